Background: an optimization exercise with open tools, aiming at small area and a short achievable clock period. Do not read the settings as production practice.
Only simulation tests tie the RTL to the original design; equivalence was not proved.
Runs are listed by start time; runs that overlapped did not see each other's results, and the first one shown may already differ from the original design.
The series may have gaps, and a smaller design here may also do less where the tests do not look.

### run.sh
#!/bin/bash
# synth_recipe.tcl (not shown) runs the flow's synth.tcl, then flattens the netlist and writes it again
# the make line also repeats each setting of config.mk as NAME=value (left out here)
make -C /OpenROAD-flow-scripts/flow DESIGN_CONFIG=/design/flow/config.mk WORK_HOME=/design/flow/orfs CLKGATE_MAP_FILE= SYNTH_SCRIPT=/design/flow/synth_recipe.tcl finish
### config.mk
export PLATFORM = sky130hd
export DESIGN_NAME = gx_cmac
export DESIGN_NICKNAME = gx_cmac
export VERILOG_FILES = /design/flow/design.v
export SDC_FILE = /design/flow/constraint.sdc
export NUM_CORES = 4
export LEC_CHECK = 0
export CAP_MARGIN = 20
export CORE_MARGIN = 2
export CORE_UTILIZATION = 40
export SLEW_MARGIN = 20
### constraint.sdc
create_clock -name core_clock -period 11.0 [get_ports {clk}]
set_input_delay 2.2000 -clock core_clock [delete_from_list [all_inputs] [get_ports {clk}]]
set_output_delay 2.2000 -clock core_clock [all_outputs]
set_load 0.01 [all_outputs]
### design.v
module gx_cmac (
    input  wire        clk,
    input  wire        rst,          
    input  wire        in_valid,
    input  wire        in_first,     
    input  wire        in_last,      
    input  wire        in_conj,      
    input  wire        in_sat,       
    input  wire [1:0]  in_mode,      
    input  wire [5:0]  in_shift,     
    input  wire [39:0] in_a,         
    input  wire [39:0] in_c,         
    output reg         out_valid,
    output reg  [19:0] out_re,
    output reg  [19:0] out_im,
    output reg         out_ov        
);
    localparam [1:0] TRUNC = 2'd0;
    localparam [1:0] RHU   = 2'd1;
    localparam [1:0] RHE   = 2'd2;
    reg        s0_valid, s0_first, s0_last, s0_conj, s0_sat;
    reg [1:0]  s0_mode;
    reg [5:0]  s0_shift;
    reg signed [19:0] a_re, a_im, c_re, c_im;
    always @(posedge clk) begin
        if (rst)
            s0_valid <= 1'b0;
        else
            s0_valid <= in_valid;
        s0_first <= in_first;
        s0_last  <= in_last;
        s0_conj  <= in_conj;
        s0_sat   <= in_sat;
        s0_mode  <= in_mode;
        s0_shift <= in_shift;
        a_re     <= in_a[19:0];
        a_im     <= in_a[39:20];
        c_re     <= in_c[19:0];
        c_im     <= in_c[39:20];
    end
    wire signed [39:0] p_ac = a_re * c_re;
    wire signed [39:0] p_bd = a_im * c_im;
    wire signed [39:0] p_ad = a_re * c_im;
    wire signed [39:0] p_bc = a_im * c_re;
    wire signed [40:0] part_re = s0_conj ? (p_ac + p_bd) : (p_ac - p_bd);
    wire signed [40:0] part_im = s0_conj ? (p_bc - p_ad) : (p_ad + p_bc);
    reg        s1_valid, s1_first, s1_last, s1_sat;
    reg [1:0]  s1_mode;
    reg [5:0]  s1_shift;
    reg signed [40:0] s1_re, s1_im;
    always @(posedge clk) begin
        if (rst)
            s1_valid <= 1'b0;
        else
            s1_valid <= s0_valid;
        s1_first <= s0_first;
        s1_last  <= s0_last;
        s1_sat   <= s0_sat;
        s1_mode  <= s0_mode;
        s1_shift <= s0_shift;
        s1_re    <= part_re;
        s1_im    <= part_im;
    end
    function [48:0] acc_add(input [47:0] acc, input [40:0] part, input sat);
        reg signed [48:0] x;
        reg ovf;
        begin
            x   = $signed({acc[47], acc}) + $signed({{8{part[40]}}, part});
            ovf = (x[48] != x[47]);
            if (!ovf)
                acc_add = {1'b0, x[47:0]};
            else if (sat)
                acc_add = {1'b1, x[48] ? 48'h800000000000 : 48'h7FFFFFFFFFFF};
            else
                acc_add = {1'b1, x[47:0]};
        end
    endfunction
    reg  [47:0] acc_re, acc_im;
    reg         acc_ov;
    wire [47:0] base_re = s1_first ? 48'd0 : acc_re;
    wire [47:0] base_im = s1_first ? 48'd0 : acc_im;
    wire [48:0] sum_re  = acc_add(base_re, s1_re, s1_sat);
    wire [48:0] sum_im  = acc_add(base_im, s1_im, s1_sat);
    wire        sum_ov  = (s1_first ? 1'b0 : acc_ov) | sum_re[48] | sum_im[48];
    reg        s2_valid, s2_sat;
    reg [1:0]  s2_mode;
    reg [5:0]  s2_shift;
    always @(posedge clk) begin
        if (rst)
            s2_valid <= 1'b0;
        else
            s2_valid <= s1_valid && s1_last;
        if (s1_valid) begin
            acc_re <= sum_re[47:0];
            acc_im <= sum_im[47:0];
            acc_ov <= sum_ov;
        end
        s2_sat   <= s1_sat;
        s2_mode  <= s1_mode;
        s2_shift <= s1_shift;
    end
    function [20:0] narrow20(input [47:0] acc, input [5:0] s, input [1:0] mode, input sat);
        reg signed [48:0] x, q, y;
        reg        [47:0] f, h, mask;
        reg               up, fits;
        begin
            x    = $signed({acc[47], acc});
            q    = x >>> s;
            mask = (48'd1 << s) - 48'd1;
            f    = x[47:0] & mask;
            h    = (s == 6'd0) ? 48'd0 : (48'd1 << (s - 6'd1));
            if (s == 6'd0)
                up = 1'b0;
            else
                case (mode)
                    TRUNC:   up = 1'b0;
                    RHU:     up = (f >= h);
                    RHE:     up = (f > h) || (f == h && q[0]);
                    default: up = x[48] && (f != 48'd0);
                endcase
            y    = q + (up ? 49'sd1 : 49'sd0);
            fits = (y[48:19] == {30{y[19]}});
            if (fits)
                narrow20 = {1'b0, y[19:0]};
            else if (sat)
                narrow20 = {1'b1, y[48] ? 20'h80000 : 20'h7FFFF};
            else
                narrow20 = {1'b1, y[19:0]};
        end
    endfunction
    wire [20:0] n_re = narrow20(acc_re, s2_shift, s2_mode, s2_sat);
    wire [20:0] n_im = narrow20(acc_im, s2_shift, s2_mode, s2_sat);
    always @(posedge clk) begin
        if (rst)
            out_valid <= 1'b0;
        else
            out_valid <= s2_valid;
        out_re <= n_re[19:0];
        out_im <= n_im[19:0];
        out_ov <= acc_ov | n_re[20] | n_im[20];
    end
endmodule
==> impl_metrics.toml, run 1 <==
[grt]
grt_pass1_wl_microns = 478400
grt_pass1_vias = 77923
overflow = 0
antenna_found_initial = 30
grt_max_degree = 144
grt_use_total_pct = 26.48

[sta]
setup_ws_ps = 647.5
setup_violations = 0
final_max_slew_viol_count = 0
rsz0062_at_grt = "no"
max_freq_mhz = 96.60
period_needed_ps = 10350
finalHoldViolCount = 0
skew_ps = 45.15
fin_setup_tns_ps = 0
tightestPinTransition_ps = 1223
relSlewSlack_pct = 17.86
finalCritPeriodShare_pct = 94.11

[synth]
synth.distinct_cells = 110
yosysTopAreaCell = "fa_1"
ys_ff_latch = 336
synth_area_sq_um = 92920
synth-main-ff-cell = "dfxtp_1"
yosysSeqAreaShare_pct = 8.284
async_flop_share_pct = 0
synthTopCellsByArea = "fa_1 36%, ha_1 9.5%, inv_1 7.3%, and2_1 5.4%, dfxtp_1 5.1%"
synth_edf_count = 97
ys.warnings.count = 1
synth_cells = 10396
syn_area_per_cell_sq_um = 8.938
netlist.area_leader.share_pct = 36.28

[layout]
layout-drive-gt1-share_pct = 6.576
final_common_cell = "inv_1"
area_delta_synth_final_pct = 7.729
nNetsFinal = 12849
finalNonFillerCells = 13467
mostFrequentLayoutCells = "1818 x inv_1, 1684 x fa_1, 1169 x nand2_1, 805 x and2_1, 708 x ha_1"

[floorplan]
ios = 137
initial_utilization_pct = 40.30
die_x_microns = 486.0
fp.coreArea_sq_um = 230600
dieArea_sq_um = 236200
fp.dieH_microns = 486.0
num_rows = 176

[cts]
hold_buffers = 0
h-tree-depth = 2
worstSkewPairLatency_ps = 710
root_buffer = "clkbuf_16"
cts.path.max_buffers = 3
clk_pin_slew_ps = 60
numCtsBuffers = 48
cts_tree = "built"
clock-sinks = 336

[routing]
vias = 74044
wl_per_cell_microns = 23.04
drtPass1Iterations = 5
drc_errors = 0
antenna_left = 0
initialDrtViolationCount = 5713
routed_wirelength_microns = 310300
vias_per_cell = 5.498

[flow_run]
maxCapViolCount = 0

[critical_path]
cp_max_fo = 24
cp_common_cell = "fa_1"
cp-end-kind = "register"
cp_top_family = "adder cells"
worstPathBufferInverterCount = 5
required_ps = 11590
max_stage_delay_ps = 680
setup.worst_path.class = "register to register"
startpoint_type = "register"
crit_slowest_cell = "dfxtp_1"
arrival_ps = 10940

[place]
dp_hpwl_microns = 255300
place_inst = 13338
port_buffers = 136
place_congestion = 0.9657
place_ws_ps = 183.6

[outcome]
status = "timing/DRC/antenna clean"

[worst_hold_path]
hold_path_class = "register to register"
[per-layer routing]
metal / vias to the layer above / share of wire (%) / GRT usage (%)
met5: - / 0.022 / 0
met4: 10 / 4.7 / 10.61
met3: 553 / 7.2 / 4.086
met2: 2813 / 47 / 43.65
met1: 37722 / 41 / 34.82
li1: 32946 / - / -
[sequential cells by signal, summed over array words and instances (netlist names), 2 cells and up]
register,cells
acc_im,48
s1_shift,6
out_re,20
s1_im,41
c_re,20
s2_mode,2
s0_mode,2
s1_re,41
a_re,20
out_im,20
a_im,20
s1_mode,2
s0_shift,6
c_im,20
s2_shift,6
acc_re,48
[synthesized netlist by cell type (22+ instances only)]
cell      instances
edfxtp_1         97
a31oi_1          39
buf_1            23
o31ai_1          26
nor2b_1         187
nand2b_1        126
dfxtp_1         239
ha_1            708
a21o_1          102
nand4_1          56
clkbuf_1        423
xor2_1          164
mux2_2           55
o21a_1           65
nor4_1           34
and3_1           62
nand2_1        1169
xnor2_1         310
nor3_1          121
mux4_2          126
a21oi_1         456
o211ai_1         41
a211oi_1         35
nand3_1         134
or2_2            22
nor2_1          403
inv_1          1818
buf_4            22
mux2i_1         140
o21bai_1         38
or3_1            32
and2_1          805
fa_1           1684
o21ai_0         244
[worst register-to-register path, delay by kind of cell (launching register included)]
family | cells | cell delay (ps)
DFF | 1 | 680
xor gates and xnor gates | 3 | 910
AOI/OAI and AO/OA | 9 | 2240
buffers and inverters | 5 | 910
and+or+nand+nor | 9 | 1620
adders and majority gates | 9 | 3860
[cell type report]
class                   count  area [sq um]
multi-input cells        7736         76330
fillers                 22369        130500
clock buffers              58          1304
well taps                3026          3786
flip-flops and latches    336          7769
diodes                     39         97.59
repair buffers            417          3571
inverters                1823          6844
clock inverters            32         402.9
[metrics by stage]
stage | utilization (%) | area, sq um | hold WS [ps]
after CTS | 43.36 | 99970 | 320.4
after floorplan | - | 92920 | 309.6
after global routing | 43.41 | 100100 | 325.2
after global placement | 42.62 | 98260 | 313.4
after detailed placement | 42.62 | 98260 | 312.0
final | 43.42 | 100100 | 320.0
[path summary, 6_finish.rpt]
path / cells past startpoint / slack (ps) / from / endpoint
max: 35 / 650 / c_im[10] / s1_re[40]
min: 0 / 320 / s1_shift[4] / s2_shift[4]
max reg2reg: 35 / 650 / c_im[10] / s1_re[40]
min reg2reg: 0 / 320 / s1_shift[4] / s2_shift[4]
[kinds of logic after synthesis]
| logic type | synth area share [%] |
|---|---|
| AND/OR/NAND/NOR | 17.64 |
| adder cells (fa/ha/maj) | 45.82 |
| buffers and inverters | 9.633 |
| AO/OA/AOI/OAI | 8.791 |
| XOR/XNOR | 4.493 |
| flip-flops | 8.284 |
| multiplexers | 5.333 |
[what timing repair did]
item                       in CTS  in global routing
setup buffers                   0                  0
gates resized for setup         0                 11
setup endpoints to repair       0                 12
Power of run 1 is not shown: default switching activity piles up to over one toggle a cycle in this logic, so the estimate is an artifact.
--- run 2: outline of the changes from run 1 ---
design.v: 142 -> 2217 lines; modules unchanged: 0
  gx_cmac: edited, 142 -> 130 lines
  cmac_tree: new, 1655 lines, shown in part
  cmac_acc: new, 388 lines
  cmac_narrow: new, 27 lines
  cmac_pp: new, 3 lines
  cmac_pp0: new, 3 lines
  cmac_pps: new, 3 lines
  cmac_fa: new, 4 lines
  cmac_ha: new, 4 lines
==> module gx_cmac as of run 2 <==
module gx_cmac (
    input  wire        clk,
    input  wire        rst,          
    input  wire        in_valid,
    input  wire        in_first,     
    input  wire        in_last,      
    input  wire        in_conj,      
    input  wire        in_sat,       
    input  wire [1:0]  in_mode,      
    input  wire [5:0]  in_shift,     
    input  wire [39:0] in_a,         
    input  wire [39:0] in_c,         
    output reg         out_valid,
    output reg  [19:0] out_re,
    output reg  [19:0] out_im,
    output reg         out_ov        
);
    reg        s0_vlast, s0_first, s0_conj, s0_sat;
    reg [1:0]  s0_mode;
    reg [5:0]  s0_shift;
    reg [19:0] a_re, a_im, c_re, c_im;
    always @(posedge clk) begin
        if (rst)
            s0_vlast <= 1'b0;
        else
            s0_vlast <= in_valid & in_last;
        s0_first <= in_valid & in_first;
        s0_conj  <= in_conj;
        s0_sat   <= in_sat;
        s0_mode  <= in_mode;
        s0_shift <= in_shift;
        a_re     <= in_a[19:0];
        a_im     <= in_a[39:20];
        c_re     <= in_valid ? in_c[19:0]  : 20'd0;
        c_im     <= in_valid ? in_c[39:20] : 20'd0;
    end
    wire [20:0] cre_x = {c_re, 1'b0};
    wire [20:0] cim_x = {c_im, 1'b0};
    wire [9:0]  br_one, br_two, br_neg, bi_one, bi_two, ni_re, ni_im;
    genvar g;
    generate
        for (g = 0; g < 10; g = g + 1) begin : booth
            assign br_one[g] = cre_x[2*g+1] ^ cre_x[2*g];
            assign br_two[g] = (cre_x[2*g+2] & ~cre_x[2*g+1] & ~cre_x[2*g]) |
                               (~cre_x[2*g+2] & cre_x[2*g+1] & cre_x[2*g]);
            assign br_neg[g] = cre_x[2*g+2];
            assign bi_one[g] = cim_x[2*g+1] ^ cim_x[2*g];
            assign bi_two[g] = (cim_x[2*g+2] & ~cim_x[2*g+1] & ~cim_x[2*g]) |
                               (~cim_x[2*g+2] & cim_x[2*g+1] & cim_x[2*g]);
            assign ni_re[g] = cim_x[2*g+2] ^ ~s0_conj;
            assign ni_im[g] = cim_x[2*g+2] ^ s0_conj;
        end
    endgenerate
    wire [48:0] t_re1, t_re2, t_im1, t_im2;
    cmac_tree u_tree_re (.m0(a_re), .m1(a_im), .p_one(br_one), .p_two(br_two), .p_neg(br_neg),
                         .q_one(bi_one), .q_two(bi_two), .q_neg(ni_re), .r1(t_re1), .r2(t_re2));
    cmac_tree u_tree_im (.m0(a_im), .m1(a_re), .p_one(br_one), .p_two(br_two), .p_neg(br_neg),
                         .q_one(bi_one), .q_two(bi_two), .q_neg(ni_im), .r1(t_im1), .r2(t_im2));
    reg [39:0] cs_re1;
    always @(posedge clk) begin
        cs_re1[39:0] <= t_re1[39:0];
    end
    reg [39:0] cs_re2;
    always @(posedge clk) begin
        cs_re2[39:0] <= t_re2[39:0];
    end
    reg [39:0] cs_im1;
    always @(posedge clk) begin
        cs_im1[39:0] <= t_im1[39:0];
    end
    reg [39:0] cs_im2;
    always @(posedge clk) begin
        cs_im2[39:0] <= t_im2[39:0];
    end
    wire [48:0] r_re1 = {1'b1, 1'b1, 1'b1, 1'b1, 1'b1, 1'b1, 1'b1, 1'b1, 1'b1, cs_re1[39], cs_re1[38], cs_re1[37], cs_re1[36], cs_re1[35], cs_re1[34], cs_re1[33], cs_re1[32], cs_re1[31], cs_re1[30], cs_re1[29], cs_re1[28], cs_re1[27], cs_re1[26], cs_re1[25], cs_re1[24], cs_re1[23], cs_re1[22], cs_re1[21], cs_re1[20], cs_re1[19], cs_re1[18], cs_re1[17], cs_re1[16], cs_re1[15], cs_re1[14], cs_re1[13], cs_re1[12], cs_re1[11], cs_re1[10], cs_re1[9], cs_re1[8], cs_re1[7], cs_re1[6], cs_re1[5], cs_re1[4], cs_re1[3], cs_re1[2], cs_re1[1], cs_re1[0]};
    wire [48:0] r_re2 = {1'b0, 1'b0, 1'b0, 1'b0, 1'b0, 1'b0, 1'b0, 1'b0, 1'b0, cs_re2[39], cs_re2[38], cs_re2[37], cs_re2[36], cs_re2[35], cs_re2[34], cs_re2[33], cs_re2[32], cs_re2[31], cs_re2[30], cs_re2[29], cs_re2[28], cs_re2[27], cs_re2[26], cs_re2[25], cs_re2[24], cs_re2[23], cs_re2[22], cs_re2[21], cs_re2[20], cs_re2[19], cs_re2[18], cs_re2[17], cs_re2[16], cs_re2[15], cs_re2[14], cs_re2[13], cs_re2[12], cs_re2[11], cs_re2[10], cs_re2[9], cs_re2[8], cs_re2[7], cs_re2[6], cs_re2[5], cs_re2[4], cs_re2[3], cs_re2[2], cs_re2[1], cs_re2[0]};
    wire [48:0] r_im1 = {1'b1, 1'b1, 1'b1, 1'b1, 1'b1, 1'b1, 1'b1, 1'b1, 1'b1, cs_im1[39], cs_im1[38], cs_im1[37], cs_im1[36], cs_im1[35], cs_im1[34], cs_im1[33], cs_im1[32], cs_im1[31], cs_im1[30], cs_im1[29], cs_im1[28], cs_im1[27], cs_im1[26], cs_im1[25], cs_im1[24], cs_im1[23], cs_im1[22], cs_im1[21], cs_im1[20], cs_im1[19], cs_im1[18], cs_im1[17], cs_im1[16], cs_im1[15], cs_im1[14], cs_im1[13], cs_im1[12], cs_im1[11], cs_im1[10], cs_im1[9], cs_im1[8], cs_im1[7], cs_im1[6], cs_im1[5], cs_im1[4], cs_im1[3], cs_im1[2], cs_im1[1], cs_im1[0]};
    wire [48:0] r_im2 = {1'b0, 1'b0, 1'b0, 1'b0, 1'b0, 1'b0, 1'b0, 1'b0, 1'b0, cs_im2[39], cs_im2[38], cs_im2[37], cs_im2[36], cs_im2[35], cs_im2[34], cs_im2[33], cs_im2[32], cs_im2[31], cs_im2[30], cs_im2[29], cs_im2[28], cs_im2[27], cs_im2[26], cs_im2[25], cs_im2[24], cs_im2[23], cs_im2[22], cs_im2[21], cs_im2[20], cs_im2[19], cs_im2[18], cs_im2[17], cs_im2[16], cs_im2[15], cs_im2[14], cs_im2[13], cs_im2[12], cs_im2[11], cs_im2[10], cs_im2[9], cs_im2[8], cs_im2[7], cs_im2[6], cs_im2[5], cs_im2[4], cs_im2[3], cs_im2[2], cs_im2[1], cs_im2[0]};
    reg        s1_vlast, s1_first, s1_sat;
    reg [1:0]  s1_mode;
    reg [5:0]  s1_shift;
    always @(posedge clk) begin
        if (rst)
            s1_vlast <= 1'b0;
        else
            s1_vlast <= s0_vlast;
        s1_first <= s0_first;
        s1_sat   <= s0_sat;
        s1_mode  <= s0_mode;
        s1_shift <= s0_shift;
    end
    reg  [47:0] acc_re, acc_im;
    reg         acc_ov;
    wire [48:0] sum_re, sum_im;      
    cmac_acc u_acc_re (.acc(acc_re), .first(s1_first), .r1(r_re1), .r2(r_re2), .sat(s1_sat), .sum(sum_re));
    cmac_acc u_acc_im (.acc(acc_im), .first(s1_first), .r1(r_im1), .r2(r_im2), .sat(s1_sat), .sum(sum_im));
    reg        s2_vlast, s2_sat;
    reg [1:0]  s2_mode;
    reg [5:0]  s2_shift;
    always @(posedge clk) begin
        if (rst)
            s2_vlast <= 1'b0;
        else
            s2_vlast <= s1_vlast;
        acc_re   <= sum_re[47:0];
        acc_im   <= sum_im[47:0];
        acc_ov   <= (s1_first ? 1'b0 : acc_ov) | sum_re[48] | sum_im[48];
        s2_sat   <= s1_sat;
        s2_mode  <= s1_mode;
        s2_shift <= s1_shift;
    end
    wire [47:0] th;
    generate
        for (g = 0; g < 48; g = g + 1) begin : therm
            assign th[g] = (s2_shift > g);
        end
    endgenerate
    wire [20:0] n_re, n_im;          
    cmac_narrow u_nar_re (.x(acc_re), .s(s2_shift), .th(th), .mode(s2_mode), .sat(s2_sat), .n(n_re));
    cmac_narrow u_nar_im (.x(acc_im), .s(s2_shift), .th(th), .mode(s2_mode), .sat(s2_sat), .n(n_im));
    always @(posedge clk) begin
        if (rst)
            out_valid <= 1'b0;
        else
            out_valid <= s2_vlast;
        out_re <= n_re[19:0];
        out_im <= n_im[19:0];
        out_ov <= acc_ov | n_re[20] | n_im[20];
    end
endmodule
==> module cmac_tree as of run 2, first 38 of 1655 lines <==
module cmac_tree (
    input  wire [19:0] m0,
    input  wire [19:0] m1,
    input  wire [9:0]  p_one,
    input  wire [9:0]  p_two,
    input  wire [9:0]  p_neg,
    input  wire [9:0]  q_one,
    input  wire [9:0]  q_two,
    input  wire [9:0]  q_neg,
    output wire [48:0] r1,
    output wire [48:0] r2
);
    wire pp1;
    cmac_pp0 u_pp1 (.one(p_one[0]), .m0(m0[0]), .neg(p_neg[0]), .p(pp1));
    wire pp2;
    cmac_pp u_pp2 (.one(p_one[0]), .two(p_two[0]), .m0(m0[1]), .m1(m0[0]), .neg(p_neg[0]), .p(pp2));
    wire pp3;
    cmac_pp u_pp3 (.one(p_one[0]), .two(p_two[0]), .m0(m0[2]), .m1(m0[1]), .neg(p_neg[0]), .p(pp3));
    wire pp4;
    cmac_pp u_pp4 (.one(p_one[0]), .two(p_two[0]), .m0(m0[3]), .m1(m0[2]), .neg(p_neg[0]), .p(pp4));
    wire pp5;
    cmac_pp u_pp5 (.one(p_one[0]), .two(p_two[0]), .m0(m0[4]), .m1(m0[3]), .neg(p_neg[0]), .p(pp5));
    wire pp6;
    cmac_pp u_pp6 (.one(p_one[0]), .two(p_two[0]), .m0(m0[5]), .m1(m0[4]), .neg(p_neg[0]), .p(pp6));
    wire pp7;
    cmac_pp u_pp7 (.one(p_one[0]), .two(p_two[0]), .m0(m0[6]), .m1(m0[5]), .neg(p_neg[0]), .p(pp7));
    wire pp8;
    cmac_pp u_pp8 (.one(p_one[0]), .two(p_two[0]), .m0(m0[7]), .m1(m0[6]), .neg(p_neg[0]), .p(pp8));
    wire pp9;
    cmac_pp u_pp9 (.one(p_one[0]), .two(p_two[0]), .m0(m0[8]), .m1(m0[7]), .neg(p_neg[0]), .p(pp9));
    wire pp10;
    cmac_pp u_pp10 (.one(p_one[0]), .two(p_two[0]), .m0(m0[9]), .m1(m0[8]), .neg(p_neg[0]), .p(pp10));
    wire pp11;
    cmac_pp u_pp11 (.one(p_one[0]), .two(p_two[0]), .m0(m0[10]), .m1(m0[9]), .neg(p_neg[0]), .p(pp11));
    wire pp12;
    cmac_pp u_pp12 (.one(p_one[0]), .two(p_two[0]), .m0(m0[11]), .m1(m0[10]), .neg(p_neg[0]), .p(pp12));
    wire pp13;
    cmac_pp u_pp13 (.one(p_one[0]), .two(p_two[0]), .m0(m0[12]), .m1(m0[11]), .neg(p_neg[0]), .p(pp13));
==> module cmac_acc as of run 2 <==
module cmac_acc (
    input  wire [47:0] acc,
    input  wire        first,
    input  wire [48:0] r1,
    input  wire [48:0] r2,
    input  wire        sat,
    output wire [48:0] sum        
);
    wire [48:0] b = first ? 49'd0 : {acc[47], acc};
    wire as1221, ac1222;
    cmac_fa u_as1221 (.a(r1[0]), .b(r2[0]), .c(b[0]), .s(as1221), .co(ac1222));
    wire as1223, ac1224;
    cmac_fa u_as1223 (.a(r1[1]), .b(r2[1]), .c(b[1]), .s(as1223), .co(ac1224));
    wire as1225, ac1226;
    cmac_fa u_as1225 (.a(r1[2]), .b(r2[2]), .c(b[2]), .s(as1225), .co(ac1226));
    wire as1227, ac1228;
    cmac_fa u_as1227 (.a(r1[3]), .b(r2[3]), .c(b[3]), .s(as1227), .co(ac1228));
    wire as1229, ac1230;
    cmac_fa u_as1229 (.a(r1[4]), .b(r2[4]), .c(b[4]), .s(as1229), .co(ac1230));
    wire as1231, ac1232;
    cmac_fa u_as1231 (.a(r1[5]), .b(r2[5]), .c(b[5]), .s(as1231), .co(ac1232));
    wire as1233, ac1234;
    cmac_fa u_as1233 (.a(r1[6]), .b(r2[6]), .c(b[6]), .s(as1233), .co(ac1234));
    wire as1235, ac1236;
    cmac_fa u_as1235 (.a(r1[7]), .b(r2[7]), .c(b[7]), .s(as1235), .co(ac1236));
    wire as1237, ac1238;
    cmac_fa u_as1237 (.a(r1[8]), .b(r2[8]), .c(b[8]), .s(as1237), .co(ac1238));
    wire as1239, ac1240;
    cmac_fa u_as1239 (.a(r1[9]), .b(r2[9]), .c(b[9]), .s(as1239), .co(ac1240));
    wire as1241, ac1242;
    cmac_fa u_as1241 (.a(r1[10]), .b(r2[10]), .c(b[10]), .s(as1241), .co(ac1242));
    wire as1243, ac1244;
    cmac_fa u_as1243 (.a(r1[11]), .b(r2[11]), .c(b[11]), .s(as1243), .co(ac1244));
    wire as1245, ac1246;
    cmac_fa u_as1245 (.a(r1[12]), .b(r2[12]), .c(b[12]), .s(as1245), .co(ac1246));
    wire as1247, ac1248;
    cmac_fa u_as1247 (.a(r1[13]), .b(r2[13]), .c(b[13]), .s(as1247), .co(ac1248));
    wire as1249, ac1250;
    cmac_fa u_as1249 (.a(r1[14]), .b(r2[14]), .c(b[14]), .s(as1249), .co(ac1250));
    wire as1251, ac1252;
    cmac_fa u_as1251 (.a(r1[15]), .b(r2[15]), .c(b[15]), .s(as1251), .co(ac1252));
    wire as1253, ac1254;
    cmac_fa u_as1253 (.a(r1[16]), .b(r2[16]), .c(b[16]), .s(as1253), .co(ac1254));
    wire as1255, ac1256;
    cmac_fa u_as1255 (.a(r1[17]), .b(r2[17]), .c(b[17]), .s(as1255), .co(ac1256));
    wire as1257, ac1258;
    cmac_fa u_as1257 (.a(r1[18]), .b(r2[18]), .c(b[18]), .s(as1257), .co(ac1258));
    wire as1259, ac1260;
    cmac_fa u_as1259 (.a(r1[19]), .b(r2[19]), .c(b[19]), .s(as1259), .co(ac1260));
    wire as1261, ac1262;
    cmac_fa u_as1261 (.a(r1[20]), .b(r2[20]), .c(b[20]), .s(as1261), .co(ac1262));
    wire as1263, ac1264;
    cmac_fa u_as1263 (.a(r1[21]), .b(r2[21]), .c(b[21]), .s(as1263), .co(ac1264));
    wire as1265, ac1266;
    cmac_fa u_as1265 (.a(r1[22]), .b(r2[22]), .c(b[22]), .s(as1265), .co(ac1266));
    wire as1267, ac1268;
    cmac_fa u_as1267 (.a(r1[23]), .b(r2[23]), .c(b[23]), .s(as1267), .co(ac1268));
    wire as1269, ac1270;
    cmac_fa u_as1269 (.a(r1[24]), .b(r2[24]), .c(b[24]), .s(as1269), .co(ac1270));
    wire as1271, ac1272;
    cmac_fa u_as1271 (.a(r1[25]), .b(r2[25]), .c(b[25]), .s(as1271), .co(ac1272));
    wire as1273, ac1274;
    cmac_fa u_as1273 (.a(r1[26]), .b(r2[26]), .c(b[26]), .s(as1273), .co(ac1274));
    wire as1275, ac1276;
    cmac_fa u_as1275 (.a(r1[27]), .b(r2[27]), .c(b[27]), .s(as1275), .co(ac1276));
    wire as1277, ac1278;
    cmac_fa u_as1277 (.a(r1[28]), .b(r2[28]), .c(b[28]), .s(as1277), .co(ac1278));
    wire as1279, ac1280;
    cmac_fa u_as1279 (.a(r1[29]), .b(r2[29]), .c(b[29]), .s(as1279), .co(ac1280));
    wire as1281, ac1282;
    cmac_fa u_as1281 (.a(r1[30]), .b(r2[30]), .c(b[30]), .s(as1281), .co(ac1282));
    wire as1283, ac1284;
    cmac_fa u_as1283 (.a(r1[31]), .b(r2[31]), .c(b[31]), .s(as1283), .co(ac1284));
    wire as1285, ac1286;
    cmac_fa u_as1285 (.a(r1[32]), .b(r2[32]), .c(b[32]), .s(as1285), .co(ac1286));
    wire as1287, ac1288;
    cmac_fa u_as1287 (.a(r1[33]), .b(r2[33]), .c(b[33]), .s(as1287), .co(ac1288));
    wire as1289, ac1290;
    cmac_fa u_as1289 (.a(r1[34]), .b(r2[34]), .c(b[34]), .s(as1289), .co(ac1290));
    wire as1291, ac1292;
    cmac_fa u_as1291 (.a(r1[35]), .b(r2[35]), .c(b[35]), .s(as1291), .co(ac1292));
    wire as1293, ac1294;
    cmac_fa u_as1293 (.a(r1[36]), .b(r2[36]), .c(b[36]), .s(as1293), .co(ac1294));
    wire as1295, ac1296;
    cmac_fa u_as1295 (.a(r1[37]), .b(r2[37]), .c(b[37]), .s(as1295), .co(ac1296));
    wire as1297, ac1298;
    cmac_fa u_as1297 (.a(r1[38]), .b(r2[38]), .c(b[38]), .s(as1297), .co(ac1298));
    wire as1299, ac1300;
    cmac_fa u_as1299 (.a(r1[39]), .b(r2[39]), .c(b[39]), .s(as1299), .co(ac1300));
    wire as1301 = ~b[40];
    wire ac1302 = b[40];
    wire as1303 = ~b[41];
    wire ac1304 = b[41];
    wire as1305 = ~b[42];
    wire ac1306 = b[42];
    wire as1307 = ~b[43];
    wire ac1308 = b[43];
    wire as1309 = ~b[44];
    wire ac1310 = b[44];
    wire as1311 = ~b[45];
    wire ac1312 = b[45];
    wire as1313 = ~b[46];
    wire ac1314 = b[46];
    wire as1315 = ~b[47];
    wire ac1316 = b[47];
    wire as1317 = ~b[48];
    wire ac1318 = b[48];
    wire g1319 = as1221 & 1'b0;
    wire p1368 = as1221 ^ 1'b0;
    wire g1320 = as1223 & ac1222;
    wire p1369 = as1223 ^ ac1222;
    wire g1321 = as1225 & ac1224;
    wire p1370 = as1225 ^ ac1224;
    wire g1322 = as1227 & ac1226;
    wire p1371 = as1227 ^ ac1226;
    wire g1323 = as1229 & ac1228;
    wire p1372 = as1229 ^ ac1228;
    wire g1324 = as1231 & ac1230;
    wire p1373 = as1231 ^ ac1230;
    wire g1325 = as1233 & ac1232;
    wire p1374 = as1233 ^ ac1232;
    wire g1326 = as1235 & ac1234;
    wire p1375 = as1235 ^ ac1234;
    wire g1327 = as1237 & ac1236;
    wire p1376 = as1237 ^ ac1236;
    wire g1328 = as1239 & ac1238;
    wire p1377 = as1239 ^ ac1238;
    wire g1329 = as1241 & ac1240;
    wire p1378 = as1241 ^ ac1240;
    wire g1330 = as1243 & ac1242;
    wire p1379 = as1243 ^ ac1242;
    wire g1331 = as1245 & ac1244;
    wire p1380 = as1245 ^ ac1244;
    wire g1332 = as1247 & ac1246;
    wire p1381 = as1247 ^ ac1246;
    wire g1333 = as1249 & ac1248;
    wire p1382 = as1249 ^ ac1248;
    wire g1334 = as1251 & ac1250;
    wire p1383 = as1251 ^ ac1250;
    wire g1335 = as1253 & ac1252;
    wire p1384 = as1253 ^ ac1252;
    wire g1336 = as1255 & ac1254;
    wire p1385 = as1255 ^ ac1254;
    wire g1337 = as1257 & ac1256;
    wire p1386 = as1257 ^ ac1256;
    wire g1338 = as1259 & ac1258;
    wire p1387 = as1259 ^ ac1258;
    wire g1339 = as1261 & ac1260;
    wire p1388 = as1261 ^ ac1260;
    wire g1340 = as1263 & ac1262;
    wire p1389 = as1263 ^ ac1262;
    wire g1341 = as1265 & ac1264;
    wire p1390 = as1265 ^ ac1264;
    wire g1342 = as1267 & ac1266;
    wire p1391 = as1267 ^ ac1266;
    wire g1343 = as1269 & ac1268;
    wire p1392 = as1269 ^ ac1268;
    wire g1344 = as1271 & ac1270;
    wire p1393 = as1271 ^ ac1270;
    wire g1345 = as1273 & ac1272;
    wire p1394 = as1273 ^ ac1272;
    wire g1346 = as1275 & ac1274;
    wire p1395 = as1275 ^ ac1274;
    wire g1347 = as1277 & ac1276;
    wire p1396 = as1277 ^ ac1276;
    wire g1348 = as1279 & ac1278;
    wire p1397 = as1279 ^ ac1278;
    wire g1349 = as1281 & ac1280;
    wire p1398 = as1281 ^ ac1280;
    wire g1350 = as1283 & ac1282;
    wire p1399 = as1283 ^ ac1282;
    wire g1351 = as1285 & ac1284;
    wire p1400 = as1285 ^ ac1284;
    wire g1352 = as1287 & ac1286;
    wire p1401 = as1287 ^ ac1286;
    wire g1353 = as1289 & ac1288;
    wire p1402 = as1289 ^ ac1288;
    wire g1354 = as1291 & ac1290;
    wire p1403 = as1291 ^ ac1290;
    wire g1355 = as1293 & ac1292;
    wire p1404 = as1293 ^ ac1292;
    wire g1356 = as1295 & ac1294;
    wire p1405 = as1295 ^ ac1294;
    wire g1357 = as1297 & ac1296;
    wire p1406 = as1297 ^ ac1296;
    wire g1358 = as1299 & ac1298;
    wire p1407 = as1299 ^ ac1298;
    wire g1359 = as1301 & ac1300;
    wire p1408 = as1301 ^ ac1300;
    wire g1360 = as1303 & ac1302;
    wire p1409 = as1303 ^ ac1302;
    wire g1361 = as1305 & ac1304;
    wire p1410 = as1305 ^ ac1304;
    wire g1362 = as1307 & ac1306;
    wire p1411 = as1307 ^ ac1306;
    wire g1363 = as1309 & ac1308;
    wire p1412 = as1309 ^ ac1308;
    wire g1364 = as1311 & ac1310;
    wire p1413 = as1311 ^ ac1310;
    wire g1365 = as1313 & ac1312;
    wire p1414 = as1313 ^ ac1312;
    wire g1366 = as1315 & ac1314;
    wire p1415 = as1315 ^ ac1314;
    wire g1367 = as1317 & ac1316;
    wire p1416 = as1317 ^ ac1316;
    wire G1417 = g1320 | (p1369 & g1319);
    wire P1418 = p1369 & p1368;
    wire G1419 = g1322 | (p1371 & g1321);
    wire P1420 = p1371 & p1370;
    wire G1421 = g1324 | (p1373 & g1323);
    wire P1422 = p1373 & p1372;
    wire G1423 = g1326 | (p1375 & g1325);
    wire P1424 = p1375 & p1374;
    wire G1425 = g1328 | (p1377 & g1327);
    wire P1426 = p1377 & p1376;
    wire G1427 = g1330 | (p1379 & g1329);
    wire P1428 = p1379 & p1378;
    wire G1429 = g1332 | (p1381 & g1331);
    wire P1430 = p1381 & p1380;
    wire G1431 = g1334 | (p1383 & g1333);
    wire P1432 = p1383 & p1382;
    wire G1433 = g1336 | (p1385 & g1335);
    wire P1434 = p1385 & p1384;
    wire G1435 = g1338 | (p1387 & g1337);
    wire P1436 = p1387 & p1386;
    wire G1437 = g1340 | (p1389 & g1339);
    wire P1438 = p1389 & p1388;
    wire G1439 = g1342 | (p1391 & g1341);
    wire P1440 = p1391 & p1390;
    wire G1441 = g1344 | (p1393 & g1343);
    wire P1442 = p1393 & p1392;
    wire G1443 = g1346 | (p1395 & g1345);
    wire P1444 = p1395 & p1394;
    wire G1445 = g1348 | (p1397 & g1347);
    wire P1446 = p1397 & p1396;
    wire G1447 = g1350 | (p1399 & g1349);
    wire P1448 = p1399 & p1398;
    wire G1449 = g1352 | (p1401 & g1351);
    wire P1450 = p1401 & p1400;
    wire G1451 = g1354 | (p1403 & g1353);
    wire P1452 = p1403 & p1402;
    wire G1453 = g1356 | (p1405 & g1355);
    wire P1454 = p1405 & p1404;
    wire G1455 = g1358 | (p1407 & g1357);
    wire P1456 = p1407 & p1406;
    wire G1457 = g1360 | (p1409 & g1359);
    wire P1458 = p1409 & p1408;
    wire G1459 = g1362 | (p1411 & g1361);
    wire P1460 = p1411 & p1410;
    wire G1461 = g1364 | (p1413 & g1363);
    wire P1462 = p1413 & p1412;
    wire G1463 = g1366 | (p1415 & g1365);
    wire P1464 = p1415 & p1414;
    wire G1465 = G1419 | (P1420 & G1417);
    wire P1466 = P1420 & P1418;
    wire G1467 = G1423 | (P1424 & G1421);
    wire P1468 = P1424 & P1422;
    wire G1469 = G1427 | (P1428 & G1425);
    wire P1470 = P1428 & P1426;
    wire G1471 = G1431 | (P1432 & G1429);
    wire P1472 = P1432 & P1430;
    wire G1473 = G1435 | (P1436 & G1433);
    wire P1474 = P1436 & P1434;
    wire G1475 = G1439 | (P1440 & G1437);
    wire P1476 = P1440 & P1438;
    wire G1477 = G1443 | (P1444 & G1441);
    wire P1478 = P1444 & P1442;
    wire G1479 = G1447 | (P1448 & G1445);
    wire P1480 = P1448 & P1446;
    wire G1481 = G1451 | (P1452 & G1449);
    wire P1482 = P1452 & P1450;
    wire G1483 = G1455 | (P1456 & G1453);
    wire P1484 = P1456 & P1454;
    wire G1485 = G1459 | (P1460 & G1457);
    wire P1486 = P1460 & P1458;
    wire G1487 = G1463 | (P1464 & G1461);
    wire P1488 = P1464 & P1462;
    wire G1489 = G1467 | (P1468 & G1465);
    wire P1490 = P1468 & P1466;
    wire G1491 = G1471 | (P1472 & G1469);
    wire P1492 = P1472 & P1470;
    wire G1493 = G1475 | (P1476 & G1473);
    wire P1494 = P1476 & P1474;
    wire G1495 = G1479 | (P1480 & G1477);
    wire P1496 = P1480 & P1478;
    wire G1497 = G1483 | (P1484 & G1481);
    wire P1498 = P1484 & P1482;
    wire G1499 = G1487 | (P1488 & G1485);
    wire P1500 = P1488 & P1486;
    wire G1501 = G1491 | (P1492 & G1489);
    wire P1502 = P1492 & P1490;
    wire G1503 = G1495 | (P1496 & G1493);
    wire P1504 = P1496 & P1494;
    wire G1505 = G1499 | (P1500 & G1497);
    wire P1506 = P1500 & P1498;
    wire G1507 = G1503 | (P1504 & G1501);
    wire P1508 = P1504 & P1502;
    wire G1509 = G1505 | (P1506 & G1507);
    wire P1510 = P1506 & P1508;
    wire G1511 = G1493 | (P1494 & G1501);
    wire P1512 = P1494 & P1502;
    wire G1513 = G1497 | (P1498 & G1507);
    wire P1514 = P1498 & P1508;
    wire G1515 = G1469 | (P1470 & G1489);
    wire P1516 = P1470 & P1490;
    wire G1517 = G1473 | (P1474 & G1501);
    wire P1518 = P1474 & P1502;
    wire G1519 = G1477 | (P1478 & G1511);
    wire P1520 = P1478 & P1512;
    wire G1521 = G1481 | (P1482 & G1507);
    wire P1522 = P1482 & P1508;
    wire G1523 = G1485 | (P1486 & G1513);
    wire P1524 = P1486 & P1514;
    wire G1525 = G1421 | (P1422 & G1465);
    wire P1526 = P1422 & P1466;
    wire G1527 = G1425 | (P1426 & G1489);
    wire P1528 = P1426 & P1490;
    wire G1529 = G1429 | (P1430 & G1515);
    wire P1530 = P1430 & P1516;
    wire G1531 = G1433 | (P1434 & G1501);
    wire P1532 = P1434 & P1502;
    wire G1533 = G1437 | (P1438 & G1517);
    wire P1534 = P1438 & P1518;
    wire G1535 = G1441 | (P1442 & G1511);
    wire P1536 = P1442 & P1512;
    wire G1537 = G1445 | (P1446 & G1519);
    wire P1538 = P1446 & P1520;
    wire G1539 = G1449 | (P1450 & G1507);
    wire P1540 = P1450 & P1508;
    wire G1541 = G1453 | (P1454 & G1521);
    wire P1542 = P1454 & P1522;
    wire G1543 = G1457 | (P1458 & G1513);
    wire P1544 = P1458 & P1514;
    wire G1545 = G1461 | (P1462 & G1523);
    wire P1546 = P1462 & P1524;
    wire G1547 = g1321 | (p1370 & G1417);
    wire P1548 = p1370 & P1418;
    wire G1549 = g1323 | (p1372 & G1465);
    wire P1550 = p1372 & P1466;
    wire G1551 = g1325 | (p1374 & G1525);
    wire P1552 = p1374 & P1526;
    wire G1553 = g1327 | (p1376 & G1489);
    wire P1554 = p1376 & P1490;
    wire G1555 = g1329 | (p1378 & G1527);
    wire P1556 = p1378 & P1528;
    wire G1557 = g1331 | (p1380 & G1515);
    wire P1558 = p1380 & P1516;
    wire G1559 = g1333 | (p1382 & G1529);
    wire P1560 = p1382 & P1530;
    wire G1561 = g1335 | (p1384 & G1501);
    wire P1562 = p1384 & P1502;
    wire G1563 = g1337 | (p1386 & G1531);
    wire P1564 = p1386 & P1532;
    wire G1565 = g1339 | (p1388 & G1517);
    wire P1566 = p1388 & P1518;
    wire G1567 = g1341 | (p1390 & G1533);
    wire P1568 = p1390 & P1534;
    wire G1569 = g1343 | (p1392 & G1511);
    wire P1570 = p1392 & P1512;
    wire G1571 = g1345 | (p1394 & G1535);
    wire P1572 = p1394 & P1536;
    wire G1573 = g1347 | (p1396 & G1519);
    wire P1574 = p1396 & P1520;
    wire G1575 = g1349 | (p1398 & G1537);
    wire P1576 = p1398 & P1538;
    wire G1577 = g1351 | (p1400 & G1507);
    wire P1578 = p1400 & P1508;
    wire G1579 = g1353 | (p1402 & G1539);
    wire P1580 = p1402 & P1540;
    wire G1581 = g1355 | (p1404 & G1521);
    wire P1582 = p1404 & P1522;
    wire G1583 = g1357 | (p1406 & G1541);
    wire P1584 = p1406 & P1542;
    wire G1585 = g1359 | (p1408 & G1513);
    wire P1586 = p1408 & P1514;
    wire G1587 = g1361 | (p1410 & G1543);
    wire P1588 = p1410 & P1544;
    wire G1589 = g1363 | (p1412 & G1523);
    wire P1590 = p1412 & P1524;
    wire G1591 = g1365 | (p1414 & G1545);
    wire P1592 = p1414 & P1546;
    wire G1593 = g1367 | (p1416 & G1509);
    wire P1594 = p1416 & P1510;
    wire [48:0] x = {(p1416 ^ G1509), (p1415 ^ G1591), (p1414 ^ G1545), (p1413 ^ G1589), (p1412 ^ G1523), (p1411 ^ G1587), (p1410 ^ G1543), (p1409 ^ G1585), (p1408 ^ G1513), (p1407 ^ G1583), (p1406 ^ G1541), (p1405 ^ G1581), (p1404 ^ G1521), (p1403 ^ G1579), (p1402 ^ G1539), (p1401 ^ G1577), (p1400 ^ G1507), (p1399 ^ G1575), (p1398 ^ G1537), (p1397 ^ G1573), (p1396 ^ G1519), (p1395 ^ G1571), (p1394 ^ G1535), (p1393 ^ G1569), (p1392 ^ G1511), (p1391 ^ G1567), (p1390 ^ G1533), (p1389 ^ G1565), (p1388 ^ G1517), (p1387 ^ G1563), (p1386 ^ G1531), (p1385 ^ G1561), (p1384 ^ G1501), (p1383 ^ G1559), (p1382 ^ G1529), (p1381 ^ G1557), (p1380 ^ G1515), (p1379 ^ G1555), (p1378 ^ G1527), (p1377 ^ G1553), (p1376 ^ G1489), (p1375 ^ G1551), (p1374 ^ G1525), (p1373 ^ G1549), (p1372 ^ G1465), (p1371 ^ G1547), (p1370 ^ G1417), (p1369 ^ g1319), p1368};
    wire ovf = x[48] ^ x[47];
    assign sum[48]   = ovf;
    assign sum[47:0] = (ovf & sat) ? {x[48], {47{~x[48]}}} : x[47:0];
endmodule
==> module cmac_narrow as of run 2 <==
module cmac_narrow (
    input  wire [47:0] x,
    input  wire [5:0]  s,
    input  wire [47:0] th,
    input  wire [1:0]  mode,
    input  wire        sat,
    output wire [20:0] n
);
    wire [48:0] sh = $signed({x, 1'b0}) >>> s;
    wire [19:0] q  = sh[20:1];
    wire        rb = sh[0];
    wire        st = |(x[45:0] & th[46:1]);
    wire        fits = ~|((x[46:19] ^ {28{x[47]}}) & ~th[27:0]);
    reg         up;
    always @(*) begin
        case (mode)
            2'd0:    up = 1'b0;
            2'd1:    up = rb;
            2'd2:    up = rb & (st | q[0]);
            default: up = x[47] & (rb | st);
        endcase
    end
    wire [19:0] y  = q + {19'd0, up};
    wire        ov = ~fits | (up & ~q[19] & (&q[18:0]));
    assign n[20]   = ov;
    assign n[19:0] = (ov & sat) ? {x[47], {19{~x[47]}}} : y;
endmodule
==> module cmac_pp as of run 2 <==
module cmac_pp (input wire one, input wire two, input wire m0, input wire m1, input wire neg, output wire p);
    assign p = ((one & m0) | (two & m1)) ^ neg;
endmodule
==> module cmac_pp0 as of run 2 <==
module cmac_pp0 (input wire one, input wire m0, input wire neg, output wire p);
    assign p = (one & m0) ^ neg;
endmodule
==> module cmac_pps as of run 2 <==
module cmac_pps (input wire one, input wire two, input wire m0, input wire neg, output wire p);
    assign p = ~(((one | two) & m0) ^ neg);
endmodule
==> module cmac_fa as of run 2 <==
module cmac_fa (input wire a, input wire b, input wire c, output wire s, output wire co);
    assign s  = a ^ b ^ c;
    assign co = (a & b) | (a & c) | (b & c);
endmodule
==> module cmac_ha as of run 2 <==
module cmac_ha (input wire a, input wire b, output wire s, output wire co);
    assign s  = a ^ b;
    assign co = a & b;
endmodule
--- a/config.mk
+++ b/config.mk
@@ -10,2 +10,3 @@
 export CORE_UTILIZATION = 40
 export SLEW_MARGIN = 20
+export SYNTH_HIERARCHICAL = 1
==> impl_metrics.toml, run 2 <==
[outcome]
status = "timing/DRC/antenna clean"

[synth]
ys.warnings.count = 8
syn_area_per_cell_sq_um = 11.46
synth_cells = 5360
synth_area_sq_um = 61450

[floorplan]
dieArea_sq_um = 156800
fp.coreArea_sq_um = 152300
fp.dieH_microns = 395.9
die_x_microns = 395.9
ios = 137
num_rows = 143
initial_utilization_pct = 40.35

[cts]
clock-sinks = 412
clk_pin_slew_ps = 60
post_cts_buffers = 0
numCtsBuffers = 52
cts_resized = 0
h-tree-depth = 2
cts.path.max_buffers = 3
root_buffer = "clkbuf_16"
worstSkewPairLatency_ps = 690
hold_buffers = 0
cts_tree = "built"

[critical_path]
max_stage_delay_ps = 670
setup.worst_path.class = "register to register"
required_ps = 11560
r2r_start = "s1_first"
crit_end = "acc_im[2]"
cp.depth = 19
cp_max_fo = 65
cp-end-kind = "register"
crit_start = "s1_first"
arrival_ps = 6970
startpoint_type = "register"
worstPathBufferInverterCount = 2
regToRegSetupSlack_ps = 4580
crit_chain = "buf_4 -> nor2b_1 -> fa_1 -> ha_1 -> a21oi_1 -> o21ai_0 -> a221o_1 -> a21oi_1 -> and3_1 -> o21ai_0 -> a221oi_1 -> fa_1 -> xnor2_1 -> nand2_1 -> or3_1 -> o22ai_1 -> nor2_2 -> buf_4 -> a21oi_1"
crit_slowest_cell = "buf_4"
r2r-end = "acc_im[2]"
cp_top_family = "compound AO/OA/AOI/OAI gates"
cp_common_cell = "a21oi_1"
r2r_cells = 19

[layout]
largestRegisters = "acc_im: 48 flops, acc_re: 48 flops"
antennaDiodeCount = 0
area_delta_synth_final_pct = 8.664
regArea_sq_um = 8361
multiInputGateArea_sq_um = 50740
nNetsFinal = 6460
finalNonFillerCells = 7422
mostFrequentLayoutCells = "854 x fa_1, 830 x xnor2_1, 760 x a22oi_2, 352 x dfxtp_1, 233 x inv_1"
final_common_cell = "fa_1"
layout-drive-gt1-share_pct = 25.46
fillers = 14241

[routing]
initialDrtViolationCount = 5542
routed_wirelength_microns = 225600
drtPass1Iterations = 6
antenna_left = 0
vias = 47510
wl_per_cell_microns = 30.40
vias_per_cell = 6.401
drc_errors = 0

[sta]
skew_ps = 60.25
max_freq_mhz = 155.8
finalHoldViolCount = 0
final_max_slew_viol_count = 0
tightestPinTransition_ps = 1147
rsz0062_at_grt = "no"
finalCritPeriodShare_pct = 58.33
relSlewSlack_pct = 23.38
fin_setup_tns_ps = 0
period_needed_ps = 6417
setup_violations = 0

[place]
dp_hpwl_microns = 148300
place_inst = 7325
port_buffers = 136
place_congestion = 0.9383

[grt]
grt_use_total_pct = 28.48
grt_pass1_vias = 50032
top_usage_layer = "met2"
grt_max_degree = 72
antenna_found_initial = 6
grt_pass1_wl_microns = 335200
grt_util_met1_pct = 38.45
met2_usage_pct = 43.81
use_met3_pct = 6.325
overflow = 0

[flow_run]
maxCapViolCount = 0

[worst_hold_path]
hold_path_class = "register to register"
[run 2: stage by stage]
stage	hold WS (ps)	worst slack [ps]	instance area, sq um	utilization (%)
after floorplan	309.6	1803	61450	-
after global placement	315.3	4818	65010	42.69
after detailed placement	312.8	4677	65010	42.69
after CTS	327.4	4637	66770	43.85
after global routing	333.7	4161	66770	43.85
final	324.8	4583	66770	43.85
[run 2: how the worst min path moves through the flow]
stage,from,endpoint,slack (ps),cells after the start
final,s0_sat,s1_sat,320,0
after global routing,s0_sat,s1_sat,330,0
after CTS,s0_sat,s1_sat,330,0
after detailed placement,s0_mode[0],s1_mode[0],310,0
after global placement,s1_mode[0],s2_mode[0],320,0
after floorplan,s0_first,s1_first,310,0
[run 2: area by class of cell]
class	instances	area share [%]
inverter	242	1.360
timing repair buffer	282	3.680
multi-input combinational	4359	75.99
clock buffer	60	2.054
tap	2030	3.804
clock inverter	37	0.5865
sequential	412	12.52
[run 2: metal layers]
metal | share of wire (%) | routed length (microns) | vias up
li1 | - | - | 19160
met5 | 0.0093 | 21 | -
met2 | 44 | 100100 | 3216
met3 | 11 | 23880 | 719
met4 | 4.8 | 10910 | 4
met1 | 40 | 90740 | 24411
Power of run 2 is not shown: the default activity estimate is doubtful for this run.
==> inputs of run 3 (changes only) <==
--- a/design.v
+++ b/design.v
@@ -16,8 +16,25 @@
     output reg         out_ov        
 );
-    reg        s0_vlast, s0_first, s0_conj, s0_sat;
+    wire [19:0] cr_v = in_valid ? in_c[19:0]  : 20'd0;
+    wire [19:0] ci_v = in_valid ? in_c[39:20] : 20'd0;
+    wire [20:0] cre_x = {cr_v, 1'b0};
+    wire [20:0] cim_x = {ci_v, 1'b0};
+    wire [9:0]  e_br_one, e_br_two, e_bi_one, e_bi_two;
+    genvar g;
+    generate
+        for (g = 0; g < 10; g = g + 1) begin : booth
+            assign e_br_one[g] = cre_x[2*g+1] ^ cre_x[2*g];
+            assign e_br_two[g] = (cre_x[2*g+2] & ~cre_x[2*g+1] & ~cre_x[2*g]) |
+                                 (~cre_x[2*g+2] & cre_x[2*g+1] & cre_x[2*g]);
+            assign e_bi_one[g] = cim_x[2*g+1] ^ cim_x[2*g];
+            assign e_bi_two[g] = (cim_x[2*g+2] & ~cim_x[2*g+1] & ~cim_x[2*g]) |
+                                 (~cim_x[2*g+2] & cim_x[2*g+1] & cim_x[2*g]);
+        end
+    endgenerate
+    reg        s0_vlast, s0_first, s0_sat;
     reg [1:0]  s0_mode;
     reg [5:0]  s0_shift;
-    reg [19:0] a_re, a_im, c_re, c_im;
+    reg [19:0] a_re, a_im;
+    reg [9:0]  br_one, br_two, br_neg, bi_one, bi_two, ni_re, ni_im;
     always @(posedge clk) begin
         if (rst)
@@ -26,5 +43,4 @@
             s0_vlast <= in_valid & in_last;
         s0_first <= in_valid & in_first;
-        s0_conj  <= in_conj;
         s0_sat   <= in_sat;
         s0_mode  <= in_mode;
@@ -32,24 +48,12 @@
         a_re     <= in_a[19:0];
         a_im     <= in_a[39:20];
-        c_re     <= in_valid ? in_c[19:0]  : 20'd0;
-        c_im     <= in_valid ? in_c[39:20] : 20'd0;
+        br_one   <= e_br_one;
+        br_two   <= e_br_two;
+        br_neg   <= {cr_v[19], cr_v[17], cr_v[15], cr_v[13], cr_v[11], cr_v[9], cr_v[7], cr_v[5], cr_v[3], cr_v[1]};
+        bi_one   <= e_bi_one;
+        bi_two   <= e_bi_two;
+        ni_re    <= {ci_v[19], ci_v[17], ci_v[15], ci_v[13], ci_v[11], ci_v[9], ci_v[7], ci_v[5], ci_v[3], ci_v[1]} ^ {10{~in_conj}};
+        ni_im    <= {ci_v[19], ci_v[17], ci_v[15], ci_v[13], ci_v[11], ci_v[9], ci_v[7], ci_v[5], ci_v[3], ci_v[1]} ^ {10{in_conj}};
     end
-    wire [20:0] cre_x = {c_re, 1'b0};
-    wire [20:0] cim_x = {c_im, 1'b0};
-    wire [9:0]  br_one, br_two, br_neg, bi_one, bi_two, ni_re, ni_im;
-    genvar g;
-    generate
-        for (g = 0; g < 10; g = g + 1) begin : booth
-            assign br_one[g] = cre_x[2*g+1] ^ cre_x[2*g];
-            assign br_two[g] = (cre_x[2*g+2] & ~cre_x[2*g+1] & ~cre_x[2*g]) |
-                               (~cre_x[2*g+2] & cre_x[2*g+1] & cre_x[2*g]);
-            assign br_neg[g] = cre_x[2*g+2];
-            assign bi_one[g] = cim_x[2*g+1] ^ cim_x[2*g];
-            assign bi_two[g] = (cim_x[2*g+2] & ~cim_x[2*g+1] & ~cim_x[2*g]) |
-                               (~cim_x[2*g+2] & cim_x[2*g+1] & cim_x[2*g]);
-            assign ni_re[g] = cim_x[2*g+2] ^ ~s0_conj;
-            assign ni_im[g] = cim_x[2*g+2] ^ s0_conj;
-        end
-    endgenerate
     wire [48:0] t_re1, t_re2, t_im1, t_im2;
     cmac_tree u_tree_re (.m0(a_re), .m1(a_im), .p_one(br_one), .p_two(br_two), .p_neg(br_neg),
@@ -2180,5 +2184,192 @@
     output wire [20:0] n
 );
-    wire [48:0] sh = $signed({x, 1'b0}) >>> s;
+    wire [48:0] v = {x, 1'b0};
+    wire [48:0] l32;
+    assign l32[0] = s[5] ? v[32] : v[0];
+    assign l32[1] = s[5] ? v[33] : v[1];
+    assign l32[2] = s[5] ? v[34] : v[2];
+    assign l32[3] = s[5] ? v[35] : v[3];
+    assign l32[4] = s[5] ? v[36] : v[4];
+    assign l32[5] = s[5] ? v[37] : v[5];
+    assign l32[6] = s[5] ? v[38] : v[6];
+    assign l32[7] = s[5] ? v[39] : v[7];
+    assign l32[8] = s[5] ? v[40] : v[8];
+    assign l32[9] = s[5] ? v[41] : v[9];
+    assign l32[10] = s[5] ? v[42] : v[10];
+    assign l32[11] = s[5] ? v[43] : v[11];
+    assign l32[12] = s[5] ? v[44] : v[12];
+    assign l32[13] = s[5] ? v[45] : v[13];
+    assign l32[14] = s[5] ? v[46] : v[14];
+    assign l32[15] = s[5] ? v[47] : v[15];
+    assign l32[16] = s[5] ? v[48] : v[16];
+    assign l32[17] = s[5] ? x[47] : v[17];
+    assign l32[18] = s[5] ? x[47] : v[18];
+    assign l32[19] = s[5] ? x[47] : v[19];
+    assign l32[20] = s[5] ? x[47] : v[20];
+    assign l32[21] = s[5] ? x[47] : v[21];
+    assign l32[22] = s[5] ? x[47] : v[22];
+    assign l32[23] = s[5] ? x[47] : v[23];
+    assign l32[24] = s[5] ? x[47] : v[24];
+    assign l32[25] = s[5] ? x[47] : v[25];
+    assign l32[26] = s[5] ? x[47] : v[26];
+    assign l32[27] = s[5] ? x[47] : v[27];
+    assign l32[28] = s[5] ? x[47] : v[28];
+    assign l32[29] = s[5] ? x[47] : v[29];
+    assign l32[30] = s[5] ? x[47] : v[30];
+    assign l32[31] = s[5] ? x[47] : v[31];
+    assign l32[32] = s[5] ? x[47] : v[32];
+    assign l32[33] = s[5] ? x[47] : v[33];
+    assign l32[34] = s[5] ? x[47] : v[34];
+    assign l32[35] = s[5] ? x[47] : v[35];
+    assign l32[36] = s[5] ? x[47] : v[36];
+    assign l32[37] = s[5] ? x[47] : v[37];
+    assign l32[38] = s[5] ? x[47] : v[38];
+    assign l32[39] = s[5] ? x[47] : v[39];
+    assign l32[40] = s[5] ? x[47] : v[40];
+    assign l32[41] = s[5] ? x[47] : v[41];
+    assign l32[42] = s[5] ? x[47] : v[42];
+    assign l32[43] = s[5] ? x[47] : v[43];
+    assign l32[44] = s[5] ? x[47] : v[44];
+    assign l32[45] = s[5] ? x[47] : v[45];
+    assign l32[46] = s[5] ? x[47] : v[46];
+    assign l32[47] = s[5] ? x[47] : v[47];
+    assign l32[48] = s[5] ? x[47] : v[48];
+    wire [35:0] l16;
+    assign l16[0] = s[4] ? l32[16] : l32[0];
+    assign l16[1] = s[4] ? l32[17] : l32[1];
+    assign l16[2] = s[4] ? l32[18] : l32[2];
+    assign l16[3] = s[4] ? l32[19] : l32[3];
+    assign l16[4] = s[4] ? l32[20] : l32[4];
+    assign l16[5] = s[4] ? l32[21] : l32[5];
+    assign l16[6] = s[4] ? l32[22] : l32[6];
+    assign l16[7] = s[4] ? l32[23] : l32[7];
+    assign l16[8] = s[4] ? l32[24] : l32[8];
+    assign l16[9] = s[4] ? l32[25] : l32[9];
+    assign l16[10] = s[4] ? l32[26] : l32[10];
+    assign l16[11] = s[4] ? l32[27] : l32[11];
+    assign l16[12] = s[4] ? l32[28] : l32[12];
+    assign l16[13] = s[4] ? l32[29] : l32[13];
+    assign l16[14] = s[4] ? l32[30] : l32[14];
+    assign l16[15] = s[4] ? l32[31] : l32[15];
+    assign l16[16] = s[4] ? l32[32] : l32[16];
+    assign l16[17] = s[4] ? l32[33] : l32[17];
+    assign l16[18] = s[4] ? l32[34] : l32[18];
+    assign l16[19] = s[4] ? l32[35] : l32[19];
+    assign l16[20] = s[4] ? l32[36] : l32[20];
+    assign l16[21] = s[4] ? l32[37] : l32[21];
+    assign l16[22] = s[4] ? l32[38] : l32[22];
+    assign l16[23] = s[4] ? l32[39] : l32[23];
+    assign l16[24] = s[4] ? l32[40] : l32[24];
+    assign l16[25] = s[4] ? l32[41] : l32[25];
+    assign l16[26] = s[4] ? l32[42] : l32[26];
+    assign l16[27] = s[4] ? l32[43] : l32[27];
+    assign l16[28] = s[4] ? l32[44] : l32[28];
+    assign l16[29] = s[4] ? l32[45] : l32[29];
+    assign l16[30] = s[4] ? l32[46] : l32[30];
+    assign l16[31] = s[4] ? l32[47] : l32[31];
+    assign l16[32] = s[4] ? l32[48] : l32[32];
+    assign l16[33] = s[4] ? x[47] : l32[33];
+    assign l16[34] = s[4] ? x[47] : l32[34];
+    assign l16[35] = s[4] ? x[47] : l32[35];
+    wire [27:0] l8;
+    assign l8[0] = s[3] ? l16[8] : l16[0];
+    assign l8[1] = s[3] ? l16[9] : l16[1];
+    assign l8[2] = s[3] ? l16[10] : l16[2];
+    assign l8[3] = s[3] ? l16[11] : l16[3];
+    assign l8[4] = s[3] ? l16[12] : l16[4];
+    assign l8[5] = s[3] ? l16[13] : l16[5];
+    assign l8[6] = s[3] ? l16[14] : l16[6];
+    assign l8[7] = s[3] ? l16[15] : l16[7];
+    assign l8[8] = s[3] ? l16[16] : l16[8];
+    assign l8[9] = s[3] ? l16[17] : l16[9];
+    assign l8[10] = s[3] ? l16[18] : l16[10];
+    assign l8[11] = s[3] ? l16[19] : l16[11];
+    assign l8[12] = s[3] ? l16[20] : l16[12];
+    assign l8[13] = s[3] ? l16[21] : l16[13];
+    assign l8[14] = s[3] ? l16[22] : l16[14];
+    assign l8[15] = s[3] ? l16[23] : l16[15];
+    assign l8[16] = s[3] ? l16[24] : l16[16];
+    assign l8[17] = s[3] ? l16[25] : l16[17];
+    assign l8[18] = s[3] ? l16[26] : l16[18];
+    assign l8[19] = s[3] ? l16[27] : l16[19];
+    assign l8[20] = s[3] ? l16[28] : l16[20];
+    assign l8[21] = s[3] ? l16[29] : l16[21];
+    assign l8[22] = s[3] ? l16[30] : l16[22];
+    assign l8[23] = s[3] ? l16[31] : l16[23];
+    assign l8[24] = s[3] ? l16[32] : l16[24];
+    assign l8[25] = s[3] ? l16[33] : l16[25];
+    assign l8[26] = s[3] ? l16[34] : l16[26];
+    assign l8[27] = s[3] ? l16[35] : l16[27];
+    wire [23:0] l4;
+    assign l4[0] = s[2] ? l8[4] : l8[0];
+    assign l4[1] = s[2] ? l8[5] : l8[1];
+    assign l4[2] = s[2] ? l8[6] : l8[2];
+    assign l4[3] = s[2] ? l8[7] : l8[3];
+    assign l4[4] = s[2] ? l8[8] : l8[4];
+    assign l4[5] = s[2] ? l8[9] : l8[5];
+    assign l4[6] = s[2] ? l8[10] : l8[6];
+    assign l4[7] = s[2] ? l8[11] : l8[7];
+    assign l4[8] = s[2] ? l8[12] : l8[8];
+    assign l4[9] = s[2] ? l8[13] : l8[9];
+    assign l4[10] = s[2] ? l8[14] : l8[10];
+    assign l4[11] = s[2] ? l8[15] : l8[11];
+    assign l4[12] = s[2] ? l8[16] : l8[12];
+    assign l4[13] = s[2] ? l8[17] : l8[13];
+    assign l4[14] = s[2] ? l8[18] : l8[14];
+    assign l4[15] = s[2] ? l8[19] : l8[15];
+    assign l4[16] = s[2] ? l8[20] : l8[16];
+    assign l4[17] = s[2] ? l8[21] : l8[17];
+    assign l4[18] = s[2] ? l8[22] : l8[18];
+    assign l4[19] = s[2] ? l8[23] : l8[19];
+    assign l4[20] = s[2] ? l8[24] : l8[20];
+    assign l4[21] = s[2] ? l8[25] : l8[21];
+    assign l4[22] = s[2] ? l8[26] : l8[22];
+    assign l4[23] = s[2] ? l8[27] : l8[23];
+    wire [21:0] l2;
+    assign l2[0] = s[1] ? l4[2] : l4[0];
+    assign l2[1] = s[1] ? l4[3] : l4[1];
+    assign l2[2] = s[1] ? l4[4] : l4[2];
+    assign l2[3] = s[1] ? l4[5] : l4[3];
+    assign l2[4] = s[1] ? l4[6] : l4[4];
+    assign l2[5] = s[1] ? l4[7] : l4[5];
+    assign l2[6] = s[1] ? l4[8] : l4[6];
+    assign l2[7] = s[1] ? l4[9] : l4[7];
+    assign l2[8] = s[1] ? l4[10] : l4[8];
+    assign l2[9] = s[1] ? l4[11] : l4[9];
+    assign l2[10] = s[1] ? l4[12] : l4[10];
+    assign l2[11] = s[1] ? l4[13] : l4[11];
+    assign l2[12] = s[1] ? l4[14] : l4[12];
+    assign l2[13] = s[1] ? l4[15] : l4[13];
+    assign l2[14] = s[1] ? l4[16] : l4[14];
+    assign l2[15] = s[1] ? l4[17] : l4[15];
+    assign l2[16] = s[1] ? l4[18] : l4[16];
+    assign l2[17] = s[1] ? l4[19] : l4[17];
+    assign l2[18] = s[1] ? l4[20] : l4[18];
+    assign l2[19] = s[1] ? l4[21] : l4[19];
+    assign l2[20] = s[1] ? l4[22] : l4[20];
+    assign l2[21] = s[1] ? l4[23] : l4[21];
+    wire [20:0] l1;
+    assign l1[0] = s[0] ? l2[1] : l2[0];
+    assign l1[1] = s[0] ? l2[2] : l2[1];
+    assign l1[2] = s[0] ? l2[3] : l2[2];
+    assign l1[3] = s[0] ? l2[4] : l2[3];
+    assign l1[4] = s[0] ? l2[5] : l2[4];
+    assign l1[5] = s[0] ? l2[6] : l2[5];
+    assign l1[6] = s[0] ? l2[7] : l2[6];
+    assign l1[7] = s[0] ? l2[8] : l2[7];
+    assign l1[8] = s[0] ? l2[9] : l2[8];
+    assign l1[9] = s[0] ? l2[10] : l2[9];
+    assign l1[10] = s[0] ? l2[11] : l2[10];
+    assign l1[11] = s[0] ? l2[12] : l2[11];
+    assign l1[12] = s[0] ? l2[13] : l2[12];
+    assign l1[13] = s[0] ? l2[14] : l2[13];
+    assign l1[14] = s[0] ? l2[15] : l2[14];
+    assign l1[15] = s[0] ? l2[16] : l2[15];
+    assign l1[16] = s[0] ? l2[17] : l2[16];
+    assign l1[17] = s[0] ? l2[18] : l2[17];
+    assign l1[18] = s[0] ? l2[19] : l2[18];
+    assign l1[19] = s[0] ? l2[20] : l2[19];
+    assign l1[20] = s[0] ? l2[21] : l2[20];
+    wire [20:0] sh = l1;
     wire [19:0] q  = sh[20:1];
     wire        rb = sh[0];
==> impl_metrics.toml, run 3 <==
[outcome]
status = "timing/DRC/antenna clean"

[floorplan]
fp.dieH_microns = 396.4
initial_utilization_pct = 40.13
dieArea_sq_um = 157100
num_rows = 144
die_x_microns = 396.4
ios = 137
fp.coreArea_sq_um = 153500

[place]
place_congestion = 0.9380
port_buffers = 136
dp_hpwl_microns = 145600

[routing]
routed_wirelength_microns = 232100
initialDrtViolationCount = 5906
drc_errors = 0
vias_per_cell = 6.450
vias = 49053
drtPass1Iterations = 8
wl_per_cell_microns = 30.51
antenna_left = 0

[grt]
grt_pass1_vias = 51235
grt_use_total_pct = 28.94
antenna_found_initial = 8
grt_pass1_wl_microns = 341700
overflow = 0
grt_max_degree = 81

[sta]
relSlewSlack_pct = 18.68
max_freq_mhz = 173.6
skew_ps = 52.45
finalHoldViolCount = 0
setup_violations = 0
rsz0062_at_grt = "no"
tightestPinTransition_ps = 1220
final_max_slew_viol_count = 0
finalCritPeriodShare_pct = 52.38
fin_setup_tns_ps = 0
period_needed_ps = 5762

[worst_hold_path]
holdPathEnd = "s1_mode[1]"
holdPathStages = 0
min-delay-start = "s0_mode[1]"
hold_path_class = "register to register"

[layout]
mostFrequentLayoutCells = "854 x fa_1, 834 x xnor2_1, 760 x a22oi_2, 344 x dfxtp_1, 254 x inv_1"
largestRegisters = "acc_im: 48 flops, acc_re: 48 flops"
post-route-util_pct = 43.10
nNetsFinal = 6632
final_common_cell = "fa_1"
antennaDiodeCount = 0
layout-drive-gt1-share_pct = 23.18
area_delta_synth_final_pct = 7.406

[synth]
syn_area_per_cell_sq_um = 11.13
synth_area_sq_um = 61600
ys.warnings.count = 8
synth_cells = 5532

[cts]
numCtsBuffers = 52
post_cts_buffers = 0
hold_buffers = 0
root_buffer = "clkbuf_16"
cts_tree = "built"
clock-sinks = 441
clk_pin_slew_ps = 60
h-tree-depth = 2
worstSkewPairLatency_ps = 690
cts.path.max_buffers = 3
cts_resized = 0

[critical_path]
setup.worst_path.class = "register to register"
r2r_cells = 17
startpoint_type = "register"
regToRegSetupSlack_ps = 5240
arrival_ps = 6240
cp_max_fo = 64
cp-end-kind = "register"
r2r-end = "acc_re[31]"
r2r_start = "s1_first"
required_ps = 11480

[flow_run]
maxCapViolCount = 0
[run 3: worst max path at each step]
stage	start	to	cells after the start
floorplan	br_one[0]	cs_im2[22]	10
global placement	s2_shift[4]	out_re[10]	17
detailed placement	s1_first	acc_re[4]	17
CTS	s1_first	acc_re[31]	17
global route	s1_first	acc_re[35]	17
finish	s1_first	acc_re[31]	17
[run 3: metal layers]
metal / GRT usage [%] / share of wire, %
met1: 38.44 / 40
met2: 44.18 / 43
met3: 7.352 / 11
met4: 13.25 / 5.1
met5: 0 / 0.016
[run 3: layout make-up]
cell class	instances	area, sq um
inverters	260	975.9
clock buffers	68	1453
multi-input cells	4498	49570
repair buffers	268	2355
flip-flops and latches	441	8970
well taps	2044	2557
fillers	14595	87350
clock inverters	26	277.8
[run 3: stage by stage]
step	setup slack, ps	hold slack (ps)	instance area (sq um)	std cells
after floorplan	5762	309.6	61600	5532
after global placement	4968	312.7	64410	7510
after detailed placement	5276	311.8	64410	7510
after CTS	5267	331.8	66140	7604
after global routing	4844	334.3	66160	7605
final	5238	330.6	66160	7605
[run 3: worst max-delay path, cell delays in order (launching register included)]
cell and delay, ps:
dfxtp_4 610, buf_4 650, nor2b_1 130, fa_1 460, ha_1 360, and4_1 230
and3_1 170, o211ai_1 170, a211oi_2 280, nor3_2 120, or3_1 400, nand2_1 70
nor2_1 50, fa_1 440, and2_1 190, o21ai_0 150, a311o_2 840, a21oi_1 150
Power of run 3 is not shown: the default activity estimate is doubtful for this run.
==> inputs of run 4 (changes only) <==
==> design.v: back to that of run 2 <==
==> flow/run.sh (new file) <==
#!/bin/bash
# Standard ORFS layout, with timing repair aimed at a shorter period than the clock:
# repair_timing keeps working on paths with less than MARGIN ns of slack.
set -euo pipefail
MARGIN=7
bash standard.sh SETUP_SLACK_MARGIN=$MARGIN finish > standard.log 2>&1
==> standard.sh (new file) <==
#!/bin/bash
# synth_recipe.tcl (not shown) runs the flow's synth.tcl, then flattens the netlist and writes it again
# the make line also repeats each setting of config.mk as NAME=value (left out here)
make -C /OpenROAD-flow-scripts/flow DESIGN_CONFIG=/design/flow/config.mk WORK_HOME=/design/flow/orfs CLKGATE_MAP_FILE= SYNTH_SCRIPT=/design/flow/synth_recipe.tcl "${@:-finish}"
removed: run.sh
==> impl_metrics.toml, run 4 <==
[layout]
mostFrequentLayoutCells = "761 x a22oi_2, 725 x xnor2_1, 555 x fa_1, 305 x dfxtp_1, 299 x fa_2"
area_delta_synth_final_pct = 26.72
largestRegisters = "acc_im: 48 flops, acc_re: 48 flops"
nNetsFinal = 6940
layout-drive-gt1-share_pct = 43.06
final_common_cell = "a22oi_2"
fillers = 13095

[cts]
clock-sinks = 412
cts_tree = "built"
worstSkewPairLatency_ps = 690
h-tree-depth = 2
root_buffer = "clkbuf_16"
hold_buffers = 0
numCtsBuffers = 51
clk_pin_slew_ps = 60
cts.path.max_buffers = 3

[routing]
wl_met1_microns = 99920
vias_per_cell = 6.660
routed_wirelength_microns = 275200
wl_per_cell_microns = 34.82
initialDrtViolationCount = 6483
drc_errors = 0
drtPass1Iterations = 8
routed.top_layer = "met5"
antenna_left = 0
vias = 52645
wl_met2_microns = 117300
dr_wl_met3_microns = 35020

[place]
port_buffers = 136
place_congestion = 0.9404
dp_hpwl_microns = 150500

[floorplan]
fp.dieH_microns = 395.9
initial_utilization_pct = 40.35
dieArea_sq_um = 156800
ios = 137
die_x_microns = 395.9
num_rows = 143
fp.coreArea_sq_um = 152300

[grt]
grt_pass1_wl_microns = 392900
grt_use_total_pct = 34.24
grt_pass1_vias = 54827
antenna_found_initial = 15
overflow = 0
grt_max_degree = 85

[sta]
skew_ps = 48.09
fin_setup_tns_ps = 0
tightestPinTransition_ps = 1073
max_freq_mhz = 207.3
period_needed_ps = 4824
finalHoldViolCount = 0
finalCritPeriodShare_pct = 43.86
relSlewSlack_pct = 28.16
setup_violations = 0
rsz0062_at_grt = "yes"
final_max_slew_viol_count = 0

[flow_run]
maxCapViolCount = 0

[critical_path]
r2r-end = "acc_re[3]"
cp_max_fo = 17
arrival_ps = 5420
startpoint_type = "register"
r2r_start = "s1_first"
regToRegSetupSlack_ps = 6180
r2r_cells = 18
crit_end = "acc_re[3]"
cp-end-kind = "register"
required_ps = 11600
setup.worst_path.class = "register to register"
crit_start = "s1_first"

[synth]
ys.warnings.count = 8
syn_area_per_cell_sq_um = 11.46
synth_cells = 5360
synth_area_sq_um = 61450

[outcome]
status = "timing/DRC/antenna clean"

[worst_hold_path]
min-delay-start = "s0_shift[3]"
hold_path_class = "register to register"
==> run 4: what timing repair did <==
item,in CTS,in global routing
cloned,99,6
resized for setup,727,192
pin swaps,283,174
setup endpoints to repair,278,240
setup buffers,322,55
==> run 4: how the worst min path moves through the flow <==
stage / end / slack [ps] / cells after the start
after floorplan: s1_first / 310 / 0
after CTS: s1_shift[3] / 320 / 0
after global routing: s2_shift[5] / 330 / 0
after global placement: s2_shift[3] / 310 / 0
after detailed placement: s2_shift[1] / 310 / 0
final: s1_shift[3] / 320 / 0
==> run 4: worst max-delay path: stages (launching register included) <==
cell       delay, ps
dfxtp_4          480
buf_12           210
nor2b_2           80
fa_1             470
ha_1             310
and4_2           300
a221o_1          460
a21oi_2          250
and3_4           250
o21ai_4           70
a221oi_2         260
fa_2             280
xnor2_2          130
nand2_2          100
or3_4            410
a21oi_4          180
bufbuf_16        300
nor2_4            80
o21ai_1           90
==> run 4: metal layers <==
layer,GRT usage [%],vias up
li1,-,20245
met1,42.05,26735
met2,51.15,4277
met3,11.46,1376
met4,22.54,12
met5,0,-
==> run 4: area by class of cell <==
| cell class | count | area [sq um] | share of cell area [%] |
|---|---|---|---|
| clock inverter | 31 | 376.6 | 0.4837 |
| clock buffer | 64 | 1355 | 1.740 |
| timing repair buffer | 742 | 10110 | 12.98 |
| inverter | 242 | 935.9 | 1.202 |
| tap | 2030 | 2540 | 3.262 |
| antenna | 4 | 10.01 | 0.01286 |
| timing repair inverter | 5 | 37.54 | 0.04821 |
| sequential | 412 | 8484 | 10.90 |
| multi-input combinational | 4375 | 54010 | 69.37 |
==> run 4: per-stage QoR <==
stage / utilization (%) / setup slack, ps / cells / hold slack [ps] / area [sq um]
floorplan: - / 5639 / 5360 / 308.9 / 63530
global placement: 43.35 / 4900 / 7323 / 311.7 / 66010
detailed placement: 43.36 / 4736 / 7324 / 314.8 / 66030
CTS: 50.11 / 6327 / 7840 / 325.0 / 76290
global route: 51.13 / 6052 / 7901 / 331.5 / 77850
finish: 51.14 / 6176 / 7905 / 323.1 / 77860
Power of run 4 is not shown: the default activity estimate is doubtful for this run.
==> inputs of run 5 (changes only) <==
--- a/design.v
+++ b/design.v
@@ -16,8 +16,25 @@
     output reg         out_ov        
 );
-    reg        s0_vlast, s0_first, s0_conj, s0_sat;
+    wire [19:0] cr_v = in_valid ? in_c[19:0]  : 20'd0;
+    wire [19:0] ci_v = in_valid ? in_c[39:20] : 20'd0;
+    wire [20:0] cre_x = {cr_v, 1'b0};
+    wire [20:0] cim_x = {ci_v, 1'b0};
+    wire [9:0]  e_br_one, e_br_two, e_bi_one, e_bi_two;
+    genvar g;
+    generate
+        for (g = 0; g < 10; g = g + 1) begin : booth
+            assign e_br_one[g] = cre_x[2*g+1] ^ cre_x[2*g];
+            assign e_br_two[g] = (cre_x[2*g+2] & ~cre_x[2*g+1] & ~cre_x[2*g]) |
+                                 (~cre_x[2*g+2] & cre_x[2*g+1] & cre_x[2*g]);
+            assign e_bi_one[g] = cim_x[2*g+1] ^ cim_x[2*g];
+            assign e_bi_two[g] = (cim_x[2*g+2] & ~cim_x[2*g+1] & ~cim_x[2*g]) |
+                                 (~cim_x[2*g+2] & cim_x[2*g+1] & cim_x[2*g]);
+        end
+    endgenerate
+    reg        s0_vlast, s0_first, s0_sat;
     reg [1:0]  s0_mode;
     reg [5:0]  s0_shift;
-    reg [19:0] a_re, a_im, c_re, c_im;
+    reg [19:0] a_re, a_im;
+    reg [9:0]  br_one, br_two, br_neg, bi_one, bi_two, ni_re, ni_im;
     always @(posedge clk) begin
         if (rst)
@@ -26,5 +43,4 @@
             s0_vlast <= in_valid & in_last;
         s0_first <= in_valid & in_first;
-        s0_conj  <= in_conj;
         s0_sat   <= in_sat;
         s0_mode  <= in_mode;
@@ -32,24 +48,12 @@
         a_re     <= in_a[19:0];
         a_im     <= in_a[39:20];
-        c_re     <= in_valid ? in_c[19:0]  : 20'd0;
-        c_im     <= in_valid ? in_c[39:20] : 20'd0;
+        br_one   <= e_br_one;
+        br_two   <= e_br_two;
+        br_neg   <= {cr_v[19], cr_v[17], cr_v[15], cr_v[13], cr_v[11], cr_v[9], cr_v[7], cr_v[5], cr_v[3], cr_v[1]};
+        bi_one   <= e_bi_one;
+        bi_two   <= e_bi_two;
+        ni_re    <= {ci_v[19], ci_v[17], ci_v[15], ci_v[13], ci_v[11], ci_v[9], ci_v[7], ci_v[5], ci_v[3], ci_v[1]} ^ {10{~in_conj}};
+        ni_im    <= {ci_v[19], ci_v[17], ci_v[15], ci_v[13], ci_v[11], ci_v[9], ci_v[7], ci_v[5], ci_v[3], ci_v[1]} ^ {10{in_conj}};
     end
-    wire [20:0] cre_x = {c_re, 1'b0};
-    wire [20:0] cim_x = {c_im, 1'b0};
-    wire [9:0]  br_one, br_two, br_neg, bi_one, bi_two, ni_re, ni_im;
-    genvar g;
-    generate
-        for (g = 0; g < 10; g = g + 1) begin : booth
-            assign br_one[g] = cre_x[2*g+1] ^ cre_x[2*g];
-            assign br_two[g] = (cre_x[2*g+2] & ~cre_x[2*g+1] & ~cre_x[2*g]) |
-                               (~cre_x[2*g+2] & cre_x[2*g+1] & cre_x[2*g]);
-            assign br_neg[g] = cre_x[2*g+2];
-            assign bi_one[g] = cim_x[2*g+1] ^ cim_x[2*g];
-            assign bi_two[g] = (cim_x[2*g+2] & ~cim_x[2*g+1] & ~cim_x[2*g]) |
-                               (~cim_x[2*g+2] & cim_x[2*g+1] & cim_x[2*g]);
-            assign ni_re[g] = cim_x[2*g+2] ^ ~s0_conj;
-            assign ni_im[g] = cim_x[2*g+2] ^ s0_conj;
-        end
-    endgenerate
     wire [48:0] t_re1, t_re2, t_im1, t_im2;
     cmac_tree u_tree_re (.m0(a_re), .m1(a_im), .p_one(br_one), .p_two(br_two), .p_neg(br_neg),
@@ -116,15 +120,44 @@
         end
     endgenerate
+    wire [19:0] h_q_re, h_q_im;
+    wire        h_rb_re, h_rb_im, h_st_re, h_st_im, h_fit_re, h_fit_im;
+    cmac_nar_a u_na_re (.x(acc_re), .s(s2_shift), .th(th), .q(h_q_re), .rb(h_rb_re), .st(h_st_re), .fits(h_fit_re));
+    cmac_nar_a u_na_im (.x(acc_im), .s(s2_shift), .th(th), .q(h_q_im), .rb(h_rb_im), .st(h_st_im), .fits(h_fit_im));
+    reg        s3_vlast, s3_sat, s3_ov;
+    reg [1:0]  s3_mode;
+    reg [19:0] n_q_re, n_q_im;
+    reg        n_rb_re, n_rb_im, n_st_re, n_st_im, n_fit_re, n_fit_im, n_sg_re, n_sg_im;
+    always @(posedge clk) begin
+        if (rst)
+            s3_vlast <= 1'b0;
+        else
+            s3_vlast <= s2_vlast;
+        s3_sat   <= s2_sat;
+        s3_mode  <= s2_mode;
+        s3_ov    <= acc_ov;
+        n_q_re   <= h_q_re;
+        n_q_im   <= h_q_im;
+        n_rb_re  <= h_rb_re;
+        n_rb_im  <= h_rb_im;
+        n_st_re  <= h_st_re;
+        n_st_im  <= h_st_im;
+        n_fit_re <= h_fit_re;
+        n_fit_im <= h_fit_im;
+        n_sg_re  <= acc_re[47];
+        n_sg_im  <= acc_im[47];
+    end
     wire [20:0] n_re, n_im;          
-    cmac_narrow u_nar_re (.x(acc_re), .s(s2_shift), .th(th), .mode(s2_mode), .sat(s2_sat), .n(n_re));
-    cmac_narrow u_nar_im (.x(acc_im), .s(s2_shift), .th(th), .mode(s2_mode), .sat(s2_sat), .n(n_im));
+    cmac_nar_b u_nb_re (.q(n_q_re), .rb(n_rb_re), .st(n_st_re), .fits(n_fit_re), .sg(n_sg_re),
+                        .mode(s3_mode), .sat(s3_sat), .n(n_re));
+    cmac_nar_b u_nb_im (.q(n_q_im), .rb(n_rb_im), .st(n_st_im), .fits(n_fit_im), .sg(n_sg_im),
+                        .mode(s3_mode), .sat(s3_sat), .n(n_im));
     always @(posedge clk) begin
         if (rst)
             out_valid <= 1'b0;
         else
-            out_valid <= s2_vlast;
+            out_valid <= s3_vlast;
         out_re <= n_re[19:0];
         out_im <= n_im[19:0];
-        out_ov <= acc_ov | n_re[20] | n_im[20];
+        out_ov <= s3_ov | n_re[20] | n_im[20];
     end
 endmodule
@@ -1891,298 +1924,593 @@
     wire as1317 = ~b[48];
     wire ac1318 = b[48];
-    wire g1319 = as1221 & 1'b0;
-    wire p1368 = as1221 ^ 1'b0;
-    wire g1320 = as1223 & ac1222;
-    wire p1369 = as1223 ^ ac1222;
-    wire g1321 = as1225 & ac1224;
-    wire p1370 = as1225 ^ ac1224;
-    wire g1322 = as1227 & ac1226;
-    wire p1371 = as1227 ^ ac1226;
-    wire g1323 = as1229 & ac1228;
-    wire p1372 = as1229 ^ ac1228;
-    wire g1324 = as1231 & ac1230;
-    wire p1373 = as1231 ^ ac1230;
-    wire g1325 = as1233 & ac1232;
-    wire p1374 = as1233 ^ ac1232;
-    wire g1326 = as1235 & ac1234;
-    wire p1375 = as1235 ^ ac1234;
-    wire g1327 = as1237 & ac1236;
-    wire p1376 = as1237 ^ ac1236;
-    wire g1328 = as1239 & ac1238;
-    wire p1377 = as1239 ^ ac1238;
-    wire g1329 = as1241 & ac1240;
-    wire p1378 = as1241 ^ ac1240;
-    wire g1330 = as1243 & ac1242;
-    wire p1379 = as1243 ^ ac1242;
-    wire g1331 = as1245 & ac1244;
-    wire p1380 = as1245 ^ ac1244;
-    wire g1332 = as1247 & ac1246;
-    wire p1381 = as1247 ^ ac1246;
-    wire g1333 = as1249 & ac1248;
-    wire p1382 = as1249 ^ ac1248;
-    wire g1334 = as1251 & ac1250;
-    wire p1383 = as1251 ^ ac1250;
-    wire g1335 = as1253 & ac1252;
-    wire p1384 = as1253 ^ ac1252;
-    wire g1336 = as1255 & ac1254;
-    wire p1385 = as1255 ^ ac1254;
-    wire g1337 = as1257 & ac1256;
-    wire p1386 = as1257 ^ ac1256;
-    wire g1338 = as1259 & ac1258;
-    wire p1387 = as1259 ^ ac1258;
-    wire g1339 = as1261 & ac1260;
-    wire p1388 = as1261 ^ ac1260;
-    wire g1340 = as1263 & ac1262;
-    wire p1389 = as1263 ^ ac1262;
-    wire g1341 = as1265 & ac1264;
-    wire p1390 = as1265 ^ ac1264;
-    wire g1342 = as1267 & ac1266;
-    wire p1391 = as1267 ^ ac1266;
-    wire g1343 = as1269 & ac1268;
-    wire p1392 = as1269 ^ ac1268;
-    wire g1344 = as1271 & ac1270;
-    wire p1393 = as1271 ^ ac1270;
-    wire g1345 = as1273 & ac1272;
-    wire p1394 = as1273 ^ ac1272;
-    wire g1346 = as1275 & ac1274;
-    wire p1395 = as1275 ^ ac1274;
-    wire g1347 = as1277 & ac1276;
-    wire p1396 = as1277 ^ ac1276;
-    wire g1348 = as1279 & ac1278;
-    wire p1397 = as1279 ^ ac1278;
-    wire g1349 = as1281 & ac1280;
-    wire p1398 = as1281 ^ ac1280;
-    wire g1350 = as1283 & ac1282;
-    wire p1399 = as1283 ^ ac1282;
-    wire g1351 = as1285 & ac1284;
-    wire p1400 = as1285 ^ ac1284;
-    wire g1352 = as1287 & ac1286;
-    wire p1401 = as1287 ^ ac1286;
-    wire g1353 = as1289 & ac1288;
-    wire p1402 = as1289 ^ ac1288;
-    wire g1354 = as1291 & ac1290;
-    wire p1403 = as1291 ^ ac1290;
-    wire g1355 = as1293 & ac1292;
-    wire p1404 = as1293 ^ ac1292;
-    wire g1356 = as1295 & ac1294;
-    wire p1405 = as1295 ^ ac1294;
-    wire g1357 = as1297 & ac1296;
-    wire p1406 = as1297 ^ ac1296;
-    wire g1358 = as1299 & ac1298;
-    wire p1407 = as1299 ^ ac1298;
-    wire g1359 = as1301 & ac1300;
-    wire p1408 = as1301 ^ ac1300;
-    wire g1360 = as1303 & ac1302;
-    wire p1409 = as1303 ^ ac1302;
-    wire g1361 = as1305 & ac1304;
-    wire p1410 = as1305 ^ ac1304;
-    wire g1362 = as1307 & ac1306;
-    wire p1411 = as1307 ^ ac1306;
-    wire g1363 = as1309 & ac1308;
-    wire p1412 = as1309 ^ ac1308;
-    wire g1364 = as1311 & ac1310;
-    wire p1413 = as1311 ^ ac1310;
-    wire g1365 = as1313 & ac1312;
-    wire p1414 = as1313 ^ ac1312;
-    wire g1366 = as1315 & ac1314;
-    wire p1415 = as1315 ^ ac1314;
-    wire g1367 = as1317 & ac1316;
-    wire p1416 = as1317 ^ ac1316;
-    wire G1417 = g1320 | (p1369 & g1319);
-    wire P1418 = p1369 & p1368;
-    wire G1419 = g1322 | (p1371 & g1321);
-    wire P1420 = p1371 & p1370;
-    wire G1421 = g1324 | (p1373 & g1323);
-    wire P1422 = p1373 & p1372;
-    wire G1423 = g1326 | (p1375 & g1325);
-    wire P1424 = p1375 & p1374;
-    wire G1425 = g1328 | (p1377 & g1327);
-    wire P1426 = p1377 & p1376;
-    wire G1427 = g1330 | (p1379 & g1329);
-    wire P1428 = p1379 & p1378;
-    wire G1429 = g1332 | (p1381 & g1331);
-    wire P1430 = p1381 & p1380;
-    wire G1431 = g1334 | (p1383 & g1333);
-    wire P1432 = p1383 & p1382;
-    wire G1433 = g1336 | (p1385 & g1335);
-    wire P1434 = p1385 & p1384;
-    wire G1435 = g1338 | (p1387 & g1337);
-    wire P1436 = p1387 & p1386;
-    wire G1437 = g1340 | (p1389 & g1339);
-    wire P1438 = p1389 & p1388;
-    wire G1439 = g1342 | (p1391 & g1341);
-    wire P1440 = p1391 & p1390;
-    wire G1441 = g1344 | (p1393 & g1343);
-    wire P1442 = p1393 & p1392;
-    wire G1443 = g1346 | (p1395 & g1345);
-    wire P1444 = p1395 & p1394;
-    wire G1445 = g1348 | (p1397 & g1347);
-    wire P1446 = p1397 & p1396;
-    wire G1447 = g1350 | (p1399 & g1349);
-    wire P1448 = p1399 & p1398;
-    wire G1449 = g1352 | (p1401 & g1351);
-    wire P1450 = p1401 & p1400;
-    wire G1451 = g1354 | (p1403 & g1353);
-    wire P1452 = p1403 & p1402;
-    wire G1453 = g1356 | (p1405 & g1355);
-    wire P1454 = p1405 & p1404;
-    wire G1455 = g1358 | (p1407 & g1357);
-    wire P1456 = p1407 & p1406;
-    wire G1457 = g1360 | (p1409 & g1359);
-    wire P1458 = p1409 & p1408;
-    wire G1459 = g1362 | (p1411 & g1361);
-    wire P1460 = p1411 & p1410;
-    wire G1461 = g1364 | (p1413 & g1363);
-    wire P1462 = p1413 & p1412;
-    wire G1463 = g1366 | (p1415 & g1365);
-    wire P1464 = p1415 & p1414;
-    wire G1465 = G1419 | (P1420 & G1417);
-    wire P1466 = P1420 & P1418;
-    wire G1467 = G1423 | (P1424 & G1421);
-    wire P1468 = P1424 & P1422;
-    wire G1469 = G1427 | (P1428 & G1425);
-    wire P1470 = P1428 & P1426;
-    wire G1471 = G1431 | (P1432 & G1429);
-    wire P1472 = P1432 & P1430;
-    wire G1473 = G1435 | (P1436 & G1433);
-    wire P1474 = P1436 & P1434;
-    wire G1475 = G1439 | (P1440 & G1437);
-    wire P1476 = P1440 & P1438;
-    wire G1477 = G1443 | (P1444 & G1441);
-    wire P1478 = P1444 & P1442;
-    wire G1479 = G1447 | (P1448 & G1445);
-    wire P1480 = P1448 & P1446;
-    wire G1481 = G1451 | (P1452 & G1449);
-    wire P1482 = P1452 & P1450;
-    wire G1483 = G1455 | (P1456 & G1453);
-    wire P1484 = P1456 & P1454;
-    wire G1485 = G1459 | (P1460 & G1457);
-    wire P1486 = P1460 & P1458;
-    wire G1487 = G1463 | (P1464 & G1461);
-    wire P1488 = P1464 & P1462;
-    wire G1489 = G1467 | (P1468 & G1465);
-    wire P1490 = P1468 & P1466;
-    wire G1491 = G1471 | (P1472 & G1469);
-    wire P1492 = P1472 & P1470;
-    wire G1493 = G1475 | (P1476 & G1473);
-    wire P1494 = P1476 & P1474;
-    wire G1495 = G1479 | (P1480 & G1477);
-    wire P1496 = P1480 & P1478;
-    wire G1497 = G1483 | (P1484 & G1481);
-    wire P1498 = P1484 & P1482;
-    wire G1499 = G1487 | (P1488 & G1485);
-    wire P1500 = P1488 & P1486;
-    wire G1501 = G1491 | (P1492 & G1489);
-    wire P1502 = P1492 & P1490;
-    wire G1503 = G1495 | (P1496 & G1493);
-    wire P1504 = P1496 & P1494;
-    wire G1505 = G1499 | (P1500 & G1497);
-    wire P1506 = P1500 & P1498;
-    wire G1507 = G1503 | (P1504 & G1501);
-    wire P1508 = P1504 & P1502;
-    wire G1509 = G1505 | (P1506 & G1507);
-    wire P1510 = P1506 & P1508;
-    wire G1511 = G1493 | (P1494 & G1501);
-    wire P1512 = P1494 & P1502;
-    wire G1513 = G1497 | (P1498 & G1507);
-    wire P1514 = P1498 & P1508;
-    wire G1515 = G1469 | (P1470 & G1489);
-    wire P1516 = P1470 & P1490;
-    wire G1517 = G1473 | (P1474 & G1501);
-    wire P1518 = P1474 & P1502;
-    wire G1519 = G1477 | (P1478 & G1511);
-    wire P1520 = P1478 & P1512;
-    wire G1521 = G1481 | (P1482 & G1507);
-    wire P1522 = P1482 & P1508;
-    wire G1523 = G1485 | (P1486 & G1513);
-    wire P1524 = P1486 & P1514;
-    wire G1525 = G1421 | (P1422 & G1465);
-    wire P1526 = P1422 & P1466;
-    wire G1527 = G1425 | (P1426 & G1489);
-    wire P1528 = P1426 & P1490;
-    wire G1529 = G1429 | (P1430 & G1515);
-    wire P1530 = P1430 & P1516;
-    wire G1531 = G1433 | (P1434 & G1501);
-    wire P1532 = P1434 & P1502;
-    wire G1533 = G1437 | (P1438 & G1517);
-    wire P1534 = P1438 & P1518;
-    wire G1535 = G1441 | (P1442 & G1511);
-    wire P1536 = P1442 & P1512;
-    wire G1537 = G1445 | (P1446 & G1519);
-    wire P1538 = P1446 & P1520;
-    wire G1539 = G1449 | (P1450 & G1507);
-    wire P1540 = P1450 & P1508;
-    wire G1541 = G1453 | (P1454 & G1521);
-    wire P1542 = P1454 & P1522;
-    wire G1543 = G1457 | (P1458 & G1513);
-    wire P1544 = P1458 & P1514;
-    wire G1545 = G1461 | (P1462 & G1523);
-    wire P1546 = P1462 & P1524;
-    wire G1547 = g1321 | (p1370 & G1417);
-    wire P1548 = p1370 & P1418;
-    wire G1549 = g1323 | (p1372 & G1465);
-    wire P1550 = p1372 & P1466;
-    wire G1551 = g1325 | (p1374 & G1525);
-    wire P1552 = p1374 & P1526;
-    wire G1553 = g1327 | (p1376 & G1489);
-    wire P1554 = p1376 & P1490;
-    wire G1555 = g1329 | (p1378 & G1527);
-    wire P1556 = p1378 & P1528;
-    wire G1557 = g1331 | (p1380 & G1515);
-    wire P1558 = p1380 & P1516;
-    wire G1559 = g1333 | (p1382 & G1529);
-    wire P1560 = p1382 & P1530;
-    wire G1561 = g1335 | (p1384 & G1501);
-    wire P1562 = p1384 & P1502;
-    wire G1563 = g1337 | (p1386 & G1531);
-    wire P1564 = p1386 & P1532;
-    wire G1565 = g1339 | (p1388 & G1517);
-    wire P1566 = p1388 & P1518;
-    wire G1567 = g1341 | (p1390 & G1533);
-    wire P1568 = p1390 & P1534;
-    wire G1569 = g1343 | (p1392 & G1511);
-    wire P1570 = p1392 & P1512;
-    wire G1571 = g1345 | (p1394 & G1535);
-    wire P1572 = p1394 & P1536;
-    wire G1573 = g1347 | (p1396 & G1519);
-    wire P1574 = p1396 & P1520;
-    wire G1575 = g1349 | (p1398 & G1537);
-    wire P1576 = p1398 & P1538;
-    wire G1577 = g1351 | (p1400 & G1507);
-    wire P1578 = p1400 & P1508;
-    wire G1579 = g1353 | (p1402 & G1539);
-    wire P1580 = p1402 & P1540;
-    wire G1581 = g1355 | (p1404 & G1521);
-    wire P1582 = p1404 & P1522;
-    wire G1583 = g1357 | (p1406 & G1541);
-    wire P1584 = p1406 & P1542;
-    wire G1585 = g1359 | (p1408 & G1513);
-    wire P1586 = p1408 & P1514;
-    wire G1587 = g1361 | (p1410 & G1543);
-    wire P1588 = p1410 & P1544;
-    wire G1589 = g1363 | (p1412 & G1523);
-    wire P1590 = p1412 & P1524;
-    wire G1591 = g1365 | (p1414 & G1545);
-    wire P1592 = p1414 & P1546;
-    wire G1593 = g1367 | (p1416 & G1509);
-    wire P1594 = p1416 & P1510;
-    wire [48:0] x = {(p1416 ^ G1509), (p1415 ^ G1591), (p1414 ^ G1545), (p1413 ^ G1589), (p1412 ^ G1523), (p1411 ^ G1587), (p1410 ^ G1543), (p1409 ^ G1585), (p1408 ^ G1513), (p1407 ^ G1583), (p1406 ^ G1541), (p1405 ^ G1581), (p1404 ^ G1521), (p1403 ^ G1579), (p1402 ^ G1539), (p1401 ^ G1577), (p1400 ^ G1507), (p1399 ^ G1575), (p1398 ^ G1537), (p1397 ^ G1573), (p1396 ^ G1519), (p1395 ^ G1571), (p1394 ^ G1535), (p1393 ^ G1569), (p1392 ^ G1511), (p1391 ^ G1567), (p1390 ^ G1533), (p1389 ^ G1565), (p1388 ^ G1517), (p1387 ^ G1563), (p1386 ^ G1531), (p1385 ^ G1561), (p1384 ^ G1501), (p1383 ^ G1559), (p1382 ^ G1529), (p1381 ^ G1557), (p1380 ^ G1515), (p1379 ^ G1555), (p1378 ^ G1527), (p1377 ^ G1553), (p1376 ^ G1489), (p1375 ^ G1551), (p1374 ^ G1525), (p1373 ^ G1549), (p1372 ^ G1465), (p1371 ^ G1547), (p1370 ^ G1417), (p1369 ^ g1319), p1368};
+    wire g1319, p1368;
+    cmac_ha u_p1368 (.a(as1221), .b(1'b0), .s(p1368), .co(g1319));
+    wire g1320, p1369;
+    cmac_ha u_p1369 (.a(as1223), .b(ac1222), .s(p1369), .co(g1320));
+    wire g1321, p1370;
+    cmac_ha u_p1370 (.a(as1225), .b(ac1224), .s(p1370), .co(g1321));
+    wire g1322, p1371;
+    cmac_ha u_p1371 (.a(as1227), .b(ac1226), .s(p1371), .co(g1322));
+    wire g1323, p1372;
+    cmac_ha u_p1372 (.a(as1229), .b(ac1228), .s(p1372), .co(g1323));
+    wire g1324, p1373;
+    cmac_ha u_p1373 (.a(as1231), .b(ac1230), .s(p1373), .co(g1324));
+    wire g1325, p1374;
+    cmac_ha u_p1374 (.a(as1233), .b(ac1232), .s(p1374), .co(g1325));
+    wire g1326, p1375;
+    cmac_ha u_p1375 (.a(as1235), .b(ac1234), .s(p1375), .co(g1326));
+    wire g1327, p1376;
+    cmac_ha u_p1376 (.a(as1237), .b(ac1236), .s(p1376), .co(g1327));
+    wire g1328, p1377;
+    cmac_ha u_p1377 (.a(as1239), .b(ac1238), .s(p1377), .co(g1328));
+    wire g1329, p1378;
+    cmac_ha u_p1378 (.a(as1241), .b(ac1240), .s(p1378), .co(g1329));
+    wire g1330, p1379;
+    cmac_ha u_p1379 (.a(as1243), .b(ac1242), .s(p1379), .co(g1330));
+    wire g1331, p1380;
+    cmac_ha u_p1380 (.a(as1245), .b(ac1244), .s(p1380), .co(g1331));
+    wire g1332, p1381;
+    cmac_ha u_p1381 (.a(as1247), .b(ac1246), .s(p1381), .co(g1332));
+    wire g1333, p1382;
+    cmac_ha u_p1382 (.a(as1249), .b(ac1248), .s(p1382), .co(g1333));
+    wire g1334, p1383;
+    cmac_ha u_p1383 (.a(as1251), .b(ac1250), .s(p1383), .co(g1334));
+    wire g1335, p1384;
+    cmac_ha u_p1384 (.a(as1253), .b(ac1252), .s(p1384), .co(g1335));
+    wire g1336, p1385;
+    cmac_ha u_p1385 (.a(as1255), .b(ac1254), .s(p1385), .co(g1336));
+    wire g1337, p1386;
+    cmac_ha u_p1386 (.a(as1257), .b(ac1256), .s(p1386), .co(g1337));
+    wire g1338, p1387;
+    cmac_ha u_p1387 (.a(as1259), .b(ac1258), .s(p1387), .co(g1338));
+    wire g1339, p1388;
+    cmac_ha u_p1388 (.a(as1261), .b(ac1260), .s(p1388), .co(g1339));
+    wire g1340, p1389;
+    cmac_ha u_p1389 (.a(as1263), .b(ac1262), .s(p1389), .co(g1340));
+    wire g1341, p1390;
+    cmac_ha u_p1390 (.a(as1265), .b(ac1264), .s(p1390), .co(g1341));
+    wire g1342, p1391;
+    cmac_ha u_p1391 (.a(as1267), .b(ac1266), .s(p1391), .co(g1342));
+    wire g1343, p1392;
+    cmac_ha u_p1392 (.a(as1269), .b(ac1268), .s(p1392), .co(g1343));
+    wire g1344, p1393;
+    cmac_ha u_p1393 (.a(as1271), .b(ac1270), .s(p1393), .co(g1344));
+    wire g1345, p1394;
+    cmac_ha u_p1394 (.a(as1273), .b(ac1272), .s(p1394), .co(g1345));
+    wire g1346, p1395;
+    cmac_ha u_p1395 (.a(as1275), .b(ac1274), .s(p1395), .co(g1346));
+    wire g1347, p1396;
+    cmac_ha u_p1396 (.a(as1277), .b(ac1276), .s(p1396), .co(g1347));
+    wire g1348, p1397;
+    cmac_ha u_p1397 (.a(as1279), .b(ac1278), .s(p1397), .co(g1348));
+    wire g1349, p1398;
+    cmac_ha u_p1398 (.a(as1281), .b(ac1280), .s(p1398), .co(g1349));
+    wire g1350, p1399;
+    cmac_ha u_p1399 (.a(as1283), .b(ac1282), .s(p1399), .co(g1350));
+    wire g1351, p1400;
+    cmac_ha u_p1400 (.a(as1285), .b(ac1284), .s(p1400), .co(g1351));
+    wire g1352, p1401;
+    cmac_ha u_p1401 (.a(as1287), .b(ac1286), .s(p1401), .co(g1352));
+    wire g1353, p1402;
+    cmac_ha u_p1402 (.a(as1289), .b(ac1288), .s(p1402), .co(g1353));
+    wire g1354, p1403;
+    cmac_ha u_p1403 (.a(as1291), .b(ac1290), .s(p1403), .co(g1354));
+    wire g1355, p1404;
+    cmac_ha u_p1404 (.a(as1293), .b(ac1292), .s(p1404), .co(g1355));
+    wire g1356, p1405;
+    cmac_ha u_p1405 (.a(as1295), .b(ac1294), .s(p1405), .co(g1356));
+    wire g1357, p1406;
+    cmac_ha u_p1406 (.a(as1297), .b(ac1296), .s(p1406), .co(g1357));
+    wire g1358, p1407;
+    cmac_ha u_p1407 (.a(as1299), .b(ac1298), .s(p1407), .co(g1358));
+    wire g1359, p1408;
+    cmac_ha u_p1408 (.a(as1301), .b(ac1300), .s(p1408), .co(g1359));
+    wire g1360, p1409;
+    cmac_ha u_p1409 (.a(as1303), .b(ac1302), .s(p1409), .co(g1360));
+    wire g1361, p1410;
+    cmac_ha u_p1410 (.a(as1305), .b(ac1304), .s(p1410), .co(g1361));
+    wire g1362, p1411;
+    cmac_ha u_p1411 (.a(as1307), .b(ac1306), .s(p1411), .co(g1362));
+    wire g1363, p1412;
+    cmac_ha u_p1412 (.a(as1309), .b(ac1308), .s(p1412), .co(g1363));
+    wire g1364, p1413;
+    cmac_ha u_p1413 (.a(as1311), .b(ac1310), .s(p1413), .co(g1364));
+    wire g1365, p1414;
+    cmac_ha u_p1414 (.a(as1313), .b(ac1312), .s(p1414), .co(g1365));
+    wire g1366, p1415;
+    cmac_ha u_p1415 (.a(as1315), .b(ac1314), .s(p1415), .co(g1366));
+    wire g1367, p1416;
+    cmac_ha u_p1416 (.a(as1317), .b(ac1316), .s(p1416), .co(g1367));
+    wire G1417;
+    cmac_g u_G1417 (.g1(g1320), .p1(p1369), .g0(g1319), .g(G1417));
+    wire G1418, P1419;
+    cmac_gp u_G1418 (.g1(g1322), .p1(p1371), .g0(g1321), .p0(p1370), .g(G1418), .p(P1419));
+    wire G1420, P1421;
+    cmac_gp u_G1420 (.g1(g1324), .p1(p1373), .g0(g1323), .p0(p1372), .g(G1420), .p(P1421));
+    wire G1422, P1423;
+    cmac_gp u_G1422 (.g1(g1326), .p1(p1375), .g0(g1325), .p0(p1374), .g(G1422), .p(P1423));
+    wire G1424, P1425;
+    cmac_gp u_G1424 (.g1(g1328), .p1(p1377), .g0(g1327), .p0(p1376), .g(G1424), .p(P1425));
+    wire G1426, P1427;
+    cmac_gp u_G1426 (.g1(g1330), .p1(p1379), .g0(g1329), .p0(p1378), .g(G1426), .p(P1427));
+    wire G1428, P1429;
+    cmac_gp u_G1428 (.g1(g1332), .p1(p1381), .g0(g1331), .p0(p1380), .g(G1428), .p(P1429));
+    wire G1430, P1431;
+    cmac_gp u_G1430 (.g1(g1334), .p1(p1383), .g0(g1333), .p0(p1382), .g(G1430), .p(P1431));
+    wire G1432, P1433;
+    cmac_gp u_G1432 (.g1(g1336), .p1(p1385), .g0(g1335), .p0(p1384), .g(G1432), .p(P1433));
+    wire G1434, P1435;
+    cmac_gp u_G1434 (.g1(g1338), .p1(p1387), .g0(g1337), .p0(p1386), .g(G1434), .p(P1435));
+    wire G1436, P1437;
+    cmac_gp u_G1436 (.g1(g1340), .p1(p1389), .g0(g1339), .p0(p1388), .g(G1436), .p(P1437));
+    wire G1438, P1439;
+    cmac_gp u_G1438 (.g1(g1342), .p1(p1391), .g0(g1341), .p0(p1390), .g(G1438), .p(P1439));
+    wire G1440, P1441;
+    cmac_gp u_G1440 (.g1(g1344), .p1(p1393), .g0(g1343), .p0(p1392), .g(G1440), .p(P1441));
+    wire G1442, P1443;
+    cmac_gp u_G1442 (.g1(g1346), .p1(p1395), .g0(g1345), .p0(p1394), .g(G1442), .p(P1443));
+    wire G1444, P1445;
+    cmac_gp u_G1444 (.g1(g1348), .p1(p1397), .g0(g1347), .p0(p1396), .g(G1444), .p(P1445));
+    wire G1446, P1447;
+    cmac_gp u_G1446 (.g1(g1350), .p1(p1399), .g0(g1349), .p0(p1398), .g(G1446), .p(P1447));
+    wire G1448, P1449;
+    cmac_gp u_G1448 (.g1(g1352), .p1(p1401), .g0(g1351), .p0(p1400), .g(G1448), .p(P1449));
+    wire G1450, P1451;
+    cmac_gp u_G1450 (.g1(g1354), .p1(p1403), .g0(g1353), .p0(p1402), .g(G1450), .p(P1451));
+    wire G1452, P1453;
+    cmac_gp u_G1452 (.g1(g1356), .p1(p1405), .g0(g1355), .p0(p1404), .g(G1452), .p(P1453));
+    wire G1454, P1455;
+    cmac_gp u_G1454 (.g1(g1358), .p1(p1407), .g0(g1357), .p0(p1406), .g(G1454), .p(P1455));
+    wire G1456, P1457;
+    cmac_gp u_G1456 (.g1(g1360), .p1(p1409), .g0(g1359), .p0(p1408), .g(G1456), .p(P1457));
+    wire G1458, P1459;
+    cmac_gp u_G1458 (.g1(g1362), .p1(p1411), .g0(g1361), .p0(p1410), .g(G1458), .p(P1459));
+    wire G1460, P1461;
+    cmac_gp u_G1460 (.g1(g1364), .p1(p1413), .g0(g1363), .p0(p1412), .g(G1460), .p(P1461));
+    wire G1462, P1463;
+    cmac_gp u_G1462 (.g1(g1366), .p1(p1415), .g0(g1365), .p0(p1414), .g(G1462), .p(P1463));
+    wire G1464, P1465;
+    cmac_gp u_G1464 (.g1(G1462), .p1(P1463), .g0(G1460), .p0(P1461), .g(G1464), .p(P1465));
+    wire G1466, P1467;
+    cmac_gp u_G1466 (.g1(G1460), .p1(P1461), .g0(G1458), .p0(P1459), .g(G1466), .p(P1467));
+    wire G1468, P1469;
+    cmac_gp u_G1468 (.g1(G1458), .p1(P1459), .g0(G1456), .p0(P1457), .g(G1468), .p(P1469));
+    wire G1470, P1471;
+    cmac_gp u_G1470 (.g1(G1456), .p1(P1457), .g0(G1454), .p0(P1455), .g(G1470), .p(P1471));
+    wire G1472, P1473;
+    cmac_gp u_G1472 (.g1(G1454), .p1(P1455), .g0(G1452), .p0(P1453), .g(G1472), .p(P1473));
+    wire G1474, P1475;
+    cmac_gp u_G1474 (.g1(G1452), .p1(P1453), .g0(G1450), .p0(P1451), .g(G1474), .p(P1475));
+    wire G1476, P1477;
+    cmac_gp u_G1476 (.g1(G1450), .p1(P1451), .g0(G1448), .p0(P1449), .g(G1476), .p(P1477));
+    wire G1478, P1479;
+    cmac_gp u_G1478 (.g1(G1448), .p1(P1449), .g0(G1446), .p0(P1447), .g(G1478), .p(P1479));
+    wire G1480, P1481;
+    cmac_gp u_G1480 (.g1(G1446), .p1(P1447), .g0(G1444), .p0(P1445), .g(G1480), .p(P1481));
+    wire G1482, P1483;
+    cmac_gp u_G1482 (.g1(G1444), .p1(P1445), .g0(G1442), .p0(P1443), .g(G1482), .p(P1483));
+    wire G1484, P1485;
+    cmac_gp u_G1484 (.g1(G1442), .p1(P1443), .g0(G1440), .p0(P1441), .g(G1484), .p(P1485));
+    wire G1486, P1487;
+    cmac_gp u_G1486 (.g1(G1440), .p1(P1441), .g0(G1438), .p0(P1439), .g(G1486), .p(P1487));
+    wire G1488, P1489;
+    cmac_gp u_G1488 (.g1(G1438), .p1(P1439), .g0(G1436), .p0(P1437), .g(G1488), .p(P1489));
+    wire G1490, P1491;
+    cmac_gp u_G1490 (.g1(G1436), .p1(P1437), .g0(G1434), .p0(P1435), .g(G1490), .p(P1491));
+    wire G1492, P1493;
+    cmac_gp u_G1492 (.g1(G1434), .p1(P1435), .g0(G1432), .p0(P1433), .g(G1492), .p(P1493));
+    wire G1494, P1495;
+    cmac_gp u_G1494 (.g1(G1432), .p1(P1433), .g0(G1430), .p0(P1431), .g(G1494), .p(P1495));
+    wire G1496, P1497;
+    cmac_gp u_G1496 (.g1(G1430), .p1(P1431), .g0(G1428), .p0(P1429), .g(G1496), .p(P1497));
+    wire G1498, P1499;
+    cmac_gp u_G1498 (.g1(G1428), .p1(P1429), .g0(G1426), .p0(P1427), .g(G1498), .p(P1499));
+    wire G1500, P1501;
+    cmac_gp u_G1500 (.g1(G1426), .p1(P1427), .g0(G1424), .p0(P1425), .g(G1500), .p(P1501));
+    wire G1502, P1503;
+    cmac_gp u_G1502 (.g1(G1424), .p1(P1425), .g0(G1422), .p0(P1423), .g(G1502), .p(P1503));
+    wire G1504, P1505;
+    cmac_gp u_G1504 (.g1(G1422), .p1(P1423), .g0(G1420), .p0(P1421), .g(G1504), .p(P1505));
+    wire G1506, P1507;
+    cmac_gp u_G1506 (.g1(G1420), .p1(P1421), .g0(G1418), .p0(P1419), .g(G1506), .p(P1507));
+    wire G1508;
+    cmac_g u_G1508 (.g1(G1418), .p1(P1419), .g0(G1417), .g(G1508));
+    wire G1509, P1510;
+    cmac_gp u_G1509 (.g1(G1464), .p1(P1465), .g0(G1468), .p0(P1469), .g(G1509), .p(P1510));
+    wire G1511, P1512;
+    cmac_gp u_G1511 (.g1(G1466), .p1(P1467), .g0(G1470), .p0(P1471), .g(G1511), .p(P1512));
+    wire G1513, P1514;
+    cmac_gp u_G1513 (.g1(G1468), .p1(P1469), .g0(G1472), .p0(P1473), .g(G1513), .p(P1514));
+    wire G1515, P1516;
+    cmac_gp u_G1515 (.g1(G1470), .p1(P1471), .g0(G1474), .p0(P1475), .g(G1515), .p(P1516));
+    wire G1517, P1518;
+    cmac_gp u_G1517 (.g1(G1472), .p1(P1473), .g0(G1476), .p0(P1477), .g(G1517), .p(P1518));
+    wire G1519, P1520;
+    cmac_gp u_G1519 (.g1(G1474), .p1(P1475), .g0(G1478), .p0(P1479), .g(G1519), .p(P1520));
+    wire G1521, P1522;
+    cmac_gp u_G1521 (.g1(G1476), .p1(P1477), .g0(G1480), .p0(P1481), .g(G1521), .p(P1522));
+    wire G1523, P1524;
+    cmac_gp u_G1523 (.g1(G1478), .p1(P1479), .g0(G1482), .p0(P1483), .g(G1523), .p(P1524));
+    wire G1525, P1526;
+    cmac_gp u_G1525 (.g1(G1480), .p1(P1481), .g0(G1484), .p0(P1485), .g(G1525), .p(P1526));
+    wire G1527, P1528;
+    cmac_gp u_G1527 (.g1(G1482), .p1(P1483), .g0(G1486), .p0(P1487), .g(G1527), .p(P1528));
+    wire G1529, P1530;
+    cmac_gp u_G1529 (.g1(G1484), .p1(P1485), .g0(G1488), .p0(P1489), .g(G1529), .p(P1530));
+    wire G1531, P1532;
+    cmac_gp u_G1531 (.g1(G1486), .p1(P1487), .g0(G1490), .p0(P1491), .g(G1531), .p(P1532));
+    wire G1533, P1534;
+    cmac_gp u_G1533 (.g1(G1488), .p1(P1489), .g0(G1492), .p0(P1493), .g(G1533), .p(P1534));
+    wire G1535, P1536;
+    cmac_gp u_G1535 (.g1(G1490), .p1(P1491), .g0(G1494), .p0(P1495), .g(G1535), .p(P1536));
+    wire G1537, P1538;
+    cmac_gp u_G1537 (.g1(G1492), .p1(P1493), .g0(G1496), .p0(P1497), .g(G1537), .p(P1538));
+    wire G1539, P1540;
+    cmac_gp u_G1539 (.g1(G1494), .p1(P1495), .g0(G1498), .p0(P1499), .g(G1539), .p(P1540));
+    wire G1541, P1542;
+    cmac_gp u_G1541 (.g1(G1496), .p1(P1497), .g0(G1500), .p0(P1501), .g(G1541), .p(P1542));
+    wire G1543, P1544;
+    cmac_gp u_G1543 (.g1(G1498), .p1(P1499), .g0(G1502), .p0(P1503), .g(G1543), .p(P1544));
+    wire G1545, P1546;
+    cmac_gp u_G1545 (.g1(G1500), .p1(P1501), .g0(G1504), .p0(P1505), .g(G1545), .p(P1546));
+    wire G1547, P1548;
+    cmac_gp u_G1547 (.g1(G1502), .p1(P1503), .g0(G1506), .p0(P1507), .g(G1547), .p(P1548));
+    wire G1549;
+    cmac_g u_G1549 (.g1(G1504), .p1(P1505), .g0(G1508), .g(G1549));
+    wire G1550;
+    cmac_g u_G1550 (.g1(G1506), .p1(P1507), .g0(G1417), .g(G1550));
+    wire G1551, P1552;
+    cmac_gp u_G1551 (.g1(G1509), .p1(P1510), .g0(G1517), .p0(P1518), .g(G1551), .p(P1552));
+    wire G1553, P1554;
+    cmac_gp u_G1553 (.g1(G1511), .p1(P1512), .g0(G1519), .p0(P1520), .g(G1553), .p(P1554));
+    wire G1555, P1556;
+    cmac_gp u_G1555 (.g1(G1513), .p1(P1514), .g0(G1521), .p0(P1522), .g(G1555), .p(P1556));
+    wire G1557, P1558;
+    cmac_gp u_G1557 (.g1(G1515), .p1(P1516), .g0(G1523), .p0(P1524), .g(G1557), .p(P1558));
+    wire G1559, P1560;
+    cmac_gp u_G1559 (.g1(G1517), .p1(P1518), .g0(G1525), .p0(P1526), .g(G1559), .p(P1560));
+    wire G1561, P1562;
+    cmac_gp u_G1561 (.g1(G1519), .p1(P1520), .g0(G1527), .p0(P1528), .g(G1561), .p(P1562));
+    wire G1563, P1564;
+    cmac_gp u_G1563 (.g1(G1521), .p1(P1522), .g0(G1529), .p0(P1530), .g(G1563), .p(P1564));
+    wire G1565, P1566;
+    cmac_gp u_G1565 (.g1(G1523), .p1(P1524), .g0(G1531), .p0(P1532), .g(G1565), .p(P1566));
+    wire G1567, P1568;
+    cmac_gp u_G1567 (.g1(G1525), .p1(P1526), .g0(G1533), .p0(P1534), .g(G1567), .p(P1568));
+    wire G1569, P1570;
+    cmac_gp u_G1569 (.g1(G1527), .p1(P1528), .g0(G1535), .p0(P1536), .g(G1569), .p(P1570));
+    wire G1571, P1572;
+    cmac_gp u_G1571 (.g1(G1529), .p1(P1530), .g0(G1537), .p0(P1538), .g(G1571), .p(P1572));
+    wire G1573, P1574;
+    cmac_gp u_G1573 (.g1(G1531), .p1(P1532), .g0(G1539), .p0(P1540), .g(G1573), .p(P1574));
+    wire G1575, P1576;
+    cmac_gp u_G1575 (.g1(G1533), .p1(P1534), .g0(G1541), .p0(P1542), .g(G1575), .p(P1576));
+    wire G1577, P1578;
+    cmac_gp u_G1577 (.g1(G1535), .p1(P1536), .g0(G1543), .p0(P1544), .g(G1577), .p(P1578));
+    wire G1579, P1580;
+    cmac_gp u_G1579 (.g1(G1537), .p1(P1538), .g0(G1545), .p0(P1546), .g(G1579), .p(P1580));
+    wire G1581, P1582;
+    cmac_gp u_G1581 (.g1(G1539), .p1(P1540), .g0(G1547), .p0(P1548), .g(G1581), .p(P1582));
+    wire G1583;
+    cmac_g u_G1583 (.g1(G1541), .p1(P1542), .g0(G1549), .g(G1583));
+    wire G1584;
+    cmac_g u_G1584 (.g1(G1543), .p1(P1544), .g0(G1550), .g(G1584));
+    wire G1585;
+    cmac_g u_G1585 (.g1(G1545), .p1(P1546), .g0(G1508), .g(G1585));
+    wire G1586;
+    cmac_g u_G1586 (.g1(G1547), .p1(P1548), .g0(G1417), .g(G1586));
+    wire G1587, P1588;
+    cmac_gp u_G1587 (.g1(G1551), .p1(P1552), .g0(G1567), .p0(P1568), .g(G1587), .p(P1588));
+    wire G1589, P1590;
+    cmac_gp u_G1589 (.g1(G1553), .p1(P1554), .g0(G1569), .p0(P1570), .g(G1589), .p(P1590));
+    wire G1591, P1592;
+    cmac_gp u_G1591 (.g1(G1555), .p1(P1556), .g0(G1571), .p0(P1572), .g(G1591), .p(P1592));
+    wire G1593, P1594;
+    cmac_gp u_G1593 (.g1(G1557), .p1(P1558), .g0(G1573), .p0(P1574), .g(G1593), .p(P1594));
+    wire G1595, P1596;
+    cmac_gp u_G1595 (.g1(G1559), .p1(P1560), .g0(G1575), .p0(P1576), .g(G1595), .p(P1596));
+    wire G1597, P1598;
+    cmac_gp u_G1597 (.g1(G1561), .p1(P1562), .g0(G1577), .p0(P1578), .g(G1597), .p(P1598));
+    wire G1599, P1600;
+    cmac_gp u_G1599 (.g1(G1563), .p1(P1564), .g0(G1579), .p0(P1580), .g(G1599), .p(P1600));
+    wire G1601, P1602;
+    cmac_gp u_G1601 (.g1(G1565), .p1(P1566), .g0(G1581), .p0(P1582), .g(G1601), .p(P1602));
+    wire G1603;
+    cmac_g u_G1603 (.g1(G1567), .p1(P1568), .g0(G1583), .g(G1603));
+    wire G1604;
+    cmac_g u_G1604 (.g1(G1569), .p1(P1570), .g0(G1584), .g(G1604));
+    wire G1605;
+    cmac_g u_G1605 (.g1(G1571), .p1(P1572), .g0(G1585), .g(G1605));
+    wire G1606;
+    cmac_g u_G1606 (.g1(G1573), .p1(P1574), .g0(G1586), .g(G1606));
+    wire G1607;
+    cmac_g u_G1607 (.g1(G1575), .p1(P1576), .g0(G1549), .g(G1607));
+    wire G1608;
+    cmac_g u_G1608 (.g1(G1577), .p1(P1578), .g0(G1550), .g(G1608));
+    wire G1609;
+    cmac_g u_G1609 (.g1(G1579), .p1(P1580), .g0(G1508), .g(G1609));
+    wire G1610;
+    cmac_g u_G1610 (.g1(G1581), .p1(P1582), .g0(G1417), .g(G1610));
+    wire G1611;
+    cmac_g u_G1611 (.g1(G1587), .p1(P1588), .g0(G1583), .g(G1611));
+    wire G1612;
+    cmac_g u_G1612 (.g1(G1589), .p1(P1590), .g0(G1584), .g(G1612));
+    wire G1613;
+    cmac_g u_G1613 (.g1(G1591), .p1(P1592), .g0(G1585), .g(G1613));
+    wire G1614;
+    cmac_g u_G1614 (.g1(G1593), .p1(P1594), .g0(G1586), .g(G1614));
+    wire G1615;
+    cmac_g u_G1615 (.g1(G1595), .p1(P1596), .g0(G1549), .g(G1615));
+    wire G1616;
+    cmac_g u_G1616 (.g1(G1597), .p1(P1598), .g0(G1550), .g(G1616));
+    wire G1617;
+    cmac_g u_G1617 (.g1(G1599), .p1(P1600), .g0(G1508), .g(G1617));
+    wire G1618;
+    cmac_g u_G1618 (.g1(G1601), .p1(P1602), .g0(G1417), .g(G1618));
+    wire G1619;
+    cmac_g u_G1619 (.g1(g1321), .p1(p1370), .g0(G1417), .g(G1619));
+    wire G1620;
+    cmac_g u_G1620 (.g1(g1323), .p1(p1372), .g0(G1508), .g(G1620));
+    wire G1621;
+    cmac_g u_G1621 (.g1(g1325), .p1(p1374), .g0(G1550), .g(G1621));
+    wire G1622;
+    cmac_g u_G1622 (.g1(g1327), .p1(p1376), .g0(G1549), .g(G1622));
+    wire G1623;
+    cmac_g u_G1623 (.g1(g1329), .p1(p1378), .g0(G1586), .g(G1623));
+    wire G1624;
+    cmac_g u_G1624 (.g1(g1331), .p1(p1380), .g0(G1585), .g(G1624));
+    wire G1625;
+    cmac_g u_G1625 (.g1(g1333), .p1(p1382), .g0(G1584), .g(G1625));
+    wire G1626;
+    cmac_g u_G1626 (.g1(g1335), .p1(p1384), .g0(G1583), .g(G1626));
+    wire G1627;
+    cmac_g u_G1627 (.g1(g1337), .p1(p1386), .g0(G1610), .g(G1627));
+    wire G1628;
+    cmac_g u_G1628 (.g1(g1339), .p1(p1388), .g0(G1609), .g(G1628));
+    wire G1629;
+    cmac_g u_G1629 (.g1(g1341), .p1(p1390), .g0(G1608), .g(G1629));
+    wire G1630;
+    cmac_g u_G1630 (.g1(g1343), .p1(p1392), .g0(G1607), .g(G1630));
+    wire G1631;
+    cmac_g u_G1631 (.g1(g1345), .p1(p1394), .g0(G1606), .g(G1631));
+    wire G1632;
+    cmac_g u_G1632 (.g1(g1347), .p1(p1396), .g0(G1605), .g(G1632));
+    wire G1633;
+    cmac_g u_G1633 (.g1(g1349), .p1(p1398), .g0(G1604), .g(G1633));
+    wire G1634;
+    cmac_g u_G1634 (.g1(g1351), .p1(p1400), .g0(G1603), .g(G1634));
+    wire G1635;
+    cmac_g u_G1635 (.g1(g1353), .p1(p1402), .g0(G1618), .g(G1635));
+    wire G1636;
+    cmac_g u_G1636 (.g1(g1355), .p1(p1404), .g0(G1617), .g(G1636));
+    wire G1637;
+    cmac_g u_G1637 (.g1(g1357), .p1(p1406), .g0(G1616), .g(G1637));
+    wire G1638;
+    cmac_g u_G1638 (.g1(g1359), .p1(p1408), .g0(G1615), .g(G1638));
+    wire G1639;
+    cmac_g u_G1639 (.g1(g1361), .p1(p1410), .g0(G1614), .g(G1639));
+    wire G1640;
+    cmac_g u_G1640 (.g1(g1363), .p1(p1412), .g0(G1613), .g(G1640));
+    wire G1641;
+    cmac_g u_G1641 (.g1(g1365), .p1(p1414), .g0(G1612), .g(G1641));
+    wire G1642;
+    cmac_g u_G1642 (.g1(g1367), .p1(p1416), .g0(G1611), .g(G1642));
+    wire [48:0] x = {(p1416 ^ G1611), (p1415 ^ G1641), (p1414 ^ G1612), (p1413 ^ G1640), (p1412 ^ G1613), (p1411 ^ G1639), (p1410 ^ G1614), (p1409 ^ G1638), (p1408 ^ G1615), (p1407 ^ G1637), (p1406 ^ G1616), (p1405 ^ G1636), (p1404 ^ G1617), (p1403 ^ G1635), (p1402 ^ G1618), (p1401 ^ G1634), (p1400 ^ G1603), (p1399 ^ G1633), (p1398 ^ G1604), (p1397 ^ G1632), (p1396 ^ G1605), (p1395 ^ G1631), (p1394 ^ G1606), (p1393 ^ G1630), (p1392 ^ G1607), (p1391 ^ G1629), (p1390 ^ G1608), (p1389 ^ G1628), (p1388 ^ G1609), (p1387 ^ G1627), (p1386 ^ G1610), (p1385 ^ G1626), (p1384 ^ G1583), (p1383 ^ G1625), (p1382 ^ G1584), (p1381 ^ G1624), (p1380 ^ G1585), (p1379 ^ G1623), (p1378 ^ G1586), (p1377 ^ G1622), (p1376 ^ G1549), (p1375 ^ G1621), (p1374 ^ G1550), (p1373 ^ G1620), (p1372 ^ G1508), (p1371 ^ G1619), (p1370 ^ G1417), (p1369 ^ g1319), p1368};
     wire ovf = x[48] ^ x[47];
     assign sum[48]   = ovf;
     assign sum[47:0] = (ovf & sat) ? {x[48], {47{~x[48]}}} : x[47:0];
 endmodule
-module cmac_narrow (
+module cmac_nar_a (
     input  wire [47:0] x,
     input  wire [5:0]  s,
     input  wire [47:0] th,
+    output wire [19:0] q,
+    output wire        rb,
+    output wire        st,
+    output wire        fits
+);
+    wire [48:0] v = {x, 1'b0};
+    wire [48:0] l32;
+    assign l32[0] = s[5] ? v[32] : v[0];
+    assign l32[1] = s[5] ? v[33] : v[1];
+    assign l32[2] = s[5] ? v[34] : v[2];
+    assign l32[3] = s[5] ? v[35] : v[3];
+    assign l32[4] = s[5] ? v[36] : v[4];
+    assign l32[5] = s[5] ? v[37] : v[5];
+    assign l32[6] = s[5] ? v[38] : v[6];
+    assign l32[7] = s[5] ? v[39] : v[7];
+    assign l32[8] = s[5] ? v[40] : v[8];
+    assign l32[9] = s[5] ? v[41] : v[9];
+    assign l32[10] = s[5] ? v[42] : v[10];
+    assign l32[11] = s[5] ? v[43] : v[11];
+    assign l32[12] = s[5] ? v[44] : v[12];
+    assign l32[13] = s[5] ? v[45] : v[13];
+    assign l32[14] = s[5] ? v[46] : v[14];
+    assign l32[15] = s[5] ? v[47] : v[15];
+    assign l32[16] = s[5] ? v[48] : v[16];
+    assign l32[17] = s[5] ? x[47] : v[17];
+    assign l32[18] = s[5] ? x[47] : v[18];
+    assign l32[19] = s[5] ? x[47] : v[19];
+    assign l32[20] = s[5] ? x[47] : v[20];
+    assign l32[21] = s[5] ? x[47] : v[21];
+    assign l32[22] = s[5] ? x[47] : v[22];
+    assign l32[23] = s[5] ? x[47] : v[23];
+    assign l32[24] = s[5] ? x[47] : v[24];
+    assign l32[25] = s[5] ? x[47] : v[25];
+    assign l32[26] = s[5] ? x[47] : v[26];
+    assign l32[27] = s[5] ? x[47] : v[27];
+    assign l32[28] = s[5] ? x[47] : v[28];
+    assign l32[29] = s[5] ? x[47] : v[29];
+    assign l32[30] = s[5] ? x[47] : v[30];
+    assign l32[31] = s[5] ? x[47] : v[31];
+    assign l32[32] = s[5] ? x[47] : v[32];
+    assign l32[33] = s[5] ? x[47] : v[33];
+    assign l32[34] = s[5] ? x[47] : v[34];
+    assign l32[35] = s[5] ? x[47] : v[35];
+    assign l32[36] = s[5] ? x[47] : v[36];
+    assign l32[37] = s[5] ? x[47] : v[37];
+    assign l32[38] = s[5] ? x[47] : v[38];
+    assign l32[39] = s[5] ? x[47] : v[39];
+    assign l32[40] = s[5] ? x[47] : v[40];
+    assign l32[41] = s[5] ? x[47] : v[41];
+    assign l32[42] = s[5] ? x[47] : v[42];
+    assign l32[43] = s[5] ? x[47] : v[43];
+    assign l32[44] = s[5] ? x[47] : v[44];
+    assign l32[45] = s[5] ? x[47] : v[45];
+    assign l32[46] = s[5] ? x[47] : v[46];
+    assign l32[47] = s[5] ? x[47] : v[47];
+    assign l32[48] = s[5] ? x[47] : v[48];
+    wire [35:0] l16;
+    assign l16[0] = s[4] ? l32[16] : l32[0];
+    assign l16[1] = s[4] ? l32[17] : l32[1];
+    assign l16[2] = s[4] ? l32[18] : l32[2];
+    assign l16[3] = s[4] ? l32[19] : l32[3];
+    assign l16[4] = s[4] ? l32[20] : l32[4];
+    assign l16[5] = s[4] ? l32[21] : l32[5];
+    assign l16[6] = s[4] ? l32[22] : l32[6];
+    assign l16[7] = s[4] ? l32[23] : l32[7];
+    assign l16[8] = s[4] ? l32[24] : l32[8];
+    assign l16[9] = s[4] ? l32[25] : l32[9];
+    assign l16[10] = s[4] ? l32[26] : l32[10];
+    assign l16[11] = s[4] ? l32[27] : l32[11];
+    assign l16[12] = s[4] ? l32[28] : l32[12];
+    assign l16[13] = s[4] ? l32[29] : l32[13];
+    assign l16[14] = s[4] ? l32[30] : l32[14];
+    assign l16[15] = s[4] ? l32[31] : l32[15];
+    assign l16[16] = s[4] ? l32[32] : l32[16];
+    assign l16[17] = s[4] ? l32[33] : l32[17];
+    assign l16[18] = s[4] ? l32[34] : l32[18];
+    assign l16[19] = s[4] ? l32[35] : l32[19];
+    assign l16[20] = s[4] ? l32[36] : l32[20];
+    assign l16[21] = s[4] ? l32[37] : l32[21];
+    assign l16[22] = s[4] ? l32[38] : l32[22];
+    assign l16[23] = s[4] ? l32[39] : l32[23];
+    assign l16[24] = s[4] ? l32[40] : l32[24];
+    assign l16[25] = s[4] ? l32[41] : l32[25];
+    assign l16[26] = s[4] ? l32[42] : l32[26];
+    assign l16[27] = s[4] ? l32[43] : l32[27];
+    assign l16[28] = s[4] ? l32[44] : l32[28];
+    assign l16[29] = s[4] ? l32[45] : l32[29];
+    assign l16[30] = s[4] ? l32[46] : l32[30];
+    assign l16[31] = s[4] ? l32[47] : l32[31];
+    assign l16[32] = s[4] ? l32[48] : l32[32];
+    assign l16[33] = s[4] ? x[47] : l32[33];
+    assign l16[34] = s[4] ? x[47] : l32[34];
+    assign l16[35] = s[4] ? x[47] : l32[35];
+    wire [27:0] l8;
+    assign l8[0] = s[3] ? l16[8] : l16[0];
+    assign l8[1] = s[3] ? l16[9] : l16[1];
+    assign l8[2] = s[3] ? l16[10] : l16[2];
+    assign l8[3] = s[3] ? l16[11] : l16[3];
+    assign l8[4] = s[3] ? l16[12] : l16[4];
+    assign l8[5] = s[3] ? l16[13] : l16[5];
+    assign l8[6] = s[3] ? l16[14] : l16[6];
+    assign l8[7] = s[3] ? l16[15] : l16[7];
+    assign l8[8] = s[3] ? l16[16] : l16[8];
+    assign l8[9] = s[3] ? l16[17] : l16[9];
+    assign l8[10] = s[3] ? l16[18] : l16[10];
+    assign l8[11] = s[3] ? l16[19] : l16[11];
+    assign l8[12] = s[3] ? l16[20] : l16[12];
+    assign l8[13] = s[3] ? l16[21] : l16[13];
+    assign l8[14] = s[3] ? l16[22] : l16[14];
+    assign l8[15] = s[3] ? l16[23] : l16[15];
+    assign l8[16] = s[3] ? l16[24] : l16[16];
+    assign l8[17] = s[3] ? l16[25] : l16[17];
+    assign l8[18] = s[3] ? l16[26] : l16[18];
+    assign l8[19] = s[3] ? l16[27] : l16[19];
+    assign l8[20] = s[3] ? l16[28] : l16[20];
+    assign l8[21] = s[3] ? l16[29] : l16[21];
+    assign l8[22] = s[3] ? l16[30] : l16[22];
+    assign l8[23] = s[3] ? l16[31] : l16[23];
+    assign l8[24] = s[3] ? l16[32] : l16[24];
+    assign l8[25] = s[3] ? l16[33] : l16[25];
+    assign l8[26] = s[3] ? l16[34] : l16[26];
+    assign l8[27] = s[3] ? l16[35] : l16[27];
+    wire [23:0] l4;
+    assign l4[0] = s[2] ? l8[4] : l8[0];
+    assign l4[1] = s[2] ? l8[5] : l8[1];
+    assign l4[2] = s[2] ? l8[6] : l8[2];
+    assign l4[3] = s[2] ? l8[7] : l8[3];
+    assign l4[4] = s[2] ? l8[8] : l8[4];
+    assign l4[5] = s[2] ? l8[9] : l8[5];
+    assign l4[6] = s[2] ? l8[10] : l8[6];
+    assign l4[7] = s[2] ? l8[11] : l8[7];
+    assign l4[8] = s[2] ? l8[12] : l8[8];
+    assign l4[9] = s[2] ? l8[13] : l8[9];
+    assign l4[10] = s[2] ? l8[14] : l8[10];
+    assign l4[11] = s[2] ? l8[15] : l8[11];
+    assign l4[12] = s[2] ? l8[16] : l8[12];
+    assign l4[13] = s[2] ? l8[17] : l8[13];
+    assign l4[14] = s[2] ? l8[18] : l8[14];
+    assign l4[15] = s[2] ? l8[19] : l8[15];
+    assign l4[16] = s[2] ? l8[20] : l8[16];
+    assign l4[17] = s[2] ? l8[21] : l8[17];
+    assign l4[18] = s[2] ? l8[22] : l8[18];
+    assign l4[19] = s[2] ? l8[23] : l8[19];
+    assign l4[20] = s[2] ? l8[24] : l8[20];
+    assign l4[21] = s[2] ? l8[25] : l8[21];
+    assign l4[22] = s[2] ? l8[26] : l8[22];
+    assign l4[23] = s[2] ? l8[27] : l8[23];
+    wire [21:0] l2;
+    assign l2[0] = s[1] ? l4[2] : l4[0];
+    assign l2[1] = s[1] ? l4[3] : l4[1];
+    assign l2[2] = s[1] ? l4[4] : l4[2];
+    assign l2[3] = s[1] ? l4[5] : l4[3];
+    assign l2[4] = s[1] ? l4[6] : l4[4];
+    assign l2[5] = s[1] ? l4[7] : l4[5];
+    assign l2[6] = s[1] ? l4[8] : l4[6];
+    assign l2[7] = s[1] ? l4[9] : l4[7];
+    assign l2[8] = s[1] ? l4[10] : l4[8];
+    assign l2[9] = s[1] ? l4[11] : l4[9];
+    assign l2[10] = s[1] ? l4[12] : l4[10];
+    assign l2[11] = s[1] ? l4[13] : l4[11];
+    assign l2[12] = s[1] ? l4[14] : l4[12];
+    assign l2[13] = s[1] ? l4[15] : l4[13];
+    assign l2[14] = s[1] ? l4[16] : l4[14];
+    assign l2[15] = s[1] ? l4[17] : l4[15];
+    assign l2[16] = s[1] ? l4[18] : l4[16];
+    assign l2[17] = s[1] ? l4[19] : l4[17];
+    assign l2[18] = s[1] ? l4[20] : l4[18];
+    assign l2[19] = s[1] ? l4[21] : l4[19];
+    assign l2[20] = s[1] ? l4[22] : l4[20];
+    assign l2[21] = s[1] ? l4[23] : l4[21];
+    wire [20:0] l1;
+    assign l1[0] = s[0] ? l2[1] : l2[0];
+    assign l1[1] = s[0] ? l2[2] : l2[1];
+    assign l1[2] = s[0] ? l2[3] : l2[2];
+    assign l1[3] = s[0] ? l2[4] : l2[3];
+    assign l1[4] = s[0] ? l2[5] : l2[4];
+    assign l1[5] = s[0] ? l2[6] : l2[5];
+    assign l1[6] = s[0] ? l2[7] : l2[6];
+    assign l1[7] = s[0] ? l2[8] : l2[7];
+    assign l1[8] = s[0] ? l2[9] : l2[8];
+    assign l1[9] = s[0] ? l2[10] : l2[9];
+    assign l1[10] = s[0] ? l2[11] : l2[10];
+    assign l1[11] = s[0] ? l2[12] : l2[11];
+    assign l1[12] = s[0] ? l2[13] : l2[12];
+    assign l1[13] = s[0] ? l2[14] : l2[13];
+    assign l1[14] = s[0] ? l2[15] : l2[14];
+    assign l1[15] = s[0] ? l2[16] : l2[15];
+    assign l1[16] = s[0] ? l2[17] : l2[16];
+    assign l1[17] = s[0] ? l2[18] : l2[17];
+    assign l1[18] = s[0] ? l2[19] : l2[18];
+    assign l1[19] = s[0] ? l2[20] : l2[19];
+    assign l1[20] = s[0] ? l2[21] : l2[20];
+    wire [20:0] sh = l1;
+    assign q    = sh[20:1];
+    assign rb   = sh[0];
+    assign st   = |(x[45:0] & th[46:1]);
+    assign fits = ~|((x[46:19] ^ {28{x[47]}}) & ~th[27:0]);
+endmodule
+module cmac_nar_b (
+    input  wire [19:0] q,
+    input  wire        rb,
+    input  wire        st,
+    input  wire        fits,
+    input  wire        sg,           
     input  wire [1:0]  mode,
     input  wire        sat,
     output wire [20:0] n
 );
-    wire [48:0] sh = $signed({x, 1'b0}) >>> s;
-    wire [19:0] q  = sh[20:1];
-    wire        rb = sh[0];
-    wire        st = |(x[45:0] & th[46:1]);
-    wire        fits = ~|((x[46:19] ^ {28{x[47]}}) & ~th[27:0]);
     reg         up;
     always @(*) begin
@@ -2191,5 +2519,5 @@
             2'd1:    up = rb;
             2'd2:    up = rb & (st | q[0]);
-            default: up = x[47] & (rb | st);
+            default: up = sg & (rb | st);
         endcase
     end
@@ -2197,5 +2525,5 @@
     wire        ov = ~fits | (up & ~q[19] & (&q[18:0]));
     assign n[20]   = ov;
-    assign n[19:0] = (ov & sat) ? {x[47], {19{~x[47]}}} : y;
+    assign n[19:0] = (ov & sat) ? {sg, {19{~sg}}} : y;
 endmodule
 module cmac_pp (input wire one, input wire two, input wire m0, input wire m1, input wire neg, output wire p);
@@ -2216,2 +2544,9 @@
     assign co = a & b;
 endmodule
+module cmac_gp (input wire g1, input wire p1, input wire g0, input wire p0, output wire g, output wire p);
+    assign g = g1 | (p1 & g0);
+    assign p = p1 & p0;
+endmodule
+module cmac_g (input wire g1, input wire p1, input wire g0, output wire g);
+    assign g = g1 | (p1 & g0);
+endmodule
==> run.sh (new file) <==
#!/bin/bash
# synth_recipe.tcl (not shown) runs the flow's synth.tcl, then flattens the netlist and writes it again
# the make line also repeats each setting of config.mk as NAME=value (left out here)
make -C /OpenROAD-flow-scripts/flow DESIGN_CONFIG=/design/flow/config.mk WORK_HOME=/design/flow/orfs CLKGATE_MAP_FILE= SYNTH_SCRIPT=/design/flow/synth_recipe.tcl finish
removed: flow/run.sh
removed: standard.sh
==> impl_metrics.toml, run 5 <==
[cts]
root_buffer = "clkbuf_16"
h-tree-depth = 2
clk_pin_slew_ps = 60
hold_buffers = 0
cts_tree = "built"
clock-sinks = 494
cts.path.max_buffers = 3
post_cts_buffers = 0
worstSkewPairLatency_ps = 710
numCtsBuffers = 59
cts_resized = 0

[routing]
wl_per_cell_microns = 30.01
vias = 48944
antenna_left = 0
drtPass1Iterations = 8
initialDrtViolationCount = 5856
vias_per_cell = 6.315
routed_wirelength_microns = 232600
drc_errors = 0

[sta]
whs_ps = 325.9
fin_setup_tns_ps = 0
setup_violations = 0
relSlewSlack_pct = 23.76
skew_ps = 51.87
period_needed_ps = 5074
max_freq_mhz = 197.1
finalHoldViolCount = 0
tightestPinTransition_ps = 1144
rsz0062_at_grt = "no"
final_max_slew_viol_count = 0
finalCritPeriodShare_pct = 46.12

[synth]
syn_area_per_cell_sq_um = 11.28
synth_area_sq_um = 63420
ys.warnings.count = 8
synth_cells = 5622

[grt]
antenna_found_initial = 12
top_usage_layer = "met2"
grt_util_met1_pct = 38.23
grt_pass1_vias = 51538
overflow = 0
grt_pass1_wl_microns = 343000
use_met3_pct = 6.605
met2_usage_pct = 42.58
grt_max_degree = 79
grt_use_total_pct = 28.19

[layout]
layout-drive-gt1-share_pct = 25.22
largestRegisters = "acc_im: 48 flops, acc_re: 48 flops"
area_delta_synth_final_pct = 8.077
nNetsFinal = 6698
post-route-util_pct = 43.43
mostFrequentLayoutCells = "914 x xnor2_1, 808 x fa_1, 762 x a22oi_2, 395 x dfxtp_1, 278 x a21o_1"
final_common_cell = "xnor2_1"

[floorplan]
ios = 137
die_x_microns = 402.2
fp.dieH_microns = 402.2
fp.coreArea_sq_um = 157800
dieArea_sq_um = 161700
num_rows = 146
initial_utilization_pct = 40.18

[place]
dp_hpwl_microns = 149400
place_congestion = 0.9140
port_buffers = 136

[critical_path]
startpoint_type = "register"
setup.worst_path.class = "register to register"
cp_max_fo = 49
required_ps = 11620
arrival_ps = 5690
cp-end-kind = "register"

[flow_run]
maxCapViolCount = 0

[worst_hold_path]
hold_path_class = "register to register"

[outcome]
status = "timing/DRC/antenna clean"
[run 5: area by class of cell]
type / instances / area [sq um]
diodes: 1 / 2.502
clock buffers: 71 / 1592
fillers: 15062 / 89290
well taps: 2072 / 2592
repair buffers: 269 / 2354
multi-input cells: 4647 / 50830
clock inverters: 39 / 549.3
inverters: 158 / 593.1
flip-flops and latches: 494 / 10030
[run 5: path summary, 6_finish.rpt]
kind         cells past startpoint         from     endpoint  slack, ps
max                             15     s1_first   acc_re[17]       5930
min                              0  s1_shift[3]  s2_shift[3]        330
max reg2reg                     15     s1_first   acc_re[17]       5930
min reg2reg                      0  s1_shift[3]  s2_shift[3]        330
[run 5: metrics by stage]
| stage | std cells | area [sq um] | setup slack, ps |
|---|---|---|---|
| after global routing | 7750 | 68540 | 5556 |
| after CTS | 7749 | 68520 | 5864 |
| after detailed placement | 7639 | 66380 | 5897 |
| final | 7751 | 68540 | 5926 |
| after floorplan | 5622 | 63420 | 5762 |
| after global placement | 7639 | 66380 | 5932 |
[run 5: worst max-delay path: stages (launching register included)]
cell      delay [ps]
dfxtp_4          710
buf_4            550
nor2b_1          140
fa_1             460
ha_1             350
and2_1           190
a21o_1           180
a21o_1           200
a21o_1           190
a21o_1           180
a21o_1           190
a21o_1           190
xor2_2           260
nand3_2          550
buf_4            480
o211ai_1         130
[run 5: layer usage]
layer | routed length [microns] | vias to the layer above
met3 | 24200 | 880
met1 | 96500 | 24703
met5 | 13 | -
met2 | 99220 | 3283
li1 | - | 20076
met4 | 12700 | 2
Power of run 5 is not shown: the default activity estimate is doubtful for this run.
==> inputs of run 6 (changes only) <==
==> flow/run.sh (new file) <==
#!/bin/bash
# Layout: standard synthesis; every combinational cell set to drive strength 1; then the
# standard ORFS layout with timing repair aimed below the clock period (SETUP_SLACK_MARGIN).
set -euo pipefail
MARGIN=$(cat flow/margin.txt)
RES=orfs/results/$FLOW_PLATFORM/gx_cmac/base
bash standard.sh "$PWD/$RES/1_2_yosys.v" > synth.log 2>&1
python3 flow/downsize.py "$RES/1_2_yosys.v" "$FLOW_HOME/platforms/$FLOW_PLATFORM/lib/sky130_fd_sc_hd__tt_025C_1v80.lib" > downsize.log 2>&1
bash standard.sh SETUP_SLACK_MARGIN=$MARGIN finish > layout.log 2>&1
==> flow/downsize.py (new file) <==
#!/usr/bin/env python3
"""Set every combinational cell of a synthesized netlist to its drive-strength-1 variant
(same function and pins); flip-flops are left as they are. Timing repair later sizes
cells up again where the layout needs it."""
import re, sys

net, lib = sys.argv[1], sys.argv[2]
names = set(re.findall(r'cell\s*\(\s*"?(sky130_fd_sc_hd__\w+)"?\s*\)', open(lib).read()))
keep = ('df', 'dl', 'sdf', 'edf', 'conb', 'clk', 'tap', 'fill', 'decap', 'diode')
src = open(net).read()
count = {}

def sub(m):
    cell = m.group(1)
    base, size = m.group(2), m.group(3)
    if size == '1' or base.startswith(keep):
        return m.group(0)
    small = f"sky130_fd_sc_hd__{base}_1"
    if small not in names:
        return m.group(0)
    count[cell] = count.get(cell, 0) + 1
    return m.group(0).replace(cell, small, 1)

out = re.sub(r'(?m)^(\s*)(?=sky130)', r'\1', src)
out = re.sub(r'(sky130_fd_sc_hd__([a-z0-9]+(?:_[a-z0-9]+)*?)_(\d+))(?=\s+\S+\s*\()', sub, src)
open(net, 'w').write(out)
for k, v in sorted(count.items()):
    print(f"{k}: {v}")
print("resized", sum(count.values()))
==> flow/margin.txt (new file) <==
6.5
==> standard.sh (new file) <==
#!/bin/bash
# synth_recipe.tcl (not shown) runs the flow's synth.tcl, then flattens the netlist and writes it again
# the make line also repeats each setting of config.mk as NAME=value (left out here)
make -C /OpenROAD-flow-scripts/flow DESIGN_CONFIG=/design/flow/config.mk WORK_HOME=/design/flow/orfs CLKGATE_MAP_FILE= SYNTH_SCRIPT=/design/flow/synth_recipe.tcl "${@:-finish}"
removed: run.sh
==> impl_metrics.toml, run 6 <==
[routing]
wl_met1_microns = 87870
wl_met2_microns = 97460
drc_errors = 0
drtPass1Iterations = 9
wl_per_cell_microns = 29.73
vias = 49278
antenna_left = 0
vias_per_cell = 6.490
routed_wirelength_microns = 225700
routed.top_layer = "met5"
dr_wl_met3_microns = 27940
initialDrtViolationCount = 6735

[layout]
fillers = 13650
nNetsFinal = 6697
regArea_sq_um = 9978
mostFrequentLayoutCells = "913 x xnor2_1, 808 x fa_1, 796 x a22oi_1, 451 x dfxtp_1, 278 x a21o_1"
layout-drive-gt1-share_pct = 4.989
largestRegisters = "acc_im: 48 flops, acc_re: 48 flops"
finalNonFillerCells = 7593
area_delta_synth_final_pct = 10.81
multiInputGateArea_sq_um = 46690
final_common_cell = "xnor2_1"

[cts]
hold_buffers = 0
numCtsBuffers = 58
cts.path.max_buffers = 3
clk_pin_slew_ps = 60
root_buffer = "clkbuf_16"
worstSkewPairLatency_ps = 710
clock-sinks = 494
h-tree-depth = 2
cts_tree = "built"

[grt]
grt_use_total_pct = 29.79
grt_pass1_vias = 51823
grt_pass1_wl_microns = 333000
overflow = 0
antenna_found_initial = 13
grt_max_degree = 78

[place]
place_inst = 7478
place_congestion = 0.9148
port_buffers = 136
dp_hpwl_microns = 142700

[critical_path]
required_ps = 11570
cp_max_fo = 40
r2r_cells = 10
setup.worst_path.class = "register to register"
startpoint_type = "register"
arrival_ps = 5060
cp-end-kind = "register"

[sta]
fin_setup_tns_ps = 0
skew_ps = 59.38
relSlewSlack_pct = 35.51
finalHoldViolCount = 0
max_freq_mhz = 222.7
final_max_slew_viol_count = 0
finalCritPeriodShare_pct = 40.81
period_needed_ps = 4489
tightestPinTransition_ps = 967.3
rsz0062_at_grt = "yes"
setup_violations = 0

[worst_hold_path]
hold_path_class = "register to register"
holdPathStages = 0

[synth]
syn_area_per_cell_sq_um = 10.36
ys.warnings.count = 8
synth_area_sq_um = 58270
synth_cells = 5622

[floorplan]
num_rows = 140
dieArea_sq_um = 148700
fp.dieH_microns = 385.7
ios = 137
die_x_microns = 385.7
initial_utilization_pct = 40.13
fp.coreArea_sq_um = 145200

[flow_run]
maxCapViolCount = 0

[outcome]
status = "timing/DRC/antenna clean"
==> run 6: per-stage QoR <==
stage	area (sq um)	setup WS [ps]	hold slack (ps)	util, %
CTS	64250	6502	327.1	44.25
global route	64560	6481	335.1	44.46
detailed placement	61830	5727	312.0	42.58
floorplan	58290	6461	309.6	-
finish	64570	6511	325.4	44.46
global placement	61830	5821	309.7	42.58
==> run 6: worst paths after layout <==
kind / from / to / slack, ps
max: a_im[17] / cs_im2[22] / 6510
min: s1_shift[5] / s2_shift[5] / 330
max reg2reg: a_im[17] / cs_im2[22] / 6510
min reg2reg: s1_shift[5] / s2_shift[5] / 330
==> run 6: worst max-delay path, cell delays in order, from the launching register on <==
cell     delay (ps)
dfxtp_1         360
buf_8           340
a22oi_1         180
xnor2_1         180
fa_1            460
fa_1            460
fa_1            530
fa_1            430
fa_1            400
fa_1            530
fa_1            470
==> run 6: per-layer routing <==
metal	global-route usage [%]	vias to the layer above
met1	38.42	24482
met4	14.71	10
li1	-	20149
met2	45.38	3755
met5	0.1949	-
met3	8.859	882
==> run 6: area by class of cell <==
| cell class | count | area share [%] |
|---|---|---|
| clock buffer | 68 | 2.354 |
| timing repair buffer | 267 | 4.420 |
| multi-input combinational | 4649 | 72.31 |
| tap | 1917 | 3.715 |
| antenna | 3 | 0.01163 |
| sequential | 494 | 15.45 |
| inverter | 158 | 0.9185 |
| clock inverter | 37 | 0.8178 |
==> run 6: what timing repair did <==
action                     4_1_cts  5_1_grt
setup endpoints to repair      153      126
hold endpoints to repair         0        0
cloned                           1        1
gates resized for setup         70       96
setup buffers                    3        2
pin swaps                        1        1
Power of run 6 is not shown: the default activity estimate is doubtful for this run.
==> inputs of run 7 (changes only) <==
--- a/design.v
+++ b/design.v
@@ -94,9 +94,15 @@
         s1_shift <= s0_shift;
     end
-    reg  [47:0] acc_re, acc_im;
+    reg  [47:0] acc_raw_re, acc_raw_im;
+    reg         ovs_re, ovs_im, sg_re, sg_im;
     reg         acc_ov;
     wire [48:0] sum_re, sum_im;      
-    cmac_acc u_acc_re (.acc(acc_re), .first(s1_first), .r1(r_re1), .r2(r_re2), .sat(s1_sat), .sum(sum_re));
-    cmac_acc u_acc_im (.acc(acc_im), .first(s1_first), .r1(r_im1), .r2(r_im2), .sat(s1_sat), .sum(sum_im));
+    wire        sgn_re, sgn_im;      
+    wire [47:0] acc_re = ovs_re ? {sg_re, {47{~sg_re}}} : acc_raw_re;
+    wire [47:0] acc_im = ovs_im ? {sg_im, {47{~sg_im}}} : acc_raw_im;
+    cmac_acc u_acc_re (.acc(acc_raw_re), .ovs(ovs_re), .sg(sg_re), .first(s1_first), .r1(r_re1), .r2(r_re2),
+                       .sum(sum_re), .sgn(sgn_re));
+    cmac_acc u_acc_im (.acc(acc_raw_im), .ovs(ovs_im), .sg(sg_im), .first(s1_first), .r1(r_im1), .r2(r_im2),
+                       .sum(sum_im), .sgn(sgn_im));
     reg        s2_vlast, s2_sat;
     reg [1:0]  s2_mode;
@@ -107,7 +113,11 @@
         else
             s2_vlast <= s1_vlast;
-        acc_re   <= sum_re[47:0];
-        acc_im   <= sum_im[47:0];
-        acc_ov   <= (s1_first ? 1'b0 : acc_ov) | sum_re[48] | sum_im[48];
+        acc_raw_re <= sum_re[47:0];
+        acc_raw_im <= sum_im[47:0];
+        ovs_re     <= sum_re[48] & s1_sat;
+        ovs_im     <= sum_im[48] & s1_sat;
+        sg_re      <= sgn_re;
+        sg_im      <= sgn_im;
+        acc_ov     <= (s1_first ? 1'b0 : acc_ov) | sum_re[48] | sum_im[48];
         s2_sat   <= s1_sat;
         s2_mode  <= s1_mode;
@@ -1819,11 +1829,14 @@
 module cmac_acc (
     input  wire [47:0] acc,
+    input  wire        ovs,
+    input  wire        sg,
     input  wire        first,
     input  wire [48:0] r1,
     input  wire [48:0] r2,
-    input  wire        sat,
-    output wire [48:0] sum        
+    output wire [48:0] sum,
+    output wire        sgn
 );
-    wire [48:0] b = first ? 49'd0 : {acc[47], acc};
+    wire [47:0] eff = ovs ? {sg, {47{~sg}}} : acc;
+    wire [48:0] b = first ? 49'd0 : {eff[47], eff};
     wire as1221, ac1222;
     cmac_fa u_as1221 (.a(r1[0]), .b(r2[0]), .c(b[0]), .s(as1221), .co(ac1222));
@@ -2297,7 +2310,7 @@
     cmac_g u_G1642 (.g1(g1367), .p1(p1416), .g0(G1611), .g(G1642));
     wire [48:0] x = {(p1416 ^ G1611), (p1415 ^ G1641), (p1414 ^ G1612), (p1413 ^ G1640), (p1412 ^ G1613), (p1411 ^ G1639), (p1410 ^ G1614), (p1409 ^ G1638), (p1408 ^ G1615), (p1407 ^ G1637), (p1406 ^ G1616), (p1405 ^ G1636), (p1404 ^ G1617), (p1403 ^ G1635), (p1402 ^ G1618), (p1401 ^ G1634), (p1400 ^ G1603), (p1399 ^ G1633), (p1398 ^ G1604), (p1397 ^ G1632), (p1396 ^ G1605), (p1395 ^ G1631), (p1394 ^ G1606), (p1393 ^ G1630), (p1392 ^ G1607), (p1391 ^ G1629), (p1390 ^ G1608), (p1389 ^ G1628), (p1388 ^ G1609), (p1387 ^ G1627), (p1386 ^ G1610), (p1385 ^ G1626), (p1384 ^ G1583), (p1383 ^ G1625), (p1382 ^ G1584), (p1381 ^ G1624), (p1380 ^ G1585), (p1379 ^ G1623), (p1378 ^ G1586), (p1377 ^ G1622), (p1376 ^ G1549), (p1375 ^ G1621), (p1374 ^ G1550), (p1373 ^ G1620), (p1372 ^ G1508), (p1371 ^ G1619), (p1370 ^ G1417), (p1369 ^ g1319), p1368};
-    wire ovf = x[48] ^ x[47];
-    assign sum[48]   = ovf;
-    assign sum[47:0] = (ovf & sat) ? {x[48], {47{~x[48]}}} : x[47:0];
+    assign sum[48]   = x[48] ^ x[47];
+    assign sum[47:0] = x[47:0];
+    assign sgn       = x[48];
 endmodule
 module cmac_nar_a (
==> impl_metrics.toml, run 7 <==
[outcome]
status = "timing/DRC/antenna clean"

[layout]
largestRegisters = "acc_raw_im: 48 flops, acc_raw_re: 48 flops"
mostFrequentLayoutCells = "820 x xnor2_1, 808 x fa_1, 796 x a22oi_1, 466 x dfxtp_1, 292 x a21o_1"
nNetsFinal = 6759
layout-drive-gt1-share_pct = 4.759
final_common_cell = "xnor2_1"
area_delta_synth_final_pct = 10.31
post-route-util_pct = 44.35
design_area_sq_um = 64470
antennaDiodeCount = 0

[grt]
grt_max_degree = 103
grt_pass1_wl_microns = 328000
grt_use_total_pct = 29.15
antenna_found_initial = 3
use_met3_pct = 8.040
met2_usage_pct = 43.90
top_usage_layer = "met2"
grt_pass1_vias = 50884
overflow = 0
grt_util_met1_pct = 38.91

[routing]
drc_errors = 0
routed_wirelength_microns = 222000
initialDrtViolationCount = 6909
drtPass1Iterations = 8
wl_per_cell_microns = 29.00
antenna_left = 0
vias_per_cell = 6.470
vias = 49521

[critical_path]
required_ps = 11560
arrival_ps = 5040
r2r_cells = 9
r2r-end = "cs_re2[24]"
cp-end-kind = "register"
crit_end = "cs_re2[24]"
r2r_start = "bi_two[5]"
crit_start = "bi_two[5]"
cp_max_fo = 40
regToRegSetupSlack_ps = 6520
setup.worst_path.class = "register to register"
startpoint_type = "register"

[cts]
cts_tree = "built"
clk_pin_slew_ps = 70
clock-sinks = 498
numCtsBuffers = 56
cts.path.max_buffers = 3
h-tree-depth = 2
worstSkewPairLatency_ps = 700
root_buffer = "clkbuf_16"

[place]
place_congestion = 0.9265
post_dp_cell_area_sq_um = 61990
port_buffers = 136
dp_hpwl_microns = 141400

[sta]
finalHoldViolCount = 0
period_needed_ps = 4476
max_freq_mhz = 223.4
rsz0062_at_grt = "no"
relSlewSlack_pct = 25.03
fin_setup_tns_ps = 0
tightestPinTransition_ps = 1121
finalCritPeriodShare_pct = 40.69
skew_ps = 37.07
setup_violations = 0
whs_ps = 318.5
final_max_slew_viol_count = 0

[floorplan]
fp.coreArea_sq_um = 145400
initial_utilization_pct = 40.20
fp.dieH_microns = 386.3
die_x_microns = 386.3
num_rows = 140
dieArea_sq_um = 149200
ios = 137

[synth]
syn_area_per_cell_sq_um = 10.26
synth_area_sq_um = 58450
synth_cells = 5695
ys.warnings.count = 8

[worst_hold_path]
hold_path_class = "register to register"

[flow_run]
maxCapViolCount = 0
run 7: how the worst min path moves through the flow:
| stage | start | end | slack [ps] | cells after the start |
|---|---|---|---|---|
| 5_1_grt | s1_shift[1] | s2_shift[1] | 330 | 0 |
| 6_report | s1_shift[1] | s2_shift[1] | 320 | 0 |
| 3_5_place_dp | s2_sat | s3_sat | 310 | 0 |
| 4_1_cts | s1_shift[1] | s2_shift[1] | 320 | 0 |
| 2_1_floorplan | s0_first | s1_first | 310 | 0 |
| 3_3_place_gp | s2_sat | s3_sat | 310 | 0 |
run 7: timing repair:
item | in CTS | in global routing
gates cloned | 0 | 1
setup buffers | 1 | 1
hold buffers | 0 | 0
setup endpoints to repair | 42 | 45
resized for setup | 29 | 73
run 7: final cells by class:
type | instances | area (sq um)
fill | 13923 | 80920
multi-input combinational | 4670 | 46510
sequential | 498 | 10030
timing repair buffer | 273 | 2761
tap | 1917 | 2399
clock buffer | 69 | 1533
inverter | 191 | 716.9
clock inverter | 36 | 518.0
run 7: worst max-delay path, stage by stage, from the launching register on:
cell,delay (ps)
dfxtp_1,310
buf_4,670
a22oi_1,200
xnor2_1,200
fa_1,520
fa_1,470
fa_1,570
fa_1,450
fa_1,530
fa_1,410
run 7: layer usage:
| layer | up-vias | part of all wire, % |
|---|---|---|
| met1 | 24543 | 40 |
| met3 | 925 | 12 |
| met4 | 4 | 5.4 |
| met5 | - | 0.012 |
| met2 | 3750 | 43 |
| li1 | 20299 | - |
run 7: stage by stage:
step / setup WS, ps / instances
global placement: 6248 / 7545
finish: 6524 / 7654
global route: 6503 / 7654
floorplan: 6461 / 5695
CTS: 6505 / 7651
detailed placement: 6213 / 7545
Power of run 7 is not shown: the default activity estimate is doubtful for this run.
## Run 8: large edit since run 7, in outline
design.v: 2565 -> 2156 lines; modules unchanged: 9
  gx_cmac: edited, 173 -> 185 lines
  cmac_tree: edited, 1655 -> 1211 lines, shown in part
  cmac_acc: edited, 487 -> 487 lines, not shown
  cmac_b8: new, 8 lines
  cmac_pp8: new, 4 lines
  cmac_pp8a: new, 3 lines
  cmac_pp8b: new, 4 lines
  cmac_pp8s: new, 4 lines
==> module gx_cmac as of run 8 <==
module gx_cmac (
    input  wire        clk,
    input  wire        rst,          
    input  wire        in_valid,
    input  wire        in_first,     
    input  wire        in_last,      
    input  wire        in_conj,      
    input  wire        in_sat,       
    input  wire [1:0]  in_mode,      
    input  wire [5:0]  in_shift,     
    input  wire [39:0] in_a,         
    input  wire [39:0] in_c,         
    output reg         out_valid,
    output reg  [19:0] out_re,
    output reg  [19:0] out_im,
    output reg         out_ov        
);
    wire [19:0] cr_v = in_valid ? in_c[19:0]  : 20'd0;
    wire [19:0] ci_v = in_valid ? in_c[39:20] : 20'd0;
    wire [21:0] crx = {cr_v[19], cr_v, 1'b0};
    wire [21:0] cix = {ci_v[19], ci_v, 1'b0};
    wire [6:0]  e_r1, e_r2, e_r3, e_r4, e_rn, e_i1, e_i2, e_i3, e_i4, e_in;
    genvar g;
    generate
        for (g = 0; g < 7; g = g + 1) begin : booth
            cmac_b8 u_br (.y(crx[3*g+3:3*g]), .one(e_r1[g]), .two(e_r2[g]), .three(e_r3[g]), .four(e_r4[g]));
            cmac_b8 u_bi (.y(cix[3*g+3:3*g]), .one(e_i1[g]), .two(e_i2[g]), .three(e_i3[g]), .four(e_i4[g]));
            assign e_rn[g] = crx[3*g+3];
            assign e_in[g] = cix[3*g+3];
        end
    endgenerate
    wire [21:0] e_ar3 = {{2{in_a[19]}}, in_a[19:0]} + {in_a[19], in_a[19:0], 1'b0};
    wire [21:0] e_ai3 = {{2{in_a[39]}}, in_a[39:20]} + {in_a[39], in_a[39:20], 1'b0};
    reg        s0_vlast, s0_first, s0_sat;
    reg [1:0]  s0_mode;
    reg [5:0]  s0_shift;
    reg [19:0] a_re, a_im;
    reg [21:0] a3_re, a3_im;
    reg [6:0]  br_one, br_two, br_three, br_four, br_neg;
    reg [6:0]  bi_one, bi_two, bi_three, bi_four, ni_re, ni_im;
    always @(posedge clk) begin
        if (rst)
            s0_vlast <= 1'b0;
        else
            s0_vlast <= in_valid & in_last;
        s0_first <= in_valid & in_first;
        s0_sat   <= in_sat;
        s0_mode  <= in_mode;
        s0_shift <= in_shift;
        a_re     <= in_a[19:0];
        a_im     <= in_a[39:20];
        a3_re    <= e_ar3;
        a3_im    <= e_ai3;
        br_one   <= e_r1;
        br_two   <= e_r2;
        br_three <= e_r3;
        br_four  <= e_r4;
        br_neg   <= e_rn;
        bi_one   <= e_i1;
        bi_two   <= e_i2;
        bi_three <= e_i3;
        bi_four  <= e_i4;
        ni_re    <= e_in ^ {7{~in_conj}};
        ni_im    <= e_in ^ {7{in_conj}};
    end
    wire [48:0] t_re1, t_re2, t_im1, t_im2;
    cmac_tree u_tree_re (.m0(a_re), .m0x3(a3_re), .m1(a_im), .m1x3(a3_im),
                         .p_one(br_one), .p_two(br_two), .p_three(br_three), .p_four(br_four), .p_neg(br_neg),
                         .q_one(bi_one), .q_two(bi_two), .q_three(bi_three), .q_four(bi_four), .q_neg(ni_re),
                         .r1(t_re1), .r2(t_re2));
    cmac_tree u_tree_im (.m0(a_im), .m0x3(a3_im), .m1(a_re), .m1x3(a3_re),
                         .p_one(br_one), .p_two(br_two), .p_three(br_three), .p_four(br_four), .p_neg(br_neg),
                         .q_one(bi_one), .q_two(bi_two), .q_three(bi_three), .q_four(bi_four), .q_neg(ni_im),
                         .r1(t_im1), .r2(t_im2));
    reg [40:0] cs_re1;
    always @(posedge clk) begin
        cs_re1[40:0] <= t_re1[40:0];
    end
    reg [40:0] cs_re2;
    always @(posedge clk) begin
        cs_re2[40:0] <= t_re2[40:0];
    end
    reg [40:0] cs_im1;
    always @(posedge clk) begin
        cs_im1[40:0] <= t_im1[40:0];
    end
    reg [40:0] cs_im2;
    always @(posedge clk) begin
        cs_im2[40:0] <= t_im2[40:0];
    end
    wire [48:0] r_re1 = {1'b1, 1'b1, 1'b1, 1'b1, 1'b1, 1'b1, 1'b1, 1'b1, cs_re1[40], cs_re1[39], cs_re1[38], cs_re1[37], cs_re1[36], cs_re1[35], cs_re1[34], cs_re1[33], cs_re1[32], cs_re1[31], cs_re1[30], cs_re1[29], cs_re1[28], cs_re1[27], cs_re1[26], cs_re1[25], cs_re1[24], cs_re1[23], cs_re1[22], cs_re1[21], cs_re1[20], cs_re1[19], cs_re1[18], cs_re1[17], cs_re1[16], cs_re1[15], cs_re1[14], cs_re1[13], cs_re1[12], cs_re1[11], cs_re1[10], cs_re1[9], cs_re1[8], cs_re1[7], cs_re1[6], cs_re1[5], cs_re1[4], cs_re1[3], cs_re1[2], cs_re1[1], cs_re1[0]};
    wire [48:0] r_re2 = {1'b0, 1'b0, 1'b0, 1'b0, 1'b0, 1'b0, 1'b0, 1'b0, cs_re2[40], cs_re2[39], cs_re2[38], cs_re2[37], cs_re2[36], cs_re2[35], cs_re2[34], cs_re2[33], cs_re2[32], cs_re2[31], cs_re2[30], cs_re2[29], cs_re2[28], cs_re2[27], cs_re2[26], cs_re2[25], cs_re2[24], cs_re2[23], cs_re2[22], cs_re2[21], cs_re2[20], cs_re2[19], cs_re2[18], cs_re2[17], cs_re2[16], cs_re2[15], cs_re2[14], cs_re2[13], cs_re2[12], cs_re2[11], cs_re2[10], cs_re2[9], cs_re2[8], cs_re2[7], cs_re2[6], cs_re2[5], cs_re2[4], cs_re2[3], cs_re2[2], cs_re2[1], cs_re2[0]};
    wire [48:0] r_im1 = {1'b1, 1'b1, 1'b1, 1'b1, 1'b1, 1'b1, 1'b1, 1'b1, cs_im1[40], cs_im1[39], cs_im1[38], cs_im1[37], cs_im1[36], cs_im1[35], cs_im1[34], cs_im1[33], cs_im1[32], cs_im1[31], cs_im1[30], cs_im1[29], cs_im1[28], cs_im1[27], cs_im1[26], cs_im1[25], cs_im1[24], cs_im1[23], cs_im1[22], cs_im1[21], cs_im1[20], cs_im1[19], cs_im1[18], cs_im1[17], cs_im1[16], cs_im1[15], cs_im1[14], cs_im1[13], cs_im1[12], cs_im1[11], cs_im1[10], cs_im1[9], cs_im1[8], cs_im1[7], cs_im1[6], cs_im1[5], cs_im1[4], cs_im1[3], cs_im1[2], cs_im1[1], cs_im1[0]};
    wire [48:0] r_im2 = {1'b0, 1'b0, 1'b0, 1'b0, 1'b0, 1'b0, 1'b0, 1'b0, cs_im2[40], cs_im2[39], cs_im2[38], cs_im2[37], cs_im2[36], cs_im2[35], cs_im2[34], cs_im2[33], cs_im2[32], cs_im2[31], cs_im2[30], cs_im2[29], cs_im2[28], cs_im2[27], cs_im2[26], cs_im2[25], cs_im2[24], cs_im2[23], cs_im2[22], cs_im2[21], cs_im2[20], cs_im2[19], cs_im2[18], cs_im2[17], cs_im2[16], cs_im2[15], cs_im2[14], cs_im2[13], cs_im2[12], cs_im2[11], cs_im2[10], cs_im2[9], cs_im2[8], cs_im2[7], cs_im2[6], cs_im2[5], cs_im2[4], cs_im2[3], cs_im2[2], cs_im2[1], cs_im2[0]};
    reg        s1_vlast, s1_first, s1_sat;
    reg [1:0]  s1_mode;
    reg [5:0]  s1_shift;
    always @(posedge clk) begin
        if (rst)
            s1_vlast <= 1'b0;
        else
            s1_vlast <= s0_vlast;
        s1_first <= s0_first;
        s1_sat   <= s0_sat;
        s1_mode  <= s0_mode;
        s1_shift <= s0_shift;
    end
    reg  [47:0] acc_raw_re, acc_raw_im;
    reg         ovs_re, ovs_im, sg_re, sg_im;
    reg         acc_ov;
    wire [48:0] sum_re, sum_im;      
    wire        sgn_re, sgn_im;      
    wire [47:0] acc_re = ovs_re ? {sg_re, {47{~sg_re}}} : acc_raw_re;
    wire [47:0] acc_im = ovs_im ? {sg_im, {47{~sg_im}}} : acc_raw_im;
    cmac_acc u_acc_re (.acc(acc_raw_re), .ovs(ovs_re), .sg(sg_re), .first(s1_first), .r1(r_re1), .r2(r_re2),
                       .sum(sum_re), .sgn(sgn_re));
    cmac_acc u_acc_im (.acc(acc_raw_im), .ovs(ovs_im), .sg(sg_im), .first(s1_first), .r1(r_im1), .r2(r_im2),
                       .sum(sum_im), .sgn(sgn_im));
    reg        s2_vlast, s2_sat;
    reg [1:0]  s2_mode;
    reg [5:0]  s2_shift;
    always @(posedge clk) begin
        if (rst)
            s2_vlast <= 1'b0;
        else
            s2_vlast <= s1_vlast;
        acc_raw_re <= sum_re[47:0];
        acc_raw_im <= sum_im[47:0];
        ovs_re     <= sum_re[48] & s1_sat;
        ovs_im     <= sum_im[48] & s1_sat;
        sg_re      <= sgn_re;
        sg_im      <= sgn_im;
        acc_ov     <= (s1_first ? 1'b0 : acc_ov) | sum_re[48] | sum_im[48];
        s2_sat   <= s1_sat;
        s2_mode  <= s1_mode;
        s2_shift <= s1_shift;
    end
    wire [47:0] th;
    generate
        for (g = 0; g < 48; g = g + 1) begin : therm
            assign th[g] = (s2_shift > g);
        end
    endgenerate
    wire [19:0] h_q_re, h_q_im;
    wire        h_rb_re, h_rb_im, h_st_re, h_st_im, h_fit_re, h_fit_im;
    cmac_nar_a u_na_re (.x(acc_re), .s(s2_shift), .th(th), .q(h_q_re), .rb(h_rb_re), .st(h_st_re), .fits(h_fit_re));
    cmac_nar_a u_na_im (.x(acc_im), .s(s2_shift), .th(th), .q(h_q_im), .rb(h_rb_im), .st(h_st_im), .fits(h_fit_im));
    reg        s3_vlast, s3_sat, s3_ov;
    reg [1:0]  s3_mode;
    reg [19:0] n_q_re, n_q_im;
    reg        n_rb_re, n_rb_im, n_st_re, n_st_im, n_fit_re, n_fit_im, n_sg_re, n_sg_im;
    always @(posedge clk) begin
        if (rst)
            s3_vlast <= 1'b0;
        else
            s3_vlast <= s2_vlast;
        s3_sat   <= s2_sat;
        s3_mode  <= s2_mode;
        s3_ov    <= acc_ov;
        n_q_re   <= h_q_re;
        n_q_im   <= h_q_im;
        n_rb_re  <= h_rb_re;
        n_rb_im  <= h_rb_im;
        n_st_re  <= h_st_re;
        n_st_im  <= h_st_im;
        n_fit_re <= h_fit_re;
        n_fit_im <= h_fit_im;
        n_sg_re  <= acc_re[47];
        n_sg_im  <= acc_im[47];
    end
    wire [20:0] n_re, n_im;          
    cmac_nar_b u_nb_re (.q(n_q_re), .rb(n_rb_re), .st(n_st_re), .fits(n_fit_re), .sg(n_sg_re),
                        .mode(s3_mode), .sat(s3_sat), .n(n_re));
    cmac_nar_b u_nb_im (.q(n_q_im), .rb(n_rb_im), .st(n_st_im), .fits(n_fit_im), .sg(n_sg_im),
                        .mode(s3_mode), .sat(s3_sat), .n(n_im));
    always @(posedge clk) begin
        if (rst)
            out_valid <= 1'b0;
        else
            out_valid <= s3_vlast;
        out_re <= n_re[19:0];
        out_im <= n_im[19:0];
        out_ov <= s3_ov | n_re[20] | n_im[20];
    end
endmodule
==> module cmac_tree, changes in run 8, first 38 of 2337 lines <==
@@ -1,1655 +1,1211 @@
 module cmac_tree (
     input  wire [19:0] m0,
+    input  wire [21:0] m0x3,
     input  wire [19:0] m1,
-    input  wire [9:0]  p_one,
-    input  wire [9:0]  p_two,
-    input  wire [9:0]  p_neg,
-    input  wire [9:0]  q_one,
-    input  wire [9:0]  q_two,
-    input  wire [9:0]  q_neg,
+    input  wire [21:0] m1x3,
+    input  wire [6:0]  p_one,
+    input  wire [6:0]  p_two,
+    input  wire [6:0]  p_three,
+    input  wire [6:0]  p_four,
+    input  wire [6:0]  p_neg,
+    input  wire [6:0]  q_one,
+    input  wire [6:0]  q_two,
+    input  wire [6:0]  q_three,
+    input  wire [6:0]  q_four,
+    input  wire [6:0]  q_neg,
     output wire [48:0] r1,
     output wire [48:0] r2
 );
     wire pp1;
-    cmac_pp0 u_pp1 (.one(p_one[0]), .m0(m0[0]), .neg(p_neg[0]), .p(pp1));
+    cmac_pp8a u_pp1 (.one(p_one[0]), .three(p_three[0]), .m0(m0[0]), .t0(m0x3[0]), .neg(p_neg[0]), .p(pp1));
     wire pp2;
-    cmac_pp u_pp2 (.one(p_one[0]), .two(p_two[0]), .m0(m0[1]), .m1(m0[0]), .neg(p_neg[0]), .p(pp2));
+    cmac_pp8b u_pp2 (.one(p_one[0]), .two(p_two[0]), .three(p_three[0]), .m0(m0[1]), .m1(m0[0]), .t0(m0x3[1]), .neg(p_neg[0]), .p(pp2));
     wire pp3;
-    cmac_pp u_pp3 (.one(p_one[0]), .two(p_two[0]), .m0(m0[2]), .m1(m0[1]), .neg(p_neg[0]), .p(pp3));
+    cmac_pp8 u_pp3 (.one(p_one[0]), .two(p_two[0]), .three(p_three[0]), .four(p_four[0]), .m0(m0[2]), .m1(m0[1]), .m2(m0[0]), .t0(m0x3[2]), .neg(p_neg[0]), .p(pp3));
     wire pp4;
-    cmac_pp u_pp4 (.one(p_one[0]), .two(p_two[0]), .m0(m0[3]), .m1(m0[2]), .neg(p_neg[0]), .p(pp4));
+    cmac_pp8 u_pp4 (.one(p_one[0]), .two(p_two[0]), .three(p_three[0]), .four(p_four[0]), .m0(m0[3]), .m1(m0[2]), .m2(m0[1]), .t0(m0x3[3]), .neg(p_neg[0]), .p(pp4));
     wire pp5;
==> module cmac_b8 as of run 8 <==
module cmac_b8 (input wire [3:0] y, output wire one, output wire two, output wire three, output wire four);
    wire [2:0] t = {1'b0, y[2], 1'b0} + {2'b0, y[1]} + {2'b0, y[0]};
    wire [2:0] m = y[3] ? 3'd4 - t : t;
    assign one   = (m == 3'd1);
    assign two   = (m == 3'd2);
    assign three = (m == 3'd3);
    assign four  = (m == 3'd4);
endmodule
==> module cmac_pp8 as of run 8 <==
module cmac_pp8 (input wire one, input wire two, input wire three, input wire four,
                 input wire m0, input wire m1, input wire m2, input wire t0, input wire neg, output wire p);
    assign p = ((one & m0) | (two & m1) | (three & t0) | (four & m2)) ^ neg;
endmodule
==> module cmac_pp8a as of run 8 <==
module cmac_pp8a (input wire one, input wire three, input wire m0, input wire t0, input wire neg, output wire p);
    assign p = ((one & m0) | (three & t0)) ^ neg;
endmodule
==> module cmac_pp8b as of run 8 <==
module cmac_pp8b (input wire one, input wire two, input wire three, input wire m0, input wire m1, input wire t0,
                  input wire neg, output wire p);
    assign p = ((one & m0) | (two & m1) | (three & t0)) ^ neg;
endmodule
==> module cmac_pp8s as of run 8 <==
module cmac_pp8s (input wire one, input wire two, input wire three, input wire four,
                  input wire m0, input wire t0, input wire neg, output wire p);
    assign p = ~((((one | two | four) & m0) | (three & t0)) ^ neg);
endmodule
==> flow/margin.txt (replaced) <==
7.0
==> impl_metrics.toml, run 8 <==
[worst_hold_path]
hold_path_class = "register to register"
min-delay-start = "s1_shift[0]"

[grt]
overflow = 0
grt_use_total_pct = 32.33
grt_pass1_wl_microns = 371500
antenna_found_initial = 9
grt_pass1_vias = 55447
grt_max_degree = 83

[layout]
layout-drive-gt1-share_pct = 10.59
mostFrequentLayoutCells = "638 x xnor2_1, 546 x a22o_1, 522 x fa_1, 470 x a221oi_1, 451 x dfxtp_1"
largestRegisters = "acc_raw_im: 48 flops, acc_raw_re: 48 flops"
post-route-util_pct = 46.89
area_delta_synth_final_pct = 16.06
nNetsFinal = 7085
final_common_cell = "xnor2_1"
fillers = 13794

[synth]
synth_area_sq_um = 59870
synth_cells = 6052
ys.warnings.count = 8
syn_area_per_cell_sq_um = 9.893

[sta]
fin_setup_tns_ps = 0
relSlewSlack_pct = 20.89
skew_ps = 50.14
whs_ps = 308.2
rsz0062_at_grt = "yes"
setup_violations = 0
final_max_slew_viol_count = 0
setup_ws_ps = 6892
max_freq_mhz = 243.4
tightestPinTransition_ps = 1179
period_needed_ps = 4108
finalHoldViolCount = 0
finalCritPeriodShare_pct = 37.35

[routing]
vias_per_cell = 7.020
antenna_left = 0
drc_errors = 0
routed_wirelength_microns = 260800
vias = 57295
wl_per_cell_microns = 31.95
initialDrtViolationCount = 8079
drtPass1Iterations = 9

[critical_path]
setup.worst_path.class = "register to register"
worstPathBufferInverterCount = 1
max_stage_delay_ps = 610
crit_chain = "buf_12 -> a22o_1 -> a221oi_2 -> xnor2_1 -> ha_1 -> fa_1 -> fa_2 -> fa_2 -> fa_1 -> fa_2"
cp_top_family = "adder cells"
arrival_ps = 4740
crit_start = "br_three[3]"
required_ps = 11630
crit_slowest_cell = "fa_2"
r2r_start = "br_three[3]"
cp_common_cell = "fa_2"
cp_max_fo = 44
cp-end-kind = "register"
startpoint_type = "register"

[cts]
numCtsBuffers = 66
cts_tree = "built"
clk_pin_slew_ps = 60
worstSkewPairLatency_ps = 720
clock-sinks = 549
root_buffer = "clkbuf_16"
h-tree-depth = 3
cts.path.max_buffers = 3

[floorplan]
die_x_microns = 390.9
fp.coreArea_sq_um = 148200
fp.dieH_microns = 390.9
initial_utilization_pct = 40.40
num_rows = 141
ios = 137
dieArea_sq_um = 152800

[flow_run]
maxCapViolCount = 0

[place]
port_buffers = 136
place_congestion = 0.9513
place_ws_ps = 5787
dp_hpwl_microns = 157000

[outcome]
status = "timing/DRC/antenna clean"
==> run 8: per-layer routing <==
layer | wire length (microns) | GRT usage [%] | vias to the layer above
li1 | - | - | 23234
met1 | 99430 | 40.93 | 28062
met2 | 106400 | 46.51 | 4674
met3 | 33820 | 11.48 | 1319
met4 | 21090 | 20.54 | 6
met5 | 26 | 0.06380 | -
==> run 8: layout make-up <==
| type | count | area [sq um] | area share, % |
|---|---|---|---|
| diodes | 7 | 17.52 | 0.02521 |
| clock buffers | 84 | 1873 | 2.696 |
| clock inverters | 33 | 366.6 | 0.5276 |
| inverters | 269 | 1010 | 1.453 |
| multi-input cells | 4903 | 47680 | 68.62 |
| flip-flops and latches | 549 | 11240 | 16.17 |
| well taps | 1930 | 2415 | 3.475 |
| repair buffers | 387 | 4883 | 7.028 |
==> run 8: worst paths after layout <==
| path | end | slack (ps) | depth (start not counted) |
|---|---|---|---|
| max | cs_re2[21] | 6890 | 10 |
| max reg2reg | cs_re2[21] | 6890 | 10 |
| min | s2_shift[0] | 310 | 0 |
| min reg2reg | s2_shift[0] | 310 | 0 |
==> run 8: through the flow <==
stage               cells  area (sq um)
floorplan            6055         60030
global placement     7941         63770
detailed placement   7941         63770
CTS                  8110         68020
global route         8155         69470
finish               8162         69490
==> run 8: timing repair <==
action | 4_1_cts | 5_1_grt
hold buffers | 0 | 0
cloned | 17 | 16
setup endpoints to repair | 181 | 72
setup buffers | 35 | 29
pin swaps | 32 | 53
gates resized for setup | 249 | 188
hold endpoints to repair | 0 | 0
Power of run 8 is not shown: the default activity estimate is doubtful for this run.
==> inputs of run 9 (changes only) <==
==> design.v: back to that of run 7 <==
==> flow/run.sh (replaced) <==
#!/bin/bash
# Layout: standard synthesis; every combinational cell set to drive strength 1; then the
# standard ORFS layout, with port buffers of buf_1 and timing repair aimed below the clock
# period (SETUP_SLACK_MARGIN, from flow/margin.txt).
set -euo pipefail
MARGIN=$(cat flow/margin.txt)
RES=orfs/results/$FLOW_PLATFORM/gx_cmac/base
bash standard.sh "$PWD/$RES/1_2_yosys.v" > synth.log 2>&1
python3 flow/downsize.py "$RES/1_2_yosys.v" "$FLOW_HOME/platforms/$FLOW_PLATFORM/lib/sky130_fd_sc_hd__tt_025C_1v80.lib" > downsize.log 2>&1
bash standard.sh SETUP_SLACK_MARGIN=$MARGIN "BUFFER_PORTS_ARGS=-buffer_cell sky130_fd_sc_hd__buf_1" finish > layout.log 2>&1
--- a/config.mk
+++ b/config.mk
@@ -8,5 +8,5 @@
 export CAP_MARGIN = 20
 export CORE_MARGIN = 2
-export CORE_UTILIZATION = 40
+export CORE_UTILIZATION = 55
 export SLEW_MARGIN = 20
 export SYNTH_HIERARCHICAL = 1
==> impl_metrics.toml, run 9 <==
[floorplan]
num_rows = 119
fp.dieH_microns = 330.0
initial_utilization_pct = 55.44
ios = 137
die_x_microns = 330.0

[cts]
h-tree-depth = 2
numCtsBuffers = 57
root_buffer = "clkbuf_16"
cts.path.max_buffers = 3

[synth]
ys.warnings.count = 8
synth_area_sq_um = 58450
syn_area_per_cell_sq_um = 10.26
synth_cells = 5695

[grt]
grt_max_degree = 81

[place]
dp_hpwl_microns = 138300
port_buffers = 136
place_congestion = 0.9314

[outcome]
status = "aborted with a tool error"
haltStage = "global routing (5_1_grt)"
first-error = "[ERROR GRT-0232] Routing congestion too high. Check the congestion heatmap in the GUI."
[run 9: worst min-delay path by stage]
stage,start,end
2_1_floorplan,s0_first,s1_first
3_3_place_gp,s2_sat,s3_sat
3_5_place_dp,s2_sat,s3_sat
4_1_cts,s2_sat,s3_sat
[run 9: timing repair]
action | in CTS
setup buffers | 307
gates resized for setup | 217
endpoints found under the setup margin | 124
gates cloned | 26
pin swaps | 77
hold buffers | 0
[run 9: metrics by stage]
step                hold WS (ps)  setup WS, ps  utilization [%]  cells  instance area [sq um]
CTS                        326.3          6910            65.25   7373                  68790
detailed placement         312.1          5785            57.12   6934                  60220
global placement           310.5          5907            57.12   6934                  60220
floorplan                  309.6          7001                -   5695                  58840
==> inputs of run 10 (changes only) <==
==> flow/margin.txt (replaced) <==
6.5
--- a/config.mk
+++ b/config.mk
@@ -8,5 +8,5 @@
 export CAP_MARGIN = 20
 export CORE_MARGIN = 2
-export CORE_UTILIZATION = 55
+export CORE_UTILIZATION = 40
 export SLEW_MARGIN = 20
 export SYNTH_HIERARCHICAL = 1
==> impl_metrics.toml, run 10 <==
[critical_path]
r2r_start = "a_im[15]"
startpoint_type = "register"
r2r-end = "cs_im2[22]"
required_ps = 11560
arrival_ps = 5070
regToRegSetupSlack_ps = 6500
cp_max_fo = 40
r2r_cells = 10
setup.worst_path.class = "register to register"
cp-end-kind = "register"

[sta]
finalCritPeriodShare_pct = 40.93
final_max_slew_viol_count = 0
period_needed_ps = 4502
finalHoldViolCount = 0
max_freq_mhz = 222.1
setup_violations = 0
rsz0062_at_grt = "no"
tightestPinTransition_ps = 1140
skew_ps = 29.31
relSlewSlack_pct = 23.52
fin_setup_tns_ps = 0

[routing]
vias_per_cell = 6.469
antenna_left = 0
drtPass1Iterations = 9
initialDrtViolationCount = 6726
vias = 49556
drc_errors = 0
routed_wirelength_microns = 221200
wl_per_cell_microns = 28.87

[layout]
multiInputGateArea_sq_um = 46500
layout-drive-gt1-share_pct = 4.775
largestRegisters = "acc_raw_im: 48 flops, acc_raw_re: 48 flops"
regArea_sq_um = 10040
mostFrequentLayoutCells = "820 x xnor2_1, 808 x fa_1, 796 x a22oi_1, 467 x dfxtp_1, 292 x a21o_1"
nNetsFinal = 6758
final_common_cell = "xnor2_1"
fillers = 13871
area_delta_synth_final_pct = 8.728

[synth]
syn_area_per_cell_sq_um = 10.26
synth_cells = 5695
synth_area_sq_um = 58450
ys.warnings.count = 8

[place]
port_buffers = 136
dp_hpwl_microns = 139200
place_congestion = 0.9125

[grt]
grt_max_degree = 102
antenna_found_initial = 6
grt_use_total_pct = 29.02
grt_pass1_vias = 50736
grt_pass1_wl_microns = 326200
overflow = 0

[floorplan]
die_x_microns = 386.3
initial_utilization_pct = 40.20
dieArea_sq_um = 149200
fp.coreArea_sq_um = 145400
ios = 137
fp.dieH_microns = 386.3
num_rows = 140

[worst_hold_path]
min-delay-start = "s1_shift[4]"
hold_path_class = "register to register"
holdPathStages = 0
holdPathEnd = "s2_shift[4]"

[cts]
root_buffer = "clkbuf_16"
numCtsBuffers = 57
cts_tree = "built"
h-tree-depth = 2
clk_pin_slew_ps = 60
worstSkewPairLatency_ps = 700
clock-sinks = 498
cts.path.max_buffers = 3

[outcome]
status = "timing/DRC/antenna clean"

[flow_run]
maxCapViolCount = 0
[run 10: area by class of cell]
class,instances,share of cell area (%)
clock inverters,43,0.8427
multi-input cells,4670,73.17
clock buffers,65,2.388
inverters,191,1.128
well taps,1917,3.774
repair buffers,271,2.877
diodes,6,0.02363
flip-flops and latches,498,15.79
[run 10: per-layer routing]
metal,GRT usage [%],vias to the layer above,part of all wire [%],wire length [microns]
li1,-,20307,-,-
met1,38.67,24516,40,88020
met2,42.95,3823,42,93340
met3,8.489,904,12,27540
met4,14.03,6,5.5,12220
met5,0.1949,-,0.017,37
[run 10: worst max path at each step]
stage | from | end | slack, ps | cells past startpoint
floorplan | a_im[17] | cs_im2[22] | 6460 | 10
global placement | s1_first | ovs_im | 6320 | 14
detailed placement | br_neg[8] | cs_re2[24] | 6300 | 8
CTS | a_re[16] | cs_re2[22] | 6500 | 10
global route | br_two[6] | cs_im2[20] | 6490 | 9
finish | a_im[15] | cs_im2[22] | 6500 | 10
[run 10: stage by stage]
stage | cells | instance area (sq um) | util [%] | hold WS, ps | setup WS [ps]
after floorplan | 5695 | 58470 | - | 309.6 | 6461
after global placement | 7546 | 61150 | 42.06 | 311.2 | 6322
after global routing | 7655 | 63530 | 43.70 | 323.5 | 6491
after CTS | 7655 | 63320 | 43.55 | 316.5 | 6501
after detailed placement | 7546 | 61150 | 42.06 | 313.2 | 6300
final | 7661 | 63550 | 43.71 | 314.7 | 6498
[run 10: timing repair]
action,in CTS,in global routing
gates cloned,0,0
gates resized for setup,27,63
setup buffers,1,0
hold buffers,0,0
endpoints found under the setup margin,38,38
[run 10: critical path, stage by stage (launching register included)]
cell and delay, ps:
dfxtp_1 320, buf_6 450, a22oi_1 220, xnor2_1 210, fa_1 420, fa_1 430, fa_1 510, fa_1 440
fa_1 410, fa_1 520, fa_1 400
Power of run 10 is not shown: the default activity estimate is doubtful for this run.
==> inputs of run 11 (changes only) <==
--- a/design.v
+++ b/design.v
@@ -18,4 +18,5 @@
     wire [19:0] cr_v = in_valid ? in_c[19:0]  : 20'd0;
     wire [19:0] ci_v = in_valid ? in_c[39:20] : 20'd0;
+    wire        conj_v = in_valid & in_conj;
     wire [20:0] cre_x = {cr_v, 1'b0};
     wire [20:0] cim_x = {ci_v, 1'b0};
@@ -53,6 +54,6 @@
         bi_one   <= e_bi_one;
         bi_two   <= e_bi_two;
-        ni_re    <= {ci_v[19], ci_v[17], ci_v[15], ci_v[13], ci_v[11], ci_v[9], ci_v[7], ci_v[5], ci_v[3], ci_v[1]} ^ {10{~in_conj}};
-        ni_im    <= {ci_v[19], ci_v[17], ci_v[15], ci_v[13], ci_v[11], ci_v[9], ci_v[7], ci_v[5], ci_v[3], ci_v[1]} ^ {10{in_conj}};
+        ni_re    <= {ci_v[19], ci_v[17], ci_v[15], ci_v[13], ci_v[11], ci_v[9], ci_v[7], ci_v[5], ci_v[3], ci_v[1]} ^ {10{~conj_v}};
+        ni_im    <= {ci_v[19], ci_v[17], ci_v[15], ci_v[13], ci_v[11], ci_v[9], ci_v[7], ci_v[5], ci_v[3], ci_v[1]} ^ {10{conj_v}};
     end
     wire [48:0] t_re1, t_re2, t_im1, t_im2;
==> flow/margin.txt (replaced) <==
6.8
==> impl_metrics.toml, run 11 <==
[outcome]
status = "timing/DRC/antenna clean"

[sta]
period_needed_ps = 4219
setup_violations = 0
rsz0062_at_grt = "yes"
max_freq_mhz = 237.0
tightestPinTransition_ps = 1160
fin_setup_tns_ps = 0
finalCritPeriodShare_pct = 38.36
relSlewSlack_pct = 22.12
finalHoldViolCount = 0
final_max_slew_viol_count = 0
skew_ps = 63.09

[floorplan]
fp.coreArea_sq_um = 145400
ios = 137
fp.dieH_microns = 386.2
die_x_microns = 386.2
initial_utilization_pct = 40.19
num_rows = 140
dieArea_sq_um = 149100

[cts]
numCtsBuffers = 58
root_buffer = "clkbuf_16"
clock-sinks = 498
cts_tree = "built"
cts.path.max_buffers = 3
worstSkewPairLatency_ps = 720
h-tree-depth = 2
hold_buffers = 0
clk_pin_slew_ps = 60

[layout]
layout-drive-gt1-share_pct = 7.250
area_delta_synth_final_pct = 13.20
mostFrequentLayoutCells = "809 x xnor2_1, 806 x fa_1, 792 x a22oi_1, 396 x dfxtp_1, 292 x a21o_1"
nNetsFinal = 6827
finalNonFillerCells = 7728
largestRegisters = "acc_raw_im: 48 flops, acc_raw_re: 48 flops"
final_common_cell = "xnor2_1"

[routing]
drtPass1Iterations = 11
wl_met2_microns = 99780
routed.top_layer = "met5"
vias = 51037
wl_met1_microns = 91760
dr_wl_met3_microns = 32580
drc_errors = 0
vias_per_cell = 6.604
routed_wirelength_microns = 242800
initialDrtViolationCount = 7912
antenna_left = 0
wl_per_cell_microns = 31.42

[synth]
synth_cells = 5697
synth_area_sq_um = 58430
ys.warnings.count = 8
syn_area_per_cell_sq_um = 10.26

[place]
place_inst = 7523
port_buffers = 136
dp_hpwl_microns = 139300
place_congestion = 0.9339

[critical_path]
cp_top_family = "adder cells"
max_stage_delay_ps = 580
required_ps = 11570
cp-end-kind = "register"
crit_slowest_cell = "fa_1"
arrival_ps = 4790
crit_chain = "buf_12 -> a22oi_1 -> xnor2_1 -> fa_1 -> fa_1 -> fa_1 -> fa_1 -> fa_1 -> fa_1"
setup.worst_path.class = "register to register"
worstPathBufferInverterCount = 1
regToRegSetupSlack_ps = 6780
cp_common_cell = "fa_1"
startpoint_type = "register"
cp_max_fo = 40

[grt]
overflow = 0
antenna_found_initial = 12
grt_pass1_vias = 51303
grt_pass1_wl_microns = 335600
grt_use_total_pct = 30.05
grt_max_degree = 102

[worst_hold_path]
hold_path_class = "register to register"

[flow_run]
maxCapViolCount = 0
## run 11: path summary, 6_finish.rpt
check,to,startpoint,cells past startpoint
max,cs_re2[17],a_re[10],9
min,s2_shift[3],s1_shift[3],0
max reg2reg,cs_re2[17],a_re[10],9
min reg2reg,s2_shift[3],s1_shift[3],0
## run 11: what timing repair did
action,in CTS,in global routing
setup buffers,22,30
cloned,6,34
pin swaps,0,4
resized for setup,165,122
setup endpoints to repair,68,56
## run 11: final cells by class
| type | count | area [sq um] |
|---|---|---|
| fillers | 13519 | 79250 |
| inverters | 191 | 716.9 |
| diodes | 4 | 10.01 |
| flip-flops and latches | 498 | 10240 |
| clock inverters | 34 | 442.9 |
| clock buffers | 75 | 1669 |
| well taps | 1917 | 2399 |
| multi-input cells | 4675 | 46590 |
| repair buffers | 334 | 4075 |
## run 11: worst register-to-register path: stages, from the launching register on
cell,delay [ps]
dfxtp_2,340
buf_12,290
a22oi_1,220
xnor2_1,290
fa_1,490
fa_1,580
fa_1,470
fa_1,450
fa_1,530
fa_1,430
## run 11: stage by stage
stage / hold WS, ps / utilization, % / setup slack [ps] / instance area [sq um]
final: 318.4 / 45.49 / 6781 / 66140
after global routing: 321.8 / 45.49 / 6771 / 66130
after CTS: 314.8 / 44.32 / 6800 / 64440
after detailed placement: 312.1 / 42.01 / 6282 / 61070
after global placement: 310.1 / 42.01 / 6264 / 61070
after floorplan: 309.6 / - / 6809 / 58570
## run 11: metal layers
| layer | global-route usage [%] | up-vias |
|---|---|---|
| met5 | 0.1624 | - |
| met2 | 45.26 | 4094 |
| li1 | - | 20462 |
| met4 | 14.73 | 22 |
| met1 | 39.14 | 25235 |
| met3 | 9.087 | 1224 |
Power of run 11 is not shown: the default activity estimate is doubtful for this run.
==> run 12: too many edits to list; what changed since run 11 <==
design.v: 2566 -> 2156 lines; modules unchanged: 9
  gx_cmac: edited, 174 -> 185 lines
  cmac_tree: edited, 1655 -> 1211 lines, shown in part
  cmac_acc: edited, 487 -> 487 lines, not shown
  cmac_b8: new, 8 lines
  cmac_pp8: new, 4 lines
  cmac_pp8a: new, 3 lines
  cmac_pp8b: new, 4 lines
  cmac_pp8s: new, 4 lines
==> module gx_cmac as of run 12 <==
module gx_cmac (
    input  wire        clk,
    input  wire        rst,          
    input  wire        in_valid,
    input  wire        in_first,     
    input  wire        in_last,      
    input  wire        in_conj,      
    input  wire        in_sat,       
    input  wire [1:0]  in_mode,      
    input  wire [5:0]  in_shift,     
    input  wire [39:0] in_a,         
    input  wire [39:0] in_c,         
    output reg         out_valid,
    output reg  [19:0] out_re,
    output reg  [19:0] out_im,
    output reg         out_ov        
);
    wire [19:0] cr_v = in_valid ? in_c[19:0]  : 20'd0;
    wire [19:0] ci_v = in_valid ? in_c[39:20] : 20'd0;
    wire [21:0] crx = {cr_v[19], cr_v, 1'b0};
    wire [21:0] cix = {ci_v[19], ci_v, 1'b0};
    wire [6:0]  e_r1, e_r2, e_r3, e_r4, e_rn, e_i1, e_i2, e_i3, e_i4, e_in;
    genvar g;
    generate
        for (g = 0; g < 7; g = g + 1) begin : booth
            cmac_b8 u_br (.y(crx[3*g+3:3*g]), .one(e_r1[g]), .two(e_r2[g]), .three(e_r3[g]), .four(e_r4[g]));
            cmac_b8 u_bi (.y(cix[3*g+3:3*g]), .one(e_i1[g]), .two(e_i2[g]), .three(e_i3[g]), .four(e_i4[g]));
            assign e_rn[g] = crx[3*g+3];
            assign e_in[g] = cix[3*g+3];
        end
    endgenerate
    wire [21:0] e_ar3 = {{2{in_a[19]}}, in_a[19:0]} + {in_a[19], in_a[19:0], 1'b0};
    wire [21:0] e_ai3 = {{2{in_a[39]}}, in_a[39:20]} + {in_a[39], in_a[39:20], 1'b0};
    reg        s0_vlast, s0_first, s0_sat;
    reg [1:0]  s0_mode;
    reg [5:0]  s0_shift;
    reg [19:0] a_re, a_im;
    reg [21:0] a3_re, a3_im;
    reg [6:0]  br_one, br_two, br_three, br_four, br_neg;
    reg [6:0]  bi_one, bi_two, bi_three, bi_four, ni_re, ni_im;
    always @(posedge clk) begin
        if (rst)
            s0_vlast <= 1'b0;
        else
            s0_vlast <= in_valid & in_last;
        s0_first <= in_valid & in_first;
        s0_sat   <= in_sat;
        s0_mode  <= in_mode;
        s0_shift <= in_shift;
        a_re     <= in_a[19:0];
        a_im     <= in_a[39:20];
        a3_re    <= e_ar3;
        a3_im    <= e_ai3;
        br_one   <= e_r1;
        br_two   <= e_r2;
        br_three <= e_r3;
        br_four  <= e_r4;
        br_neg   <= e_rn;
        bi_one   <= e_i1;
        bi_two   <= e_i2;
        bi_three <= e_i3;
        bi_four  <= e_i4;
        ni_re    <= e_in ^ {7{~(in_valid & in_conj)}};
        ni_im    <= e_in ^ {7{in_valid & in_conj}};
    end
    wire [48:0] t_re1, t_re2, t_im1, t_im2;
    cmac_tree u_tree_re (.m0(a_re), .m0x3(a3_re), .m1(a_im), .m1x3(a3_im),
                         .p_one(br_one), .p_two(br_two), .p_three(br_three), .p_four(br_four), .p_neg(br_neg),
                         .q_one(bi_one), .q_two(bi_two), .q_three(bi_three), .q_four(bi_four), .q_neg(ni_re),
                         .r1(t_re1), .r2(t_re2));
    cmac_tree u_tree_im (.m0(a_im), .m0x3(a3_im), .m1(a_re), .m1x3(a3_re),
                         .p_one(br_one), .p_two(br_two), .p_three(br_three), .p_four(br_four), .p_neg(br_neg),
                         .q_one(bi_one), .q_two(bi_two), .q_three(bi_three), .q_four(bi_four), .q_neg(ni_im),
                         .r1(t_im1), .r2(t_im2));
    reg [40:0] cs_re1;
    always @(posedge clk) begin
        cs_re1[40:0] <= t_re1[40:0];
    end
    reg [40:0] cs_re2;
    always @(posedge clk) begin
        cs_re2[40:0] <= t_re2[40:0];
    end
    reg [40:0] cs_im1;
    always @(posedge clk) begin
        cs_im1[40:0] <= t_im1[40:0];
    end
    reg [40:0] cs_im2;
    always @(posedge clk) begin
        cs_im2[40:0] <= t_im2[40:0];
    end
    wire [48:0] r_re1 = {1'b1, 1'b1, 1'b1, 1'b1, 1'b1, 1'b1, 1'b1, 1'b1, cs_re1[40], cs_re1[39], cs_re1[38], cs_re1[37], cs_re1[36], cs_re1[35], cs_re1[34], cs_re1[33], cs_re1[32], cs_re1[31], cs_re1[30], cs_re1[29], cs_re1[28], cs_re1[27], cs_re1[26], cs_re1[25], cs_re1[24], cs_re1[23], cs_re1[22], cs_re1[21], cs_re1[20], cs_re1[19], cs_re1[18], cs_re1[17], cs_re1[16], cs_re1[15], cs_re1[14], cs_re1[13], cs_re1[12], cs_re1[11], cs_re1[10], cs_re1[9], cs_re1[8], cs_re1[7], cs_re1[6], cs_re1[5], cs_re1[4], cs_re1[3], cs_re1[2], cs_re1[1], cs_re1[0]};
    wire [48:0] r_re2 = {1'b0, 1'b0, 1'b0, 1'b0, 1'b0, 1'b0, 1'b0, 1'b0, cs_re2[40], cs_re2[39], cs_re2[38], cs_re2[37], cs_re2[36], cs_re2[35], cs_re2[34], cs_re2[33], cs_re2[32], cs_re2[31], cs_re2[30], cs_re2[29], cs_re2[28], cs_re2[27], cs_re2[26], cs_re2[25], cs_re2[24], cs_re2[23], cs_re2[22], cs_re2[21], cs_re2[20], cs_re2[19], cs_re2[18], cs_re2[17], cs_re2[16], cs_re2[15], cs_re2[14], cs_re2[13], cs_re2[12], cs_re2[11], cs_re2[10], cs_re2[9], cs_re2[8], cs_re2[7], cs_re2[6], cs_re2[5], cs_re2[4], cs_re2[3], cs_re2[2], cs_re2[1], cs_re2[0]};
    wire [48:0] r_im1 = {1'b1, 1'b1, 1'b1, 1'b1, 1'b1, 1'b1, 1'b1, 1'b1, cs_im1[40], cs_im1[39], cs_im1[38], cs_im1[37], cs_im1[36], cs_im1[35], cs_im1[34], cs_im1[33], cs_im1[32], cs_im1[31], cs_im1[30], cs_im1[29], cs_im1[28], cs_im1[27], cs_im1[26], cs_im1[25], cs_im1[24], cs_im1[23], cs_im1[22], cs_im1[21], cs_im1[20], cs_im1[19], cs_im1[18], cs_im1[17], cs_im1[16], cs_im1[15], cs_im1[14], cs_im1[13], cs_im1[12], cs_im1[11], cs_im1[10], cs_im1[9], cs_im1[8], cs_im1[7], cs_im1[6], cs_im1[5], cs_im1[4], cs_im1[3], cs_im1[2], cs_im1[1], cs_im1[0]};
    wire [48:0] r_im2 = {1'b0, 1'b0, 1'b0, 1'b0, 1'b0, 1'b0, 1'b0, 1'b0, cs_im2[40], cs_im2[39], cs_im2[38], cs_im2[37], cs_im2[36], cs_im2[35], cs_im2[34], cs_im2[33], cs_im2[32], cs_im2[31], cs_im2[30], cs_im2[29], cs_im2[28], cs_im2[27], cs_im2[26], cs_im2[25], cs_im2[24], cs_im2[23], cs_im2[22], cs_im2[21], cs_im2[20], cs_im2[19], cs_im2[18], cs_im2[17], cs_im2[16], cs_im2[15], cs_im2[14], cs_im2[13], cs_im2[12], cs_im2[11], cs_im2[10], cs_im2[9], cs_im2[8], cs_im2[7], cs_im2[6], cs_im2[5], cs_im2[4], cs_im2[3], cs_im2[2], cs_im2[1], cs_im2[0]};
    reg        s1_vlast, s1_first, s1_sat;
    reg [1:0]  s1_mode;
    reg [5:0]  s1_shift;
    always @(posedge clk) begin
        if (rst)
            s1_vlast <= 1'b0;
        else
            s1_vlast <= s0_vlast;
        s1_first <= s0_first;
        s1_sat   <= s0_sat;
        s1_mode  <= s0_mode;
        s1_shift <= s0_shift;
    end
    reg  [47:0] acc_raw_re, acc_raw_im;
    reg         ovs_re, ovs_im, sg_re, sg_im;
    reg         acc_ov;
    wire [48:0] sum_re, sum_im;      
    wire        sgn_re, sgn_im;      
    wire [47:0] acc_re = ovs_re ? {sg_re, {47{~sg_re}}} : acc_raw_re;
    wire [47:0] acc_im = ovs_im ? {sg_im, {47{~sg_im}}} : acc_raw_im;
    cmac_acc u_acc_re (.acc(acc_raw_re), .ovs(ovs_re), .sg(sg_re), .first(s1_first), .r1(r_re1), .r2(r_re2),
                       .sum(sum_re), .sgn(sgn_re));
    cmac_acc u_acc_im (.acc(acc_raw_im), .ovs(ovs_im), .sg(sg_im), .first(s1_first), .r1(r_im1), .r2(r_im2),
                       .sum(sum_im), .sgn(sgn_im));
    reg        s2_vlast, s2_sat;
    reg [1:0]  s2_mode;
    reg [5:0]  s2_shift;
    always @(posedge clk) begin
        if (rst)
            s2_vlast <= 1'b0;
        else
            s2_vlast <= s1_vlast;
        acc_raw_re <= sum_re[47:0];
        acc_raw_im <= sum_im[47:0];
        ovs_re     <= sum_re[48] & s1_sat;
        ovs_im     <= sum_im[48] & s1_sat;
        sg_re      <= sgn_re;
        sg_im      <= sgn_im;
        acc_ov     <= (s1_first ? 1'b0 : acc_ov) | sum_re[48] | sum_im[48];
        s2_sat   <= s1_sat;
        s2_mode  <= s1_mode;
        s2_shift <= s1_shift;
    end
    wire [47:0] th;
    generate
        for (g = 0; g < 48; g = g + 1) begin : therm
            assign th[g] = (s2_shift > g);
        end
    endgenerate
    wire [19:0] h_q_re, h_q_im;
    wire        h_rb_re, h_rb_im, h_st_re, h_st_im, h_fit_re, h_fit_im;
    cmac_nar_a u_na_re (.x(acc_re), .s(s2_shift), .th(th), .q(h_q_re), .rb(h_rb_re), .st(h_st_re), .fits(h_fit_re));
    cmac_nar_a u_na_im (.x(acc_im), .s(s2_shift), .th(th), .q(h_q_im), .rb(h_rb_im), .st(h_st_im), .fits(h_fit_im));
    reg        s3_vlast, s3_sat, s3_ov;
    reg [1:0]  s3_mode;
    reg [19:0] n_q_re, n_q_im;
    reg        n_rb_re, n_rb_im, n_st_re, n_st_im, n_fit_re, n_fit_im, n_sg_re, n_sg_im;
    always @(posedge clk) begin
        if (rst)
            s3_vlast <= 1'b0;
        else
            s3_vlast <= s2_vlast;
        s3_sat   <= s2_sat;
        s3_mode  <= s2_mode;
        s3_ov    <= acc_ov;
        n_q_re   <= h_q_re;
        n_q_im   <= h_q_im;
        n_rb_re  <= h_rb_re;
        n_rb_im  <= h_rb_im;
        n_st_re  <= h_st_re;
        n_st_im  <= h_st_im;
        n_fit_re <= h_fit_re;
        n_fit_im <= h_fit_im;
        n_sg_re  <= acc_re[47];
        n_sg_im  <= acc_im[47];
    end
    wire [20:0] n_re, n_im;          
    cmac_nar_b u_nb_re (.q(n_q_re), .rb(n_rb_re), .st(n_st_re), .fits(n_fit_re), .sg(n_sg_re),
                        .mode(s3_mode), .sat(s3_sat), .n(n_re));
    cmac_nar_b u_nb_im (.q(n_q_im), .rb(n_rb_im), .st(n_st_im), .fits(n_fit_im), .sg(n_sg_im),
                        .mode(s3_mode), .sat(s3_sat), .n(n_im));
    always @(posedge clk) begin
        if (rst)
            out_valid <= 1'b0;
        else
            out_valid <= s3_vlast;
        out_re <= n_re[19:0];
        out_im <= n_im[19:0];
        out_ov <= s3_ov | n_re[20] | n_im[20];
    end
endmodule
==> module cmac_tree, changes in run 12, first 38 of 2337 lines <==
@@ -1,1655 +1,1211 @@
 module cmac_tree (
     input  wire [19:0] m0,
+    input  wire [21:0] m0x3,
     input  wire [19:0] m1,
-    input  wire [9:0]  p_one,
-    input  wire [9:0]  p_two,
-    input  wire [9:0]  p_neg,
-    input  wire [9:0]  q_one,
-    input  wire [9:0]  q_two,
-    input  wire [9:0]  q_neg,
+    input  wire [21:0] m1x3,
+    input  wire [6:0]  p_one,
+    input  wire [6:0]  p_two,
+    input  wire [6:0]  p_three,
+    input  wire [6:0]  p_four,
+    input  wire [6:0]  p_neg,
+    input  wire [6:0]  q_one,
+    input  wire [6:0]  q_two,
+    input  wire [6:0]  q_three,
+    input  wire [6:0]  q_four,
+    input  wire [6:0]  q_neg,
     output wire [48:0] r1,
     output wire [48:0] r2
 );
     wire pp1;
-    cmac_pp0 u_pp1 (.one(p_one[0]), .m0(m0[0]), .neg(p_neg[0]), .p(pp1));
+    cmac_pp8a u_pp1 (.one(p_one[0]), .three(p_three[0]), .m0(m0[0]), .t0(m0x3[0]), .neg(p_neg[0]), .p(pp1));
     wire pp2;
-    cmac_pp u_pp2 (.one(p_one[0]), .two(p_two[0]), .m0(m0[1]), .m1(m0[0]), .neg(p_neg[0]), .p(pp2));
+    cmac_pp8b u_pp2 (.one(p_one[0]), .two(p_two[0]), .three(p_three[0]), .m0(m0[1]), .m1(m0[0]), .t0(m0x3[1]), .neg(p_neg[0]), .p(pp2));
     wire pp3;
-    cmac_pp u_pp3 (.one(p_one[0]), .two(p_two[0]), .m0(m0[2]), .m1(m0[1]), .neg(p_neg[0]), .p(pp3));
+    cmac_pp8 u_pp3 (.one(p_one[0]), .two(p_two[0]), .three(p_three[0]), .four(p_four[0]), .m0(m0[2]), .m1(m0[1]), .m2(m0[0]), .t0(m0x3[2]), .neg(p_neg[0]), .p(pp3));
     wire pp4;
-    cmac_pp u_pp4 (.one(p_one[0]), .two(p_two[0]), .m0(m0[3]), .m1(m0[2]), .neg(p_neg[0]), .p(pp4));
+    cmac_pp8 u_pp4 (.one(p_one[0]), .two(p_two[0]), .three(p_three[0]), .four(p_four[0]), .m0(m0[3]), .m1(m0[2]), .m2(m0[1]), .t0(m0x3[3]), .neg(p_neg[0]), .p(pp4));
     wire pp5;
==> module cmac_b8 as of run 12 <==
module cmac_b8 (input wire [3:0] y, output wire one, output wire two, output wire three, output wire four);
    wire [2:0] t = {1'b0, y[2], 1'b0} + {2'b0, y[1]} + {2'b0, y[0]};
    wire [2:0] m = y[3] ? 3'd4 - t : t;
    assign one   = (m == 3'd1);
    assign two   = (m == 3'd2);
    assign three = (m == 3'd3);
    assign four  = (m == 3'd4);
endmodule
==> module cmac_pp8 as of run 12 <==
module cmac_pp8 (input wire one, input wire two, input wire three, input wire four,
                 input wire m0, input wire m1, input wire m2, input wire t0, input wire neg, output wire p);
    assign p = ((one & m0) | (two & m1) | (three & t0) | (four & m2)) ^ neg;
endmodule
==> module cmac_pp8a as of run 12 <==
module cmac_pp8a (input wire one, input wire three, input wire m0, input wire t0, input wire neg, output wire p);
    assign p = ((one & m0) | (three & t0)) ^ neg;
endmodule
==> module cmac_pp8b as of run 12 <==
module cmac_pp8b (input wire one, input wire two, input wire three, input wire m0, input wire m1, input wire t0,
                  input wire neg, output wire p);
    assign p = ((one & m0) | (two & m1) | (three & t0)) ^ neg;
endmodule
==> module cmac_pp8s as of run 12 <==
module cmac_pp8s (input wire one, input wire two, input wire three, input wire four,
                  input wire m0, input wire t0, input wire neg, output wire p);
    assign p = ~((((one | two | four) & m0) | (three & t0)) ^ neg);
endmodule
==> flow/margin.txt (replaced) <==
7.0
==> impl_metrics.toml, run 12 <==
[layout]
largestRegisters = "acc_raw_im: 48 flops, acc_raw_re: 48 flops"
mostFrequentLayoutCells = "641 x xnor2_1, 550 x fa_1, 546 x a22o_1, 500 x a221oi_1, 452 x dfxtp_1"
area_delta_synth_final_pct = 12.45
layout-drive-gt1-share_pct = 8.588
multiInputGateArea_sq_um = 47270
nNetsFinal = 7040
final_common_cell = "xnor2_1"
regArea_sq_um = 11210
fillers = 14143

[sta]
final_max_slew_viol_count = 0
skew_ps = 36.76
relSlewSlack_pct = 18.95
period_needed_ps = 4095
rsz0062_at_grt = "yes"
fin_setup_tns_ps = 0
finalCritPeriodShare_pct = 37.23
tightestPinTransition_ps = 1208
max_freq_mhz = 244.2
finalHoldViolCount = 0
whs_ps = 324.0
setup_violations = 0

[cts]
numCtsBuffers = 61
hold_buffers = 0
clk_pin_slew_ps = 70
cts.path.max_buffers = 3
clock-sinks = 549
h-tree-depth = 2
cts_tree = "built"
worstSkewPairLatency_ps = 720
root_buffer = "clkbuf_16"

[grt]
antenna_found_initial = 6
grt_pass1_vias = 55099
grt_use_total_pct = 31.58
grt_max_degree = 75
grt_pass1_wl_microns = 365600
overflow = 0

[flow_run]
maxCapViolCount = 0

[worst_hold_path]
hold_path_class = "register to register"
min-delay-start = "s0_shift[5]"
holdPathStages = 0
holdPathEnd = "s1_shift[5]"

[routing]
vias = 56046
wl_per_cell_microns = 31.09
drtPass1Iterations = 10
initialDrtViolationCount = 8326
drc_errors = 0
routed_wirelength_microns = 252300
antenna_left = 0
vias_per_cell = 6.907

[synth]
synth_cells = 6053
syn_area_per_cell_sq_um = 9.895
ys.warnings.count = 8
synth_area_sq_um = 59890

[place]
dp_hpwl_microns = 156600
port_buffers = 136
place_congestion = 0.9161

[floorplan]
die_x_microns = 391.0
dieArea_sq_um = 152800
ios = 137
fp.coreArea_sq_um = 148200
initial_utilization_pct = 40.42
fp.dieH_microns = 391.0
num_rows = 141

[critical_path]
cp_max_fo = 44
arrival_ps = 4660
required_ps = 11570
setup.worst_path.class = "register to register"
startpoint_type = "register"
r2r_start = "br_one[5]"
r2r-end = "cs_im2[25]"
cp-end-kind = "register"
r2r_cells = 7
regToRegSetupSlack_ps = 6910

[outcome]
status = "timing/DRC/antenna clean"
-- run 12: what timing repair did --
item                                    CTS  global route
pin swaps                                 8            29
gates cloned                              8             8
resized for setup                       178           136
setup buffers                            19            18
endpoints found under the setup margin  145            45
-- run 12: how the worst max path moves through the flow --
stage | startpoint | to | depth (start not counted)
after global placement | ovs_im | acc_ov | 16
after detailed placement | ovs_im | ovs_im | 15
after CTS | a_im[17] | cs_im2[23] | 10
final | br_one[5] | cs_im2[25] | 7
after global routing | a_im[12] | cs_im2[21] | 10
after floorplan | bi_one[3] | cs_im2[25] | 8
-- run 12: through the flow --
stage	util, %	setup WS (ps)	cells	area, sq um
global placement	42.49	5889	7945	62970
CTS	44.84	7000	8087	66450
detailed placement	42.49	5796	7945	62970
floorplan	-	7004	6056	60050
global route	45.45	6914	8113	67350
finish	45.45	6905	8114	67350
-- run 12: area by class of cell --
type | count | area share (%)
Sequential cell | 549 | 16.64
Multi-Input combinational cell | 4908 | 70.19
Inverter | 262 | 1.460
Clock inverter | 41 | 0.8695
Clock buffer | 74 | 2.521
Antenna cell | 1 | 0.003716
Tap cell | 1930 | 3.586
Timing Repair Buffer | 349 | 4.732
-- run 12: metal layers --
layer	up-vias	routed length, microns	share of wire [%]	global-route usage [%]
li1	23128	-	-	-
met1	27419	97950	39	40.73
met2	4339	103900	41	46.31
met3	1147	31730	13	9.518
met4	13	18510	7.3	19.03
met5	-	230	0.091	0
-- run 12: worst max-delay path: stages, from the launching register on --
cell	delay (ps)
dfxtp_4	810
a221oi_1	220
xnor2_1	450
fa_2	530
fa_1	390
fa_1	490
fa_1	550
fa_1	470
Power of run 12 is not shown: the default activity estimate is doubtful for this run.
==> inputs of run 13 (changes only) <==
--- a/config.mk
+++ b/config.mk
@@ -9,4 +9,5 @@
 export CORE_MARGIN = 2
 export CORE_UTILIZATION = 40
+export CTS_BUF_LIST = sky130_fd_sc_hd__clkbuf_4 sky130_fd_sc_hd__clkbuf_8
 export SLEW_MARGIN = 20
 export SYNTH_HIERARCHICAL = 1
==> impl_metrics.toml, run 13 <==
[synth]
synth_cells = 6053
ys.warnings.count = 8
syn_area_per_cell_sq_um = 9.895
synth_area_sq_um = 59890

[place]
place_congestion = 0.9161
port_buffers = 136
place_inst = 7945
dp_hpwl_microns = 156600
place_ws_ps = 5796

[outcome]
status = "timing/DRC/antenna clean"

[routing]
antenna_left = 0
drtPass1Iterations = 10
vias = 56309
routed_wirelength_microns = 255400
vias_per_cell = 6.864
drc_errors = 0
initialDrtViolationCount = 8315
wl_per_cell_microns = 31.14

[grt]
grt_pass1_vias = 55463
grt_use_total_pct = 31.80
grt_pass1_wl_microns = 366700
grt_max_degree = 75
antenna_found_initial = 5
overflow = 0

[sta]
finalHoldViolCount = 0
period_needed_ps = 4085
whs_ps = 311.7
setup_violations = 0
setup_ws_ps = 6915
final_max_slew_viol_count = 0
tightestPinTransition_ps = 1190
rsz0062_at_grt = "yes"
max_freq_mhz = 244.8
finalCritPeriodShare_pct = 37.14
fin_setup_tns_ps = 0
skew_ps = 61.96
relSlewSlack_pct = 20.15

[critical_path]
cp_max_fo = 31
startpoint_type = "register"
crit_slowest_cell = "fa_2"
cp-end-kind = "register"
cp_common_cell = "fa_1"
r2r_cells = 9
crit_chain = "buf_8 -> a22o_1 -> a221oi_1 -> xnor2_1 -> fa_1 -> fa_1 -> fa_1 -> fa_1 -> fa_2"
setup.worst_path.class = "register to register"
r2r-end = "cs_re2[25]"
arrival_ps = 4860
required_ps = 11770
max_stage_delay_ps = 630
r2r_start = "bi_three[4]"
regToRegSetupSlack_ps = 6910

[floorplan]
ios = 137
num_rows = 141
initial_utilization_pct = 40.42
dieArea_sq_um = 152800
die_x_microns = 391.0
fp.dieH_microns = 391.0
fp.coreArea_sq_um = 148200

[layout]
layout-drive-gt1-share_pct = 10.17
final_common_cell = "xnor2_1"
largestRegisters = "acc_raw_im: 48 flops, acc_raw_re: 48 flops"
finalNonFillerCells = 8203
regArea_sq_um = 11210
fillers = 14177
multiInputGateArea_sq_um = 47390
area_delta_synth_final_pct = 13.10
nNetsFinal = 7091
mostFrequentLayoutCells = "639 x xnor2_1, 546 x a22o_1, 543 x fa_1, 490 x a221oi_1, 452 x dfxtp_1"

[cts]
cts.path.max_buffers = 3
clock-sinks = 549
root_buffer = "clkbuf_8"
clk_pin_slew_ps = 60
h-tree-depth = 3
cts_tree = "built"
worstSkewPairLatency_ps = 860
numCtsBuffers = 96

[worst_hold_path]
holdPathEnd = "s2_shift[4]"
holdPathStages = 0
min-delay-start = "s1_shift[4]"
hold_path_class = "register to register"

[flow_run]
maxCapViolCount = 0
run 13: what timing repair did:
item,4_1_cts,5_1_grt
pin swaps,11,32
hold buffers,0,0
gates resized for setup,184,145
setup buffers,19,26
endpoints found under the setup margin,146,49
cloned,9,15
run 13: per-layer routing:
| layer | vias to the layer above | GRT usage [%] | routed length, microns |
|---|---|---|---|
| met5 | - | 0 | 66 |
| met4 | 4 | 19.45 | 19080 |
| met3 | 1159 | 10.43 | 32670 |
| met2 | 4380 | 46.43 | 105000 |
| met1 | 27494 | 40.51 | 98580 |
| li1 | 23272 | - | - |
run 13: worst max-delay path, delay by kind of cell, from the launching register on:
kind,cells,cell delay (ps)
adder cells (fa/ha/maj),5,2610
flip-flops,1,450
XOR/XNOR,1,130
buffers and inverters,1,220
AO/OA/AOI/OAI,2,540
run 13: area by class of cell:
class / instances / area share, %
tap: 1930 / 3.565
sequential: 549 / 16.55
multi-input combinational: 4910 / 69.96
timing repair buffer: 363 / 5.037
inverter: 262 / 1.452
clock inverter: 37 / 0.7241
clock buffer: 143 / 2.684
antenna: 9 / 0.03325
run 13: through the flow:
stage               instance area (sq um)  utilization [%]
floorplan                           60050                -
global placement                    62970            42.49
detailed placement                  62970            42.49
CTS                                 66550            44.91
global route                        67730            45.71
finish                              67740            45.71
run 13: worst max path at each step:
| stage | cells past startpoint | end | startpoint |
|---|---|---|---|
| finish | 9 | cs_re2[25] | bi_three[4] |
| global route | 10 | cs_im2[21] | a_im[18] |
| CTS | 10 | cs_im2[21] | a_im[12] |
| detailed placement | 15 | ovs_im | ovs_im |
| global placement | 16 | acc_ov | ovs_im |
| floorplan | 8 | cs_im2[25] | bi_one[3] |
Power of run 13 is not shown: the default activity estimate is doubtful for this run.
==> inputs of run 14 (changes only) <==
==> design.v: back to that of run 11 <==
==> flow/margin.txt (replaced) <==
6.8
==> impl_metrics.toml, run 14 <==
[layout]
mostFrequentLayoutCells = "807 x xnor2_1, 805 x fa_1, 791 x a22oi_1, 396 x dfxtp_1, 292 x a21o_1"
design_area_sq_um = 66360
largestRegisters = "acc_raw_im: 48 flops, acc_raw_re: 48 flops"
final_common_cell = "xnor2_1"
layout-drive-gt1-share_pct = 8.410
post-route-util_pct = 45.64
area_delta_synth_final_pct = 13.58
nNetsFinal = 6865

[synth]
synth_area_sq_um = 58430
ys.warnings.count = 8
synth_cells = 5697
syn_area_per_cell_sq_um = 10.26

[grt]
top_usage_layer = "met2"
use_met3_pct = 9.362
grt_pass1_wl_microns = 335200
grt_use_total_pct = 30.07
met2_usage_pct = 45.11
antenna_found_initial = 8
grt_util_met1_pct = 39.15
grt_max_degree = 102
overflow = 0
grt_pass1_vias = 51562

[floorplan]
dieArea_sq_um = 149100
die_x_microns = 386.2
fp.coreArea_sq_um = 145400
ios = 137
initial_utilization_pct = 40.19
num_rows = 140
fp.dieH_microns = 386.2

[routing]
drc_errors = 0
initialDrtViolationCount = 7935
wl_per_cell_microns = 31.23
antenna_left = 0
vias = 51313
drtPass1Iterations = 11
vias_per_cell = 6.577
routed_wirelength_microns = 243700

[place]
dp_hpwl_microns = 139300
post_dp_cell_area_sq_um = 61070
place_congestion = 0.9339
port_buffers = 136

[cts]
worstSkewPairLatency_ps = 880
hold_buffers = 0
h-tree-depth = 3
clk_pin_slew_ps = 70
root_buffer = "clkbuf_8"
numCtsBuffers = 91
clock-sinks = 498
cts_tree = "built"
cts.path.max_buffers = 3

[critical_path]
cp-end-kind = "register"
required_ps = 11750
setup.worst_path.class = "register to register"
regToRegSetupSlack_ps = 6750
cp_max_fo = 40
r2r_start = "a_re[10]"
r2r-end = "cs_re2[17]"
arrival_ps = 5000
startpoint_type = "register"
r2r_cells = 9

[sta]
rsz0062_at_grt = "yes"
finalCritPeriodShare_pct = 38.66
max_freq_mhz = 235.1
fin_setup_tns_ps = 0
whs_ps = 310.2
tightestPinTransition_ps = 1145
finalHoldViolCount = 0
relSlewSlack_pct = 23.14
skew_ps = 62.97
setup_violations = 0
period_needed_ps = 4253
final_max_slew_viol_count = 0

[worst_hold_path]
holdPathStages = 0
holdPathEnd = "s2_shift[3]"
hold_path_class = "register to register"
min-delay-start = "s1_shift[3]"

[flow_run]
maxCapViolCount = 0

[outcome]
status = "timing/DRC/antenna clean"
==> run 14: area by class of cell <==
cell class,instances,area [sq um]
Multi-Input combinational cell,4674,46600
Sequential cell,498,10240
Fill cell,13571,79030
Clock buffer,135,1739
Antenna cell,11,27.53
Inverter,191,716.9
Timing Repair Buffer,340,4195
Tap cell,1917,2399
Clock inverter,36,439.2
==> run 14: what timing repair did <==
item                                    in CTS  in global routing
pin swaps                                    0                  4
cloned                                       4                 39
endpoints found under the setup margin      68                 51
setup buffers                               22                 32
resized for setup                          164                133
==> run 14: worst max path at each step <==
| stage | from | to | slack, ps | depth (start not counted) |
|---|---|---|---|---|
| global route | br_one[6] | cs_im2[21] | 6740 | 9 |
| CTS | a_im[12] | cs_im2[21] | 6750 | 10 |
| detailed placement | a_im[18] | cs_im2[21] | 6280 | 9 |
| floorplan | ni_im[4] | cs_im2[22] | 6810 | 8 |
| finish | a_re[10] | cs_re2[17] | 6750 | 9 |
| global placement | a_im[19] | cs_im2[22] | 6260 | 9 |
==> run 14: metal layers <==
metal / part of all wire [%] / vias to the layer above
met5: 0.046 / -
met2: 41 / 4227
met1: 38 / 25286
li1: - / 20561
met3: 14 / 1229
met4: 7.4 / 10
==> run 14: critical path: stages (launching register included) <==
cell and delay, ps:
dfxtp_2 340, buf_12 250, a22oi_1 210, xnor2_1 290, fa_1 480, fa_1 580, fa_1 460, fa_1 460
fa_1 520, fa_1 430
==> run 14: through the flow <==
step,worst slack (ps),instances
after global routing,6736,7796
final,6747,7802
after CTS,6745,7720
after floorplan,6809,5697
after detailed placement,6282,7523
after global placement,6264,7523
Power of run 14 is not shown: the default activity estimate is doubtful for this run.

## separate check: timing with driven ports
Ports are ideal in the flow. The routed layouts listed here were re-timed in OpenROAD. Step 1 (the two cells are an assumption about what drives the block):
set clk [get_ports {clk}]
set_driving_cell -lib_cell sky130_fd_sc_hd__clkbuf_16 $clk
set_driving_cell -lib_cell sky130_fd_sc_hd__buf_2 [delete_from_list [all_inputs] $clk]
Step 2, shift: input delay + t, output delay - t, t = (earliest + latest rising clock arrival at the registers) / 2. This alone moves slack from input paths to output paths. Slacks: ideal ports / drivers / drivers and shift; pairs: ideal ports / drivers.
| run | t, ns | setup slack, ns | latest minus earliest clock arrival (ns) | worst slew at a driven data input, ns |
|---|---|---|---|---|
| run 1 | 0.778 | 0.648 / 0.648 / 0.648 | 0.051 / 0.051 | 0.15 |
| run 2 | 0.738 | 4.583 / 4.583 / 4.583 | 0.060 / 0.061 | 0.05 |
| run 3 | 0.740 | 5.238 / 5.238 / 5.238 | 0.058 / 0.058 | 0.07 |
| run 4 | 0.748 | 6.176 / 6.176 / 6.176 | 0.048 / 0.048 | 0.04 |
| run 5 | 0.770 | 5.926 / 5.926 / 5.926 | 0.054 / 0.055 | 0.06 |
| run 6 | 0.754 | 6.511 / 6.511 / 6.511 | 0.060 / 0.060 | 0.08 |
| run 7 | 0.762 | 6.524 / 6.524 / 6.524 | 0.039 / 0.039 | 0.07 |
| run 8 | 0.780 | 6.892 / 6.892 / 6.350 | 0.057 / 0.057 | 0.06 |
| run 10 | 0.770 | 6.498 / 6.498 / 6.498 | 0.029 / 0.029 | 0.08 |
| run 11 | 0.774 | 6.781 / 6.781 / 6.781 | 0.064 / 0.064 | 0.10 |
| run 12 | 0.786 | 6.905 / 6.905 / 6.411 | 0.038 / 0.037 | 0.06 |
| run 13 | 0.910 | 6.915 / 6.915 / 6.422 | 0.062 / 0.062 | 0.06 |
| run 14 | 0.927 | 6.747 / 6.747 / 6.747 | 0.075 / 0.075 | 0.11 |
After both steps every run listed still meets setup and hold. For run 8, which loses most, drivers alone change the setup slack by 0.000 ns; drivers and shift together by -0.542 ns.
